Context: an optimization exercise on an open-source flow, tuned for a short achievable clock period and few clock cycles per item. The choices shown serve that exercise and are no tape-out recipe. Where RTL was checked, it was by simulation tests only, not by an equivalence proof against the original. Order is by start time. A run may have started before the one above it ended, and the first run may already hold edits. Some runs may be left out. An edit can pass the tests and still lose a function that they never use. No functional check of the RTL was part of run 4.

==> flow/run.sh <==
#!/bin/bash
# synth_recipe.tcl (not shown) runs the flow's synth.tcl, then flattens the netlist and writes it again
# the make line also repeats each setting of config.mk as NAME=value (left out here)
make -C /OpenROAD-flow-scripts/flow DESIGN_CONFIG=/design/flow/config.mk WORK_HOME=/design/flow/orfs CLKGATE_MAP_FILE= SYNTH_SCRIPT=/design/flow/synth_recipe.tcl finish
==> flow/config.mk <==
export PLATFORM = sky130hd
export DESIGN_NAME = flw_dec
export DESIGN_NICKNAME = flw_dec
export VERILOG_FILES = /design/flow/design.v
export SDC_FILE = /design/flow/constraint.sdc
export NUM_CORES = 4
export LEC_CHECK = 0
export CAP_MARGIN = 20
export CORE_MARGIN = 2
export CORE_UTILIZATION = 35
export PLACE_DENSITY = 0.45
export SLEW_MARGIN = 20
==> flow/constraint.sdc <==
create_clock -name core_clock -period 12.0 [get_ports {clk}]
set_input_delay 2.4000 -clock core_clock [delete_from_list [all_inputs] [get_ports {clk}]]
set_output_delay 2.4000 -clock core_clock [all_outputs]
set_load 0.01 [all_outputs]
==> flow/design.v <==
module flw_dec (
    input  wire        clk,
    input  wire        rst,
    input  wire        in_valid,
    input  wire [7:0]  in_data,
    input  wire        in_last,
    output wire        in_ready,
    output reg         out_valid,
    output reg  [7:0]  out_data,
    output reg         done,
    output reg         res_ok,
    output reg  [3:0]  res_cause,
    output reg  [31:0] res_pos,
    output reg  [31:0] res_orig,
    output wire        mem_wr_en,
    output wire [15:0] mem_wr_addr,
    output wire [7:0]  mem_wr_data,
    output wire        mem_rd_en,
    output wire [15:0] mem_rd_addr,
    input  wire [7:0]  mem_rd_data
);
    localparam [3:0] S_HDR    = 4'd0,
                     S_BH     = 4'd1,
                     S_STORED = 4'd2,
                     S_TOK    = 4'd3,
                     S_LEXT   = 4'd4,
                     S_LIT    = 4'd5,
                     S_DIST   = 4'd6,
                     S_MEXT   = 4'd7,
                     S_COPY   = 4'd8,
                     S_TRL    = 4'd9,
                     S_DRAIN  = 4'd10;
    localparam [31:0] CRC_POLY = 32'h82F63B78;    
    function [31:0] crc8;
        input [31:0] c;
        input [7:0]  d;
        integer k;
        begin
            crc8 = c ^ {24'd0, d};
            for (k = 0; k < 8; k = k + 1)
                crc8 = crc8[0] ? ((crc8 >> 1) ^ CRC_POLY) : (crc8 >> 1);
        end
    endfunction
    reg [3:0]  state;
    reg [3:0]  idx;           
    reg [95:0] fld;           
    reg [31:0] spos;          
    reg [31:0] ipos;          
    reg [31:0] tokpos;        
    reg [4:0]  wlog;
    reg [31:0] produced;      
    reg [31:0] verified;      
    reg [31:0] crc_s;         
    reg [31:0] crc_b;         
    reg [31:0] bcrc;
    reg [16:0] orig_len;
    reg [16:0] blk_prod;
    reg [16:0] body_rem;
    reg [4:0]  mf;
    reg [20:0] vint;
    reg [21:0] cnt;           
    reg [7:0]  mdist_lo;
    reg [16:0] mdist;
    reg        cphase;        
    reg [3:0]  err_cause;     
    reg [31:0] err_pos;
    wire needs_body = (state == S_TOK) || (state == S_LEXT) ||
                      (state == S_DIST) || (state == S_MEXT);
    wire in_body    = needs_body || (state == S_LIT) || (state == S_STORED);
    wire body_out   = needs_body && (body_rem == 17'd0);
    wire consuming  = (state != S_COPY) && !body_out;
    assign in_ready = consuming;
    wire take = in_valid && consuming;
    wire prod_cpy = (state == S_COPY) && cphase;
    wire prod_lit = take && ((state == S_LIT) || (state == S_STORED));
    wire prod     = prod_cpy || prod_lit;
    wire [7:0] pbyte = prod_cpy ? mem_rd_data : in_data;
    wire [31:0] crc_b_n = crc8(crc_b, pbyte);
    wire [31:0] crc_s_n = crc8(crc_s, pbyte);
    assign mem_wr_en   = prod;
    assign mem_wr_addr = produced[15:0];
    assign mem_wr_data = pbyte;
    assign mem_rd_en   = (state == S_COPY) && !cphase;
    assign mem_rd_addr = produced[15:0] - mdist[15:0];
    wire [95:0] fld_n = {in_data, fld[95:8]};
    wire [16:0] rem_n = body_rem - 17'd1;
    wire [31:0] bh_w0 = fld_n[31:0];
    wire [31:0] bh_w1 = fld_n[63:32];
    wire [31:0] bh_w2 = fld_n[95:64];
    wire [1:0]  bh_kind = bh_w0[31:30];
    wire [23:0] bh_body = bh_w0[23:0];
    wire [23:0] bh_orig = bh_w1[23:0];
    wire bh_bad = (bh_kind == 2'b11) ||
                  (bh_w0[29:24] != 6'd0) || (bh_w1[31:24] != 8'd0) ||
                  (bh_body > 24'd65536) ||
                  (bh_kind != 2'b10 && bh_orig > 24'd65536) ||
                  (bh_kind == 2'b01 && bh_body != bh_orig) ||
                  (bh_kind == 2'b00 && bh_body >= bh_orig) ||
                  (bh_kind != 2'b10 && bh_orig == 24'd0) ||
                  (bh_kind == 2'b10 && (bh_body != 24'd0 || bh_orig != 24'd0 ||
                                        bh_w2 != 32'd0));
    wire [20:0] vint_n = vint | ({14'd0, in_data[6:0]} << (7 * idx));
    wire [21:0] lit_n = (state == S_TOK) ? {19'd0, in_data[7:5]}
                                         : {1'b0, vint_n} + 22'd7;
    wire [4:0]  mf_n  = (state == S_TOK) ? in_data[4:0] : mf;
    wire [22:0] lit_end = {6'd0, blk_prod} + {1'b0, lit_n};
    wire [21:0] len_n = (state == S_DIST) ? {17'd0, mf} + 22'd3
                                          : {1'b0, vint_n} + 22'd34;
    wire [22:0] len_end = {6'd0, blk_prod} + {1'b0, len_n};
    wire [16:0] mdist_n = {in_data, mdist_lo} + 17'd1;
    wire [16:0] win    = 17'd1 << wlog;
    task stream_reset;
        begin
            state    <= S_HDR;
            idx      <= 4'd0;
            spos     <= 32'd0;
            produced <= 32'd0;
            verified <= 32'd0;
            crc_s    <= 32'hFFFFFFFF;
        end
    endtask
    task finish;
        input [3:0]  cause;
        input [31:0] pos;
        input [31:0] orig;
        begin
            done      <= 1'b1;
            res_ok    <= (cause == 4'd0);
            res_cause <= cause;
            res_pos   <= pos;
            res_orig  <= orig;
            stream_reset;
        end
    endtask
    task reject;
        input [3:0]  cause;
        input [31:0] pos;
        input        last;
        begin
            if (last)
                finish(cause, pos, verified);
            else begin
                err_cause <= cause;
                err_pos   <= pos;
                state     <= S_DRAIN;
            end
        end
    endtask
    task go;
        input [3:0] next;
        begin
            if (take && in_last)
                finish(4'd8, spos + 32'd1, verified);
            else
                state <= next;
        end
    endtask
    task block_end;
        input [31:0] crc;
        input [31:0] added;
        begin
            if (~crc != bcrc)
                reject(4'd5, ipos, take && in_last);
            else begin
                verified <= verified + added;
                idx      <= 4'd0;
                if (take && in_last)
                    finish(4'd8, spos + 32'd1, verified + added);
                else
                    state <= S_BH;
            end
        end
    endtask
    task lit_known;
        begin
            if (lit_n > {5'd0, rem_n})
                reject(4'd4, (state == S_TOK) ? spos : tokpos, in_last);
            else if (lit_end > {6'd0, orig_len})
                reject(4'd4, (state == S_TOK) ? spos : tokpos, in_last);
            else if (lit_n == {5'd0, rem_n}) begin
                if (mf_n != 5'd0 || lit_end != {6'd0, orig_len})
                    reject(4'd4, (state == S_TOK) ? spos : tokpos, in_last);
                else if (lit_n == 22'd0)
                    block_end(crc_b, {15'd0, orig_len});
                else begin
                    cnt <= lit_n;
                    go(S_LIT);
                end
            end else if (lit_n == 22'd0) begin
                idx <= 4'd0;
                go(S_DIST);
            end else begin
                cnt <= lit_n;
                go(S_LIT);
            end
        end
    endtask
    task len_known;
        begin
            if (len_end > {6'd0, orig_len})
                reject(4'd4, tokpos, in_last);
            else if (rem_n == 17'd0 && len_end != {6'd0, orig_len})
                reject(4'd4, tokpos, in_last);
            else begin
                cnt    <= len_n;
                cphase <= 1'b0;
                go(S_COPY);
            end
        end
    endtask
    always @(posedge clk) begin
        done      <= 1'b0;
        out_valid <= prod;
        out_data  <= pbyte;
        if (take)
            spos <= spos + 32'd1;
        if (take && in_body)
            body_rem <= rem_n;
        if (prod) begin
            crc_b    <= crc_b_n;
            crc_s    <= crc_s_n;
            produced <= produced + 32'd1;
            blk_prod <= blk_prod + 17'd1;
        end
        if (rst) begin
            stream_reset;
            done      <= 1'b0;
            out_valid <= 1'b0;
            res_ok    <= 1'b0;
            res_cause <= 4'd0;
            res_pos   <= 32'd0;
            res_orig  <= 32'd0;
        end else begin
            case (state)
            S_HDR: if (take) begin
                fld <= fld_n;
                idx <= idx + 4'd1;
                if (idx == 4'd3 && fld_n[95:64] != 32'h31574C46)
                    reject(4'd1, 32'd0, in_last);
                else if (idx == 4'd4 && (in_data[7:4] != 4'd0 || in_data[3:0] > 4'd9))
                    reject(4'd2, 32'd4, in_last);
                else if (idx == 4'd5 && (in_data < 8'd10 || in_data > 8'd16))
                    reject(4'd2, 32'd5, in_last);
                else if (idx == 4'd7 && fld_n[95:80] != 16'd0)
                    reject(4'd2, 32'd6, in_last);
                else begin
                    if (idx == 4'd5)
                        wlog <= in_data[4:0];
                    if (idx == 4'd7) begin
                        idx <= 4'd0;
                        go(S_BH);
                    end else
                        go(S_HDR);
                end
            end
            S_BH: if (take) begin
                fld <= fld_n;
                idx <= idx + 4'd1;
                if (idx == 4'd0)
                    ipos <= spos;
                if (idx == 4'd11) begin
                    orig_len <= bh_orig[16:0];
                    body_rem <= bh_body[16:0];
                    bcrc     <= bh_w2;
                    blk_prod <= 17'd0;
                    crc_b    <= 32'hFFFFFFFF;
                    idx      <= 4'd0;
                    if (bh_bad)
                        reject(4'd3, ipos, in_last);
                    else if (bh_kind == 2'b10)
                        go(S_TRL);
                    else if (bh_kind == 2'b01)
                        go(S_STORED);
                    else if (bh_body == 24'd0)
                        reject(4'd4, ipos, in_last);
                    else
                        go(S_TOK);
                end else
                    go(S_BH);
            end
            S_STORED: if (take) begin
                if (body_rem == 17'd1)
                    block_end(crc_b_n, {15'd0, orig_len});
                else
                    go(S_STORED);
            end
            S_TOK: if (body_out)
                reject(4'd4, tokpos, 1'b0);
            else if (take) begin
                tokpos <= spos;
                mf     <= in_data[4:0];
                if (in_data[7:5] == 3'd7) begin
                    idx  <= 4'd0;
                    vint <= 21'd0;
                    go(S_LEXT);
                end else
                    lit_known;
            end
            S_LEXT: if (body_out)
                reject(4'd4, tokpos, 1'b0);
            else if (take) begin
                vint <= vint_n;
                idx  <= idx + 4'd1;
                if (in_data[7] && idx == 4'd2)
                    reject(4'd4, tokpos, in_last);
                else if (in_data[7])
                    go(S_LEXT);
                else
                    lit_known;
            end
            S_LIT: if (take) begin
                cnt <= cnt - 22'd1;
                if (cnt == 22'd1) begin
                    if (body_rem == 17'd1)
                        block_end(crc_b_n, {15'd0, orig_len});
                    else begin
                        idx <= 4'd0;
                        go(S_DIST);
                    end
                end else
                    go(S_LIT);
            end
            S_DIST: if (body_out)
                reject(4'd4, tokpos, 1'b0);
            else if (take) begin
                idx <= idx + 4'd1;
                if (idx == 4'd0) begin
                    mdist_lo <= in_data;
                    go(S_DIST);
                end else begin
                    mdist <= mdist_n;
                    if ({15'd0, mdist_n} > produced || mdist_n > win)
                        reject(4'd4, tokpos, in_last);
                    else if (mf == 5'd31) begin
                        idx  <= 4'd0;
                        vint <= 21'd0;
                        go(S_MEXT);
                    end else
                        len_known;
                end
            end
            S_MEXT: if (body_out)
                reject(4'd4, tokpos, 1'b0);
            else if (take) begin
                vint <= vint_n;
                idx  <= idx + 4'd1;
                if (in_data[7] && idx == 4'd2)
                    reject(4'd4, tokpos, in_last);
                else if (in_data[7])
                    go(S_MEXT);
                else
                    len_known;
            end
            S_COPY: begin
                cphase <= ~cphase;
                if (cphase) begin
                    cnt <= cnt - 22'd1;
                    if (cnt == 22'd1) begin
                        if (body_rem == 17'd0)
                            block_end(crc_b_n, {15'd0, orig_len});
                        else
                            state <= S_TOK;
                    end
                end
            end
            S_TRL: if (take) begin
                fld <= fld_n;
                idx <= idx + 4'd1;
                if (idx == 4'd0)
                    ipos <= spos;
                if (idx == 4'd7 && fld_n[95:32] != {32'd0, produced})
                    reject(4'd6, ipos, in_last);
                else if (idx == 4'd11) begin
                    if (fld_n[95:64] != ~crc_s)
                        reject(4'd7, ipos, in_last);
                    else
                        finish(4'd0, 32'd0, produced);
                end else
                    go(S_TRL);
            end
            S_DRAIN: if (take && in_last)
                finish(err_cause, err_pos, verified);
            default: stream_reset;
            endcase
        end
    end
endmodule
==> results of run 1 <==
==> worst min path at each step <==
stage	start	to	depth (start not counted)
2_1_floorplan	spos[11]	ipos[11]	0
5_1_grt	fld[37]	fld[29]	0
6_report	fld[35]	fld[27]	0
3_3_place_gp	fld[34]	fld[26]	0
4_1_cts	fld[37]	fld[29]	0
3_5_place_dp	fld[37]	fld[29]	0
==> cell families (layout without fill, tap and decap cells) <==
logic type               count (synthesis)  in the layout
AND/OR/NAND/NOR                       2491           2491
flip-flops                             596            596
multiplexers                           172            172
other                                    0              9
adder cells (fa/ha/maj)                197            197
AO/OA/AOI/OAI                         2472           2472
buffers and inverters                  730            773
XOR/XNOR                               554            554
==> critical path: cells and delay by family <==
kind,cells,cell delay [ns]
AOI/OAI and AO/OA,16,3.21
adders and majority gates,3,0.91
xor gates and xnor gates,1,0.16
muxes,1,0.40
buffers and inverters,4,1.47
and+or+nand+nor,9,2.48
==> metrics by stage <==
stage | instances | utilization, % | instance area [um2] | setup WS (ns) | hold WS [ns]
2_1_floorplan | 7212 | - | 55070 | 0.05613 | 0.4237
3_3_place_gp | 9160 | 38.12 | 59550 | 0.9022 | 0.4352
3_5_place_dp | 9160 | 38.12 | 59550 | 0.9304 | 0.4429
4_1_cts | 9313 | 39.96 | 62410 | 1.619 | 0.4572
5_1_grt | 9313 | 39.96 | 62420 | 0.9702 | 0.4674
6_report | 9322 | 39.97 | 62440 | 1.483 | 0.4626
==> per-layer routing <==
| metal | vias to the layer above | track usage (%) | wire length (um) |
|---|---|---|---|
| met5 | - | 0 | 61 |
| met4 | 10 | 23.45 | 23380 |
| met3 | 1022 | 10.16 | 35460 |
| met2 | 4132 | 57.79 | 136600 |
| met1 | 30400 | 50.34 | 130000 |
| li1 | 26740 | - | - |
==> layout make-up <==
cell class                 count  area share [%]
multi-input combinational   5886           60.17
sequential                   596           24.16
timing repair buffer         425           5.761
tap                         2058           4.124
clock buffer                  99           3.487
inverter                     195           1.174
clock inverter                54           1.092
antenna                        9         0.03607
==> cell usage in the layout, fill, tap and decap left out, types with 37 or more instances in the layout <==
| cell | Yosys | routed |
|---|---|---|
| xor2_1 | 197 | 197 |
| o31a_1 | 37 | 37 |
| o211ai_1 | 163 | 163 |
| o21a_1 | 66 | 66 |
| a21oi_1 | 631 | 625 |
| edfxtp_1 | 315 | 315 |
| clkdlybuf4s50_1 | 0 | 138 |
| o221ai_1 | 64 | 64 |
| dfxtp_1 | 281 | 280 |
| a221oi_1 | 52 | 51 |
| inv_1 | 193 | 190 |
| nor2_1 | 771 | 750 |
| nand4_1 | 100 | 100 |
| nand2_1 | 805 | 797 |
| o21ai_1 | 39 | 42 |
| a21boi_0 | 62 | 61 |
| xnor2_1 | 323 | 323 |
| a211oi_1 | 91 | 90 |
| buf_4 | 17 | 281 |
| ha_1 | 193 | 193 |
| clkbuf_16 | 0 | 83 |
| nor2b_1 | 78 | 78 |
| a222oi_1 | 44 | 44 |
| o21ai_0 | 576 | 571 |
| a22oi_1 | 58 | 58 |
| o22ai_1 | 88 | 87 |
| nand3_1 | 184 | 178 |
| nand2b_1 | 40 | 39 |
| a31oi_1 | 63 | 62 |
| or3_1 | 44 | 44 |
| mux2i_1 | 140 | 140 |
| nor3_1 | 175 | 164 |
| a21o_1 | 84 | 84 |
| nor4_1 | 76 | 73 |
==> metrics.md, run 1 <==
| Metric | Value |
|---|---|
| Largest register by flop count | `fld` |
| Core area | `0.1562 mm2` |
| Via/cell ratio | `6.684` |
| Die height | `400.7 um` |
| Nets | `7403` |
| R2r setup slk | `2.52 ns` |
| RSZ-0062 raised after global routing | `false` |
| Grt total ovfl | `0` |
| Xor and xnor area share after synthesis | `9.651%` |
| Final Max Slew Viols | `0` |
| Sequential fraction of the synthesis area | `27.39%` |
| Post-synth ARST share | `0%` |
| 1st-iter DRT viols | `8738` |
| CP Launch Point | `in_data[1]` |
| Final setup fails | `0` |
| Setup TNS | `0 ns` |
| Total CTS buffers | `82` |
| Number of remaining DRC errors | `0` |
| Initial core utilization | `35.26%` |
| Synthesis-stage register bit count | `596` |
| CP peak stage delay | `0.70 ns` |
| Per-cell routed wire length | `34.92 um` |
| Main combinational cell family by area after synthesis | `compound AO/OA/AOI/OAI gates` |
| Port bufs | `141` |
| Synth area leaders | `edfxtp_1, dfxtp_1, a21oi_1` |
| Actual slew at the worst max-slew pin | `1.173 ns` |
| Layout filler cell count | `16080` |
| Mean Syn Cell Area | `7.636 um2` |
| Mux contribution to synthesized area | `3.199%` |
| DPL Wire Length | `225.1 mm` |
| Clock latency on the worst-skew pair | `0.74 ns` |
| CTS tree | `done` |
| Clk sinks | `596` |
| Ports | `142` |
| Critical Path End | `res_orig[15]` |
| WP data arrival | `11.10 ns` |
| Max-cap violation count | `0` |
| Crit Path Category | `primary input to flip-flop` |
| FF/Latch Area | `0.01509 mm2` |
| Crit start category | `primary input` |
| Post-cts sizing count | `0` |
| Row count | `145` |
| Area share of and/or/nand/nor cells after synthesis | `20.87%` |
| Multi-input logic area | `0.03757 mm2` |
| Die area | `0.1605 mm2` |
| CTS root buffer | `clkbuf_16` |
| Post-synth EDFFs | `315` |
| Crit path time final | `10.52 ns` |
| Final worst-path cycle share | `87.64%` |
| Vias in the first global route | `57540` |
| Compound-gate portion of the synthesized area | `29.18%` |
| Placer Congestion | `1.038` |
| DRT Pass-1 Iters | `9` |
| Crit-path max FO | `23` |
| Syn_nets | `7429` |
| Die width | `400.7 um` |
| Post-synthesis adder-cell area fraction | `4.530%` |
| Antenna Nets Post-Route | `0` |
| Clock-pin slew on the worst setup and hold paths | `0.06 ns` |
| CP required | `12.58 ns` |
| Worst reg2reg path depth | `34` |
| Post-synth cell types | `105` |
| Synth area leader | `edfxtp_1` |
| CP max stage cell | `clkdlybuf4s50_1` |
| Status | `no timing/DRC/antenna violations` |
| # Post-CTS Setup Buffers | `0` |
| CP Capture Type | `flip-flop` |
| Max reg flops | `88` |
| Initial antenna violation count | `19` |
| Setup Skew | `0.04274 ns` |
| Layout cell share with drive strength beyond 1 | `8.422%` |
| Global router's overall resource usage | `38.88%` |
| FMAX | `0.09509 GHz` |
| Cell with the most instances after synthesis | `nand2_1` |
| Final wirelength | `325.5 mm` |
| Relative slew slack | `20.84%` |
| Via count | `62310` |
| Synth top area share | `17.18%` |
| Synth Warn # | `1` |
| Most frequent cells after synthesis | `nand2_1, nor2_1, a21oi_1` |
| CTS Hold Bufs | `0` |
| Largest net degree at the start of global routing | `144` |
| Hold Crit Class | `flip-flop to flip-flop` |
| Synthesized area | `0.05507 mm2` |
| First-pass GRT wire length | `453.0 mm` |
| Final Hold Viols | `0` |
| Clk buf depth | `3` |
| Area Overhead vs Synth | `13.38%` |
| CTS H-Tree Depth | `3` |
| Worst R2R End | `res_orig[15]` |
| Cells after Synth | `7212` |
| R2r startpoint | `state[0]` |
| Leading register cell type out of synthesis | `edfxtp_1` |
Testbench counts, summed over its fixed seeds: cycles 359,037, bytes 222,265.
Power of run 1 is not shown: the default activity estimate is doubtful for this run.
==> run 2, diff against run 1 <==
==> flow/design.v (replaced) <==
module flw_dec (
    input  wire        clk,
    input  wire        rst,
    input  wire        in_valid,
    input  wire [7:0]  in_data,
    input  wire        in_last,
    output wire        in_ready,
    output reg         out_valid,
    output reg  [7:0]  out_data,
    output reg         done,
    output reg         res_ok,
    output reg  [3:0]  res_cause,
    output reg  [31:0] res_pos,
    output reg  [31:0] res_orig,
    output reg         mem_wr_en,
    output reg  [15:0] mem_wr_addr,
    output reg  [7:0]  mem_wr_data,
    output reg         mem_rd_en,
    output reg  [15:0] mem_rd_addr,
    input  wire [7:0]  mem_rd_data
);
    localparam [3:0] S_HDR    = 4'd0,
                     S_BH     = 4'd1,
                     S_STORED = 4'd2,
                     S_TOK    = 4'd3,
                     S_LEXT   = 4'd4,
                     S_LIT    = 4'd5,
                     S_DIST   = 4'd6,
                     S_MEXT   = 4'd7,
                     S_LCHK   = 4'd8,
                     S_TRL    = 4'd9,
                     S_DRAIN  = 4'd10,
                     S_MCHK   = 4'd11,
                     S_BEND   = 4'd12,
                     S_FIN    = 4'd13;
    localparam [1:0] K_LIT = 2'd0, K_MATCH = 2'd1, K_BEND = 2'd2;
    localparam [1:0] P_LIT = 2'd0, P_RAM = 2'd1, P_HIST = 2'd2, P_BEND = 2'd3;
    localparam [31:0] CRC_POLY = 32'h82F63B78;    
    function [31:0] crc8;
        input [31:0] c;
        input [7:0]  d;
        integer k;
        begin
            crc8 = c ^ {24'd0, d};
            for (k = 0; k < 8; k = k + 1)
                crc8 = crc8[0] ? ((crc8 >> 1) ^ CRC_POLY) : (crc8 >> 1);
        end
    endfunction
    reg [8:0] ib_mem0, ib_mem1;
    reg       ib_wp, ib_rp;
    reg [1:0] ib_cnt;
    reg       in_ready_q;
    assign in_ready = in_ready_q;
    wire       in_take = in_valid && in_ready_q;
    wire       bv      = (ib_cnt != 2'd0);
    wire [8:0] ib_head = ib_rp ? ib_mem1 : ib_mem0;
    wire [7:0] b       = ib_head[7:0];
    wire       bl      = ib_head[8];
    localparam QD = 8;
    localparam QA = 3;
    reg [65:0]   q_mem [0:QD-1];
    reg [QA-1:0] q_wp, q_rp;
    reg [QA:0]   q_cnt;
    wire         q_full  = (q_cnt == QD);
    wire         q_empty = (q_cnt == 0);
    wire [65:0]  q_head  = q_mem[q_rp];
    reg [3:0]  state;
    reg [3:0]  idx;
    reg [95:0] fld;
    reg [31:0] spos;          
    reg [31:0] ipos;          
    reg [31:0] tokpos;        
    reg [15:0] wmask;         
    reg [31:0] sched;         
    reg [31:0] bcrc;
    reg [16:0] oroom;         
    reg [16:0] body_rem;      
    reg        br0, br1;      
    reg [4:0]  mf;
    reg [20:0] vint;
    reg [21:0] lreg;          
    reg [16:0] cnt;           
    reg        cnt1;          
    reg [7:0]  mdist_lo;
    reg        pend_last;     
    reg [3:0]  err_cause;
    reg [31:0] err_pos;
    reg [3:0]  fin_cause;
    reg [31:0] fin_pos;
    reg        bfail;
    reg [31:0] bfail_pos;
    reg [31:0] verified;
    reg [31:0] crc_s;
    wire       be_idle;
    wire needs_body = (state == S_TOK) || (state == S_LEXT) ||
                      (state == S_DIST) || (state == S_MEXT);
    wire in_body    = needs_body || (state == S_LIT) || (state == S_STORED);
    wire body_out   = needs_body && br0;
    wire pushes     = (state == S_STORED) || (state == S_LIT) || (state == S_TOK) ||
                      (state == S_DIST);
    wire consuming  = (state != S_LCHK) && (state != S_MCHK) && (state != S_BEND) &&
                      (state != S_FIN) && !body_out &&
                      !(pushes && q_full) &&
                      !(state == S_TRL && idx == 4'd11 && !be_idle);
    wire take       = bv && consuming;
    wire [95:0] fld_n = {b, fld[95:8]};
    wire [16:0] rem_n = body_rem - 17'd1;
    wire [31:0] bh_w0 = fld_n[31:0];
    wire [31:0] bh_w1 = fld_n[63:32];
    wire [31:0] bh_w2 = fld_n[95:64];
    wire [1:0]  bh_kind = bh_w0[31:30];
    wire [23:0] bh_body = bh_w0[23:0];
    wire [23:0] bh_orig = bh_w1[23:0];
    wire bh_bad = (bh_kind == 2'b11) ||
                  (bh_w0[29:24] != 6'd0) || (bh_w1[31:24] != 8'd0) ||
                  (bh_body > 24'd65536) ||
                  (bh_kind != 2'b10 && bh_orig > 24'd65536) ||
                  (bh_kind == 2'b01 && bh_body != bh_orig) ||
                  (bh_kind == 2'b00 && bh_body >= bh_orig) ||
                  (bh_kind != 2'b10 && bh_orig == 24'd0) ||
                  (bh_kind == 2'b10 && (bh_body != 24'd0 || bh_orig != 24'd0 ||
                                        bh_w2 != 32'd0));
    wire [20:0] vint_n = vint | ({14'd0, b[6:0]} << (7 * idx));
    wire [15:0] dm1     = {b, mdist_lo};              
    wire        dist_bad = (sched[31:16] == 16'd0 && dm1 >= sched[15:0]) ||
                           ((dm1 & wmask) != 16'd0);
    wire [15:0] msrc    = sched[15:0] + ~dm1;         
    wire [21:0] len_dist = {17'd0, mf} + 22'd3;
    reg        q_push;
    reg [65:0] q_in;
    reg        m_active;
    reg [15:0] m_src;
    reg [15:0] m_cnt;          
    reg        m_one;          
    reg [1:0]  m_p;            
    reg [1:0]  m_h;            
    reg        s1_v;  reg [1:0] s1_k;  reg [7:0] s1_d;  reg [63:0] s1_x;
    reg        s2_v;  reg [1:0] s2_k;  reg [7:0] s2_d;  reg [63:0] s2_x;
    reg        s3_v;  reg [1:0] s3_k;  reg [7:0] s3_d;  reg [63:0] s3_x;
    reg [7:0]  rdq;
    reg        s4_bend; reg [63:0] s4_x;
    reg [7:0]  hist0, hist1, hist2;
    reg [15:0] opos;
    reg [31:0] ocount;
    reg [31:0] crc_b;
    assign be_idle = q_empty && !m_active && !s1_v && !s2_v && !s3_v &&
                     !out_valid && !s4_bend;
    wire [7:0] s3_val = (s3_k == P_RAM)  ? rdq :
                        (s3_k == P_HIST) ? (s3_d[1:0] == 2'd0 ? hist0 :
                                            s3_d[1:0] == 2'd1 ? hist1 : hist2) :
                        s3_d;
    task push;
        input [1:0]  kind;
        input [63:0] x;
        begin
            q_push = 1'b1;
            q_in   = {kind, x};
        end
    endtask
    task finish;
        input [3:0]  cause;
        input [31:0] pos;
        begin
            fin_cause <= cause;
            fin_pos   <= pos;
            state     <= S_FIN;
        end
    endtask
    task reject;
        input [3:0]  cause;
        input [31:0] pos;
        input        last;
        begin
            if (last)
                finish(cause, pos);
            else begin
                err_cause <= cause;
                err_pos   <= pos;
                state     <= S_DRAIN;
            end
        end
    endtask
    task go;
        input [3:0]  next;
        input        last;
        input [31:0] fpos;
        begin
            if (last)
                finish(4'd8, fpos);
            else
                state <= next;
        end
    endtask
    task lit_known;
        input [21:0] L;
        input [16:0] r;
        input [4:0]  mfv;
        input [31:0] pos;
        input        last;
        input [31:0] fpos;
        begin
            if (L > {5'd0, r} || L > {5'd0, oroom})
                reject(4'd4, pos, last);
            else if (L == {5'd0, r}) begin
                if (mfv != 5'd0 || L != {5'd0, oroom})
                    reject(4'd4, pos, last);
                else if (L == 22'd0) begin
                    push(K_BEND, {ipos, bcrc});
                    idx <= 4'd0;
                    go(S_BH, last, fpos);
                end else begin
                    cnt  <= L[16:0];
                    cnt1 <= (L == 22'd1);
                    go(S_LIT, last, fpos);
                end
            end else if (L == 22'd0) begin
                idx <= 4'd0;
                go(S_DIST, last, fpos);
            end else begin
                cnt  <= L[16:0];
                cnt1 <= (L == 22'd1);
                go(S_LIT, last, fpos);
            end
        end
    endtask
    task len_known;
        input [21:0] len;
        input [16:0] r;
        input        last;
        input [31:0] fpos;
        input [15:0] src;
        input [15:0] d1;
        begin
            if (len > {5'd0, oroom})
                reject(4'd4, tokpos, last);
            else if (r == 17'd0 && len != {5'd0, oroom})
                reject(4'd4, tokpos, last);
            else if (last)
                finish(4'd8, fpos);
            else begin
                push(K_MATCH, {29'd0, (d1 < 16'd3), d1[1:0], len[15:0] - 16'd1, src});
                sched <= sched + {10'd0, len};
                oroom <= oroom - len[16:0];
                if (r == 17'd0) begin
                    pend_last <= 1'b0;
                    state     <= S_BEND;
                end else
                    state <= S_TOK;
            end
        end
    endtask
    reg [15:0] msrc_q, mdm1_q;
    always @(posedge clk) begin
        q_push = 1'b0;
        q_in   = 66'd0;
        done   <= 1'b0;
        if (take)
            spos <= spos + 32'd1;
        if (take && in_body) begin
            body_rem <= rem_n;
            br0      <= br1;
            br1      <= (body_rem == 17'd2);
        end
        if (rst) begin
            state    <= S_HDR;
            idx      <= 4'd0;
            spos     <= 32'd0;
            sched    <= 32'd0;
            done     <= 1'b0;
            res_ok   <= 1'b0;
            res_cause <= 4'd0;
            res_pos  <= 32'd0;
            res_orig <= 32'd0;
        end else begin
            case (state)
            S_HDR: if (take) begin
                fld <= fld_n;
                idx <= idx + 4'd1;
                if (idx == 4'd3 && fld_n[95:64] != 32'h31574C46)
                    reject(4'd1, 32'd0, bl);
                else if (idx == 4'd4 && (b[7:4] != 4'd0 || b[3:0] > 4'd9))
                    reject(4'd2, 32'd4, bl);
                else if (idx == 4'd5 && (b < 8'd10 || b > 8'd16))
                    reject(4'd2, 32'd5, bl);
                else if (idx == 4'd7 && fld_n[95:80] != 16'd0)
                    reject(4'd2, 32'd6, bl);
                else begin
                    if (idx == 4'd5)
                        wmask <= 16'hFFFF << b[4:0];
                    if (idx == 4'd7) begin
                        idx <= 4'd0;
                        go(S_BH, bl, spos + 32'd1);
                    end else
                        go(S_HDR, bl, spos + 32'd1);
                end
            end
            S_BH: if (take) begin
                fld <= fld_n;
                idx <= idx + 4'd1;
                if (idx == 4'd0)
                    ipos <= spos;
                if (idx == 4'd11) begin
                    oroom    <= bh_orig[16:0];
                    body_rem <= bh_body[16:0];
                    br0      <= (bh_body[16:0] == 17'd0);
                    br1      <= (bh_body[16:0] == 17'd1);
                    bcrc     <= bh_w2;
                    idx      <= 4'd0;
                    if (bh_bad)
                        reject(4'd3, ipos, bl);
                    else if (bh_kind == 2'b10)
                        go(S_TRL, bl, spos + 32'd1);
                    else if (bh_kind == 2'b01)
                        go(S_STORED, bl, spos + 32'd1);
                    else if (bh_body == 24'd0)
                        reject(4'd4, ipos, bl);
                    else
                        go(S_TOK, bl, spos + 32'd1);
                end else
                    go(S_BH, bl, spos + 32'd1);
            end
            S_STORED: if (take) begin
                push(K_LIT, {56'd0, b});
                sched <= sched + 32'd1;
                if (br1) begin
                    pend_last <= bl;
                    state     <= S_BEND;
                end else
                    go(S_STORED, bl, spos + 32'd1);
            end
            S_TOK: if (body_out)
                reject(4'd4, tokpos, 1'b0);
            else if (take) begin
                tokpos <= spos;
                mf     <= b[4:0];
                if (b[7:5] == 3'd7) begin
                    idx  <= 4'd0;
                    vint <= 21'd0;
                    go(S_LEXT, bl, spos + 32'd1);
                end else
                    lit_known({19'd0, b[7:5]}, rem_n, b[4:0], spos, bl, spos + 32'd1);
            end
            S_LEXT: if (body_out)
                reject(4'd4, tokpos, 1'b0);
            else if (take) begin
                vint <= vint_n;
                idx  <= idx + 4'd1;
                if (b[7] && idx == 4'd2)
                    reject(4'd4, tokpos, bl);
                else if (b[7])
                    go(S_LEXT, bl, spos + 32'd1);
                else begin
                    lreg      <= {1'b0, vint_n} + 22'd7;
                    pend_last <= bl;
                    state     <= S_LCHK;
                end
            end
            S_LCHK: if (!q_full)
                lit_known(lreg, body_rem, mf, tokpos, pend_last, spos);
            S_LIT: if (take) begin
                push(K_LIT, {56'd0, b});
                sched <= sched + 32'd1;
                oroom <= oroom - 17'd1;
                cnt   <= cnt - 17'd1;
                cnt1  <= (cnt == 17'd2);
                if (cnt1) begin
                    if (br1) begin
                        pend_last <= bl;
                        state     <= S_BEND;
                    end else begin
                        idx <= 4'd0;
                        go(S_DIST, bl, spos + 32'd1);
                    end
                end else
                    go(S_LIT, bl, spos + 32'd1);
            end
            S_DIST: if (body_out)
                reject(4'd4, tokpos, 1'b0);
            else if (take) begin
                idx <= idx + 4'd1;
                if (idx == 4'd0) begin
                    mdist_lo <= b;
                    go(S_DIST, bl, spos + 32'd1);
                end else begin
                    msrc_q <= msrc;
                    mdm1_q <= dm1;
                    if (dist_bad)
                        reject(4'd4, tokpos, bl);
                    else if (mf == 5'd31) begin
                        idx  <= 4'd0;
                        vint <= 21'd0;
                        go(S_MEXT, bl, spos + 32'd1);
                    end else
                        len_known(len_dist, rem_n, bl, spos + 32'd1, msrc, dm1);
                end
            end
            S_MEXT: if (body_out)
                reject(4'd4, tokpos, 1'b0);
            else if (take) begin
                vint <= vint_n;
                idx  <= idx + 4'd1;
                if (b[7] && idx == 4'd2)
                    reject(4'd4, tokpos, bl);
                else if (b[7])
                    go(S_MEXT, bl, spos + 32'd1);
                else begin
                    lreg      <= {1'b0, vint_n} + 22'd34;
                    pend_last <= bl;
                    state     <= S_MCHK;
                end
            end
            S_MCHK: if (!q_full)
                len_known(lreg, body_rem, pend_last, spos, msrc_q, mdm1_q);
            S_BEND: if (!q_full) begin
                push(K_BEND, {ipos, bcrc});
                idx <= 4'd0;
                go(S_BH, pend_last, spos);
            end
            S_TRL: if (take) begin
                fld <= fld_n;
                idx <= idx + 4'd1;
                if (idx == 4'd0)
                    ipos <= spos;
                if (idx == 4'd7 && fld_n[95:32] != {32'd0, sched})
                    reject(4'd6, ipos, bl);
                else if (idx == 4'd11) begin
                    if (bfail)
                        reject(4'd5, bfail_pos, bl);
                    else if (fld_n[95:64] != ~crc_s)
                        reject(4'd7, ipos, bl);
                    else
                        finish(4'd0, 32'd0);
                end else
                    go(S_TRL, bl, spos + 32'd1);
            end
            S_DRAIN: if (take && bl)
                finish(err_cause, err_pos);
            S_FIN: if (be_idle) begin
                done      <= 1'b1;
                res_ok    <= !bfail && fin_cause == 4'd0;
                res_cause <= bfail ? 4'd5 : fin_cause;
                res_pos   <= bfail ? bfail_pos : fin_pos;
                res_orig  <= (bfail || fin_cause != 4'd0) ? verified : sched;
                state     <= S_HDR;
                idx       <= 4'd0;
                spos      <= 32'd0;
                sched     <= 32'd0;
            end
            default: state <= S_HDR;
            endcase
        end
        if (q_push)
            q_mem[q_wp] <= q_in;
        if (rst) begin
            q_wp  <= {QA{1'b0}};
            q_cnt <= {(QA+1){1'b0}};
        end else begin
            if (q_push) q_wp <= q_wp + 1'b1;
            q_cnt <= q_cnt + {{QA{1'b0}}, q_push} - {{QA{1'b0}}, pop};
        end
    end
    wire stream_start = !rst && state == S_FIN && be_idle;
    wire [1:0] ib_cnt_n = ib_cnt + {1'b0, in_take} - {1'b0, take};
    always @(posedge clk) begin
        if (in_take) begin
            if (ib_wp) ib_mem1 <= {in_last, in_data};
            else       ib_mem0 <= {in_last, in_data};
        end
        if (rst) begin
            ib_wp      <= 1'b0;
            ib_rp      <= 1'b0;
            ib_cnt     <= 2'd0;
            in_ready_q <= 1'b0;
        end else begin
            if (in_take) ib_wp <= ~ib_wp;
            if (take)    ib_rp <= ~ib_rp;
            ib_cnt     <= ib_cnt_n;
            in_ready_q <= (ib_cnt_n != 2'd2);
        end
    end
    wire issue_m = m_active;
    wire pop     = !m_active && !q_empty;
    wire [1:0]  h_kind = q_head[65:64];
    wire [15:0] h_src  = q_head[15:0];
    wire [15:0] h_lm1  = q_head[31:16];
    always @(posedge clk) begin
        s1_v     <= issue_m || pop;
        mem_rd_en <= 1'b0;
        if (issue_m) begin
            s1_k        <= m_p;
            s1_d        <= {6'd0, m_h};
            mem_rd_addr <= m_src;
            mem_rd_en   <= (m_p == P_RAM);
            m_src       <= m_src + 16'd1;
            m_cnt       <= m_cnt - 16'd1;
            m_one       <= (m_cnt == 16'd2);
            if (m_one)
                m_active <= 1'b0;
        end else if (pop) begin
            s1_x <= q_head[63:0];
            s1_d <= q_head[7:0];
            case (h_kind)
            K_LIT:   s1_k <= P_LIT;
            K_BEND:  s1_k <= P_BEND;
            default: begin
                s1_k        <= q_head[34] ? P_HIST : P_RAM;
                s1_d        <= {6'd0, q_head[33:32]};
                mem_rd_addr <= h_src;
                mem_rd_en   <= !q_head[34];
                m_active    <= 1'b1;
                m_p         <= q_head[34] ? P_HIST : P_RAM;
                m_h         <= q_head[33:32];
                m_src       <= h_src + 16'd1;
                m_cnt       <= h_lm1;
                m_one       <= (h_lm1 == 16'd1);
            end
            endcase
        end
        s2_v <= s1_v; s2_k <= s1_k; s2_d <= s1_d; s2_x <= s1_x;
        rdq  <= mem_rd_data;
        s3_v <= s2_v; s3_k <= s2_k; s3_d <= s2_d; s3_x <= s2_x;
        out_valid <= s3_v && s3_k != P_BEND;
        out_data  <= s3_val;
        mem_wr_en <= s3_v && s3_k != P_BEND;
        mem_wr_data <= s3_val;
        mem_wr_addr <= opos;
        s4_bend <= s3_v && s3_k == P_BEND;
        s4_x    <= s3_x;
        if (s3_v && s3_k != P_BEND) begin
            opos  <= opos + 16'd1;
            hist0 <= s3_val;
            hist1 <= hist0;
            hist2 <= hist1;
        end
        if (out_valid) begin
            crc_b  <= crc8(crc_b, out_data);
            crc_s  <= crc8(crc_s, out_data);
            ocount <= ocount + 32'd1;
        end
        if (s4_bend) begin
            crc_b <= 32'hFFFFFFFF;
            if (!bfail) begin
                if (~crc_b != s4_x[31:0]) begin
                    bfail     <= 1'b1;
                    bfail_pos <= s4_x[63:32];
                end else
                    verified <= ocount;
            end
        end
        if (rst || stream_start) begin
            crc_b    <= 32'hFFFFFFFF;
            crc_s    <= 32'hFFFFFFFF;
            ocount   <= 32'd0;
            verified <= 32'd0;
            bfail    <= 1'b0;
            opos     <= 16'd0;
        end
        if (rst) begin
            q_rp      <= {QA{1'b0}};
            m_active  <= 1'b0;
            s1_v      <= 1'b0;
            s2_v      <= 1'b0;
            s3_v      <= 1'b0;
            out_valid <= 1'b0;
            mem_wr_en <= 1'b0;
            mem_rd_en <= 1'b0;
            s4_bend   <= 1'b0;
        end else begin
            if (pop)    q_rp <= q_rp + 1'b1;
        end
    end
endmodule
--- a/flow/config.mk
+++ b/flow/config.mk
@@ -5,8 +5,11 @@
 export SDC_FILE = /design/flow/constraint.sdc
 export NUM_CORES = 4
 export LEC_CHECK = 0
+export ABC_CLOCK_PERIOD_IN_PS = 3000
 export CAP_MARGIN = 20
 export CORE_MARGIN = 2
 export CORE_UTILIZATION = 35
+export GPL_TIMING_DRIVEN = 1
 export PLACE_DENSITY = 0.45
+export SETUP_SLACK_MARGIN = 5
 export SLEW_MARGIN = 20
==> metrics.md, run 2 <==
| Metric | Value |
|---|---|
| Row count | `174 (+20%)` |
| Clock latency on the worst-skew pair | `0.85 ns (+0.11 ns)` |
| CTS root buffer | `clkbuf_16` |
| Hold Crit Start | `s3_x[50]` |
| Biggest regs | `q_mem (528), fld (88)` |
| Sequential fraction of the synthesis area | `57.23% (+30 points)` |
| Crit path time final | `6.676 ns (-3.841 ns)` |
| Synth area leader | `edfxtp_1` |
| WP data arrival | `7.12 ns (-3.98 ns)` |
| Initial antenna violation count | `10 (-9)` |
| Final Hold Viols | `0 (unchanged)` |
| Synth top area share | `42.52% (+25 points)` |
| Number of remaining DRC errors | `0 (unchanged)` |
| Synth area leaders | `edfxtp_1, dfxtp_1, mux4_2` |
| CTS tree | `done` |
| Post-synth cell types | `103 (-1.9%)` |
| Layout cell share with drive strength beyond 1 | `11.69% (+3.3 points)` |
| 1st-iter DRT viols | `6296 (-28%)` |
| Crit-path max FO | `39 (+70%)` |
| CP required | `12.45 ns (-0.13 ns)` |
| CP Capture Type | `flip-flop` |
| Status | `no timing/DRC/antenna violations` |
| Area Overhead vs Synth | `14.93%` |
| Final Max Slew Viols | `0 (unchanged)` |
| Grt total ovfl | `0 (unchanged)` |
| Die area | `0.2296 mm2 (+43%)` |
| Leading register cell type out of synthesis | `edfxtp_1` |
| Most frequent cells in the layout | `edfxtp_1, nand2_1, dfxtp_1` |
| Synthesis-stage register bit count | `1700 (+190%)` |
| CTS H-Tree Depth | `4 (+1)` |
| # Post-CTS Setup Buffers | `0 (unchanged)` |
| Layout filler cell count | `21480 (+34%)` |
| Setup TNS | `0 ns (unchanged)` |
| Largest register by flop count | `q_mem` |
| Main combinational cell family by area after synthesis | `compound AO/OA/AOI/OAI gates` |
| Cells after Synth | `6769 (-6.1%)` |
| Actual slew at the worst max-slew pin | `1.235 ns (+0.06218 ns)` |
| Xor and xnor area share after synthesis | `5.914% (-3.7 points)` |
| Ports | `142 (unchanged)` |
| Die width | `479.2 um (+20%)` |
| Post-synth ARST share | `0% (unchanged)` |
| Relative slew slack | `16.93% (-3.9 points)` |
| Final wirelength | `286.6 mm (-12%)` |
| Most frequent cells after synthesis | `edfxtp_1, nand2_1, dfxtp_1` |
| CP bufs+invs | `7 (+3)` |
| Mean Syn Cell Area | `11.68 um2 (+53%)` |
| Nets | `7076 (-4.4%)` |
| Hold Crit Class | `flip-flop to flip-flop` |
| Via/cell ratio | `5.663 (-15%)` |
| First-pass GRT wire length | `409.5 mm (-9.6%)` |
| DRT Pass-1 Iters | `6 (-3)` |
| CP Launch Point | `ib_rp` |
| Initial core utilization | `35.18% (-0.079 points)` |
| FMAX | `0.1498 GHz (+58%)` |
| Max reg flops | `528 (+500%)` |
| Mux contribution to synthesized area | `8.012% (+4.8 points)` |
| Crit-path most repeated cell | `buf_4` |
| Clk sinks | `1700 (+190%)` |
| Final setup fails | `0 (unchanged)` |
| Clk buf depth | `3 (unchanged)` |
| Clock-pin slew on the worst setup and hold paths | `0.06 ns (about the same)` |
| Global router's overall resource usage | `24.41% (-14 points)` |
| Port bufs | `141 (unchanged)` |
| Via count | `56830 (-8.8%)` |
| Critical path cell sequence | `buf_4, mux2i_2, clkinv_1, ha_1, nor2_1, o221ai_1, a21oi_1, o21ai_1, buf_4, nor4_2, buf_4, or3_2, o211ai_1, buf_4, nor3b_4, buf_4, buf_4` |
| Syn_nets | `6967 (-6.2%)` |
| Per-cell routed wire length | `28.56 um (-18%)` |
| RSZ-0062 raised after global routing | `false` |
| Post-synth EDFFs | `1119 (+260%)` |
| Synthesized area | `0.07903 mm2 (+44%)` |
| CP peak stage delay | `0.62 ns (-0.08 ns)` |
| Crit Path Category | `flip-flop to flip-flop` |
| Crit-path leading delay family | `buffers and inverters` |
| Placer Congestion | `0.9493 (-8.5%)` |
| Max-cap violation count | `0 (unchanged)` |
| Total CTS buffers | `190 (+130%)` |
| Vias in the first global route | `55500 (-3.6%)` |
| Largest net degree at the start of global routing | `83 (-42%)` |
| Synth Warn # | `1 (unchanged)` |
| CP max stage cell | `clkinv_1` |
| Setup Skew | `0.04324 ns (+0.0005013 ns)` |
| Post-synthesis adder-cell area fraction | `2.891% (-1.6 points)` |
| Commonest non-fill, non-tap cell in the layout | `edfxtp_1` |
| Compound-gate portion of the synthesized area | `11.69% (-17 points)` |
| Die height | `479.2 um (+20%)` |
| DPL Wire Length | `194.1 mm (-14%)` |
| Antenna Nets Post-Route | `0 (unchanged)` |
| Crit start category | `flip-flop` |
| Cell with the most instances after synthesis | `edfxtp_1` |
| Core area | `0.2247 mm2 (+44%)` |
| CTS Hold Bufs | `0 (unchanged)` |
| R2r startpoint | `ib_rp` |
| Area share of and/or/nand/nor cells after synthesis | `11.27% (-9.6 points)` |
| Final worst-path cycle share | `55.63% (-32 points)` |
## run 2: cell count changes after synthesis, sizes merged, moves of 62 or more
cell / before / now
nor3: 175 / 103
a21oi: 633 / 345
dfxtp: 281 / 581
nand3: 187 / 122
edfxtp: 315 / 1119
o21ai: 616 / 384
mux4: 0 / 132
o22ai: 89 / 27
nor2: 771 / 488
o211ai: 163 / 47
mux2: 32 / 95
clkbuf: 426 / 289
mux2i: 140 / 228
nand2: 806 / 674
## run 2: area by class of cell
type                            instances  area [um2]  area share [%]
Clock inverter                         76       909.6           1.001
Timing Repair Buffer                  305        2663           2.931
Sequential cell                      1700       45250           49.82
Tap cell                             2992        3744           4.121
Multi-Input combinational cell       4469       31920           35.14
Clock buffer                          281        5549           6.109
Inverter                              212       795.8          0.8761
Antenna cell                            1       2.502        0.002755
## run 2: per-layer routing
layer / vias to the layer above / wire (um) / GRT usage, %
met3: 550 / 19470 / 4.089
met2: 2296 / 128000 / 37.80
met1: 28500 / 124600 / 33.46
met5: - / 7 / 0
li1: 25480 / - / -
met4: 2 / 14490 / 11.12
## run 2: what timing repair did
action | 4_1_cts | 5_1_grt
pin swaps | 1 | 0
cloned | 1 | 0
gates resized for setup | 1 | 1
setup endpoints to repair | 39 | 57
## run 2: through the flow
stage	hold slack, ns	cell area [um2]	worst slack [ns]	utilization (%)	instances
after floorplan	0.3096	79100	4.618	-	6769
after global routing	0.3119	90830	5.022	40.43	10040
final	0.3126	90830	5.324	40.43	10040
after global placement	0.3096	84330	4.784	37.53	9675
after detailed placement	0.3121	84330	4.820	37.53	9675
after CTS	0.3067	90790	5.250	40.41	10030
## run 2: kinds of logic after synthesis
logic type               Yosys count
buffers and inverters            601
adder cells (fa/ha/maj)          180
XOR/XNOR                         532
AND/OR/NAND/NOR                 1897
AO/OA/AOI/OAI                   1404
flip-flops                      1700
multiplexers                     455
## run 2: final timing paths
path	endpoint	slack [ns]	cells after the start
setup / recovery	q_mem[6][44]	5.32	17
hold / removal	s4_x[50]	0.31	0
setup reg to reg	q_mem[6][44]	5.32	17
hold reg to reg	s4_x[50]	0.31	0
Testbench counts for the RTL of run 2, summed over its fixed seeds: cycles 225,664, bytes 222,265.
Power of run 2 is not shown: the default activity estimate is doubtful for this run.
==> run 3, diff against run 2 <==
--- a/flow/design.v
+++ b/flow/design.v
@@ -46,24 +46,24 @@
                 crc8 = crc8[0] ? ((crc8 >> 1) ^ CRC_POLY) : (crc8 >> 1);
         end
     endfunction
-    reg [8:0] ib_mem0, ib_mem1;
-    reg       ib_wp, ib_rp;
-    reg [1:0] ib_cnt;
+    reg       hv, sv;
+    reg [7:0] b,  sb;
+    reg       bl, sl;
     reg       in_ready_q;
     assign in_ready = in_ready_q;
-    wire       in_take = in_valid && in_ready_q;
-    wire       bv      = (ib_cnt != 2'd0);
-    wire [8:0] ib_head = ib_rp ? ib_mem1 : ib_mem0;
-    wire [7:0] b       = ib_head[7:0];
-    wire       bl      = ib_head[8];
+    wire in_take = in_valid && in_ready_q;
+    wire sv_next;
     localparam QD = 8;
     localparam QA = 3;
     reg [65:0]   q_mem [0:QD-1];
     reg [QA-1:0] q_wp, q_rp;
-    reg [QA:0]   q_cnt;
-    wire         q_full  = (q_cnt == QD);
-    wire         q_empty = (q_cnt == 0);
-    wire [65:0]  q_head  = q_mem[q_rp];
+    reg [QA:0]   q_cnt;           
+    reg          q_ne;            
+    reg          q_room;          
+    wire [65:0]  q_head = q_mem[q_rp];
+    reg          e_v;
+    reg [1:0]    e_k;
+    reg [63:0]   e_x;
     reg [3:0]  state;
     reg [3:0]  idx;
     reg [95:0] fld;
@@ -71,7 +71,9 @@
     reg [31:0] ipos;          
     reg [31:0] tokpos;        
     reg [15:0] wmask;         
-    reg [31:0] sched;         
+    reg [15:0] sched_lo;      
+    reg [15:0] sched_hi;      
+    reg        sched_c;
     reg [31:0] bcrc;
     reg [16:0] oroom;         
     reg [16:0] body_rem;      
@@ -82,16 +84,24 @@
     reg [16:0] cnt;           
     reg        cnt1;          
     reg [7:0]  mdist_lo;
+    reg [15:0] mdm1_q;
     reg        pend_last;     
     reg [3:0]  err_cause;
     reg [31:0] err_pos;
     reg [3:0]  fin_cause;
     reg [31:0] fin_pos;
+    reg        bh_pre_bad;
+    reg [1:0]  bh_kind_q;
+    reg        bh_body0_q;
+    reg [16:0] sp_r;          
+    reg [16:0] or_r;          
+    reg        ld_gt, ld_ne;  
     reg        bfail;
     reg [31:0] bfail_pos;
     reg [31:0] verified;
     reg [31:0] crc_s;
     wire       be_idle;
+    wire [31:0] sched = {sched_hi, sched_lo};
     wire needs_body = (state == S_TOK) || (state == S_LEXT) ||
                       (state == S_DIST) || (state == S_MEXT);
     wire in_body    = needs_body || (state == S_LIT) || (state == S_STORED);
@@ -100,61 +110,56 @@
                       (state == S_DIST);
     wire consuming  = (state != S_LCHK) && (state != S_MCHK) && (state != S_BEND) &&
                       (state != S_FIN) && !body_out &&
-                      !(pushes && q_full) &&
+                      !(pushes && !q_room) &&
                       !(state == S_TRL && idx == 4'd11 && !be_idle);
-    wire take       = bv && consuming;
+    wire take       = hv && consuming;
     wire [95:0] fld_n = {b, fld[95:8]};
-    wire [16:0] rem_n = body_rem - 17'd1;
-    wire [31:0] bh_w0 = fld_n[31:0];
-    wire [31:0] bh_w1 = fld_n[63:32];
-    wire [31:0] bh_w2 = fld_n[95:64];
-    wire [1:0]  bh_kind = bh_w0[31:30];
-    wire [23:0] bh_body = bh_w0[23:0];
-    wire [23:0] bh_orig = bh_w1[23:0];
-    wire bh_bad = (bh_kind == 2'b11) ||
-                  (bh_w0[29:24] != 6'd0) || (bh_w1[31:24] != 8'd0) ||
-                  (bh_body > 24'd65536) ||
-                  (bh_kind != 2'b10 && bh_orig > 24'd65536) ||
-                  (bh_kind == 2'b01 && bh_body != bh_orig) ||
-                  (bh_kind == 2'b00 && bh_body >= bh_orig) ||
-                  (bh_kind != 2'b10 && bh_orig == 24'd0) ||
-                  (bh_kind == 2'b10 && (bh_body != 24'd0 || bh_orig != 24'd0 ||
-                                        bh_w2 != 32'd0));
+    wire [31:0] pw0 = fld[63:32];
+    wire [31:0] pw1 = fld[95:64];
+    wire [1:0]  p_kind = pw0[31:30];
+    wire [23:0] p_body = pw0[23:0];
+    wire [23:0] p_orig = pw1[23:0];
+    wire p_bad = (p_kind == 2'b11) ||
+                 (pw0[29:24] != 6'd0) || (pw1[31:24] != 8'd0) ||
+                 (p_body > 24'd65536) ||
+                 (p_kind != 2'b10 && p_orig > 24'd65536) ||
+                 (p_kind == 2'b01 && p_body != p_orig) ||
+                 (p_kind == 2'b00 && p_body >= p_orig) ||
+                 (p_kind != 2'b10 && p_orig == 24'd0) ||
+                 (p_kind == 2'b10 && (p_body != 24'd0 || p_orig != 24'd0));
+    wire [16:0] bh_body_n = fld[24:8];
+    wire [16:0] bh_orig_n = fld[56:40];
+    wire        bh_w2_nz  = ({b, fld[95:72]} != 32'd0);
     wire [20:0] vint_n = vint | ({14'd0, b[6:0]} << (7 * idx));
-    wire [15:0] dm1     = {b, mdist_lo};              
-    wire        dist_bad = (sched[31:16] == 16'd0 && dm1 >= sched[15:0]) ||
+    wire [2:0] tL      = b[7:5];
+    wire       br_hi0  = (body_rem[16:3] == 14'd0);
+    wire       or_hi0  = (oroom[16:3] == 14'd0);
+    wire       t_gt_r  = br_hi0 && ({1'b0, tL} >= {1'b0, body_rem[2:0]});
+    wire       t_eq_r  = br_hi0 && ({1'b0, body_rem[2:0]} == {1'b0, tL} + 4'd1);
+    wire       t_gt_o  = or_hi0 && (tL > oroom[2:0]);
+    wire       t_eq_o  = or_hi0 && (tL == oroom[2:0]);
+    wire       l_gt_r  = lreg > {5'd0, body_rem};
+    wire       l_eq_r  = lreg == {5'd0, body_rem};
+    wire       l_gt_o  = lreg > {5'd0, oroom};
+    wire       l_eq_o  = lreg == {5'd0, oroom};
+    wire [15:0] dm1      = {b, mdist_lo};              
+    wire        sched_sm = (sched_hi == 16'd0) && !sched_c;
+    wire        dist_bad = (sched_sm && dm1 >= sched_lo) ||
                            ((dm1 & wmask) != 16'd0);
-    wire [15:0] msrc    = sched[15:0] + ~dm1;         
-    wire [21:0] len_dist = {17'd0, mf} + 22'd3;
-    reg        q_push;
-    reg [65:0] q_in;
-    reg        m_active;
-    reg [15:0] m_src;
-    reg [15:0] m_cnt;          
-    reg        m_one;          
-    reg [1:0]  m_p;            
-    reg [1:0]  m_h;            
-    reg        s1_v;  reg [1:0] s1_k;  reg [7:0] s1_d;  reg [63:0] s1_x;
-    reg        s2_v;  reg [1:0] s2_k;  reg [7:0] s2_d;  reg [63:0] s2_x;
-    reg        s3_v;  reg [1:0] s3_k;  reg [7:0] s3_d;  reg [63:0] s3_x;
-    reg [7:0]  rdq;
-    reg        s4_bend; reg [63:0] s4_x;
-    reg [7:0]  hist0, hist1, hist2;
-    reg [15:0] opos;
-    reg [31:0] ocount;
-    reg [31:0] crc_b;
-    assign be_idle = q_empty && !m_active && !s1_v && !s2_v && !s3_v &&
-                     !out_valid && !s4_bend;
-    wire [7:0] s3_val = (s3_k == P_RAM)  ? rdq :
-                        (s3_k == P_HIST) ? (s3_d[1:0] == 2'd0 ? hist0 :
-                                            s3_d[1:0] == 2'd1 ? hist1 : hist2) :
-                        s3_d;
-    task push;
+    wire [16:0] len_dist = {12'd0, mf} + 17'd3;
+    wire        m_gt_o   = lreg > {5'd0, oroom};
+    wire        m_ne_o   = lreg != {5'd0, oroom};
+    wire [16:0] m_sp     = {1'b0, sched_lo} + {1'b0, lreg[15:0]};
+    reg        push;
+    reg [1:0]  push_k;
+    reg [63:0] push_x;
+    task put;
         input [1:0]  kind;
         input [63:0] x;
         begin
-            q_push = 1'b1;
-            q_in   = {kind, x};
+            push   = 1'b1;
+            push_k = kind;
+            push_x = x;
         end
     endtask
     task finish;
@@ -192,85 +197,91 @@
         end
     endtask
     task lit_known;
-        input [21:0] L;
-        input [16:0] r;
-        input [4:0]  mfv;
+        input        gt_r, eq_r, gt_o, eq_o;
+        input [16:0] L;
+        input        L0, L1;
+        input        mf_nz;
         input [31:0] pos;
         input        last;
         input [31:0] fpos;
         begin
-            if (L > {5'd0, r} || L > {5'd0, oroom})
+            if (gt_r || gt_o)
                 reject(4'd4, pos, last);
-            else if (L == {5'd0, r}) begin
-                if (mfv != 5'd0 || L != {5'd0, oroom})
+            else if (eq_r) begin
+                if (mf_nz || !eq_o)
                     reject(4'd4, pos, last);
-                else if (L == 22'd0) begin
-                    push(K_BEND, {ipos, bcrc});
+                else if (L0) begin
+                    put(K_BEND, {ipos, bcrc});
                     idx <= 4'd0;
                     go(S_BH, last, fpos);
                 end else begin
-                    cnt  <= L[16:0];
-                    cnt1 <= (L == 22'd1);
+                    cnt  <= L;
+                    cnt1 <= L1;
                     go(S_LIT, last, fpos);
                 end
-            end else if (L == 22'd0) begin
+            end else if (L0) begin
                 idx <= 4'd0;
                 go(S_DIST, last, fpos);
             end else begin
-                cnt  <= L[16:0];
-                cnt1 <= (L == 22'd1);
+                cnt  <= L;
+                cnt1 <= L1;
                 go(S_LIT, last, fpos);
             end
         end
     endtask
-    task len_known;
-        input [21:0] len;
-        input [16:0] r;
-        input        last;
-        input [31:0] fpos;
-        input [15:0] src;
+    task match_ok;
         input [15:0] d1;
+        input [15:0] lm1;
+        input [16:0] sp;
+        input [16:0] orn;
+        input        final_seq;
         begin
-            if (len > {5'd0, oroom})
-                reject(4'd4, tokpos, last);
-            else if (r == 17'd0 && len != {5'd0, oroom})
-                reject(4'd4, tokpos, last);
-            else if (last)
-                finish(4'd8, fpos);
-            else begin
-                push(K_MATCH, {29'd0, (d1 < 16'd3), d1[1:0], len[15:0] - 16'd1, src});
-                sched <= sched + {10'd0, len};
-                oroom <= oroom - len[16:0];
-                if (r == 17'd0) begin
-                    pend_last <= 1'b0;
-                    state     <= S_BEND;
-                end else
-                    state <= S_TOK;
-            end
+            put(K_MATCH, {13'd0, (d1 < 16'd3), d1[1:0], lm1, d1, sched_lo});
+            sched_lo <= sp[15:0];
+            sched_c  <= sp[16];
+            oroom    <= orn;
+            if (final_seq) begin
+                pend_last <= 1'b0;
+                state     <= S_BEND;
+            end else
+                state <= S_TOK;
         end
     endtask
-    reg [15:0] msrc_q, mdm1_q;
     always @(posedge clk) begin
-        q_push = 1'b0;
-        q_in   = 66'd0;
+        push   = 1'b0;
+        push_k = K_LIT;
+        push_x = {56'd0, b};
         done   <= 1'b0;
         if (take)
             spos <= spos + 32'd1;
         if (take && in_body) begin
-            body_rem <= rem_n;
+            body_rem <= body_rem - 17'd1;
             br0      <= br1;
             br1      <= (body_rem == 17'd2);
         end
+        sched_hi <= sched_hi + {15'd0, sched_c};
+        sched_c  <= 1'b0;
+        if (idx == 4'd8) begin
+            bh_pre_bad <= p_bad;
+            bh_kind_q  <= p_kind;
+            bh_body0_q <= (p_body == 24'd0);
+        end
+        sp_r  <= {1'b0, sched_lo} + len_dist;
+        or_r  <= oroom - len_dist;
+        ld_gt <= len_dist > oroom;
+        ld_ne <= len_dist != oroom;
         if (rst) begin
-            state    <= S_HDR;
-            idx      <= 4'd0;
-            spos     <= 32'd0;
-            sched    <= 32'd0;
-            done     <= 1'b0;
-            res_ok   <= 1'b0;
+            state     <= S_HDR;
+            idx       <= 4'd0;
+            spos      <= 32'd0;
+            sched_lo  <= 16'd0;
+            sched_hi  <= 16'd0;
+            sched_c   <= 1'b0;
+            done      <= 1'b0;
+            res_ok    <= 1'b0;
             res_cause <= 4'd0;
-            res_pos  <= 32'd0;
-            res_orig <= 32'd0;
+            res_pos   <= 32'd0;
+            res_orig  <= 32'd0;
         end else begin
             case (state)
             S_HDR: if (take) begin
@@ -300,19 +311,19 @@
                 if (idx == 4'd0)
                     ipos <= spos;
                 if (idx == 4'd11) begin
-                    oroom    <= bh_orig[16:0];
-                    body_rem <= bh_body[16:0];
-                    br0      <= (bh_body[16:0] == 17'd0);
-                    br1      <= (bh_body[16:0] == 17'd1);
-                    bcrc     <= bh_w2;
+                    oroom    <= bh_orig_n;
+                    body_rem <= bh_body_n;
+                    br0      <= (bh_body_n == 17'd0);
+                    br1      <= (bh_body_n == 17'd1);
+                    bcrc     <= {b, fld[95:72]};
                     idx      <= 4'd0;
-                    if (bh_bad)
+                    if (bh_pre_bad || (bh_kind_q == 2'b10 && bh_w2_nz))
                         reject(4'd3, ipos, bl);
-                    else if (bh_kind == 2'b10)
+                    else if (bh_kind_q == 2'b10)
                         go(S_TRL, bl, spos + 32'd1);
-                    else if (bh_kind == 2'b01)
+                    else if (bh_kind_q == 2'b01)
                         go(S_STORED, bl, spos + 32'd1);
-                    else if (bh_body == 24'd0)
+                    else if (bh_body0_q)
                         reject(4'd4, ipos, bl);
                     else
                         go(S_TOK, bl, spos + 32'd1);
@@ -320,8 +331,9 @@
                     go(S_BH, bl, spos + 32'd1);
             end
             S_STORED: if (take) begin
-                push(K_LIT, {56'd0, b});
-                sched <= sched + 32'd1;
+                put(K_LIT, {56'd0, b});
+                sched_lo <= sched_lo + 16'd1;
+                sched_c  <= (sched_lo == 16'hFFFF);
                 if (br1) begin
                     pend_last <= bl;
                     state     <= S_BEND;
@@ -333,12 +345,14 @@
             else if (take) begin
                 tokpos <= spos;
                 mf     <= b[4:0];
-                if (b[7:5] == 3'd7) begin
+                if (tL == 3'd7) begin
                     idx  <= 4'd0;
                     vint <= 21'd0;
                     go(S_LEXT, bl, spos + 32'd1);
                 end else
-                    lit_known({19'd0, b[7:5]}, rem_n, b[4:0], spos, bl, spos + 32'd1);
+                    lit_known(t_gt_r, t_eq_r, t_gt_o, t_eq_o, {14'd0, tL},
+                              tL == 3'd0, tL == 3'd1, b[4:0] != 5'd0,
+                              spos, bl, spos + 32'd1);
             end
             S_LEXT: if (body_out)
                 reject(4'd4, tokpos, 1'b0);
@@ -355,14 +369,17 @@
                     state     <= S_LCHK;
                 end
             end
-            S_LCHK: if (!q_full)
-                lit_known(lreg, body_rem, mf, tokpos, pend_last, spos);
+            S_LCHK: if (q_room)
+                lit_known(l_gt_r, l_eq_r, l_gt_o, l_eq_o, lreg[16:0],
+                          lreg == 22'd0, lreg == 22'd1, mf != 5'd0,
+                          tokpos, pend_last, spos);
             S_LIT: if (take) begin
-                push(K_LIT, {56'd0, b});
-                sched <= sched + 32'd1;
-                oroom <= oroom - 17'd1;
-                cnt   <= cnt - 17'd1;
-                cnt1  <= (cnt == 17'd2);
+                put(K_LIT, {56'd0, b});
+                sched_lo <= sched_lo + 16'd1;
+                sched_c  <= (sched_lo == 16'hFFFF);
+                oroom    <= oroom - 17'd1;
+                cnt      <= cnt - 17'd1;
+                cnt1     <= (cnt == 17'd2);
                 if (cnt1) begin
                     if (br1) begin
                         pend_last <= bl;
@@ -382,7 +399,6 @@
                     mdist_lo <= b;
                     go(S_DIST, bl, spos + 32'd1);
                 end else begin
-                    msrc_q <= msrc;
                     mdm1_q <= dm1;
                     if (dist_bad)
                         reject(4'd4, tokpos, bl);
@@ -390,8 +406,12 @@
                         idx  <= 4'd0;
                         vint <= 21'd0;
                         go(S_MEXT, bl, spos + 32'd1);
-                    end else
-                        len_known(len_dist, rem_n, bl, spos + 32'd1, msrc, dm1);
+                    end else if (ld_gt || (br1 && ld_ne))
+                        reject(4'd4, tokpos, bl);
+                    else if (bl)
+                        finish(4'd8, spos + 32'd1);
+                    else
+                        match_ok(dm1, {11'd0, mf} + 16'd2, sp_r, or_r, br1);
                 end
             end
             S_MEXT: if (body_out)
@@ -409,10 +429,17 @@
                     state     <= S_MCHK;
                 end
             end
-            S_MCHK: if (!q_full)
-                len_known(lreg, body_rem, pend_last, spos, msrc_q, mdm1_q);
-            S_BEND: if (!q_full) begin
-                push(K_BEND, {ipos, bcrc});
+            S_MCHK: if (q_room) begin
+                if (m_gt_o || (br0 && m_ne_o))
+                    reject(4'd4, tokpos, pend_last);
+                else if (pend_last)
+                    finish(4'd8, spos);
+                else
+                    match_ok(mdm1_q, lreg[15:0] - 16'd1, m_sp | {lreg[16], 16'd0},
+                             oroom - lreg[16:0], br0);
+            end
+            S_BEND: if (q_room) begin
+                put(K_BEND, {ipos, bcrc});
                 idx <= 4'd0;
                 go(S_BH, pend_last, spos);
             end
@@ -444,47 +471,88 @@
                 state     <= S_HDR;
                 idx       <= 4'd0;
                 spos      <= 32'd0;
-                sched     <= 32'd0;
+                sched_lo  <= 16'd0;
+                sched_hi  <= 16'd0;
+                sched_c   <= 1'b0;
             end
             default: state <= S_HDR;
             endcase
         end
-        if (q_push)
-            q_mem[q_wp] <= q_in;
+        if (push) begin
+            e_k <= push_k;
+            e_x <= push_x;
+        end
         if (rst) begin
-            q_wp  <= {QA{1'b0}};
-            q_cnt <= {(QA+1){1'b0}};
+            e_v    <= 1'b0;
+            q_room <= 1'b0;
         end else begin
-            if (q_push) q_wp <= q_wp + 1'b1;
-            q_cnt <= q_cnt + {{QA{1'b0}}, q_push} - {{QA{1'b0}}, pop};
+            e_v    <= push;
+            q_room <= push ? (q_cnt_n < QD - 1) : (q_cnt_n < QD);
         end
     end
     wire stream_start = !rst && state == S_FIN && be_idle;
-    wire [1:0] ib_cnt_n = ib_cnt + {1'b0, in_take} - {1'b0, take};
+    assign sv_next = hv && !take && (sv || in_take);
     always @(posedge clk) begin
-        if (in_take) begin
-            if (ib_wp) ib_mem1 <= {in_last, in_data};
-            else       ib_mem0 <= {in_last, in_data};
+        if (!hv || take) begin
+            if (sv) begin
+                b  <= sb;
+                bl <= sl;
+            end else begin
+                b  <= in_data;
+                bl <= in_last;
+            end
+        end
+        if (in_take && hv && !take && !sv) begin
+            sb <= in_data;
+            sl <= in_last;
         end
         if (rst) begin
-            ib_wp      <= 1'b0;
-            ib_rp      <= 1'b0;
-            ib_cnt     <= 2'd0;
+            hv         <= 1'b0;
+            sv         <= 1'b0;
             in_ready_q <= 1'b0;
         end else begin
-            if (in_take) ib_wp <= ~ib_wp;
-            if (take)    ib_rp <= ~ib_rp;
-            ib_cnt     <= ib_cnt_n;
-            in_ready_q <= (ib_cnt_n != 2'd2);
+            case ({hv, sv})
+            2'b00: begin hv <= in_take; sv <= 1'b0; end
+            2'b10: begin hv <= in_take || !take; sv <= in_take && !take; end
+            default: begin hv <= 1'b1; sv <= !take; end
+            endcase
+            in_ready_q <= !sv_next;
         end
     end
+    reg        m_active;
+    reg [15:0] m_src;
+    reg [15:0] m_cnt;          
+    reg        m_one;          
+    reg [1:0]  m_p;            
+    reg [1:0]  m_h;            
+    reg        s1_v;  reg [1:0] s1_k;  reg [7:0] s1_d;  reg [63:0] s1_x;
+    reg        s2_v;  reg [1:0] s2_k;  reg [7:0] s2_d;  reg [63:0] s2_x;
+    reg        s3_v;  reg [1:0] s3_k;  reg [7:0] s3_d;  reg [63:0] s3_x;
+    reg [7:0]  rdq;
+    reg        s4_bend; reg [63:0] s4_x;
+    reg [7:0]  hist0, hist1, hist2;
+    reg [15:0] opos;
+    reg [31:0] ocount;
+    reg [31:0] crc_b;
+    assign be_idle = !e_v && !q_ne && !m_active && !s1_v && !s2_v && !s3_v &&
+                     !out_valid && !s4_bend;
+    wire [7:0] s3_val = (s3_k == P_RAM)  ? rdq :
+                        (s3_k == P_HIST) ? (s3_d[1:0] == 2'd0 ? hist0 :
+                                            s3_d[1:0] == 2'd1 ? hist1 : hist2) :
+                        s3_d;
     wire issue_m = m_active;
-    wire pop     = !m_active && !q_empty;
+    wire pop     = !m_active && q_ne;
     wire [1:0]  h_kind = q_head[65:64];
     wire [15:0] h_src  = q_head[15:0];
     wire [15:0] h_lm1  = q_head[31:16];
+    wire [65:0] e_entry = (e_k == K_MATCH) ?
+        {K_MATCH, 29'd0, e_x[50:48], e_x[47:32], e_x[15:0] + ~e_x[31:16]} :
+        {e_k, e_x};
+    wire [QA:0] q_cnt_n = q_cnt + {{QA{1'b0}}, e_v} - {{QA{1'b0}}, pop};
     always @(posedge clk) begin
-        s1_v     <= issue_m || pop;
+        if (e_v)
+            q_mem[q_wp] <= e_entry;
+        s1_v      <= issue_m || pop;
         mem_rd_en <= 1'b0;
         if (issue_m) begin
             s1_k        <= m_p;
@@ -519,13 +587,13 @@
         s2_v <= s1_v; s2_k <= s1_k; s2_d <= s1_d; s2_x <= s1_x;
         rdq  <= mem_rd_data;
         s3_v <= s2_v; s3_k <= s2_k; s3_d <= s2_d; s3_x <= s2_x;
-        out_valid <= s3_v && s3_k != P_BEND;
-        out_data  <= s3_val;
-        mem_wr_en <= s3_v && s3_k != P_BEND;
+        out_valid   <= s3_v && s3_k != P_BEND;
+        out_data    <= s3_val;
+        mem_wr_en   <= s3_v && s3_k != P_BEND;
         mem_wr_data <= s3_val;
         mem_wr_addr <= opos;
-        s4_bend <= s3_v && s3_k == P_BEND;
-        s4_x    <= s3_x;
+        s4_bend     <= s3_v && s3_k == P_BEND;
+        s4_x        <= s3_x;
         if (s3_v && s3_k != P_BEND) begin
             opos  <= opos + 16'd1;
             hist0 <= s3_val;
@@ -556,7 +624,10 @@
             opos     <= 16'd0;
         end
         if (rst) begin
+            q_wp      <= {QA{1'b0}};
             q_rp      <= {QA{1'b0}};
+            q_cnt     <= {(QA+1){1'b0}};
+            q_ne      <= 1'b0;
             m_active  <= 1'b0;
             s1_v      <= 1'b0;
             s2_v      <= 1'b0;
@@ -566,7 +637,10 @@
             mem_rd_en <= 1'b0;
             s4_bend   <= 1'b0;
         end else begin
-            if (pop)    q_rp <= q_rp + 1'b1;
+            if (e_v) q_wp <= q_wp + 1'b1;
+            if (pop) q_rp <= q_rp + 1'b1;
+            q_cnt  <= q_cnt_n;
+            q_ne   <= (q_cnt_n != 0);
         end
     end
 endmodule
==> flow/flow/run.sh (new file) <==
#!/bin/bash
set -euo pipefail
bash standard.sh SETUP_SLACK_MARGIN=8.3 finish > standard.log 2>&1
==> flow/standard.sh (new file) <==
#!/bin/bash
# synth_recipe.tcl (not shown) runs the flow's synth.tcl, then flattens the netlist and writes it again
# the make line also repeats each setting of config.mk as NAME=value (left out here)
make -C /OpenROAD-flow-scripts/flow DESIGN_CONFIG=/design/flow/config.mk WORK_HOME=/design/flow/orfs CLKGATE_MAP_FILE= SYNTH_SCRIPT=/design/flow/synth_recipe.tcl "${@:-finish}"
removed: flow/run.sh
==> metrics.md, run 3 <==
| Metric | Value |
|---|---|
| Number of remaining DRC errors | `0 (unchanged)` |
| Biggest regs | `q_mem (528), fld (88)` |
| Mux contribution to synthesized area | `7.773% (-0.24 points)` |
| Main combinational cell family by area after synthesis | `simple AND/OR/NAND/NOR gates` |
| Synthesis-stage register bit count | `1792 (+5.4%)` |
| Grt total ovfl | `0 (unchanged)` |
| Mean Syn Cell Area | `11.68 um2 (about the same)` |
| Actual slew at the worst max-slew pin | `1.212 ns (-0.02283 ns)` |
| Xor and xnor area share after synthesis | `5.751% (-0.16 points)` |
| Total CTS buffers | `199 (+4.7%)` |
| Die area | `0.2392 mm2 (+4.2%)` |
| CP bufs+invs | `1 (-6)` |
| Post-synth cell types | `98 (-4.9%)` |
| Crit-path max FO | `1 (-97%)` |
| Initial core utilization | `35.12% (-0.056 points)` |
| Syn_nets | `7253 (+4.1%)` |
| Final Hold Viols | `0 (unchanged)` |
| CP max stage cell | `edfxtp_1` |
| Max-cap violation count | `0 (unchanged)` |
| DRT Pass-1 Iters | `6 (unchanged)` |
| Setup TNS | `0 ns (unchanged)` |
| Max reg flops | `528 (unchanged)` |
| CTS Hold Bufs | `0 (unchanged)` |
| Post-synth ARST share | `0% (unchanged)` |
| Per-cell routed wire length | `29.21 um (+2.3%)` |
| Die width | `489.1 um (+2.1%)` |
| 1st-iter DRT viols | `6783 (+7.7%)` |
| CP peak stage delay | `0.44 ns (-0.18 ns)` |
| Final worst-path cycle share | `32.58% (-23 points)` |
| Antenna Nets Post-Route | `0 (unchanged)` |
| FMAX | `0.2558 GHz (+71%)` |
| Via/cell ratio | `5.680 (+0.30%)` |
| Setup Skew | `0.09174 ns (+0.04850 ns)` |
| Ports | `142 (unchanged)` |
| Crit-path leading delay family | `flip-flops` |
| Relative slew slack | `18.94% (+2.0 points)` |
| Global router's overall resource usage | `25.35% (+0.94 points)` |
| Worst R2R End | `fin_pos[9]` |
| Largest register by flop count | `q_mem` |
| Crit path time final | `3.909 ns (-2.767 ns)` |
| Clock latency on the worst-skew pair | `0.90 ns (+0.05 ns)` |
| CP required | `9.60 ns (-2.85 ns)` |
| Post-layout util | `42.64% (+2.2 points)` |
| Initial antenna violation count | `16 (+6)` |
| Placer Congestion | `0.9173 (-3.4%)` |
| Compound-gate portion of the synthesized area | `11.45% (-0.25 points)` |
| CTS H-Tree Depth | `4 (unchanged)` |
| CP Capture Type | `output pin` |
| Area share of and/or/nand/nor cells after synthesis | `11.49% (+0.22 points)` |
| Hold Crit Class | `flip-flop to flip-flop` |
| First-pass GRT wire length | `437.5 mm (+6.8%)` |
| Final Max Slew Viols | `0 (unchanged)` |
| Sequential fraction of the synthesis area | `57.81% (+0.58 points)` |
| R2r setup slk | `8.18 ns (+2.86 ns)` |
| Synth area leader | `edfxtp_1` |
| Leading register cell type out of synthesis | `edfxtp_1` |
| Clock-pin slew on the worst setup and hold paths | `0.06 ns (about the same)` |
| Via count | `61220 (+7.7%)` |
| Core area | `0.2345 mm2 (+4.4%)` |
| Worst reg2reg path depth | `10 (-7)` |
| Cell with the most instances after synthesis | `edfxtp_1` |
| Area Overhead vs Synth | `21.41%` |
| Clk buf depth | `3 (unchanged)` |
| WP data arrival | `1.51 ns (-5.61 ns)` |
| R2r startpoint | `cnt1` |
| DPL Wire Length | `202.0 mm (+4.1%)` |
| Final wirelength | `314.8 mm (+9.8%)` |
| Port bufs | `141 (unchanged)` |
| Synth area leaders | `edfxtp_1, dfxtp_1, mux4_2` |
| CP Launch Point | `mem_rd_addr[5]` |
| Crit path depth | `1 (-16)` |
| Die height | `489.1 um (+2.1%)` |
| Synth Warn # | `1 (unchanged)` |
| Row count | `178 (+2.3%)` |
| Post-synthesis adder-cell area fraction | `2.828% (-0.062 points)` |
| Most frequent cells after synthesis | `edfxtp_1, dfxtp_1, nand2_1` |
| Nets | `7645 (+8.0%)` |
| Critical Path End | `mem_rd_addr[5]` |
| Post-synth EDFFs | `1173 (+4.8%)` |
| Synthesized area | `0.08237 mm2 (+4.2%)` |
| Layout cell share with drive strength beyond 1 | `20.15% (+8.5 points)` |
| Final setup fails | `0 (unchanged)` |
| RSZ-0062 raised after global routing | `true` |
| Crit Path Category | `flip-flop to output pin` |
| Cells after Synth | `7052 (+4.2%)` |
| Vias in the first global route | `58380 (+5.2%)` |
| Commonest non-fill, non-tap cell in the layout | `edfxtp_1` |
| Hold Crit Start | `s3_x[47]` |
| CTS tree | `done` |
| Crit start category | `flip-flop` |
| CTS root buffer | `clkbuf_16` |
| Status | `no timing/DRC/antenna violations` |
| Largest net degree at the start of global routing | `137 (+65%)` |
| Most frequent cells in the layout | `edfxtp_1, nand2_1, nor2_1` |
| Synth top area share | `42.76% (+0.25 points)` |
| Critical path cell sequence | `buf_2` |
| Clk sinks | `1792 (+5.4%)` |
-- run 3: cells by family after synthesis --
logic type                 Yosys count
xor gates and xnor gates           535
adders and majority gates          183
buffers and inverters              618
AOI/OAI and AO/OA                 1473
DFF                               1792
and+or+nand+nor                   1989
muxes                              462
-- run 3: layer usage --
metal | vias to the layer above | part of all wire, % | global-route usage [%]
met5 | - | 0.071 | 0
met4 | 14 | 4.8 | 10.84
met3 | 731 | 8.2 | 5.323
met2 | 2885 | 44 | 38.76
met1 | 30600 | 43 | 34.74
li1 | 26990 | - | -
-- run 3: through the flow --
step | setup WS, ns | hold slack [ns] | area [um2] | cells
after floorplan | 6.762 | 0.3096 | 82650 | 7052
after global placement | 6.806 | 0.3098 | 87810 | 10090
after detailed placement | 6.705 | 0.3121 | 87890 | 10090
after CTS | 8.012 | 0.2834 | 97780 | 10640
after global routing | 8.024 | 0.2967 | 100000 | 10780
final | 8.091 | 0.2952 | 100000 | 10780
-- run 3: worst min path at each step --
stage	end	slack [ns]	cells after the start
6_report	s4_x[47]	0.30	0
5_1_grt	s3_x[41]	0.30	0
2_1_floorplan	s3_d[0]	0.31	0
3_3_place_gp	s3_k[0]	0.31	0
4_1_cts	s3_x[41]	0.28	0
3_5_place_dp	s4_x[43]	0.31	0
-- run 3: final cells by class --
cell class | instances | area (um2)
diodes | 5 | 12.51
clock buffers | 274 | 5683
clock inverters | 106 | 1306
fillers | 22070 | 134500
inverters | 197 | 748.2
multi-input cells | 4642 | 34070
flip-flops and latches | 1792 | 47830
well taps | 3150 | 3941
repair buffers | 612 | 6419
-- run 3: timing repair --
item / 4_1_cts / 5_1_grt
setup buffers: 157 / 115
gates cloned: 14 / 18
pin swaps: 43 / 58
endpoints found under the hold margin: 0 / 0
endpoints found under the setup margin: 936 / 555
gates resized for setup: 953 / 203
Testbench counts for the RTL of run 3, summed over its fixed seeds: cycles 225,750, bytes 222,265.
Power of run 3 is not shown: the default activity estimate is doubtful for this run.
==> run 4, diff against run 3 <==
--- a/flow/design.v
+++ b/flow/design.v
@@ -86,10 +86,8 @@
     reg [7:0]  mdist_lo;
     reg [15:0] mdm1_q;
     reg        pend_last;     
-    reg [3:0]  err_cause;
-    reg [31:0] err_pos;
-    reg [3:0]  fin_cause;
-    reg [31:0] fin_pos;
+    reg [3:0]  v_cause;       
+    reg [31:0] v_pos;
     reg        bh_pre_bad;
     reg [1:0]  bh_kind_q;
     reg        bh_body0_q;
@@ -97,7 +95,7 @@
     reg [16:0] or_r;          
     reg        ld_gt, ld_ne;  
     reg        bfail;
-    reg [31:0] bfail_pos;
+    reg [63:0] bend_x;        
     reg [31:0] verified;
     reg [31:0] crc_s;
     wire       be_idle;
@@ -166,9 +164,9 @@
         input [3:0]  cause;
         input [31:0] pos;
         begin
-            fin_cause <= cause;
-            fin_pos   <= pos;
-            state     <= S_FIN;
+            v_cause <= cause;
+            v_pos   <= pos;
+            state   <= S_FIN;
         end
     endtask
     task reject;
@@ -176,13 +174,9 @@
         input [31:0] pos;
         input        last;
         begin
-            if (last)
-                finish(cause, pos);
-            else begin
-                err_cause <= cause;
-                err_pos   <= pos;
-                state     <= S_DRAIN;
-            end
+            v_cause <= cause;
+            v_pos   <= pos;
+            state   <= last ? S_FIN : S_DRAIN;
         end
     endtask
     task go;
@@ -236,7 +230,7 @@
         input [16:0] orn;
         input        final_seq;
         begin
-            put(K_MATCH, {13'd0, (d1 < 16'd3), d1[1:0], lm1, d1, sched_lo});
+            put(K_MATCH, {13'd0, (d1 < 16'd2), d1[1:0], lm1, d1, sched_lo});
             sched_lo <= sp[15:0];
             sched_c  <= sp[16];
             oroom    <= orn;
@@ -452,7 +446,7 @@
                     reject(4'd6, ipos, bl);
                 else if (idx == 4'd11) begin
                     if (bfail)
-                        reject(4'd5, bfail_pos, bl);
+                        reject(4'd5, bend_x[63:32], bl);
                     else if (fld_n[95:64] != ~crc_s)
                         reject(4'd7, ipos, bl);
                     else
@@ -461,13 +455,13 @@
                     go(S_TRL, bl, spos + 32'd1);
             end
             S_DRAIN: if (take && bl)
-                finish(err_cause, err_pos);
+                state <= S_FIN;
             S_FIN: if (be_idle) begin
                 done      <= 1'b1;
-                res_ok    <= !bfail && fin_cause == 4'd0;
-                res_cause <= bfail ? 4'd5 : fin_cause;
-                res_pos   <= bfail ? bfail_pos : fin_pos;
-                res_orig  <= (bfail || fin_cause != 4'd0) ? verified : sched;
+                res_ok    <= !bfail && v_cause == 4'd0;
+                res_cause <= bfail ? 4'd5 : v_cause;
+                res_pos   <= bfail ? bend_x[63:32] : v_pos;
+                res_orig  <= (bfail || v_cause != 4'd0) ? verified : sched;
                 state     <= S_HDR;
                 idx       <= 4'd0;
                 spos      <= 32'd0;
@@ -523,28 +517,27 @@
     reg [15:0] m_src;
     reg [15:0] m_cnt;          
     reg        m_one;          
-    reg [1:0]  m_p;            
-    reg [1:0]  m_h;            
-    reg        s1_v;  reg [1:0] s1_k;  reg [7:0] s1_d;  reg [63:0] s1_x;
-    reg        s2_v;  reg [1:0] s2_k;  reg [7:0] s2_d;  reg [63:0] s2_x;
-    reg        s3_v;  reg [1:0] s3_k;  reg [7:0] s3_d;  reg [63:0] s3_x;
-    reg [7:0]  rdq;
-    reg        s4_bend; reg [63:0] s4_x;
-    reg [7:0]  hist0, hist1, hist2;
+    reg        m_ram;          
+    reg        m_h;            
+    reg        s1_v;  reg [1:0] s1_k;  reg [7:0] s1_d;
+    reg        s2_v;  reg [1:0] s2_k;  reg [7:0] s2_d;
+    reg        s3_bend;
+    reg        bend_busy;      
+    reg [7:0]  hist0, hist1;
     reg [15:0] opos;
     reg [31:0] ocount;
     reg [31:0] crc_b;
-    assign be_idle = !e_v && !q_ne && !m_active && !s1_v && !s2_v && !s3_v &&
-                     !out_valid && !s4_bend;
-    wire [7:0] s3_val = (s3_k == P_RAM)  ? rdq :
-                        (s3_k == P_HIST) ? (s3_d[1:0] == 2'd0 ? hist0 :
-                                            s3_d[1:0] == 2'd1 ? hist1 : hist2) :
-                        s3_d;
-    wire issue_m = m_active;
-    wire pop     = !m_active && q_ne;
+    assign be_idle = !e_v && !q_ne && !m_active && !s1_v && !s2_v &&
+                     !out_valid && !s3_bend;
+    wire [7:0] s2_val = (s2_k == P_RAM)  ? mem_rd_data :
+                        (s2_k == P_HIST) ? (s2_d[0] ? hist1 : hist0) :
+                        s2_d;
     wire [1:0]  h_kind = q_head[65:64];
     wire [15:0] h_src  = q_head[15:0];
     wire [15:0] h_lm1  = q_head[31:16];
+    wire        h_ram  = !q_head[34];
+    wire issue_m = m_active;
+    wire pop     = !m_active && q_ne && !(h_kind == K_BEND && bend_busy);
     wire [65:0] e_entry = (e_k == K_MATCH) ?
         {K_MATCH, 29'd0, e_x[50:48], e_x[47:32], e_x[15:0] + ~e_x[31:16]} :
         {e_k, e_x};
@@ -552,66 +545,63 @@
     always @(posedge clk) begin
         if (e_v)
             q_mem[q_wp] <= e_entry;
-        s1_v      <= issue_m || pop;
-        mem_rd_en <= 1'b0;
+        s1_v        <= issue_m || pop;
+        mem_rd_addr <= issue_m ? m_src : h_src;
+        mem_rd_en   <= issue_m ? m_ram : (pop && h_kind == K_MATCH && h_ram);
         if (issue_m) begin
-            s1_k        <= m_p;
-            s1_d        <= {6'd0, m_h};
-            mem_rd_addr <= m_src;
-            mem_rd_en   <= (m_p == P_RAM);
-            m_src       <= m_src + 16'd1;
-            m_cnt       <= m_cnt - 16'd1;
-            m_one       <= (m_cnt == 16'd2);
+            s1_k  <= m_ram ? P_RAM : P_HIST;
+            s1_d  <= {7'd0, m_h};
+            m_src <= m_src + 16'd1;
+            m_cnt <= m_cnt - 16'd1;
+            m_one <= (m_cnt == 16'd2);
             if (m_one)
                 m_active <= 1'b0;
         end else if (pop) begin
-            s1_x <= q_head[63:0];
             s1_d <= q_head[7:0];
             case (h_kind)
             K_LIT:   s1_k <= P_LIT;
-            K_BEND:  s1_k <= P_BEND;
+            K_BEND:  begin
+                s1_k      <= P_BEND;
+                if (!bfail)
+                    bend_x <= q_head[63:0];
+                bend_busy <= 1'b1;
+            end
             default: begin
-                s1_k        <= q_head[34] ? P_HIST : P_RAM;
-                s1_d        <= {6'd0, q_head[33:32]};
-                mem_rd_addr <= h_src;
-                mem_rd_en   <= !q_head[34];
-                m_active    <= 1'b1;
-                m_p         <= q_head[34] ? P_HIST : P_RAM;
-                m_h         <= q_head[33:32];
-                m_src       <= h_src + 16'd1;
-                m_cnt       <= h_lm1;
-                m_one       <= (h_lm1 == 16'd1);
+                s1_k     <= h_ram ? P_RAM : P_HIST;
+                s1_d     <= {7'd0, q_head[32]};
+                m_active <= 1'b1;
+                m_ram    <= h_ram;
+                m_h      <= q_head[32];
+                m_src    <= h_src + 16'd1;
+                m_cnt    <= h_lm1;
+                m_one    <= (h_lm1 == 16'd1);
             end
             endcase
         end
-        s2_v <= s1_v; s2_k <= s1_k; s2_d <= s1_d; s2_x <= s1_x;
-        rdq  <= mem_rd_data;
-        s3_v <= s2_v; s3_k <= s2_k; s3_d <= s2_d; s3_x <= s2_x;
-        out_valid   <= s3_v && s3_k != P_BEND;
-        out_data    <= s3_val;
-        mem_wr_en   <= s3_v && s3_k != P_BEND;
-        mem_wr_data <= s3_val;
+        s2_v <= s1_v; s2_k <= s1_k; s2_d <= s1_d;
+        out_valid   <= s2_v && s2_k != P_BEND;
+        out_data    <= s2_val;
+        mem_wr_en   <= s2_v && s2_k != P_BEND;
+        mem_wr_data <= s2_val;
         mem_wr_addr <= opos;
-        s4_bend     <= s3_v && s3_k == P_BEND;
-        s4_x        <= s3_x;
-        if (s3_v && s3_k != P_BEND) begin
+        s3_bend     <= s2_v && s2_k == P_BEND;
+        if (s2_v && s2_k != P_BEND) begin
             opos  <= opos + 16'd1;
-            hist0 <= s3_val;
+            hist0 <= s2_val;
             hist1 <= hist0;
-            hist2 <= hist1;
         end
         if (out_valid) begin
             crc_b  <= crc8(crc_b, out_data);
             crc_s  <= crc8(crc_s, out_data);
             ocount <= ocount + 32'd1;
         end
-        if (s4_bend) begin
-            crc_b <= 32'hFFFFFFFF;
+        if (s3_bend) begin
+            crc_b     <= 32'hFFFFFFFF;
+            bend_busy <= 1'b0;
             if (!bfail) begin
-                if (~crc_b != s4_x[31:0]) begin
-                    bfail     <= 1'b1;
-                    bfail_pos <= s4_x[63:32];
-                end else
+                if (~crc_b != bend_x[31:0])
+                    bfail <= 1'b1;
+                else
                     verified <= ocount;
             end
         end
@@ -631,11 +621,11 @@
             m_active  <= 1'b0;
             s1_v      <= 1'b0;
             s2_v      <= 1'b0;
-            s3_v      <= 1'b0;
             out_valid <= 1'b0;
             mem_wr_en <= 1'b0;
             mem_rd_en <= 1'b0;
-            s4_bend   <= 1'b0;
+            s3_bend   <= 1'b0;
+            bend_busy <= 1'b0;
         end else begin
             if (e_v) q_wp <= q_wp + 1'b1;
             if (pop) q_rp <= q_rp + 1'b1;
==> metrics.md, run 4 <==
| Metric | Value |
|---|---|
| Die height | `456.8 um (-6.6%)` |
| Vias in the first global route | `49340 (-15%)` |
| Relative slew slack | `26.33% (+7.4 points)` |
| Synth top area share | `45.10% (+2.3 points)` |
| Synth area leaders | `edfxtp_1, dfxtp_1, mux4_2` |
| Synthesized area | `0.07177 mm2 (-13%)` |
| CTS root buffer | `clkbuf_16` |
| CTS Hold Bufs | `0 (unchanged)` |
| Syn_nets | `6226 (-14%)` |
| Placer Congestion | `0.9837 (+7.2%)` |
| Max-cap violation count | `0 (unchanged)` |
| CP max stage cell | `dfxtp_4` |
| Ports | `142 (unchanged)` |
| Grt total ovfl | `0 (unchanged)` |
| Post-synth ARST share | `0% (unchanged)` |
| Number of remaining DRC errors | `0 (unchanged)` |
| CP bufs+invs | `1 (unchanged)` |
| Multi-input logic area | `0.02985 mm2 (-12%)` |
| Final Hold Viols | `0 (unchanged)` |
| Per-cell routed wire length | `28.84 um (-1.3%)` |
| FF/Latch Area | `0.04113 mm2 (-14%)` |
| Worst Hold Endpoint | `s2_d[0]` |
| Final worst-path cycle share | `32.35% (-0.23 points)` |
| Worst reg2reg path depth | `12 (+2)` |
| Crit Path Category | `flip-flop to output pin` |
| Critical path cell sequence | `buf_6` |
| R2r startpoint | `lreg[4]` |
| Initial core utilization | `35.15% (about the same)` |
| Global router's overall resource usage | `24.48% (-0.88 points)` |
| Cell with the most instances after synthesis | `edfxtp_1` |
| Worst R2R End | `e_x[12]` |
| Layout filler cell count | `19200 (-13%)` |
| Nets | `6524 (-15%)` |
| Total CTS buffers | `172 (-14%)` |
| Core area | `0.2042 mm2 (-13%)` |
| Max reg flops | `528 (unchanged)` |
| Final wirelength | `264.3 mm (-16%)` |
| FMAX | `0.2576 GHz (+0.70%)` |
| Crit-path leading delay family | `flip-flops` |
| Mean Syn Cell Area | `11.91 um2 (+2.0%)` |
| Actual slew at the worst max-slew pin | `1.093 ns (-0.1184 ns)` |
| RSZ-0062 raised after global routing | `true` |
| Die width | `456.8 um (-6.6%)` |
| Crit-path max FO | `4 (+3)` |
| Crit start category | `flip-flop` |
| Area Overhead vs Synth | `19.44%` |
| Synth area leader | `edfxtp_1` |
| Status | `no timing/DRC/antenna violations` |
| Dpl cells | `8655 (-14%)` |
| Die area | `0.2087 mm2 (-13%)` |
| CP Capture Type | `output pin` |
| CTS tree | `done` |
| First-pass GRT wire length | `370.9 mm (-15%)` |
| WP data arrival | `1.48 ns (-0.03 ns)` |
| Synthesis-stage register bit count | `1504 (-16%)` |
| Setup Skew | `0.04244 ns (-0.04930 ns)` |
| Clk sinks | `1504 (-16%)` |
| Final setup fails | `0 (unchanged)` |
| Clock-pin slew on the worst setup and hold paths | `0.06 ns (about the same)` |
| Cells after Synth | `6025 (-15%)` |
| Biggest regs | `q_mem (528), fld (88)` |
| Commonest non-fill, non-tap cell in the layout | `edfxtp_1` |
| Hold Crit Start | `s1_d[0]` |
| Antenna Nets Post-Route | `0 (unchanged)` |
| Port bufs | `141 (unchanged)` |
| DRT Pass-1 Iters | `5 (-1)` |
| CP peak stage delay | `0.47 ns (+0.03 ns)` |
| Row count | `166 (-6.7%)` |
| Largest net degree at the start of global routing | `98 (-28%)` |
| Setup TNS | `0 ns (unchanged)` |
| Post-synth cell types | `107 (+9.2%)` |
| Hold path cells | `0 (unchanged)` |
| Synth Warn # | `1 (unchanged)` |
| Sequential fraction of the synthesis area | `56.98% (-0.83 points)` |
| Via count | `51240 (-16%)` |
| CP required | `9.60 ns (about the same)` |
| Post-synth EDFFs | `1078 (-8.1%)` |
| Initial antenna violation count | `12 (-4)` |
| Clock latency on the worst-skew pair | `0.85 ns (-0.05 ns)` |
| Most frequent cells in the layout | `edfxtp_1, nand2_1, nor2_1` |
| Layout cell share with drive strength beyond 1 | `20.27% (+0.12 points)` |
| Crit path time final | `3.882 ns (-0.02724 ns)` |
| Via/cell ratio | `5.590 (-1.6%)` |
| Clk buf depth | `3 (unchanged)` |
| CTS H-Tree Depth | `4 (unchanged)` |
| Most frequent cells after synthesis | `edfxtp_1, nor2_1, nand2_1` |
| Leading register cell type out of synthesis | `edfxtp_1` |
| Largest register by flop count | `q_mem` |
| Final Max Slew Viols | `0 (unchanged)` |
| R2r setup slk | `8.29 ns (+0.11 ns)` |
| DPL Wire Length | `172.9 mm (-14%)` |
| Hold Crit Class | `flip-flop to flip-flop` |
| Cell Count, Final, Fillers Out | `9167 (-15%)` |
| 1st-iter DRT viols | `4903 (-28%)` |
## run 4: changes by cell type after synthesis, moves of 32 or more
| cell | delta |
|---|---|
| a21oi_1 | -100 |
| a222oi_1 | -33 |
| clkbuf_1 | -89 |
| dfxtp_1 | -193 |
| edfxtp_1 | -95 |
| mux2_2 | +32 |
| mux2i_1 | -70 |
| nand2_1 | -83 |
| nor2_1 | -65 |
| nor2b_1 | -42 |
| o21ai_0 | -97 |
## run 4: how the worst max path moves through the flow
stage	start	end	slack, ns	cells past startpoint
2_1_floorplan	rst	fld[10]	6.20	3
3_3_place_gp	rst	fld[53]	7.08	7
3_5_place_dp	rst	fld[58]	7.05	7
4_1_cts	out_valid	mem_wr_en	8.00	1
5_1_grt	out_valid	mem_wr_en	8.05	1
6_report	out_valid	out_valid	8.12	1
## run 4: cell type report
| class | instances | share of cell area (%) |
|---|---|---|
| repair buffers | 476 | 5.705 |
| clock inverters | 106 | 1.324 |
| inverters | 172 | 0.7692 |
| clock buffers | 219 | 5.467 |
| well taps | 2688 | 3.923 |
| multi-input cells | 3997 | 34.82 |
| flip-flops and latches | 1504 | 47.98 |
| diodes | 5 | 0.01460 |
## run 4: through the flow
step	util, %	area, um2	setup slack (ns)	hold slack, ns
CTS	41.29	84300	7.998	0.3467
global placement	37.52	76610	7.079	0.3290
detailed placement	37.52	76610	7.045	0.3364
finish	41.99	85730	8.118	0.3393
global route	41.98	85720	8.055	0.3533
floorplan	-	72010	6.203	0.3233
## run 4: kinds of logic after synthesis
| logic type | share of synthesized area, % |
|---|---|
| muxes | 8.446 |
| DFF | 56.98 |
| and+or+nand+nor | 11.40 |
| buffers and inverters | 2.951 |
| adders and majority gates | 3.218 |
| AOI/OAI and AO/OA | 10.23 |
| xor gates and xnor gates | 6.760 |
## run 4: repair_timing
item | 4_1_cts | 5_1_grt
setup buffers | 84 | 71
pin swaps | 15 | 43
setup endpoints to repair | 855 | 530
cloned | 13 | 13
gates resized for setup | 861 | 131
## run 4: metal layers
| metal | up-vias | wire (um) | global-route usage, % |
|---|---|---|---|
| li1 | 23010 | - | - |
| met1 | 25790 | 115100 | 33.58 |
| met2 | 1944 | 122900 | 39.33 |
| met3 | 493 | 15720 | 3.538 |
| met4 | 4 | 10680 | 8.878 |
| met5 | - | 23 | 0 |
Power of run 4 is not shown: the default activity estimate is doubtful for this run.
==> run 5, diff against run 4 <==
--- a/flow/design.v
+++ b/flow/design.v
@@ -33,7 +33,7 @@
                      S_MCHK   = 4'd11,
                      S_BEND   = 4'd12,
                      S_FIN    = 4'd13;
-    localparam [1:0] K_LIT = 2'd0, K_MATCH = 2'd1, K_BEND = 2'd2;
+    localparam [1:0] K_LIT = 2'd0, K_MATCH = 2'd1, K_BEND = 2'd2, K_SEND = 2'd3;
     localparam [1:0] P_LIT = 2'd0, P_RAM = 2'd1, P_HIST = 2'd2, P_BEND = 2'd3;
     localparam [31:0] CRC_POLY = 32'h82F63B78;    
     function [31:0] crc8;
@@ -55,14 +55,19 @@
     wire sv_next;
     localparam QD = 8;
     localparam QA = 3;
-    reg [65:0]   q_mem [0:QD-1];
+    reg [66:0]   q_mem [0:QD-1];
     reg [QA-1:0] q_wp, q_rp;
     reg [QA:0]   q_cnt;           
     reg          q_ne;            
     reg          q_room;          
-    wire [65:0]  q_head = q_mem[q_rp];
+    wire [66:0]  q_head = q_mem[q_rp];
+    reg          m_active;        
+    reg [2:0]    li;              
+    wire         pop;             
+    reg [QA:0]   q_cnt_n;
     reg          e_v;
     reg [1:0]    e_k;
+    reg          e_f;
     reg [63:0]   e_x;
     reg [3:0]  state;
     reg [3:0]  idx;
@@ -109,7 +114,7 @@
     wire consuming  = (state != S_LCHK) && (state != S_MCHK) && (state != S_BEND) &&
                       (state != S_FIN) && !body_out &&
                       !(pushes && !q_room) &&
-                      !(state == S_TRL && idx == 4'd11 && !be_idle);
+                      !(state == S_TRL && idx == 4'd11 && !be_idle && !bl);
     wire take       = hv && consuming;
     wire [95:0] fld_n = {b, fld[95:8]};
     wire [31:0] pw0 = fld[63:32];
@@ -148,9 +153,12 @@
     wire        m_gt_o   = lreg > {5'd0, oroom};
     wire        m_ne_o   = lreg != {5'd0, oroom};
     wire [16:0] m_sp     = {1'b0, sched_lo} + {1'b0, lreg[15:0]};
+    reg        pack_ok;
+    reg        append, commit;       
     reg        push;
     reg [1:0]  push_k;
     reg [63:0] push_x;
+    reg        push_f;
     task put;
         input [1:0]  kind;
         input [63:0] x;
@@ -158,6 +166,7 @@
             push   = 1'b1;
             push_k = kind;
             push_x = x;
+            push_f = 1'b0;
         end
     endtask
     task finish;
@@ -245,7 +254,7 @@
         push   = 1'b0;
         push_k = K_LIT;
         push_x = {56'd0, b};
-        done   <= 1'b0;
+        push_f = 1'b0;
         if (take)
             spos <= spos + 32'd1;
         if (take && in_body) begin
@@ -271,11 +280,6 @@
             sched_lo  <= 16'd0;
             sched_hi  <= 16'd0;
             sched_c   <= 1'b0;
-            done      <= 1'b0;
-            res_ok    <= 1'b0;
-            res_cause <= 4'd0;
-            res_pos   <= 32'd0;
-            res_orig  <= 32'd0;
         end else begin
             case (state)
             S_HDR: if (take) begin
@@ -445,23 +449,22 @@
                 if (idx == 4'd7 && fld_n[95:32] != {32'd0, sched})
                     reject(4'd6, ipos, bl);
                 else if (idx == 4'd11) begin
-                    if (bfail)
-                        reject(4'd5, bend_x[63:32], bl);
+                    if (bl)
+                        finish(4'd0, ipos);
+                    else if (bfail)
+                        reject(4'd5, 32'd0, 1'b0);
                     else if (fld_n[95:64] != ~crc_s)
-                        reject(4'd7, ipos, bl);
+                        reject(4'd7, ipos, 1'b0);
                     else
-                        finish(4'd0, 32'd0);
+                        finish(4'd0, ipos);
                 end else
                     go(S_TRL, bl, spos + 32'd1);
             end
             S_DRAIN: if (take && bl)
                 state <= S_FIN;
-            S_FIN: if (be_idle) begin
-                done      <= 1'b1;
-                res_ok    <= !bfail && v_cause == 4'd0;
-                res_cause <= bfail ? 4'd5 : v_cause;
-                res_pos   <= bfail ? bend_x[63:32] : v_pos;
-                res_orig  <= (bfail || v_cause != 4'd0) ? verified : sched;
+            S_FIN: if (q_room) begin
+                put(K_SEND, {v_pos, (v_cause == 4'd0) ? fld[95:64] : {28'd0, v_cause}});
+                push_f    = (v_cause == 4'd0);
                 state     <= S_HDR;
                 idx       <= 4'd0;
                 spos      <= 32'd0;
@@ -472,19 +475,45 @@
             default: state <= S_HDR;
             endcase
         end
-        if (push) begin
+        append = push && push_k == K_LIT && e_v && e_k == K_LIT &&
+                 e_x[58:56] != 3'd6 && pack_ok;
+        commit = e_v && !append;
+        q_cnt_n = q_cnt + {{QA{1'b0}}, commit} - {{QA{1'b0}}, pop};
+        if (append) begin
+            e_x[58:56] <= e_x[58:56] + 3'd1;
+            case (e_x[58:56])
+            3'd0: e_x[15:8]  <= push_x[7:0];
+            3'd1: e_x[23:16] <= push_x[7:0];
+            3'd2: e_x[31:24] <= push_x[7:0];
+            3'd3: e_x[39:32] <= push_x[7:0];
+            3'd4: e_x[47:40] <= push_x[7:0];
+            default: e_x[55:48] <= push_x[7:0];
+            endcase
+        end else if (push) begin
             e_k <= push_k;
             e_x <= push_x;
+            e_f <= push_f;
         end
         if (rst) begin
             e_v    <= 1'b0;
             q_room <= 1'b0;
         end else begin
-            e_v    <= push;
+            e_v    <= push || (e_v && !commit);
             q_room <= push ? (q_cnt_n < QD - 1) : (q_cnt_n < QD);
         end
+        if (commit)
+            q_mem[q_wp] <= e_entry;
+        if (rst) begin
+            q_wp  <= {QA{1'b0}};
+            q_cnt <= {(QA+1){1'b0}};
+            q_ne  <= 1'b0;
+        end else begin
+            if (commit) q_wp <= q_wp + 1'b1;
+            q_cnt <= q_cnt_n;
+            q_ne  <= (q_cnt_n != 0);
+        end
+        pack_ok <= (q_cnt_n > 2);
     end
-    wire stream_start = !rst && state == S_FIN && be_idle;
     assign sv_next = hv && !take && (sv || in_take);
     always @(posedge clk) begin
         if (!hv || take) begin
@@ -513,7 +542,6 @@
             in_ready_q <= !sv_next;
         end
     end
-    reg        m_active;
     reg [15:0] m_src;
     reg [15:0] m_cnt;          
     reg        m_one;          
@@ -521,14 +549,16 @@
     reg        m_h;            
     reg        s1_v;  reg [1:0] s1_k;  reg [7:0] s1_d;
     reg        s2_v;  reg [1:0] s2_k;  reg [7:0] s2_d;
-    reg        s3_bend;
-    reg        bend_busy;      
+    reg        s3_bend;        
+    reg        s3_send;
+    reg        c_v;            
+    reg        mk_busy;        
+    reg [64:0] send_x;         
     reg [7:0]  hist0, hist1;
     reg [15:0] opos;
     reg [31:0] ocount;
     reg [31:0] crc_b;
-    assign be_idle = !e_v && !q_ne && !m_active && !s1_v && !s2_v &&
-                     !out_valid && !s3_bend;
+    assign be_idle = !e_v && !q_ne && !m_active && !s1_v && !s2_v && !c_v;
     wire [7:0] s2_val = (s2_k == P_RAM)  ? mem_rd_data :
                         (s2_k == P_HIST) ? (s2_d[0] ? hist1 : hist0) :
                         s2_d;
@@ -537,15 +567,15 @@
     wire [15:0] h_lm1  = q_head[31:16];
     wire        h_ram  = !q_head[34];
     wire issue_m = m_active;
-    wire pop     = !m_active && q_ne && !(h_kind == K_BEND && bend_busy);
-    wire [65:0] e_entry = (e_k == K_MATCH) ?
-        {K_MATCH, 29'd0, e_x[50:48], e_x[47:32], e_x[15:0] + ~e_x[31:16]} :
-        {e_k, e_x};
-    wire [QA:0] q_cnt_n = q_cnt + {{QA{1'b0}}, e_v} - {{QA{1'b0}}, pop};
+    wire take_h  = !m_active && q_ne && !(h_kind[1] && mk_busy);
+    wire lit_end = (li == q_head[58:56]);
+    assign pop   = take_h && (h_kind != K_LIT || lit_end);
+    wire [7:0] h_byte = q_head[{li, 3'b000} +: 8];
+    wire [66:0] e_entry = (e_k == K_MATCH) ?
+        {1'b0, K_MATCH, 29'd0, e_x[50:48], e_x[47:32], e_x[15:0] + ~e_x[31:16]} :
+        {e_f, e_k, e_x};
     always @(posedge clk) begin
-        if (e_v)
-            q_mem[q_wp] <= e_entry;
-        s1_v        <= issue_m || pop;
+        s1_v        <= issue_m || take_h;
         mem_rd_addr <= issue_m ? m_src : h_src;
         mem_rd_en   <= issue_m ? m_ram : (pop && h_kind == K_MATCH && h_ram);
         if (issue_m) begin
@@ -556,15 +586,25 @@
             m_one <= (m_cnt == 16'd2);
             if (m_one)
                 m_active <= 1'b0;
-        end else if (pop) begin
-            s1_d <= q_head[7:0];
+        end else if (take_h) begin
+            s1_d <= h_byte;
             case (h_kind)
-            K_LIT:   s1_k <= P_LIT;
+            K_LIT:   begin
+                s1_k <= P_LIT;
+                li   <= lit_end ? 3'd0 : li + 3'd1;
+            end
             K_BEND:  begin
-                s1_k      <= P_BEND;
+                s1_k    <= P_BEND;
+                s1_d    <= 8'd0;
                 if (!bfail)
                     bend_x <= q_head[63:0];
-                bend_busy <= 1'b1;
+                mk_busy <= 1'b1;
+            end
+            K_SEND:  begin
+                s1_k    <= P_BEND;
+                s1_d    <= 8'd1;
+                send_x  <= {q_head[66], q_head[63:0]};
+                mk_busy <= 1'b1;
             end
             default: begin
                 s1_k     <= h_ram ? P_RAM : P_HIST;
@@ -585,19 +625,24 @@
         mem_wr_data <= s2_val;
         mem_wr_addr <= opos;
         s3_bend     <= s2_v && s2_k == P_BEND;
+        s3_send     <= s2_d[0];
+        if (s2_v && s2_k == P_BEND && s2_d[0])
+            opos <= 16'd0;
+        c_v         <= s2_v;
         if (s2_v && s2_k != P_BEND) begin
             opos  <= opos + 16'd1;
             hist0 <= s2_val;
             hist1 <= hist0;
         end
-        if (out_valid) begin
-            crc_b  <= crc8(crc_b, out_data);
-            crc_s  <= crc8(crc_s, out_data);
+        if (c_v && !s3_bend) begin
+            crc_b  <= crc8(crc_b, hist0);
+            crc_s  <= crc8(crc_s, hist0);
             ocount <= ocount + 32'd1;
         end
-        if (s3_bend) begin
-            crc_b     <= 32'hFFFFFFFF;
-            bend_busy <= 1'b0;
+        done <= 1'b0;
+        if (s3_bend && !s3_send) begin
+            crc_b   <= 32'hFFFFFFFF;
+            mk_busy <= 1'b0;
             if (!bfail) begin
                 if (~crc_b != bend_x[31:0])
                     bfail <= 1'b1;
@@ -605,19 +650,39 @@
                     verified <= ocount;
             end
         end
-        if (rst || stream_start) begin
+        if (s3_bend && s3_send) begin
+            mk_busy <= 1'b0;
+            done    <= 1'b1;
+            if (bfail) begin
+                res_ok    <= 1'b0;
+                res_cause <= 4'd5;
+                res_pos   <= bend_x[63:32];
+                res_orig  <= verified;
+            end else if (send_x[64] && ~crc_s != send_x[31:0]) begin
+                res_ok    <= 1'b0;
+                res_cause <= 4'd7;
+                res_pos   <= send_x[63:32];
+                res_orig  <= verified;
+            end else if (send_x[64]) begin
+                res_ok    <= 1'b1;
+                res_cause <= 4'd0;
+                res_pos   <= 32'd0;
+                res_orig  <= ocount;
+            end else begin
+                res_ok    <= 1'b0;
+                res_cause <= send_x[3:0];
+                res_pos   <= send_x[63:32];
+                res_orig  <= verified;
+            end
             crc_b    <= 32'hFFFFFFFF;
             crc_s    <= 32'hFFFFFFFF;
             ocount   <= 32'd0;
             verified <= 32'd0;
             bfail    <= 1'b0;
-            opos     <= 16'd0;
         end
         if (rst) begin
-            q_wp      <= {QA{1'b0}};
             q_rp      <= {QA{1'b0}};
-            q_cnt     <= {(QA+1){1'b0}};
-            q_ne      <= 1'b0;
+            li        <= 3'd0;
             m_active  <= 1'b0;
             s1_v      <= 1'b0;
             s2_v      <= 1'b0;
@@ -625,12 +690,21 @@
             mem_wr_en <= 1'b0;
             mem_rd_en <= 1'b0;
             s3_bend   <= 1'b0;
-            bend_busy <= 1'b0;
+            c_v       <= 1'b0;
+            mk_busy   <= 1'b0;
+            crc_b     <= 32'hFFFFFFFF;
+            crc_s     <= 32'hFFFFFFFF;
+            ocount    <= 32'd0;
+            verified  <= 32'd0;
+            bfail     <= 1'b0;
+            opos      <= 16'd0;
+            done      <= 1'b0;
+            res_ok    <= 1'b0;
+            res_cause <= 4'd0;
+            res_pos   <= 32'd0;
+            res_orig  <= 32'd0;
         end else begin
-            if (e_v) q_wp <= q_wp + 1'b1;
             if (pop) q_rp <= q_rp + 1'b1;
-            q_cnt  <= q_cnt_n;
-            q_ne   <= (q_cnt_n != 0);
         end
     end
 endmodule
==> flow/flow/run.sh (replaced) <==
#!/bin/bash
set -euo pipefail
bash standard.sh SETUP_SLACK_MARGIN=8.6 finish > standard.log 2>&1
--- a/flow/config.mk
+++ b/flow/config.mk
@@ -8,8 +8,8 @@
 export ABC_CLOCK_PERIOD_IN_PS = 3000
 export CAP_MARGIN = 20
 export CORE_MARGIN = 2
-export CORE_UTILIZATION = 35
+export CORE_UTILIZATION = 60
 export GPL_TIMING_DRIVEN = 1
-export PLACE_DENSITY = 0.45
+export PLACE_DENSITY = 0.7
 export SETUP_SLACK_MARGIN = 5
 export SLEW_MARGIN = 20
==> metrics.md, run 5 <==
| Metric | Value |
|---|---|
| Status | `no timing/DRC/antenna violations` |
| CP peak stage delay | `0.50 ns (+0.03 ns)` |
| Setup TNS | `0 ns (unchanged)` |
| Initial core utilization | `60.23% (+25 points)` |
| Layout filler cell count | `7987 (-58%)` |
| Synth area leader | `edfxtp_1` |
| Final Hold Viols | `0 (unchanged)` |
| Crit-path most repeated cell | `buf_12` |
| Clock-pin slew on the worst setup and hold paths | `0.06 ns (about the same)` |
| Clk buf depth | `3 (unchanged)` |
| Clock latency on the worst-skew pair | `0.88 ns (+0.03 ns)` |
| DPL Wire Length | `160.4 mm (-7.2%)` |
| CP bufs+invs | `12 (+11)` |
| Post-route cell area | `0.09273 mm2 (+8.2%)` |
| Most frequent cells after synthesis | `edfxtp_1, nand2_1, nor2_1` |
| Cell with the most instances after synthesis | `edfxtp_1` |
| WP data arrival | `4.94 ns (+3.46 ns)` |
| M3 GR Usage | `10.05% (+6.5 points)` |
| Actual slew at the worst max-slew pin | `1.196 ns (+0.1029 ns)` |
| Cells after Synth | `6340 (+5.2%)` |
| Placer Congestion | `0.9835 (about the same)` |
| CTS root buffer | `clkbuf_16` |
| Number of remaining DRC errors | `0 (unchanged)` |
| Crit-path leading delay family | `buffers and inverters` |
| Syn_nets | `6547 (+5.2%)` |
| CP Launch Point | `lreg[9]` |
| Min Hold Slack | `0.3709 ns (+0.03162 ns)` |
| Final setup fails | `0 (unchanged)` |
| Global router's overall resource usage | `42.00% (+18 points)` |
| Via count | `59490 (+16%)` |
| Synthesis-stage register bit count | `1584 (+5.3%)` |
| Biggest regs | `q_mem (536), fld (88), send_x (65)` |
| Gr busiest metal | `met2` |
| CP Capture Type | `flip-flop` |
| Mean Syn Cell Area | `11.88 um2 (-0.24%)` |
| Nets | `7040 (+7.9%)` |
| Total CTS buffers | `164 (-4.7%)` |
| GR Layer Usage met1 | `51.63% (+18 points)` |
| Core area | `0.1251 mm2 (-39%)` |
| CTS H-Tree Depth | `4 (unchanged)` |
| Synthesized area | `0.07534 mm2 (+5.0%)` |
| Die area | `0.1284 mm2 (-38%)` |
| Post-DP Area | `0.07876 mm2 (+2.8%)` |
| Leading register cell type out of synthesis | `edfxtp_1` |
| Hold Crit Start | `opos[15]` |
| Port bufs | `141 (unchanged)` |
| FMAX | `0.2257 GHz (-12%)` |
| Sequential fraction of the synthesis area | `57.39% (+0.41 points)` |
| Die height | `358.4 um (-22%)` |
| R2r startpoint | `lreg[9]` |
| Area Overhead vs Synth | `23.08%` |
| Crit start category | `flip-flop` |
| Largest net degree at the start of global routing | `86 (-12%)` |
| Most frequent cells in the layout | `edfxtp_1, nand2_1, nor2_1` |
| Synth Warn # | `1 (unchanged)` |
| Post-synth cell types | `108 (+0.93%)` |
| Hold Crit Class | `flip-flop to flip-flop` |
| Crit path time final | `4.430 ns (+0.5483 ns)` |
| Die width | `358.4 um (-22%)` |
| Dpl cells | `7889 (-8.9%)` |
| Post-synth EDFFs | `1152 (+6.9%)` |
| Antenna Nets Post-Route | `0 (unchanged)` |
| Crit-path max FO | `11 (+7)` |
| Grt total ovfl | `0 (unchanged)` |
| Final wirelength | `281.8 mm (+6.6%)` |
| 1st-iter DRT viols | `8919 (+82%)` |
| Clk sinks | `1584 (+5.3%)` |
| Layout cell share with drive strength beyond 1 | `23.52% (+3.3 points)` |
| RSZ-0062 raised after global routing | `true` |
| CP required | `12.51 ns (+2.91 ns)` |
| Cell Count, Final, Fillers Out | `8624 (-5.9%)` |
| Largest register by flop count | `q_mem` |
| Commonest non-fill, non-tap cell in the layout | `edfxtp_1` |
| Max-cap violation count | `0 (unchanged)` |
| CP max stage cell | `edfxtp_1` |
| Max reg flops | `536 (+1.5%)` |
| Critical path cell sequence | `ha_4, nand4_1, buf_4, nor4_4, buf_4, buf_4, o311ai_4, a31oi_4, or4_4, nand2_4, o21ai_4, buf_12, buf_8, buf_6, buf_12, nand2b_4, buf_12, nor3_4, buf_6, buf_12, buf_6, buf_16` |
| Vias in the first global route | `55810 (+13%)` |
| Relative slew slack | `19.40% (-6.9 points)` |
| Per-cell routed wire length | `32.67 um (+13%)` |
| Row count | `130 (-22%)` |
| Final worst-path cycle share | `36.92% (+4.6 points)` |
| First-pass GRT wire length | `388.3 mm (+4.7%)` |
| CTS tree | `done` |
| Via/cell ratio | `6.899 (+23%)` |
| Post-synth ARST share | `0% (unchanged)` |
| Crit Path Category | `flip-flop to flip-flop` |
| DRT Pass-1 Iters | `10 (+5)` |
| Multi-input logic area | `0.03236 mm2 (+8.4%)` |
| Met2 Use GR | `64.71% (+25 points)` |
| Initial antenna violation count | `7 (-5)` |
| Synth area leaders | `edfxtp_1, dfxtp_1, mux4_2` |
| Setup Skew | `0.1008 ns (+0.05838 ns)` |
| Ports | `142 (unchanged)` |
| FF/Latch Area | `0.04342 mm2 (+5.6%)` |
| Final Max Slew Viols | `0 (unchanged)` |
| Synth top area share | `45.92% (+0.81 points)` |
run 5: cell count changes after synthesis, sizes merged, moves of 26 or more:
cell,delta
nand2,+93
edfxtp,+74
o21ai,+73
a211oi,-72
nor2,-56
xnor2,+46
nor3b,+39
o211ai,+36
xor2,-34
a21oi,+33
a222oi,+26
mux2i,-26
run 5: kinds of logic (layout without fill, tap and decap cells):
kind of cell	Yosys count	in the layout	synth area share, %
simple gates	1830	1837	11.72
flops	1584	1584	57.39
compound gates	1260	1261	10.73
xor+xnor	554	554	6.440
buf+inv	539	1163	2.828
mux	386	386	7.721
fa+ha+maj	187	187	3.165
other cells	0	2	0
run 5: per-stage QoR:
step / utilization, % / setup WS (ns)
after floorplan: - / 7.033
after global placement: 62.96 / 5.758
after detailed placement: 62.96 / 5.480
after CTS: 72.71 / 7.595
after global routing: 74.13 / 7.515
final: 74.14 / 7.570
run 5: routing by layer:
metal  share of wire [%]  wire, um
met1                  34     94710
met3                  12     34120
met5               0.015        43
met4                 9.8     27600
met2                  44    125300
run 5: cell type report:
cell class	count	area share, %
Multi-Input combinational cell	4225	34.90
Inverter	193	0.8109
Clock buffer	234	5.021
Tap cell	1650	2.226
Sequential cell	1584	46.82
Antenna cell	2	0.005397
Clock inverter	71	0.6706
Timing Repair Buffer	665	9.549
run 5: path summary, 6_finish.rpt:
path	end	slack, ns	depth (start not counted)
max	q_mem[4][29]	7.57	22
min	mem_wr_addr[15]	0.37	0
max reg2reg	q_mem[4][29]	7.57	22
min reg2reg	mem_wr_addr[15]	0.37	0
run 5: timing repair:
item / 4_1_cts / 5_1_grt
cloned: 94 / 10
setup endpoints to repair: 1542 / 1149
resized for setup: 1269 / 210
setup buffers: 251 / 73
pin swaps: 106 / 75
hold buffers: 0 / 0
Testbench counts for the RTL of run 5, summed over its fixed seeds: cycles 224,113, bytes 222,265.
Power of run 5 is not shown: the default activity estimate is doubtful for this run.
==> run 6, diff against run 5 <==
--- a/flow/config.mk
+++ b/flow/config.mk
@@ -8,8 +8,8 @@
 export ABC_CLOCK_PERIOD_IN_PS = 3000
 export CAP_MARGIN = 20
 export CORE_MARGIN = 2
-export CORE_UTILIZATION = 60
+export CORE_UTILIZATION = 40
 export GPL_TIMING_DRIVEN = 1
-export PLACE_DENSITY = 0.7
+export PLACE_DENSITY = 0.55
 export SETUP_SLACK_MARGIN = 5
 export SLEW_MARGIN = 20
==> metrics.md, run 6 <==
| Metric | Value |
|---|---|
| Multi-input logic area | `0.03275 mm2 (+1.2%)` |
| Crit start category | `flip-flop` |
| Number of remaining DRC errors | `0 (unchanged)` |
| Final setup fails | `0 (unchanged)` |
| WP data arrival | `5.01 ns (+0.07 ns)` |
| Antenna Nets Post-Route | `0 (unchanged)` |
| Max-cap violation count | `0 (unchanged)` |
| Layout filler cell count | `16230 (+100%)` |
| Per-cell routed wire length | `28.33 um (-13%)` |
| First-pass GRT wire length | `382.4 mm (-1.5%)` |
| Clk buf depth | `3 (unchanged)` |
| Die height | `438.0 um (+22%)` |
| Cell Count, Final, Fillers Out | `9550 (+11%)` |
| DRT Pass-1 Iters | `11 (+1)` |
| CTS tree | `done` |
| Leading register cell type out of synthesis | `edfxtp_1` |
| Commonest non-fill, non-tap cell in the layout | `edfxtp_1` |
| DPL Wire Length | `171.1 mm (+6.7%)` |
| Post-synth EDFFs | `1152 (unchanged)` |
| CP max stage cell | `or4_4` |
| Clock latency on the worst-skew pair | `0.85 ns (-0.03 ns)` |
| Post-synth ARST share | `0% (unchanged)` |
| Crit-path max FO | `8 (-3)` |
| Mean Syn Cell Area | `11.88 um2 (unchanged)` |
| Area Overhead vs Synth | `26.19%` |
| Global router's overall resource usage | `27.13% (-15 points)` |
| Port bufs | `141 (unchanged)` |
| CP peak stage delay | `0.59 ns (+0.09 ns)` |
| Relative slew slack | `24.06% (+4.7 points)` |
| Crit Path Category | `flip-flop to flip-flop` |
| FF/Latch Area | `0.04341 mm2 (about the same)` |
| Total CTS buffers | `171 (+4.3%)` |
| Actual slew at the worst max-slew pin | `1.135 ns (-0.06149 ns)` |
| Core area | `0.1874 mm2 (+50%)` |
| Ports | `142 (unchanged)` |
| Layout cell share with drive strength beyond 1 | `25.38% (+1.9 points)` |
| Max reg flops | `536 (unchanged)` |
| Final Max Slew Viols | `0 (unchanged)` |
| Synth top area share | `45.92% (unchanged)` |
| CP required | `12.59 ns (+0.08 ns)` |
| Via count | `56180 (-5.6%)` |
| Final worst-path cycle share | `36.83% (-0.090 points)` |
| Initial core utilization | `40.20% (-20 points)` |
| CTS root buffer | `clkbuf_16` |
| Initial antenna violation count | `3 (-4)` |
| CTS H-Tree Depth | `4 (unchanged)` |
| Synthesized area | `0.07534 mm2 (unchanged)` |
| Setup Skew | `0.05937 ns (-0.04145 ns)` |
| Largest net degree at the start of global routing | `73 (-15%)` |
| Biggest regs | `q_mem (536), fld (88), send_x (65)` |
| Synth area leader | `edfxtp_1` |
| Die area | `0.1918 mm2 (+49%)` |
| Clk sinks | `1584 (unchanged)` |
| Sequential fraction of the synthesis area | `57.39% (unchanged)` |
| Most frequent cells after synthesis | `edfxtp_1, nand2_1, nor2_1` |
| Row count | `159 (+22%)` |
| Final wirelength | `270.6 mm (-4.0%)` |
| Highest metal used | `met4` |
| Clock-pin slew on the worst setup and hold paths | `0.05 ns (about the same)` |
| M1 wire length | `107.0 mm (+13%)` |
| Critical path cell sequence | `ha_4, nand4_1, or4_4, or4b_4, or3_4, o41ai_4, a211o_4, o21ai_4, buf_12, buf_4, buf_6, buf_6, buf_6, nand2b_4, buf_6, buf_6, buf_6, nor2_4, buf_12, clkbuf_16` |
| Final Hold Viols | `0 (unchanged)` |
| Via/cell ratio | `5.883 (-15%)` |
| CP Capture Type | `flip-flop` |
| Dpl cells | `8750 (+11%)` |
| Synth area leaders | `edfxtp_1, dfxtp_1, mux4_2` |
| Metal3 WL | `20.30 mm (-41%)` |
| Largest register by flop count | `q_mem` |
| Cells after Synth | `6340 (unchanged)` |
| RSZ-0062 raised after global routing | `true` |
| Syn_nets | `6547 (unchanged)` |
| Hold Crit Class | `flip-flop to flip-flop` |
| Vias in the first global route | `53630 (-3.9%)` |
| Placer Congestion | `0.9319 (-5.2%)` |
| Synth Warn # | `1 (unchanged)` |
| Post-synth cell types | `108 (unchanged)` |
| Crit path time final | `4.419 ns (-0.01083 ns)` |
| Most frequent cells in the layout | `edfxtp_1, nand2_1, nor2_1` |
| FMAX | `0.2263 GHz (+0.25%)` |
| Cell with the most instances after synthesis | `edfxtp_1` |
| Post-DP Area | `0.07993 mm2 (+1.5%)` |
| Met2 wire len | `127.8 mm (+2.0%)` |
| 1st-iter DRT viols | `6720 (-25%)` |
| Nets | `7120 (+1.1%)` |
| Grt total ovfl | `0 (unchanged)` |
| Setup TNS | `0 ns (unchanged)` |
| Synthesis-stage register bit count | `1584 (unchanged)` |
| Die width | `438.0 um (+22%)` |
| Crit-path most repeated cell | `buf_6` |
| Post-route cell area | `0.09507 mm2 (+2.5%)` |
| Status | `no timing/DRC/antenna violations` |
run 6: cells by family (layout without fill, tap and decap cells):
| kind of cell | after synthesis | in the layout | share of synthesized area (%) |
|---|---|---|---|
| compound gates | 1260 | 1261 | 10.73 |
| xor+xnor | 554 | 554 | 6.440 |
| fa+ha+maj | 187 | 187 | 3.165 |
| buf+inv | 539 | 1244 | 2.828 |
| flops | 1584 | 1584 | 57.39 |
| mux | 386 | 386 | 7.721 |
| other cells | 0 | 5 | 0 |
| simple gates | 1830 | 1834 | 11.72 |
run 6: critical path: cells and delay by family (launching register included):
family          cells  cell delay (ns)
flops               1             0.50
compound gates      3             0.33
buf+inv            10             1.27
fa+ha+maj           1             0.32
simple gates        6             1.72
run 6: repair_timing:
action | 4_1_cts | 5_1_grt
pin swaps | 163 | 116
hold buffers | 0 | 0
setup buffers | 289 | 94
endpoints found under the hold margin | 0 | 0
gates cloned | 67 | 35
endpoints found under the setup margin | 1586 | 1058
gates resized for setup | 1292 | 299
run 6: area by class of cell:
type / instances / area share [%]
antenna: 5 / 0.01316
multi-input combinational: 4222 / 34.45
clock inverter: 72 / 0.7291
tap: 2495 / 3.283
sequential: 1584 / 45.66
clock buffer: 238 / 5.090
inverter: 193 / 0.8028
timing repair buffer: 741 / 9.972
run 6: routing by layer:
metal / vias to the layer above / GRT usage, %
li1: 24820 / -
met1: 27990 / 35.24
met2: 2737 / 44.35
met3: 634 / 4.084
met4: 0 / 13.26
met5: - / 0
run 6: final timing paths:
check	from	to	slack, ns	depth (start not counted)
hold reg to reg	s1_k[1]	s2_k[1]	0.34	0
setup reg to reg	lreg[8]	q_mem[2][7]	7.58	20
hold / removal	s1_k[1]	s2_k[1]	0.34	0
setup / recovery	lreg[8]	q_mem[2][7]	7.58	20
run 6: through the flow:
stage          worst slack, ns  util (%)  hold WS (ns)
2_1_floorplan            7.033         -        0.3233
3_3_place_gp             5.613     42.65        0.3316
3_5_place_dp             5.403     42.65        0.3318
4_1_cts                  7.671     49.22        0.3448
5_1_grt                  7.455     50.73        0.3620
6_report                 7.581     50.73        0.3431
Power of run 6 is not shown: the default activity estimate is doubtful for this run.
==> run 7, diff against run 6 <==
--- a/flow/design.v
+++ b/flow/design.v
@@ -73,6 +73,7 @@
     reg [3:0]  idx;
     reg [95:0] fld;
     reg [31:0] spos;          
+    reg [31:0] spos_n;        
     reg [31:0] ipos;          
     reg [31:0] tokpos;        
     reg [15:0] wmask;         
@@ -153,8 +154,9 @@
     wire        m_gt_o   = lreg > {5'd0, oroom};
     wire        m_ne_o   = lreg != {5'd0, oroom};
     wire [16:0] m_sp     = {1'b0, sched_lo} + {1'b0, lreg[15:0]};
-    reg        pack_ok;
-    reg        append, commit;       
+    reg        pack_ok;       
+    reg        hold;          
+    reg        append, commit;
     reg        push;
     reg [1:0]  push_k;
     reg [63:0] push_x;
@@ -255,8 +257,10 @@
         push_k = K_LIT;
         push_x = {56'd0, b};
         push_f = 1'b0;
-        if (take)
-            spos <= spos + 32'd1;
+        if (take) begin
+            spos   <= spos_n;
+            spos_n <= spos_n + 32'd1;
+        end
         if (take && in_body) begin
             body_rem <= body_rem - 17'd1;
             br0      <= br1;
@@ -277,6 +281,7 @@
             state     <= S_HDR;
             idx       <= 4'd0;
             spos      <= 32'd0;
+            spos_n    <= 32'd1;
             sched_lo  <= 16'd0;
             sched_hi  <= 16'd0;
             sched_c   <= 1'b0;
@@ -298,9 +303,9 @@
                         wmask <= 16'hFFFF << b[4:0];
                     if (idx == 4'd7) begin
                         idx <= 4'd0;
-                        go(S_BH, bl, spos + 32'd1);
+                        go(S_BH, bl, spos_n);
                     end else
-                        go(S_HDR, bl, spos + 32'd1);
+                        go(S_HDR, bl, spos_n);
                 end
             end
             S_BH: if (take) begin
@@ -318,15 +323,15 @@
                     if (bh_pre_bad || (bh_kind_q == 2'b10 && bh_w2_nz))
                         reject(4'd3, ipos, bl);
                     else if (bh_kind_q == 2'b10)
-                        go(S_TRL, bl, spos + 32'd1);
+                        go(S_TRL, bl, spos_n);
                     else if (bh_kind_q == 2'b01)
-                        go(S_STORED, bl, spos + 32'd1);
+                        go(S_STORED, bl, spos_n);
                     else if (bh_body0_q)
                         reject(4'd4, ipos, bl);
                     else
-                        go(S_TOK, bl, spos + 32'd1);
+                        go(S_TOK, bl, spos_n);
                 end else
-                    go(S_BH, bl, spos + 32'd1);
+                    go(S_BH, bl, spos_n);
             end
             S_STORED: if (take) begin
                 put(K_LIT, {56'd0, b});
@@ -336,7 +341,7 @@
                     pend_last <= bl;
                     state     <= S_BEND;
                 end else
-                    go(S_STORED, bl, spos + 32'd1);
+                    go(S_STORED, bl, spos_n);
             end
             S_TOK: if (body_out)
                 reject(4'd4, tokpos, 1'b0);
@@ -346,11 +351,11 @@
                 if (tL == 3'd7) begin
                     idx  <= 4'd0;
                     vint <= 21'd0;
-                    go(S_LEXT, bl, spos + 32'd1);
+                    go(S_LEXT, bl, spos_n);
                 end else
                     lit_known(t_gt_r, t_eq_r, t_gt_o, t_eq_o, {14'd0, tL},
                               tL == 3'd0, tL == 3'd1, b[4:0] != 5'd0,
-                              spos, bl, spos + 32'd1);
+                              spos, bl, spos_n);
             end
             S_LEXT: if (body_out)
                 reject(4'd4, tokpos, 1'b0);
@@ -360,7 +365,7 @@
                 if (b[7] && idx == 4'd2)
                     reject(4'd4, tokpos, bl);
                 else if (b[7])
-                    go(S_LEXT, bl, spos + 32'd1);
+                    go(S_LEXT, bl, spos_n);
                 else begin
                     lreg      <= {1'b0, vint_n} + 22'd7;
                     pend_last <= bl;
@@ -384,10 +389,10 @@
                         state     <= S_BEND;
                     end else begin
                         idx <= 4'd0;
-                        go(S_DIST, bl, spos + 32'd1);
+                        go(S_DIST, bl, spos_n);
                     end
                 end else
-                    go(S_LIT, bl, spos + 32'd1);
+                    go(S_LIT, bl, spos_n);
             end
             S_DIST: if (body_out)
                 reject(4'd4, tokpos, 1'b0);
@@ -395,7 +400,7 @@
                 idx <= idx + 4'd1;
                 if (idx == 4'd0) begin
                     mdist_lo <= b;
-                    go(S_DIST, bl, spos + 32'd1);
+                    go(S_DIST, bl, spos_n);
                 end else begin
                     mdm1_q <= dm1;
                     if (dist_bad)
@@ -403,11 +408,11 @@
                     else if (mf == 5'd31) begin
                         idx  <= 4'd0;
                         vint <= 21'd0;
-                        go(S_MEXT, bl, spos + 32'd1);
+                        go(S_MEXT, bl, spos_n);
                     end else if (ld_gt || (br1 && ld_ne))
                         reject(4'd4, tokpos, bl);
                     else if (bl)
-                        finish(4'd8, spos + 32'd1);
+                        finish(4'd8, spos_n);
                     else
                         match_ok(dm1, {11'd0, mf} + 16'd2, sp_r, or_r, br1);
                 end
@@ -420,7 +425,7 @@
                 if (b[7] && idx == 4'd2)
                     reject(4'd4, tokpos, bl);
                 else if (b[7])
-                    go(S_MEXT, bl, spos + 32'd1);
+                    go(S_MEXT, bl, spos_n);
                 else begin
                     lreg      <= {1'b0, vint_n} + 22'd34;
                     pend_last <= bl;
@@ -458,7 +463,7 @@
                     else
                         finish(4'd0, ipos);
                 end else
-                    go(S_TRL, bl, spos + 32'd1);
+                    go(S_TRL, bl, spos_n);
             end
             S_DRAIN: if (take && bl)
                 state <= S_FIN;
@@ -468,6 +473,7 @@
                 state     <= S_HDR;
                 idx       <= 4'd0;
                 spos      <= 32'd0;
+                spos_n    <= 32'd1;
                 sched_lo  <= 16'd0;
                 sched_hi  <= 16'd0;
                 sched_c   <= 1'b0;
@@ -475,9 +481,10 @@
             default: state <= S_HDR;
             endcase
         end
-        append = push && push_k == K_LIT && e_v && e_k == K_LIT &&
-                 e_x[58:56] != 3'd6 && pack_ok;
-        commit = e_v && !append;
+        hold   = e_v && e_k == K_LIT && e_x[58:56] != 3'd6 && pack_ok &&
+                 (state == S_LIT || state == S_STORED);
+        append = hold && push;
+        commit = e_v && !hold;
         q_cnt_n = q_cnt + {{QA{1'b0}}, commit} - {{QA{1'b0}}, pop};
         if (append) begin
             e_x[58:56] <= e_x[58:56] + 3'd1;
@@ -498,7 +505,7 @@
             e_v    <= 1'b0;
             q_room <= 1'b0;
         end else begin
-            e_v    <= push || (e_v && !commit);
+            e_v    <= push || hold;
             q_room <= push ? (q_cnt_n < QD - 1) : (q_cnt_n < QD);
         end
         if (commit)
--- a/flow/config.mk
+++ b/flow/config.mk
@@ -8,8 +8,8 @@
 export ABC_CLOCK_PERIOD_IN_PS = 3000
 export CAP_MARGIN = 20
 export CORE_MARGIN = 2
-export CORE_UTILIZATION = 40
+export CORE_UTILIZATION = 45
 export GPL_TIMING_DRIVEN = 1
-export PLACE_DENSITY = 0.55
+export PLACE_DENSITY = 0.6
 export SETUP_SLACK_MARGIN = 5
 export SLEW_MARGIN = 20
==> metrics.md, run 7 <==
| Metric | Value |
|---|---|
| Crit start category | `flip-flop` |
| Commonest non-fill, non-tap cell in the layout | `edfxtp_1` |
| Area Overhead vs Synth | `21.11%` |
| Setup WS pre-CTS | `6.899 ns (+1.496 ns)` |
| Biggest regs | `q_mem (536), fld (88), send_x (65)` |
| Max-cap violation count | `0 (unchanged)` |
| Initial core utilization | `45.22% (+5.0 points)` |
| Vias in the first global route | `52810 (-1.5%)` |
| Total CTS buffers | `172 (+0.58%)` |
| Crit Path Category | `flip-flop to flip-flop` |
| Area share of and/or/nand/nor cells after synthesis | `11.15% (-0.57 points)` |
| Crit-path max FO | `8 (unchanged)` |
| Global router's overall resource usage | `27.91% (+0.78 points)` |
| Row count | `151 (-5.0%)` |
| Synth top area share | `45.24% (-0.67 points)` |
| CTS H-Tree Depth | `4 (unchanged)` |
| DRT Pass-1 Iters | `9 (-2)` |
| CP max stage cell | `a222oi_1` |
| DPL Wire Length | `158.1 mm (-7.6%)` |
| Hold path cells | `0 (unchanged)` |
| Xor and xnor area share after synthesis | `6.153% (-0.29 points)` |
| Initial antenna violation count | `6 (+3)` |
| Clock latency on the worst-skew pair | `0.83 ns (-0.02 ns)` |
| Cells after Synth | `6347 (+0.11%)` |
| Crit-path most repeated cell | `buf_12` |
| Post-route cell area | `0.09260 mm2 (-2.6%)` |
| CP Launch Point | `lreg[9]` |
| Sequential fraction of the synthesis area | `57.39% (about the same)` |
| FMAX | `0.2390 GHz (+5.6%)` |
| Synthesis-stage register bit count | `1616 (+2.0%)` |
| Core area | `0.1691 mm2 (-9.8%)` |
| Die width | `416.2 um (-5.0%)` |
| Max reg flops | `536 (unchanged)` |
| CP Capture Type | `flip-flop` |
| Crit path time final | `4.185 ns (-0.2344 ns)` |
| Synth Warn # | `1 (unchanged)` |
| Setup TNS | `0 ns (unchanged)` |
| Final Hold Viols | `0 (unchanged)` |
| Antenna Nets Post-Route | `0 (unchanged)` |
| Synthesized area | `0.07646 mm2 (+1.5%)` |
| R2r startpoint | `lreg[9]` |
| Die area | `0.1732 mm2 (-9.7%)` |
| Mean Syn Cell Area | `12.05 um2 (+1.4%)` |
| Setup Skew | `0.06044 ns (+0.001076 ns)` |
| Most frequent cells in the layout | `edfxtp_1, nand2_1, nor2_1` |
| Relative slew slack | `9.981% (-14 points)` |
| Syn_nets | `6554 (+0.11%)` |
| CP bufs+invs | `3 (-7)` |
| Grt total ovfl | `0 (unchanged)` |
| CP peak stage delay | `0.90 ns (+0.31 ns)` |
| Number of remaining DRC errors | `0 (unchanged)` |
| Status | `no timing/DRC/antenna violations` |
| Post-synth EDFFs | `1152 (unchanged)` |
| Port bufs | `141 (unchanged)` |
| Final worst-path cycle share | `34.87% (-2.0 points)` |
| 1st-iter DRT viols | `6607 (-1.7%)` |
| Clk buf depth | `3 (unchanged)` |
| CTS root buffer | `clkbuf_16` |
| Most frequent cells after synthesis | `edfxtp_1, nand2_1, dfxtp_1` |
| Hold Crit Class | `flip-flop to flip-flop` |
| Largest register by flop count | `q_mem` |
| Synth area leaders | `edfxtp_1, dfxtp_1, mux4_2` |
| Actual slew at the worst max-slew pin | `1.345 ns (+0.2104 ns)` |
| Post-synthesis adder-cell area fraction | `3.145% (-0.020 points)` |
| Synth area leader | `edfxtp_1` |
| RSZ-0062 raised after global routing | `true` |
| Hold Crit Start | `opos[15]` |
| Placer Congestion | `0.9406 (+0.93%)` |
| Post-synth cell types | `98 (-9.3%)` |
| CP required | `12.47 ns (-0.12 ns)` |
| First-pass GRT wire length | `359.2 mm (-6.1%)` |
| WP data arrival | `4.66 ns (-0.35 ns)` |
| Mux contribution to synthesized area | `8.655% (+0.93 points)` |
| Die height | `416.2 um (-5.0%)` |
| R2r setup slk | `7.82 ns (+0.23 ns)` |
| Main combinational cell family by area after synthesis | `simple AND/OR/NAND/NOR gates` |
| Final Worst Setup Slack | `7.815 ns (+0.2344 ns)` |
| Final wirelength | `252.6 mm (-6.6%)` |
| Nets | `6965 (-2.2%)` |
| Final setup fails | `0 (unchanged)` |
| Cell with the most instances after synthesis | `edfxtp_1` |
| Critical path cell sequence | `ha_4, nand4_1, nor4_4, o311ai_4, and4b_2, o211a_4, buf_12, o21bai_4, buf_12, buf_8, a222oi_1, o22ai_1` |
| Per-cell routed wire length | `27.68 um (-2.3%)` |
| Layout filler cell count | `13970 (-14%)` |
| Ports | `142 (unchanged)` |
| Compound-gate portion of the synthesized area | `10.78% (+0.047 points)` |
| Via count | `55930 (-0.46%)` |
| Via/cell ratio | `6.128 (+4.2%)` |
| Crit path depth | `12 (-40%)` |
| Clk sinks | `1616 (+2.0%)` |
| Clock-pin slew on the worst setup and hold paths | `0.06 ns (about the same)` |
| Final Max Slew Viols | `0 (unchanged)` |
| CTS Hold Bufs | `0 (unchanged)` |
| Largest net degree at the start of global routing | `78 (+6.8%)` |
| Worst reg2reg path depth | `12 (-40%)` |
| Crit-path leading delay family | `compound AO/OA/AOI/OAI gates` |
| Leading register cell type out of synthesis | `edfxtp_1` |
| CTS tree | `done` |
| Post-DP Area | `0.08073 mm2 (+1.0%)` |
| Layout cell share with drive strength beyond 1 | `22.58% (-2.8 points)` |
| Min Hold Slack | `0.3716 ns (+0.02852 ns)` |
| Post-synth ARST share | `0% (unchanged)` |
[run 7: cell types whose count changed after synthesis, sizes merged, moves of 23 or more]
cell,previous run,this run
o211ai,54,79
o21ai,373,333
xnor2,372,340
mux2i,133,210
dfxtp,432,464
nor2,461,414
a21oi,335,312
nand2,593,559
o221ai,21,53
[run 7: metal layers]
layer | routed length (um) | vias to the layer above | GRT usage [%]
met5 | 29 | - | 0
met3 | 21040 | 730 | 4.652
met1 | 101000 | 27740 | 37.06
met4 | 14080 | 6 | 13.00
li1 | - | 24660 | -
met2 | 116500 | 2793 | 44.78
[run 7: final timing paths]
check,endpoint
max,e_x[14]
min,mem_wr_addr[15]
max reg2reg,e_x[14]
min reg2reg,mem_wr_addr[15]
[run 7: what timing repair did]
| item | in CTS | in global routing |
|---|---|---|
| endpoints found under the setup margin | 1664 | 995 |
| setup buffers | 128 | 139 |
| gates resized for setup | 1004 | 328 |
| cloned | 20 | 23 |
| pin swaps | 75 | 104 |
[run 7: logic make-up after synthesis]
group	count (synthesis)
and+or+nand+nor	1755
DFF	1616
AOI/OAI and AO/OA	1250
buffers and inverters	538
xor gates and xnor gates	533
muxes	466
adders and majority gates	189
[run 7: area by class of cell]
class | count | area, um2 | share of cell area [%]
well taps | 2218 | 2775 | 2.997
multi-input cells | 4196 | 32760 | 35.37
repair buffers | 579 | 6391 | 6.902
diodes | 4 | 10.01 | 0.01081
repair inverters | 1 | 8.758 | 0.009458
flip-flops and latches | 1616 | 44090 | 47.61
inverters | 192 | 783.3 | 0.8458
clock inverters | 81 | 929.6 | 1.004
clock buffers | 240 | 4862 | 5.251
[run 7: through the flow]
step	std cells	utilization, %
global route	9123	54.76
floorplan	6347	-
CTS	8961	52.96
global placement	8492	47.74
finish	9127	54.76
detailed placement	8492	47.74
Testbench counts for the RTL of run 7, summed over its fixed seeds: cycles 223,495, bytes 222,265.
Power of run 7 is not shown: the default activity estimate is doubtful for this run.
==> run 8, diff against run 7 <==
--- a/flow/config.mk
+++ b/flow/config.mk
@@ -8,8 +8,8 @@
 export ABC_CLOCK_PERIOD_IN_PS = 3000
 export CAP_MARGIN = 20
 export CORE_MARGIN = 2
-export CORE_UTILIZATION = 45
+export CORE_UTILIZATION = 60
 export GPL_TIMING_DRIVEN = 1
-export PLACE_DENSITY = 0.6
+export PLACE_DENSITY = 0.7
 export SETUP_SLACK_MARGIN = 5
 export SLEW_MARGIN = 20
==> metrics.md, run 8 <==
| Metric | Value |
|---|---|
| Compound-gate portion of the synthesized area | `10.78% (unchanged)` |
| Crit Path Category | `flip-flop to flip-flop` |
| Die height | `361.0 um (-13%)` |
| Ports | `142 (unchanged)` |
| Worst R2R End | `e_x[8]` |
| Post-synth EDFFs | `1152 (unchanged)` |
| Nets | `6922 (-0.62%)` |
| Most frequent cells after synthesis | `edfxtp_1, nand2_1, dfxtp_1` |
| Row count | `130 (-14%)` |
| CP Capture Type | `flip-flop` |
| Synth Warn # | `1 (unchanged)` |
| Cell with the most instances after synthesis | `edfxtp_1` |
| Synth area leader | `edfxtp_1` |
| CTS tree | `done` |
| Area share of and/or/nand/nor cells after synthesis | `11.15% (unchanged)` |
| Leading register cell type out of synthesis | `edfxtp_1` |
| Biggest regs | `q_mem (536), fld (88), send_x (65)` |
| DPL Wire Length | `154.4 mm (-2.3%)` |
| Syn_nets | `6554 (unchanged)` |
| Hold Crit Start | `s1_d[7]` |
| Crit start category | `flip-flop` |
| Layout cell share with drive strength beyond 1 | `21.62% (-0.96 points)` |
| Initial antenna violation count | `9 (+3)` |
| Main combinational cell family by area after synthesis | `simple AND/OR/NAND/NOR gates` |
| Hold Crit Class | `flip-flop to flip-flop` |
| Antenna Nets Post-Route | `0 (unchanged)` |
| Max reg flops | `536 (unchanged)` |
| Clk sinks | `1616 (unchanged)` |
| Grt total ovfl | `0 (unchanged)` |
| CP bufs+invs | `3 (unchanged)` |
| Synthesized area | `0.07646 mm2 (unchanged)` |
| FMAX | `0.2486 GHz (+4.0%)` |
| Largest net degree at the start of global routing | `100 (+28%)` |
| Setup TNS | `0 ns (unchanged)` |
| Via count | `56740 (+1.5%)` |
| Die width | `361.0 um (-13%)` |
| Total CTS buffers | `166 (-3.5%)` |
| Worst reg2reg path depth | `12 (unchanged)` |
| Max-cap violation count | `0 (unchanged)` |
| Actual slew at the worst max-slew pin | `1.145 ns (-0.2002 ns)` |
| Synthesis-stage register bit count | `1616 (unchanged)` |
| Final wirelength | `249.5 mm (-1.2%)` |
| Layout filler cell count | `8564 (-39%)` |
| Crit-path max FO | `5 (-3)` |
| Clk buf depth | `3 (unchanged)` |
| R2r startpoint | `oroom[16]` |
| Synth top area share | `45.24% (unchanged)` |
| Mean Syn Cell Area | `12.05 um2 (unchanged)` |
| Xor and xnor area share after synthesis | `6.153% (unchanged)` |
| Per-cell routed wire length | `29.34 um (+6.0%)` |
| RSZ-0062 raised after global routing | `true` |
| Critical Path End | `e_x[8]` |
| CTS root buffer | `clkbuf_16` |
| Vias in the first global route | `54430 (+3.1%)` |
| Post-synth cell types | `98 (unchanged)` |
| First-pass GRT wire length | `358.3 mm (-0.26%)` |
| CP Launch Point | `oroom[16]` |
| Crit-path leading delay family | `compound AO/OA/AOI/OAI gates` |
| Via/cell ratio | `6.672 (+8.9%)` |
| Core area | `0.1261 mm2 (-25%)` |
| Status | `no timing/DRC/antenna violations` |
| Cells after Synth | `6347 (unchanged)` |
| Clock latency on the worst-skew pair | `0.83 ns (about the same)` |
| Synth area leaders | `edfxtp_1, dfxtp_1, mux4_2` |
| WP data arrival | `4.55 ns (-0.11 ns)` |
| CTS H-Tree Depth | `4 (unchanged)` |
| DRT Pass-1 Iters | `8 (-1)` |
| Mux contribution to synthesized area | `8.655% (unchanged)` |
| Initial core utilization | `60.66% (+15 points)` |
| R2r setup slk | `7.98 ns (+0.16 ns)` |
| Number of remaining DRC errors | `0 (unchanged)` |
| Post-synth ARST share | `0% (unchanged)` |
| Largest register by flop count | `q_mem` |
| Port bufs | `141 (unchanged)` |
| CP required | `12.53 ns (+0.06 ns)` |
| Clock-pin slew on the worst setup and hold paths | `0.07 ns (about the same)` |
| Relative slew slack | `22.85% (+13 points)` |
| Final Max Slew Viols | `0 (unchanged)` |
| Final worst-path cycle share | `33.52% (-1.4 points)` |
| Crit path time final | `4.023 ns (-0.1620 ns)` |
| Placer Congestion | `1.000 (+6.3%)` |
| Global router's overall resource usage | `37.28% (+9.4 points)` |
| Final Hold Viols | `0 (unchanged)` |
| CP peak stage delay | `0.88 ns (-0.02 ns)` |
| Sequential fraction of the synthesis area | `57.39% (unchanged)` |
| Post-synthesis adder-cell area fraction | `3.145% (unchanged)` |
| Die area | `0.1303 mm2 (-25%)` |
| Commonest non-fill, non-tap cell in the layout | `edfxtp_1` |
| Area Overhead vs Synth | `18.86%` |
| Setup Skew | `0.03951 ns (-0.02094 ns)` |
| Final setup fails | `0 (unchanged)` |
| Crit path depth | `12 (unchanged)` |
| CP max stage cell | `a222oi_1` |
| Critical path cell sequence | `inv_1, ha_1, nand4b_1, nor4_4, o311ai_4, and4b_2, o211a_4, o21bai_4, buf_12, buf_16, a222oi_1, o21bai_1` |
| Most frequent cells in the layout | `edfxtp_1, nand2_1, nor2_1` |
| 1st-iter DRT viols | `7157 (+8.3%)` |
==> run 8: what timing repair did <==
item / 4_1_cts / 5_1_grt
gates cloned: 21 / 10
gates resized for setup: 1052 / 200
hold buffers: 0 / 0
setup buffers: 160 / 95
endpoints found under the hold margin: 0 / 0
endpoints found under the setup margin: 1529 / 738
pin swaps: 104 / 83
==> run 8: cell families (layout without fill, tap and decap cells) <==
group / Yosys count / after routing
and+or+nand+nor: 1755 / 1757
AOI/OAI and AO/OA: 1250 / 1251
other: 0 / 1
buffers and inverters: 538 / 1042
muxes: 466 / 466
xor gates and xnor gates: 533 / 533
adders and majority gates: 189 / 189
DFF: 1616 / 1616
==> run 8: worst min-delay path by stage <==
stage | to | cells after the start | slack [ns]
final | s2_d[7] | 0 | 0.35
after global routing | s2_d[7] | 0 | 0.36
after CTS | s2_d[4] | 0 | 0.35
after detailed placement | s2_d[4] | 0 | 0.34
after global placement | s2_d[4] | 0 | 0.34
after floorplan | s2_d[0] | 0 | 0.32
==> run 8: layout make-up <==
type / instances / area (um2) / share of cell area (%)
Clock buffer: 237 / 4741 / 5.216
Clock inverter: 70 / 686.9 / 0.7558
Tap cell: 1650 / 2064 / 2.271
Antenna cell: 1 / 2.502 / 0.002753
Sequential cell: 1616 / 44070 / 48.48
Inverter: 192 / 759.5 / 0.8356
Timing Repair Buffer: 543 / 5898 / 6.490
Multi-Input combinational cell: 4196 / 32670 / 35.94
==> run 8: worst register-to-register path: stages (launching register included) <==
cell	delay, ns
edfxtp_1	0.39
inv_1	0.09
ha_1	0.35
nand4b_1	0.19
nor4_4	0.42
o311ai_4	0.19
and4b_2	0.30
o211a_4	0.28
o21bai_4	0.20
buf_12	0.17
buf_16	0.12
a222oi_1	0.88
o21bai_1	0.16
==> run 8: metrics by stage <==
step / util, % / hold WS (ns) / instances / area (um2) / setup WS, ns
floorplan: - / 0.3233 / 6347 / 76800 / 6.134
global placement: 63.38 / 0.3412 / 7908 / 79890 / 6.672
detailed placement: 63.39 / 0.3415 / 7908 / 79910 / 6.529
CTS: 70.62 / 0.3477 / 8396 / 89020 / 8.225
global route: 72.10 / 0.3565 / 8504 / 90880 / 7.901
finish: 72.10 / 0.3462 / 8505 / 90890 / 7.977
==> run 8: metal layers <==
layer / GRT usage (%) / vias to the layer above / part of all wire (%) / wire length [um]
met4: 22.12 / 4 / 7.1 / 17650
met3: 7.765 / 894 / 10 / 25340
li1: - / 24560 / - / -
met5: 0 / - / 0.012 / 29
met1: 48.41 / 27810 / 37 / 92250
met2: 58.18 / 3475 / 46 / 114300
Power of run 8 is not shown: the default activity estimate is doubtful for this run.
==> run 9, diff against run 8 <==
--- a/flow/design.v
+++ b/flow/design.v
@@ -142,17 +142,19 @@
     wire       t_eq_r  = br_hi0 && ({1'b0, body_rem[2:0]} == {1'b0, tL} + 4'd1);
     wire       t_gt_o  = or_hi0 && (tL > oroom[2:0]);
     wire       t_eq_o  = or_hi0 && (tL == oroom[2:0]);
-    wire       l_gt_r  = lreg > {5'd0, body_rem};
-    wire       l_eq_r  = lreg == {5'd0, body_rem};
-    wire       l_gt_o  = lreg > {5'd0, oroom};
-    wire       l_eq_o  = lreg == {5'd0, oroom};
+    wire [21:0] lx     = {1'b0, vint_n} + 22'd7;
+    wire [21:0] lx1    = {1'b0, vint_n} + 22'd8;
+    reg         l_gt_r, l_eq_r, l_gt_o, l_eq_o;
     wire [15:0] dm1      = {b, mdist_lo};              
     wire        sched_sm = (sched_hi == 16'd0) && !sched_c;
-    wire        dist_bad = (sched_sm && dm1 >= sched_lo) ||
-                           ((dm1 & wmask) != 16'd0);
+    reg         lo_ge, lo_wm;
+    wire        dist_bad = (sched_sm && (b > sched_lo[15:8] ||
+                                         (b == sched_lo[15:8] && lo_ge))) ||
+                           lo_wm || ((b & wmask[15:8]) != 8'd0);
     wire [16:0] len_dist = {12'd0, mf} + 17'd3;
-    wire        m_gt_o   = lreg > {5'd0, oroom};
-    wire        m_ne_o   = lreg != {5'd0, oroom};
+    wire [21:0] mx       = {1'b0, vint_n} + 22'd34;
+    reg         m_gt_o, m_ne_o;
+    reg  [15:0] lm1_q;        
     wire [16:0] m_sp     = {1'b0, sched_lo} + {1'b0, lreg[15:0]};
     reg        pack_ok;       
     reg        hold;          
@@ -367,14 +369,18 @@
                 else if (b[7])
                     go(S_LEXT, bl, spos_n);
                 else begin
-                    lreg      <= {1'b0, vint_n} + 22'd7;
+                    lreg      <= lx;
+                    l_gt_r    <= lx >= {5'd0, body_rem};      
+                    l_eq_r    <= lx1 == {5'd0, body_rem};
+                    l_gt_o    <= lx > {5'd0, oroom};
+                    l_eq_o    <= lx == {5'd0, oroom};
                     pend_last <= bl;
                     state     <= S_LCHK;
                 end
             end
             S_LCHK: if (q_room)
                 lit_known(l_gt_r, l_eq_r, l_gt_o, l_eq_o, lreg[16:0],
-                          lreg == 22'd0, lreg == 22'd1, mf != 5'd0,
+                          1'b0, 1'b0, mf != 5'd0,
                           tokpos, pend_last, spos);
             S_LIT: if (take) begin
                 put(K_LIT, {56'd0, b});
@@ -400,6 +406,8 @@
                 idx <= idx + 4'd1;
                 if (idx == 4'd0) begin
                     mdist_lo <= b;
+                    lo_ge    <= b >= sched_lo[7:0];
+                    lo_wm    <= (b & wmask[7:0]) != 8'd0;
                     go(S_DIST, bl, spos_n);
                 end else begin
                     mdm1_q <= dm1;
@@ -427,7 +435,10 @@
                 else if (b[7])
                     go(S_MEXT, bl, spos_n);
                 else begin
-                    lreg      <= {1'b0, vint_n} + 22'd34;
+                    lreg      <= mx;
+                    m_gt_o    <= mx > {5'd0, oroom};
+                    lm1_q     <= vint_n[15:0] + 16'd33;
+                    m_ne_o    <= mx != {5'd0, oroom};
                     pend_last <= bl;
                     state     <= S_MCHK;
                 end
@@ -438,7 +449,7 @@
                 else if (pend_last)
                     finish(4'd8, spos);
                 else
-                    match_ok(mdm1_q, lreg[15:0] - 16'd1, m_sp | {lreg[16], 16'd0},
+                    match_ok(mdm1_q, lm1_q, m_sp | {lreg[16], 16'd0},
                              oroom - lreg[16:0], br0);
             end
             S_BEND: if (q_room) begin
==> metrics.md, run 9 <==
| Metric | Value |
|---|---|
| Layout filler cell count | `8350 (-2.5%)` |
| Grt total ovfl | `0 (unchanged)` |
| Cells after Synth | `6461 (+1.8%)` |
| Initial antenna violation count | `8 (-1)` |
| Synth Warn # | `1 (unchanged)` |
| Synth area leaders | `edfxtp_1, dfxtp_1, xnor2_1` |
| Antenna Nets Post-Route | `0 (unchanged)` |
| Multi-input logic area | `0.03489 mm2 (+6.8%)` |
| Ports | `142 (unchanged)` |
| CP bufs+invs | `1 (-2)` |
| Clk buf depth | `3 (unchanged)` |
| Cell with the most instances after synthesis | `edfxtp_1` |
| Clk sinks | `1635 (+1.2%)` |
| Final worst-path cycle share | `30.66% (-2.9 points)` |
| CP max stage cell | `dfxtp_2` |
| Biggest regs | `q_mem (536), fld (88), send_x (65)` |
| Hold Crit Class | `flip-flop to flip-flop` |
| DRT Pass-1 Iters | `10 (+2)` |
| Largest net degree at the start of global routing | `79 (-21%)` |
| Cell Count, Final, Fillers Out | `8841 (+4.0%)` |
| Post-route cell area | `0.09521 mm2 (+4.8%)` |
| Syn_nets | `6687 (+2.0%)` |
| Post-synth EDFFs | `1171 (+1.6%)` |
| FMAX | `0.2718 GHz (+9.3%)` |
| CP required | `9.60 ns (-2.93 ns)` |
| CP peak stage delay | `0.36 ns (-0.52 ns)` |
| Final setup fails | `0 (unchanged)` |
| Core area | `0.1290 mm2 (+2.3%)` |
| Final Hold Viols | `0 (unchanged)` |
| CTS tree | `done` |
| 1st-iter DRT viols | `7825 (+9.3%)` |
| Global router's overall resource usage | `37.57% (+0.29 points)` |
| Die area | `0.1324 mm2 (+1.6%)` |
| Most frequent cells in the layout | `edfxtp_1, nand2_1, xnor2_1, nor2_1, buf_4` |
| FF/Latch Area | `0.04463 mm2 (+1.3%)` |
| WP data arrival | `1.28 ns (-3.27 ns)` |
| CP Capture Type | `output pin` |
| Max reg flops | `536 (unchanged)` |
| DPL Wire Length | `156.1 mm (+1.1%)` |
| First-pass GRT wire length | `364.3 mm (+1.7%)` |
| Via count | `59300 (+4.5%)` |
| CTS root buffer | `clkbuf_16` |
| Largest register by flop count | `q_mem` |
| Area Overhead vs Synth | `22.56%` |
| Crit-path max FO | `2 (-3)` |
| Setup Skew | `0.03781 ns (-0.001694 ns)` |
| Total CTS buffers | `168 (+1.2%)` |
| Placer Congestion | `0.9905 (-0.97%)` |
| Row count | `132 (+1.5%)` |
| Synthesis-stage register bit count | `1635 (+1.2%)` |
| Number of remaining DRC errors | `0 (unchanged)` |
| CTS H-Tree Depth | `4 (unchanged)` |
| Post-synth ARST share | `0% (unchanged)` |
| Die width | `363.8 um (+0.79%)` |
| Most frequent cells after synthesis | `edfxtp_1, nand2_1, dfxtp_1` |
| Setup WS pre-CTS | `6.630 ns (+0.1009 ns)` |
| Crit start category | `flip-flop` |
| Synthesized area | `0.07768 mm2 (+1.6%)` |
| Mean Syn Cell Area | `12.02 um2 (-0.20%)` |
| Dpl cells | `8105 (+2.5%)` |
| RSZ-0062 raised after global routing | `true` |
| Synth area leader | `edfxtp_1` |
| Crit-path leading delay family | `flip-flops` |
| Per-cell routed wire length | `29.49 um (+0.51%)` |
| Crit path time final | `3.679 ns (-0.3437 ns)` |
| Max-cap violation count | `0 (unchanged)` |
| Actual slew at the worst max-slew pin | `1.199 ns (+0.05344 ns)` |
| Status | `no timing/DRC/antenna violations` |
| Nets | `7180 (+3.7%)` |
| Post-synth cell types | `94 (-4.1%)` |
| Crit Path Category | `flip-flop to output pin` |
| Vias in the first global route | `55380 (+1.7%)` |
| Commonest non-fill, non-tap cell in the layout | `edfxtp_1` |
| Final Max Slew Viols | `0 (unchanged)` |
| Setup TNS | `0 ns (unchanged)` |
| Clock latency on the worst-skew pair | `0.84 ns (about the same)` |
| Die height | `363.8 um (+0.79%)` |
| Relative slew slack | `20.10% (-2.8 points)` |
| Initial core utilization | `60.23% (-0.43 points)` |
| Final Worst Setup Slack | `8.321 ns (+0.3437 ns)` |
| Port bufs | `141 (unchanged)` |
| Post-DP Area | `0.08160 mm2 (+2.1%)` |
| # diodes | `0 (-1)` |
| Sequential fraction of the synthesis area | `57.22% (-0.17 points)` |
| Clock-pin slew on the worst setup and hold paths | `0.06 ns (about the same)` |
| Via/cell ratio | `6.708 (+0.54%)` |
| Final wirelength | `260.7 mm (+4.5%)` |
| Layout cell share with drive strength beyond 1 | `25.21% (+3.6 points)` |
| Leading register cell type out of synthesis | `edfxtp_1` |
| Critical path cell sequence | `buf_6` |
| Synth top area share | `45.26% (about the same)` |
## run 9: cell count changes after synthesis, sizes merged, moves of 33 or more
| cell | change |
|---|---|
| xnor2 | +47 |
| nor3 | +45 |
| nand2 | +50 |
| o2111ai | +35 |
| nor3b | -33 |
| and3 | +40 |
## run 9: logic make-up (layout without fill, tap and decap cells)
kind of cell	count (synthesis)	count (layout)	share of synthesized area, %
simple gates	1763	1774	10.83
flops	1635	1635	57.22
compound gates	1285	1287	10.95
xor+xnor	564	564	6.471
buf+inv	553	1178	2.757
mux	455	455	8.396
fa+ha+maj	206	206	3.376
## run 9: final cells by class
type / count / area share (%)
clock buffers: 242 / 4.992
repair buffers: 659 / 7.460
multi-input cells: 4286 / 36.65
clock inverters: 73 / 0.8726
inverters: 204 / 0.8595
flip-flops and latches: 1635 / 46.88
well taps: 1742 / 2.289
## run 9: per-stage QoR
stage	hold slack [ns]	util [%]
final	0.3737	73.81
after floorplan	0.3233	-
after CTS	0.3750	71.19
after global routing	0.3874	73.81
after global placement	0.3578	63.26
after detailed placement	0.3629	63.26
## run 9: layer usage
metal	vias up	GRT usage (%)	wire length [um]	part of all wire, %
met3	1060	9.374	29120	11
met4	8	22.34	19270	7.4
met1	28940	47.72	94140	36
met5	-	0	49	0.019
li1	25350	-	-	-
met2	3944	58.57	118100	45
## run 9: timing repair
action | CTS | global route
hold buffers | 0 | 0
pin swaps | 116 | 159
gates cloned | 28 | 20
gates resized for setup | 1092 | 346
setup endpoints to repair | 1570 | 742
setup buffers | 215 | 158
## run 9: final timing paths
kind / startpoint / endpoint / slack (ns) / cells past startpoint
max: out_data[0] / mem_wr_data[0] / 8.32 / 1
min: opos[15] / mem_wr_addr[15] / 0.37 / 0
max reg2reg: b[6] / e_x[33] / 8.34 / 14
min reg2reg: opos[15] / mem_wr_addr[15] / 0.37 / 0
Testbench counts for the RTL of run 9, summed over its fixed seeds: cycles 223,495, bytes 222,265.
Power of run 9 is not shown: the default activity estimate is doubtful for this run.
==> run 10, diff against run 9 <==
--- a/flow/config.mk
+++ b/flow/config.mk
@@ -8,8 +8,8 @@
 export ABC_CLOCK_PERIOD_IN_PS = 3000
 export CAP_MARGIN = 20
 export CORE_MARGIN = 2
-export CORE_UTILIZATION = 60
+export CORE_UTILIZATION = 45
 export GPL_TIMING_DRIVEN = 1
-export PLACE_DENSITY = 0.7
+export PLACE_DENSITY = 0.6
 export SETUP_SLACK_MARGIN = 5
 export SLEW_MARGIN = 20
==> metrics.md, run 10 <==
| Metric | Value |
|---|---|
| Global router's overall resource usage | `29.11% (-8.5 points)` |
| Final setup fails | `0 (unchanged)` |
| Synth area leader | `edfxtp_1` |
| CTS H-Tree Depth | `4 (unchanged)` |
| Biggest regs | `q_mem (536), fld (88), send_x (65)` |
| Crit path time final | `3.735 ns (+0.05624 ns)` |
| Final Max Slew Viols | `0 (unchanged)` |
| Synth area leaders | `edfxtp_1, dfxtp_1, xnor2_1` |
| Clock latency on the worst-skew pair | `0.84 ns (about the same)` |
| Nets | `7081 (-1.4%)` |
| Cell with the most instances after synthesis | `edfxtp_1` |
| Mean Syn Cell Area | `12.02 um2 (unchanged)` |
| Via/cell ratio | `6.169 (-8.0%)` |
| Synth Warn # | `1 (unchanged)` |
| Number of remaining DRC errors | `0 (unchanged)` |
| Final worst-path cycle share | `31.13% (+0.47 points)` |
| Cells after Synth | `6461 (unchanged)` |
| Layout cell share with drive strength beyond 1 | `23.68% (-1.5 points)` |
| Initial antenna violation count | `13 (+5)` |
| Commonest non-fill, non-tap cell in the layout | `edfxtp_1` |
| Die height | `419.5 um (+15%)` |
| Placer Congestion | `0.9961 (+0.57%)` |
| Crit start category | `flip-flop` |
| Most frequent cells after synthesis | `edfxtp_1, nand2_1, dfxtp_1` |
| Setup Skew | `0.05349 ns (+0.01568 ns)` |
| Syn_nets | `6687 (unchanged)` |
| Die area | `0.1760 mm2 (+33%)` |
| Row count | `152 (+15%)` |
| Post-synth EDFFs | `1171 (unchanged)` |
| 1st-iter DRT viols | `6498 (-17%)` |
| Clk buf depth | `3 (unchanged)` |
| CTS root buffer | `clkbuf_16` |
| Synthesized area | `0.07768 mm2 (unchanged)` |
| CP Capture Type | `flip-flop` |
| Leading register cell type out of synthesis | `edfxtp_1` |
| Final wirelength | `264.0 mm (+1.3%)` |
| Hold Crit Class | `flip-flop to flip-flop` |
| RSZ-0062 raised after global routing | `true` |
| Clk sinks | `1635 (unchanged)` |
| Largest net degree at the start of global routing | `71 (-10%)` |
| Largest register by flop count | `q_mem` |
| Crit-path max FO | `16 (+14)` |
| Clock-pin slew on the worst setup and hold paths | `0.06 ns (about the same)` |
| Post-synth ARST share | `0% (unchanged)` |
| Final Hold Viols | `0 (unchanged)` |
| Setup TNS | `0 ns (unchanged)` |
| Synthesis-stage register bit count | `1635 (unchanged)` |
| Per-cell routed wire length | `28.31 um (-4.0%)` |
| Post-synth cell types | `94 (unchanged)` |
| Die width | `419.5 um (+15%)` |
| Max reg flops | `536 (unchanged)` |
| Actual slew at the worst max-slew pin | `1.109 ns (-0.08949 ns)` |
| Vias in the first global route | `54560 (-1.5%)` |
| Most frequent cells in the layout | `edfxtp_1, nand2_1, xnor2_1, nor2_1, dfxtp_1` |
| Initial core utilization | `45.29% (-15 points)` |
| FMAX | `0.2677 GHz (-1.5%)` |
| Worst R2R End | `e_x[63]` |
| Area Overhead vs Synth | `22.02%` |
| Max-cap violation count | `0 (unchanged)` |
| Worst Hold Endpoint | `mem_wr_addr[8]` |
| Crit Path Category | `flip-flop to flip-flop` |
| Synth top area share | `45.26% (unchanged)` |
| Port bufs | `141 (unchanged)` |
| DPL Wire Length | `166.2 mm (+6.4%)` |
| WP data arrival | `4.25 ns (+2.97 ns)` |
| Status | `no timing/DRC/antenna violations` |
| R2r setup slk | `8.26 ns (-0.08 ns)` |
| Sequential fraction of the synthesis area | `57.22% (unchanged)` |
| Antenna Nets Post-Route | `0 (unchanged)` |
| Hold Crit Start | `opos[8]` |
| Grt total ovfl | `0 (unchanged)` |
| DRT Pass-1 Iters | `9 (-1)` |
| Relative slew slack | `25.53% (+5.4 points)` |
| Total CTS buffers | `174 (+3.6%)` |
| CP required | `12.51 ns (+2.91 ns)` |
| Core area | `0.1715 mm2 (+33%)` |
| Hold path cells | `0 (unchanged)` |
| Via count | `57530 (-3.0%)` |
| Worst reg2reg path depth | `13 (-1)` |
| R2r startpoint | `b[4]` |
| First-pass GRT wire length | `376.7 mm (+3.4%)` |
| Dpl cells | `8673 (+7.0%)` |
| Min Hold Slack | `0.3661 ns (-0.007559 ns)` |
| CTS tree | `done` |
| Cell Count, Final, Fillers Out | `9325 (+5.5%)` |
| Ports | `142 (unchanged)` |
## run 10: kinds of logic (layout without fill, tap and decap cells)
kind of cell               count (synthesis)  after routing  share of synthesized area (%)
buffers and inverters                    553           1085                          2.757
other                                      0             10                              0
muxes                                    455            455                          8.396
DFF                                     1635           1635                          57.22
AOI/OAI and AO/OA                       1285           1286                          10.95
and+or+nand+nor                         1763           1774                          10.83
xor gates and xnor gates                 564            564                          6.471
adders and majority gates                206            206                          3.376
## run 10: routing by layer
layer	up-vias	GRT usage, %	part of all wire, %
met5	-	0	0.010
met1	28900	38.23	40
met3	707	4.997	8.0
li1	25150	-	-
met4	4	14.19	5.5
met2	2763	46.74	47
## run 10: final cells by class
cell class / instances / area (um2)
diodes: 10 / 25.02
multi-input cells: 4285 / 34630
flip-flops and latches: 1635 / 44640
repair buffers: 555 / 6173
inverters: 204 / 824.5
clock inverters: 85 / 823.3
clock buffers: 241 / 4777
well taps: 2310 / 2890
fillers: 14300 / 76760
## run 10: worst max-delay path by stage
stage / from / to / slack [ns] / cells after the start
2_1_floorplan: rst / fld[10] / 7.56 / 4
3_3_place_gp: flip-flop / q_ne / 6.36 / 14
3_5_place_dp: flip-flop / q_ne / 6.31 / 14
4_1_cts: mem_rd_addr[5] / mem_rd_addr[5] / 8.24 / 1
5_1_grt: idx[3] / m_gt_o / 8.19 / 15
6_report: b[4] / e_x[63] / 8.26 / 13
## run 10: what timing repair did
item | 4_1_cts | 5_1_grt
endpoints found under the setup margin | 1662 | 601
hold buffers | 0 | 0
pin swaps | 131 | 141
setup buffers | 196 | 81
gates resized for setup | 1183 | 250
cloned | 26 | 12
endpoints found under the hold margin | 0 | 0
## run 10: worst max-delay path, stage by stage, from the launching register on
cell	delay, ns
edfxtp_1	0.53
buf_12	0.19
or3_4	0.38
or3_4	0.34
or4_4	0.53
nor4_4	0.25
and3_4	0.24
or2_4	0.16
buf_12	0.11
buf_16	0.13
o21ai_4	0.08
buf_12	0.20
nor2_4	0.12
buf_12	0.17
## run 10: through the flow
stage               utilization (%)  cell area (um2)  setup WS [ns]
floorplan                         -            78530          7.560
global placement              47.97            82290          6.362
detailed placement            47.98            82310          6.306
CTS                           53.96            92560          8.239
global route                  55.24            94760          8.190
finish                        55.26            94790          8.265
Power of run 10 is not shown: the default activity estimate is doubtful for this run.
==> run 11, diff against run 10 <==
==> flow/flow/run.sh (replaced) <==
#!/bin/bash
set -euo pipefail
bash standard.sh SETUP_SLACK_MARGIN=8.6 \
  "CTS_ARGS=-sink_clustering_enable -repair_clock_nets -buf_list sky130_fd_sc_hd__clkbuf_16 -sink_clustering_size 20 -sink_clustering_max_diameter 80 -wire_unit 20" \
  finish > standard.log 2>&1
--- a/flow/config.mk
+++ b/flow/config.mk
@@ -8,8 +8,8 @@
 export ABC_CLOCK_PERIOD_IN_PS = 3000
 export CAP_MARGIN = 20
 export CORE_MARGIN = 2
-export CORE_UTILIZATION = 45
+export CORE_UTILIZATION = 60
 export GPL_TIMING_DRIVEN = 1
-export PLACE_DENSITY = 0.6
+export PLACE_DENSITY = 0.7
 export SETUP_SLACK_MARGIN = 5
 export SLEW_MARGIN = 20
==> metrics.md, run 11 <==
| Metric | Value |
|---|---|
| Synth area leaders | `edfxtp_1, dfxtp_1, xnor2_1` |
| Layout cell share with drive strength beyond 1 | `23.63% (-0.051 points)` |
| Via count | `58710 (+2.0%)` |
| Largest net degree at the start of global routing | `79 (+11%)` |
| Final worst-path cycle share | `30.97% (-0.16 points)` |
| CP required | `12.47 ns (-0.04 ns)` |
| Initial antenna violation count | `10 (-3)` |
| Crit-path max FO | `6 (-10)` |
| Vias in the first global route | `54390 (-0.32%)` |
| Clk sinks | `1635 (unchanged)` |
| Total CTS buffers | `100 (-43%)` |
| Number of remaining DRC errors | `0 (unchanged)` |
| Post-synth cell types | `94 (unchanged)` |
| Post-synth ARST share | `0% (unchanged)` |
| Die width | `363.8 um (-13%)` |
| Die height | `363.8 um (-13%)` |
| CP peak stage delay | `0.91 ns (+0.38 ns)` |
| Setup TNS | `0 ns (unchanged)` |
| Initial core utilization | `60.23% (+15 points)` |
| WP data arrival | `4.18 ns (-0.07 ns)` |
| RSZ-0062 raised after global routing | `true` |
| Biggest regs | `q_mem (536), fld (88), send_x (65)` |
| Most frequent cells after synthesis | `edfxtp_1, nand2_1, dfxtp_1` |
| DRT Pass-1 Iters | `7 (-2)` |
| DPL Wire Length | `156.1 mm (-6.1%)` |
| Clock-pin slew on the worst setup and hold paths | `0.09 ns (+0.03 ns)` |
| CTS H-Tree Depth | `3 (-1)` |
| R2r setup slk | `8.28 ns (+0.02 ns)` |
| Mean Syn Cell Area | `12.02 um2 (unchanged)` |
| CTS root buffer | `clkbuf_16` |
| Final wirelength | `257.6 mm (-2.4%)` |
| Area Overhead vs Synth | `19.03%` |
| Nets | `7109 (+0.40%)` |
| Sequential fraction of the synthesis area | `57.22% (unchanged)` |
| R2r startpoint | `b[6]` |
| Final setup fails | `0 (unchanged)` |
| FMAX | `0.2691 GHz (+0.51%)` |
| Most frequent cells in the layout | `edfxtp_1, nand2_1, nor2_1` |
| Hold Crit Class | `flip-flop to flip-flop` |
| Via/cell ratio | `6.743 (+9.3%)` |
| Per-cell routed wire length | `29.59 um (+4.5%)` |
| Max reg flops | `536 (unchanged)` |
| Synth Warn # | `1 (unchanged)` |
| Actual slew at the worst max-slew pin | `1.269 ns (+0.1604 ns)` |
| Hold path cells | `0 (unchanged)` |
| First-pass GRT wire length | `360.8 mm (-4.2%)` |
| Cells after Synth | `6461 (unchanged)` |
| Synth area leader | `edfxtp_1` |
| Placer Congestion | `0.9905 (-0.56%)` |
| Row count | `132 (-13%)` |
| Grt total ovfl | `0 (unchanged)` |
| CP max stage cell | `a222oi_1` |
| Post-synth EDFFs | `1171 (unchanged)` |
| Crit path time final | `3.716 ns (-0.01883 ns)` |
| Synthesized area | `0.07768 mm2 (unchanged)` |
| Critical path cell sequence | `buf_12, buf_6, ha_4, nand2_4, o2111ai_2, or4_4, nor4_4, and3_4, or2_4, buf_6, buf_12, a222oi_1, o22ai_1` |
| Crit Path Category | `flip-flop to flip-flop` |
| Final Max Slew Viols | `0 (unchanged)` |
| CTS tree | `done` |
| Leading register cell type out of synthesis | `edfxtp_1` |
| Global router's overall resource usage | `37.08% (+8.0 points)` |
| Ports | `142 (unchanged)` |
| Synth top area share | `45.26% (unchanged)` |
| 1st-iter DRT viols | `7405 (+14%)` |
| Syn_nets | `6687 (unchanged)` |
| Crit start category | `flip-flop` |
| CTS Hold Bufs | `0 (unchanged)` |
| Port bufs | `141 (unchanged)` |
| Worst R2R End | `e_x[42]` |
| Worst reg2reg path depth | `13 (unchanged)` |
| CP Capture Type | `flip-flop` |
| Final Hold Viols | `0 (unchanged)` |
| Die area | `0.1324 mm2 (-25%)` |
| Clk buf depth | `4 (+1)` |
| Core area | `0.1290 mm2 (-25%)` |
| Status | `no timing/DRC/antenna violations` |
| Synthesis-stage register bit count | `1635 (unchanged)` |
| Worst Hold Endpoint | `mem_wr_addr[15]` |
| Clock latency on the worst-skew pair | `0.83 ns (about the same)` |
| Cell with the most instances after synthesis | `edfxtp_1` |
| Hold Crit Start | `opos[15]` |
| Largest register by flop count | `q_mem` |
| Max-cap violation count | `0 (unchanged)` |
| Relative slew slack | `15.37% (-10 points)` |
| Commonest non-fill, non-tap cell in the layout | `edfxtp_1` |
| Antenna Nets Post-Route | `0 (unchanged)` |
| Setup Skew | `0.07742 ns (+0.02393 ns)` |
-- run 11: cell counts after synthesis --
No cell type changed its count.
-- run 11: critical path: cells and delay by family (launching register included) --
kind / cells / cell delay (ns)
adder cells (fa/ha/maj): 1 / 0.27
buffers and inverters: 4 / 0.58
AND/OR/NAND/NOR: 5 / 0.77
AO/OA/AOI/OAI: 3 / 1.30
flip-flops: 1 / 0.43
-- run 11: layout make-up --
type	count	area (um2)
Multi-Input combinational cell	4288	34870
Timing Repair Buffer	654	7077
Sequential cell	1635	44630
Fill cell	8714	36520
Clock inverter	79	374.1
Inverter	204	802.0
Antenna cell	3	7.507
Tap cell	1742	2180
Clock buffer	101	2527
-- run 11: per-stage QoR --
step           hold WS, ns  std cells  utilization (%)  setup WS (ns)  instance area [um2]
2_1_floorplan       0.3233       6461                -          7.560                78530
3_3_place_gp        0.3578       8105            63.26          6.893                81590
3_5_place_dp        0.3629       8105            63.26          6.630                81600
4_1_cts             0.3781       8513            68.98          8.292                88980
5_1_grt             0.3902       8703            71.68          8.276                92460
6_report            0.3836       8706            71.69          8.284                92470
-- run 11: repair_timing --
| action | in CTS | in global routing |
|---|---|---|
| endpoints found under the setup margin | 1495 | 621 |
| setup buffers | 199 | 166 |
| pin swaps | 104 | 154 |
| resized for setup | 1058 | 347 |
| cloned | 29 | 24 |
-- run 11: cell families after synthesis --
kind of cell	Yosys count	share of synthesized area, %
fa+ha+maj	206	3.376
mux	455	8.396
simple gates	1763	10.83
compound gates	1285	10.95
xor+xnor	564	6.471
buf+inv	553	2.757
flops	1635	57.22
-- run 11: metal layers --
layer,vias up,GRT usage [%],share of wire (%)
met1,28690,47.82,36
met2,3824,58.30,45
met5,-,0,0.024
met3,1054,7.246,11
li1,25130,-,-
met4,10,22.59,8.0
-- run 11: worst max path at each step --
stage          slack, ns   startpoint              to
2_1_floorplan       7.56          rst         fld[10]
3_3_place_gp        6.89          rst         e_x[46]
3_5_place_dp        6.63          rst         e_x[32]
4_1_cts             8.29  out_data[1]  mem_wr_data[1]
5_1_grt             8.28  out_data[3]  mem_wr_data[3]
6_report            8.28         b[6]         e_x[42]
Power of run 11 is not shown: the default activity estimate is doubtful for this run.
==> run 12, diff against run 11 <==
--- a/flow/design.v
+++ b/flow/design.v
@@ -92,6 +92,7 @@
     reg [7:0]  mdist_lo;
     reg [15:0] mdm1_q;
     reg        pend_last;     
+    reg        bend_pend;     
     reg [3:0]  v_cause;       
     reg [31:0] v_pos;
     reg        bh_pre_bad;
@@ -111,7 +112,8 @@
     wire in_body    = needs_body || (state == S_LIT) || (state == S_STORED);
     wire body_out   = needs_body && br0;
     wire pushes     = (state == S_STORED) || (state == S_LIT) || (state == S_TOK) ||
-                      (state == S_DIST);
+                      (state == S_DIST) || (state == S_TRL && idx == 4'd11) ||
+                      (state == S_BH && bend_pend);
     wire consuming  = (state != S_LCHK) && (state != S_MCHK) && (state != S_BEND) &&
                       (state != S_FIN) && !body_out &&
                       !(pushes && !q_room) &&
@@ -248,8 +250,9 @@
             sched_c  <= sp[16];
             oroom    <= orn;
             if (final_seq) begin
-                pend_last <= 1'b0;
-                state     <= S_BEND;
+                bend_pend <= 1'b1;
+                idx       <= 4'd0;
+                state     <= S_BH;
             end else
                 state <= S_TOK;
         end
@@ -280,6 +283,7 @@
         ld_gt <= len_dist > oroom;
         ld_ne <= len_dist != oroom;
         if (rst) begin
+            bend_pend <= 1'b0;
             state     <= S_HDR;
             idx       <= 4'd0;
             spos      <= 32'd0;
@@ -313,8 +317,13 @@
             S_BH: if (take) begin
                 fld <= fld_n;
                 idx <= idx + 4'd1;
-                if (idx == 4'd0)
+                if (idx == 4'd0) begin
                     ipos <= spos;
+                    if (bend_pend) begin
+                        put(K_BEND, {ipos, bcrc});
+                        bend_pend <= 1'b0;
+                    end
+                end
                 if (idx == 4'd11) begin
                     oroom    <= bh_orig_n;
                     body_rem <= bh_body_n;
@@ -340,8 +349,9 @@
                 sched_lo <= sched_lo + 16'd1;
                 sched_c  <= (sched_lo == 16'hFFFF);
                 if (br1) begin
-                    pend_last <= bl;
-                    state     <= S_BEND;
+                    bend_pend <= 1'b1;
+                    idx       <= 4'd0;
+                    go(S_BH, bl, spos_n);
                 end else
                     go(S_STORED, bl, spos_n);
             end
@@ -391,8 +401,9 @@
                 cnt1     <= (cnt == 17'd2);
                 if (cnt1) begin
                     if (br1) begin
-                        pend_last <= bl;
-                        state     <= S_BEND;
+                        bend_pend <= 1'b1;
+                        idx       <= 4'd0;
+                        go(S_BH, bl, spos_n);
                     end else begin
                         idx <= 4'd0;
                         go(S_DIST, bl, spos_n);
@@ -452,11 +463,6 @@
                     match_ok(mdm1_q, lm1_q, m_sp | {lreg[16], 16'd0},
                              oroom - lreg[16:0], br0);
             end
-            S_BEND: if (q_room) begin
-                put(K_BEND, {ipos, bcrc});
-                idx <= 4'd0;
-                go(S_BH, pend_last, spos);
-            end
             S_TRL: if (take) begin
                 fld <= fld_n;
                 idx <= idx + 4'd1;
@@ -465,8 +471,17 @@
                 if (idx == 4'd7 && fld_n[95:32] != {32'd0, sched})
                     reject(4'd6, ipos, bl);
                 else if (idx == 4'd11) begin
-                    if (bl)
-                        finish(4'd0, ipos);
+                    if (bl) begin
+                        put(K_SEND, {ipos, fld_n[95:64]});
+                        push_f    = 1'b1;
+                        state     <= S_HDR;
+                        idx       <= 4'd0;
+                        spos      <= 32'd0;
+                        spos_n    <= 32'd1;
+                        sched_lo  <= 16'd0;
+                        sched_hi  <= 16'd0;
+                        sched_c   <= 1'b0;
+                    end
                     else if (bfail)
                         reject(4'd5, 32'd0, 1'b0);
                     else if (fld_n[95:64] != ~crc_s)
@@ -478,7 +493,10 @@
             end
             S_DRAIN: if (take && bl)
                 state <= S_FIN;
-            S_FIN: if (q_room) begin
+            S_FIN: if (q_room && bend_pend) begin
+                put(K_BEND, {ipos, bcrc});
+                bend_pend <= 1'b0;
+            end else if (q_room) begin
                 put(K_SEND, {v_pos, (v_cause == 4'd0) ? fld[95:64] : {28'd0, v_cause}});
                 push_f    = (v_cause == 4'd0);
                 state     <= S_HDR;
==> flow/flow/run.sh (replaced) <==
#!/bin/bash
set -euo pipefail
bash standard.sh SETUP_SLACK_MARGIN=8.6 finish > standard.log 2>&1
--- a/flow/config.mk
+++ b/flow/config.mk
@@ -8,8 +8,8 @@
 export ABC_CLOCK_PERIOD_IN_PS = 3000
 export CAP_MARGIN = 20
 export CORE_MARGIN = 2
-export CORE_UTILIZATION = 60
+export CORE_UTILIZATION = 45
 export GPL_TIMING_DRIVEN = 1
-export PLACE_DENSITY = 0.7
+export PLACE_DENSITY = 0.6
 export SETUP_SLACK_MARGIN = 5
 export SLEW_MARGIN = 20
==> metrics.md, run 12 <==
| Metric | Value |
|---|---|
| Port bufs | `141 (unchanged)` |
| Number of remaining DRC errors | `0 (unchanged)` |
| Post-synth ARST share | `0% (unchanged)` |
| Crit Path Category | `flip-flop to flip-flop` |
| Largest register by flop count | `q_mem` |
| Final Hold Viols | `0 (unchanged)` |
| Die width | `418.0 um (+15%)` |
| Core area | `0.1698 mm2 (+32%)` |
| Final worst-path cycle share | `31.59% (+0.62 points)` |
| Relative slew slack | `17.74% (+2.4 points)` |
| Max reg flops | `536 (unchanged)` |
| Synth top area share | `45.58% (+0.32 points)` |
| CP Capture Type | `flip-flop` |
| Synthesis-stage register bit count | `1636 (+0.061%)` |
| Cell with the most instances after synthesis | `edfxtp_1` |
| Final setup fails | `0 (unchanged)` |
| DPL Wire Length | `158.8 mm (+1.7%)` |
| Post-DP Area | `0.08129 mm2 (-0.38%)` |
| CTS H-Tree Depth | `4 (+1)` |
| Placer Congestion | `0.9566 (-3.4%)` |
| Final Max Slew Viols | `0 (unchanged)` |
| Post-synth EDFFs | `1171 (unchanged)` |
| Max-cap violation count | `0 (unchanged)` |
| Via/cell ratio | `6.024 (-11%)` |
| Crit start category | `flip-flop` |
| CTS root buffer | `clkbuf_16` |
| Nets | `7079 (-0.42%)` |
| R2r startpoint | `idx[2]` |
| Synth area leaders | `edfxtp_1, dfxtp_1, xnor2_1` |
| Total CTS buffers | `174 (+74%)` |
| 1st-iter DRT viols | `5977 (-19%)` |
| Grt total ovfl | `0 (unchanged)` |
| Initial antenna violation count | `5 (-5)` |
| Ports | `142 (unchanged)` |
| Final wirelength | `250.6 mm (-2.7%)` |
| Cells after Synth | `6400 (-0.94%)` |
| Vias in the first global route | `53240 (-2.1%)` |
| Setup Skew | `0.03846 ns (-0.03897 ns)` |
| Crit path time final | `3.791 ns (+0.07452 ns)` |
| Clk buf depth | `3 (-1)` |
| Worst R2R End | `m_gt_o` |
| Most frequent cells in the layout | `edfxtp_1, nand2_1, nor2_1` |
| RSZ-0062 raised after global routing | `true` |
| Sequential fraction of the synthesis area | `57.65% (+0.43 points)` |
| Via count | `55560 (-5.4%)` |
| CP required | `12.57 ns (+0.10 ns)` |
| First-pass GRT wire length | `361.1 mm (about the same)` |
| Die height | `418.0 um (+15%)` |
| Hold Crit Start | `opos[15]` |
| Most frequent cells after synthesis | `edfxtp_1, nand2_1, dfxtp_1` |
| R2r setup slk | `8.21 ns (-0.07 ns)` |
| Global router's overall resource usage | `27.93% (-9.1 points)` |
| Antenna Nets Post-Route | `0 (unchanged)` |
| Crit-path max FO | `8 (+2)` |
| FMAX | `0.2638 GHz (-2.0%)` |
| Die area | `0.1748 mm2 (+32%)` |
| Setup TNS | `0 ns (unchanged)` |
| Status | `no timing/DRC/antenna violations` |
| Dpl cells | `8555 (+5.6%)` |
| Synth Warn # | `1 (unchanged)` |
| Layout cell share with drive strength beyond 1 | `24.41% (+0.78 points)` |
| Leading register cell type out of synthesis | `edfxtp_1` |
| Per-cell routed wire length | `27.17 um (-8.2%)` |
| Commonest non-fill, non-tap cell in the layout | `edfxtp_1` |
| CTS tree | `done` |
| Clock latency on the worst-skew pair | `0.84 ns (about the same)` |
| Row count | `151 (+14%)` |
| DRT Pass-1 Iters | `11 (+4)` |
| Mean Syn Cell Area | `12.05 um2 (+0.25%)` |
| Biggest regs | `q_mem (536), fld (88), send_x (65)` |
| Post-synth cell types | `104 (+11%)` |
| Synthesized area | `0.07715 mm2 (-0.69%)` |
| Worst Hold Endpoint | `mem_wr_addr[15]` |
| Clk sinks | `1636 (+0.061%)` |
| Initial core utilization | `45.42% (-15 points)` |
| WP data arrival | `4.36 ns (+0.18 ns)` |
| Synth area leader | `edfxtp_1` |
| Syn_nets | `6626 (-0.91%)` |
| Largest net degree at the start of global routing | `88 (+11%)` |
| Hold Crit Class | `flip-flop to flip-flop` |
| Area Overhead vs Synth | `21.96%` |
| Hold path cells | `0 (unchanged)` |
| Cell Count, Final, Fillers Out | `9224 (+5.9%)` |
| Clock-pin slew on the worst setup and hold paths | `0.07 ns (-0.02 ns)` |
| Worst reg2reg path depth | `19 (+6)` |
| Post-route cell area | `0.09408 mm2 (+1.7%)` |
| Actual slew at the worst max-slew pin | `1.234 ns (-0.03553 ns)` |
| Min Hold Slack | `0.3686 ns (-0.01499 ns)` |
## run 12: cell count changes after synthesis, sizes merged, moves of 38 or more
cell / change
clkbuf: -60
a21oi: +48
nor2: +47
buf: +43
nor3: -43
a221oi: -38
## run 12: cells by family (layout without fill, tap and decap cells)
family          count (synthesis)  after routing  synth area share [%]
compound gates               1222           1222                 10.06
simple gates                 1760           1764                 10.83
fa+ha+maj                     206            206                 3.399
flops                        1636           1636                 57.65
other cells                     0              4                     0
mux                           467            467                 8.666
xor+xnor                      578            578                 6.621
buf+inv                       531           1129                 2.783
## run 12: repair_timing
item / in CTS / in global routing
resized for setup: 1202 / 284
setup buffers: 199 / 106
pin swaps: 138 / 127
hold buffers: 0 / 0
gates cloned: 26 / 8
endpoints found under the setup margin: 1608 / 1014
## run 12: how the worst max path moves through the flow
| stage | slack [ns] | from | end |
|---|---|---|---|
| after floorplan | 5.71 | rst | fld[10] |
| after global placement | 6.28 | rst | fld[93] |
| after detailed placement | 6.18 | rst | fld[95] |
| after CTS | 8.22 | out_data[3] | out_data[3] |
| after global routing | 8.02 | idx[2] | m_gt_o |
| final | 8.21 | idx[2] | m_gt_o |
## run 12: layout make-up
cell class | count | area [um2]
fill | 13930 | 75770
sequential | 1636 | 44650
multi-input combinational | 4237 | 33410
timing repair buffer | 607 | 6590
clock buffer | 231 | 4857
tap | 2218 | 2775
clock inverter | 94 | 996.0
inverter | 196 | 784.5
antenna | 4 | 10.01
timing repair inverter | 1 | 8.758
## run 12: critical path, cell delays in order, from the launching register on
cell       delay [ns]
dfxtp_4          0.38
nor4_4           0.26
buf_4            0.17
buf_4            0.11
buf_6            0.10
a21oi_4          0.08
inv_2            0.09
ha_4             0.18
nand2_8          0.07
a21oi_4          0.23
nand2_4          0.10
xor2_4           0.25
ha_4             0.23
a21o_1           0.18
a21oi_2          0.13
nor2b_1          0.07
a2111oi_2        0.23
o221ai_1         0.19
a221oi_1         0.36
o21ai_1          0.10
## run 12: per-layer routing
layer	vias to the layer above	global-route usage, %	routed length, um
li1	24740	-	-
met1	27570	36.65	100300
met2	2589	45.24	117900
met3	662	5.003	19700
met4	2	12.62	12730
met5	-	0	9
## run 12: through the flow
stage                     worst slack (ns)  util (%)
final                                8.209     55.39
after detailed placement             6.183     47.86
after global routing                 8.021     55.39
after CTS                            8.222     54.06
after global placement               6.277     47.83
after floorplan                      5.713         -
Testbench counts for the RTL of run 12, summed over its fixed seeds: cycles 223,412, bytes 222,265.
Power of run 12 is not shown: the default activity estimate is doubtful for this run.
==> run 13, diff against run 12 <==
--- a/flow/config.mk
+++ b/flow/config.mk
@@ -8,8 +8,8 @@
 export ABC_CLOCK_PERIOD_IN_PS = 3000
 export CAP_MARGIN = 20
 export CORE_MARGIN = 2
-export CORE_UTILIZATION = 45
+export CORE_UTILIZATION = 60
 export GPL_TIMING_DRIVEN = 1
-export PLACE_DENSITY = 0.6
+export PLACE_DENSITY = 0.7
 export SETUP_SLACK_MARGIN = 5
 export SLEW_MARGIN = 20
==> metrics.md, run 13 <==
| Metric | Value |
|---|---|
| Max reg flops | `536 (unchanged)` |
| Crit-path max FO | `7 (-1)` |
| Leading register cell type out of synthesis | `edfxtp_1` |
| Final Hold Viols | `0 (unchanged)` |
| DRT Pass-1 Iters | `9 (-2)` |
| Area Overhead vs Synth | `21.45%` |
| Syn_nets | `6626 (unchanged)` |
| WP data arrival | `4.50 ns (+0.14 ns)` |
| Post-synth EDFFs | `1171 (unchanged)` |
| Biggest regs | `q_mem (536), fld (88), send_x (65)` |
| Largest net degree at the start of global routing | `70 (-20%)` |
| Synth area leader | `edfxtp_1` |
| Min Hold Slack | `0.3606 ns (-0.007987 ns)` |
| DPL Wire Length | `153.8 mm (-3.2%)` |
| Initial core utilization | `60.50% (+15 points)` |
| R2r setup slk | `8.01 ns (-0.19 ns)` |
| CP Capture Type | `flip-flop` |
| Hold Crit Start | `opos[15]` |
| Layout cell share with drive strength beyond 1 | `25.20% (+0.80 points)` |
| Worst R2R End | `e_x[40]` |
| Row count | `131 (-13%)` |
| Number of remaining DRC errors | `0 (unchanged)` |
| Die width | `362.6 um (-13%)` |
| Cell with the most instances after synthesis | `edfxtp_1` |
| Antenna Nets Post-Route | `0 (unchanged)` |
| Worst reg2reg path depth | `15 (-4)` |
| Setup Skew | `0.03766 ns (-0.0007920 ns)` |
| CTS root buffer | `clkbuf_16` |
| First-pass GRT wire length | `359.7 mm (-0.37%)` |
| Relative slew slack | `19.82% (+2.1 points)` |
| Final Max Slew Viols | `0 (unchanged)` |
| Cells after Synth | `6400 (unchanged)` |
| Clock-pin slew on the worst setup and hold paths | `0.06 ns (about the same)` |
| Nets | `7117 (+0.54%)` |
| Largest register by flop count | `q_mem` |
| Clk sinks | `1636 (unchanged)` |
| Crit-path most repeated cell | `buf_6` |
| Synthesized area | `0.07715 mm2 (unchanged)` |
| Total CTS buffers | `166 (-4.6%)` |
| Per-cell routed wire length | `29.12 um (+7.2%)` |
| Max-cap violation count | `0 (unchanged)` |
| Clk buf depth | `3 (unchanged)` |
| Most frequent cells in the layout | `edfxtp_1, nand2_1, nor2_1` |
| Clock latency on the worst-skew pair | `0.83 ns (about the same)` |
| Sequential fraction of the synthesis area | `57.65% (unchanged)` |
| CP Launch Point | `b[5]` |
| Post-route cell area | `0.09369 mm2 (-0.42%)` |
| Core area | `0.1275 mm2 (-25%)` |
| Port bufs | `141 (unchanged)` |
| Via count | `57460 (+3.4%)` |
| Crit path time final | `3.985 ns (+0.1942 ns)` |
| CP max stage cell | `a222oi_1` |
| Ports | `142 (unchanged)` |
| Crit Path Category | `flip-flop to flip-flop` |
| Global router's overall resource usage | `37.21% (+9.3 points)` |
| Die area | `0.1315 mm2 (-25%)` |
| CTS H-Tree Depth | `4 (unchanged)` |
| Placer Congestion | `0.9630 (+0.67%)` |
| RSZ-0062 raised after global routing | `true` |
| Commonest non-fill, non-tap cell in the layout | `edfxtp_1` |
| CP required | `12.52 ns (-0.05 ns)` |
| CP peak stage delay | `0.78 ns (+0.40 ns)` |
| Dpl cells | `7981 (-6.7%)` |
| Final setup fails | `0 (unchanged)` |
| 1st-iter DRT viols | `7472 (+25%)` |
| Post-synth cell types | `104 (unchanged)` |
| CTS tree | `done` |
| Final wirelength | `253.2 mm (+1.0%)` |
| R2r startpoint | `b[5]` |
| FMAX | `0.2509 GHz (-4.9%)` |
| Setup TNS | `0 ns (unchanged)` |
| Critical path cell sequence | `buf_12, clkinvlp_4, ha_4, a31oi_1, and3_1, and3_4, nand4_1, buf_6, a21oi_2, buf_6, or3_4, buf_4, buf_6, a222oi_1, o21ai_1` |
| Worst Hold Endpoint | `mem_wr_addr[15]` |
| Grt total ovfl | `0 (unchanged)` |
| Actual slew at the worst max-slew pin | `1.203 ns (-0.03121 ns)` |
| Synth Warn # | `1 (unchanged)` |
| Initial antenna violation count | `8 (+3)` |
| Post-synth ARST share | `0% (unchanged)` |
| Crit start category | `flip-flop` |
| Cell Count, Final, Fillers Out | `8696 (-5.7%)` |
| Status | `no timing/DRC/antenna violations` |
| Mean Syn Cell Area | `12.05 um2 (unchanged)` |
| Synthesis-stage register bit count | `1636 (unchanged)` |
| Final worst-path cycle share | `33.21% (+1.6 points)` |
| Via/cell ratio | `6.608 (+9.7%)` |
| Die height | `362.6 um (-13%)` |
| Post-DP Area | `0.08044 mm2 (-1.0%)` |
| Synth top area share | `45.58% (unchanged)` |
| Most frequent cells after synthesis | `edfxtp_1, nand2_1, dfxtp_1` |
| Vias in the first global route | `54180 (+1.8%)` |
| Hold path cells | `0 (unchanged)` |
| Hold Crit Class | `flip-flop to flip-flop` |
| Synth area leaders | `edfxtp_1, dfxtp_1, xnor2_1` |
| CTS Hold Bufs | `0 (unchanged)` |
run 13: worst max-delay path by stage:
stage / slack, ns / cells after the start / end
6_report: 8.01 / 15 / e_x[40]
5_1_grt: 8.03 / 13 / e_x[42]
4_1_cts: 8.17 / 13 / e_x[42]
3_5_place_dp: 6.27 / 15 / q_ne
3_3_place_gp: 6.23 / 15 / q_ne
2_1_floorplan: 5.71 / 6 / fld[10]
run 13: layout make-up:
cell class                 instances  area (um2)
fill                            8353       33830
clock buffer                     238        4690
clock inverter                    70       739.5
tap                             1662        2079
sequential                      1636       44650
timing repair inverter             1       8.758
antenna                            3       7.507
inverter                         196       774.5
multi-input combinational       4244       33620
timing repair buffer             646        7122
run 13: per-layer routing:
metal	track usage (%)	vias up	routed length, um
met5	0	-	54
met3	7.077	976	25950
met4	22.40	8	19300
met2	58.91	3700	116200
met1	47.85	28000	91710
li1	-	24770	-
run 13: what timing repair did:
item,CTS,global route
gates cloned,38,16
pin swaps,123,187
endpoints found under the setup margin,1586,755
gates resized for setup,1137,371
setup buffers,219,131
run 13: kinds of logic after synthesis:
kind of cell / synth area share, %
xor gates and xnor gates: 6.621
and+or+nand+nor: 10.83
AOI/OAI and AO/OA: 10.06
buffers and inverters: 2.783
muxes: 8.666
adders and majority gates: 3.399
DFF: 57.65
run 13: critical path: cells and delay by family (launching register included):
kind / cells / cell delay [ns]
buffers and inverters: 6 / 0.95
adder cells (fa/ha/maj): 1 / 0.38
flip-flops: 1 / 0.41
AND/OR/NAND/NOR: 4 / 0.92
AO/OA/AOI/OAI: 4 / 0.99
run 13: through the flow:
stage | setup slack, ns | utilization [%]
2_1_floorplan | 5.713 | -
3_3_place_gp | 6.227 | 63.07
3_5_place_dp | 6.268 | 63.08
4_1_cts | 8.174 | 71.17
5_1_grt | 8.034 | 73.46
6_report | 8.015 | 73.47
Power of run 13 is not shown: the default activity estimate is doubtful for this run.

what the ideal ports hide:
In the flow no input, the clock included, has a driving cell. The finished layouts below were timed again as built, in two steps. Step 1, drivers: a clkbuf_16 drives clk and a buf_2 each remaining input, both assumed. Step 2 times the ports against the registers' clock, not the clock port: input delays grow and output delays shrink by t, the midpoint of the rising clock arrivals with the driver on. Three values: ideal, step 1, step 2; two values: the first two.
run	t (ns)	setup slack, ns	clock arrival spread, ns	slew at the worst register clock pin (ns)	pins driven straight from the clock port
run 1	0.805	1.483 / 1.546 / 0.741	0.043 / 0.043	0.07 / 0.07	1
run 2	0.918	5.324 / 5.324 / 5.324	0.044 / 0.044	0.07 / 0.07	1
run 3	0.946	8.091 / 7.995 / 7.152	0.092 / 0.091	0.07 / 0.07	1
run 4	0.915	8.118 / 8.026 / 7.421	0.048 / 0.048	0.06 / 0.06	1
run 5	0.915	7.570 / 7.570 / 6.748	0.100 / 0.100	0.10 / 0.10	1
run 6	0.909	7.581 / 7.581 / 6.910	0.059 / 0.059	0.07 / 0.07	1
run 7	0.881	7.815 / 7.815 / 7.391	0.062 / 0.061	0.07 / 0.07	1
run 8	0.899	7.977 / 7.977 / 7.209	0.041 / 0.041	0.07 / 0.07	1
run 9	0.901	8.321 / 8.240 / 7.564	0.042 / 0.041	0.07 / 0.07	1
run 10	0.903	8.265 / 8.189 / 7.573	0.054 / 0.054	0.07 / 0.07	1
run 11	0.873	8.284 / 8.224 / 7.607	0.077 / 0.078	0.09 / 0.09	1
run 12	0.899	8.209 / 8.209 / 7.546	0.039 / 0.039	0.07 / 0.07	1
run 13	0.892	8.015 / 8.015 / 7.471	0.038 / 0.038	0.07 / 0.07	1
After both steps setup and hold are still met in every run listed. For run 3, which loses most, drivers alone change the setup slack by -0.096 ns; drivers and shift together by -0.939 ns.
